From an optimization exercise on the open Yosys and OpenROAD flow, aimed at small area, a short achievable clock period and few clock cycles per item; shortcuts taken in it are not production practice. RTL that was checked went through simulation tests only; none was proved equivalent to the original. Order is by start time. A run may have started before the one above it ended, and the first run may already hold edits. Some runs may be left out. An edit can pass the tests and still lose a function that they never use. The RTL of runs 2, 6, 14, 15 and 17 was laid out without a check of its function.

## flow/config.mk

```make
export PLATFORM = sky130hd
export DESIGN_NAME = sha256_engine
export DESIGN_NICKNAME = sha256_engine
export VERILOG_FILES = /design/flow/design.v
export SDC_FILE = /design/flow/constraint.sdc
export NUM_CORES = 4
export LEC_CHECK = 0
export CAP_MARGIN = 20
export CORE_MARGIN = 2
export CORE_UTILIZATION = 40
export SLEW_MARGIN = 20
```

## flow/constraint.sdc

```tcl
create_clock -name core_clock -period 10.0 [get_ports {clk}]
set_input_delay 2.0000 -clock core_clock [delete_from_list [all_inputs] [get_ports {clk}]]
set_output_delay 2.0000 -clock core_clock [all_outputs]
set_load 0.01 [all_outputs]
```

## flow/design.v

```verilog
module sha256_engine (
    input  wire         clk,
    input  wire         rst,         
    input  wire         in_valid,
    output wire         in_ready,
    input  wire         in_first,    
    input  wire [511:0] in_block,
    output wire         out_valid,
    input  wire         out_ready,
    output wire [255:0] out_digest
);
  localparam [255:0] IV = 256'h6a09e667bb67ae853c6ef372a54ff53a510e527f9b05688c1f83d9ab5be0cd19;
  localparam [1:0] S_IDLE = 2'd0,
                   S_RUN  = 2'd1,
                   S_ADD  = 2'd2,
                   S_DONE = 2'd3;
  reg [1:0]   fsm;
  reg [5:0]   t;           
  reg [255:0] hreg;        
  reg [31:0]  a, b, c, d, e, f, g, h;
  reg [511:0] w;           
  wire [5:0] k_idx = t;
  reg [31:0] k_t;
  always @(*) begin
    case (k_idx)
      6'd0: k_t = 32'h428a2f98; 6'd1: k_t = 32'h71374491;
      6'd2: k_t = 32'hb5c0fbcf; 6'd3: k_t = 32'he9b5dba5;
      6'd4: k_t = 32'h3956c25b; 6'd5: k_t = 32'h59f111f1;
      6'd6: k_t = 32'h923f82a4; 6'd7: k_t = 32'hab1c5ed5;
      6'd8: k_t = 32'hd807aa98; 6'd9: k_t = 32'h12835b01;
      6'd10: k_t = 32'h243185be; 6'd11: k_t = 32'h550c7dc3;
      6'd12: k_t = 32'h72be5d74; 6'd13: k_t = 32'h80deb1fe;
      6'd14: k_t = 32'h9bdc06a7; 6'd15: k_t = 32'hc19bf174;
      6'd16: k_t = 32'he49b69c1; 6'd17: k_t = 32'hefbe4786;
      6'd18: k_t = 32'h0fc19dc6; 6'd19: k_t = 32'h240ca1cc;
      6'd20: k_t = 32'h2de92c6f; 6'd21: k_t = 32'h4a7484aa;
      6'd22: k_t = 32'h5cb0a9dc; 6'd23: k_t = 32'h76f988da;
      6'd24: k_t = 32'h983e5152; 6'd25: k_t = 32'ha831c66d;
      6'd26: k_t = 32'hb00327c8; 6'd27: k_t = 32'hbf597fc7;
      6'd28: k_t = 32'hc6e00bf3; 6'd29: k_t = 32'hd5a79147;
      6'd30: k_t = 32'h06ca6351; 6'd31: k_t = 32'h14292967;
      6'd32: k_t = 32'h27b70a85; 6'd33: k_t = 32'h2e1b2138;
      6'd34: k_t = 32'h4d2c6dfc; 6'd35: k_t = 32'h53380d13;
      6'd36: k_t = 32'h650a7354; 6'd37: k_t = 32'h766a0abb;
      6'd38: k_t = 32'h81c2c92e; 6'd39: k_t = 32'h92722c85;
      6'd40: k_t = 32'ha2bfe8a1; 6'd41: k_t = 32'ha81a664b;
      6'd42: k_t = 32'hc24b8b70; 6'd43: k_t = 32'hc76c51a3;
      6'd44: k_t = 32'hd192e819; 6'd45: k_t = 32'hd6990624;
      6'd46: k_t = 32'hf40e3585; 6'd47: k_t = 32'h106aa070;
      6'd48: k_t = 32'h19a4c116; 6'd49: k_t = 32'h1e376c08;
      6'd50: k_t = 32'h2748774c; 6'd51: k_t = 32'h34b0bcb5;
      6'd52: k_t = 32'h391c0cb3; 6'd53: k_t = 32'h4ed8aa4a;
      6'd54: k_t = 32'h5b9cca4f; 6'd55: k_t = 32'h682e6ff3;
      6'd56: k_t = 32'h748f82ee; 6'd57: k_t = 32'h78a5636f;
      6'd58: k_t = 32'h84c87814; 6'd59: k_t = 32'h8cc70208;
      6'd60: k_t = 32'h90befffa; 6'd61: k_t = 32'ha4506ceb;
      6'd62: k_t = 32'hbef9a3f7; 6'd63: k_t = 32'hc67178f2;
      default: k_t = 32'h0;
    endcase
  end
  function [31:0] rotr;
    input [31:0] x;
    input integer n;
    rotr = (x >> n) | (x << (32 - n));
  endfunction
  wire [31:0] big_s1 = rotr(e, 6) ^ rotr(e, 11) ^ rotr(e, 25);
  wire [31:0] ch     = (e & f) ^ (~e & g);
  wire [31:0] t1     = h + big_s1 + ch + k_t + w[511:480];
  wire [31:0] big_s0 = rotr(a, 2) ^ rotr(a, 13) ^ rotr(a, 22);
  wire [31:0] maj    = (a & b) ^ (a & c) ^ (b & c);
  wire [31:0] t2     = big_s0 + maj;
  wire [31:0] w1  = w[479:448];
  wire [31:0] w9  = w[223:192];
  wire [31:0] w14 = w[63:32];
  wire [31:0] sm_s0 = rotr(w1, 7) ^ rotr(w1, 18) ^ (w1 >> 3);
  wire [31:0] sm_s1 = rotr(w14, 17) ^ rotr(w14, 19) ^ (w14 >> 10);
  wire [31:0] w_new = w[511:480] + sm_s0 + w9 + sm_s1;
  assign in_ready   = (fsm == S_IDLE);
  assign out_valid  = (fsm == S_DONE);
  assign out_digest = hreg;
  always @(posedge clk) begin
    if (rst) begin
      fsm  <= S_IDLE;
      t    <= 6'd0;
      hreg <= IV;
      {a, b, c, d, e, f, g, h} <= 256'h0;
      w    <= 512'h0;
    end else begin
      case (fsm)
        S_IDLE: begin
          if (in_valid) begin
            fsm <= S_RUN;
            t   <= 6'd0;
            w   <= in_block;
            if (in_first) begin
              hreg <= IV;
              {a, b, c, d, e, f, g, h} <= IV;
            end else begin
              {a, b, c, d, e, f, g, h} <= hreg;
            end
          end
        end
        S_RUN: begin
          h <= g;
          g <= f;
          f <= e;
          e <= d + t1;
          d <= c;
          c <= b;
          b <= a;
          a <= t1 + t2;
          w <= {w[479:0], w_new};
          t <= t + 6'd1;
          if (t == 6'd63)
            fsm <= S_ADD;
        end
        S_ADD: begin
          hreg <= {hreg[255:224] + a, hreg[223:192] + b, hreg[191:160] + c, hreg[159:128] + d,
                   hreg[127:96]  + e, hreg[95:64]   + f, hreg[63:32]   + g, hreg[31:0]    + h};
          fsm  <= S_DONE;
        end
        S_DONE: begin
          if (out_ready)
            fsm <= S_IDLE;
        end
      endcase
    end
  end
endmodule
```

## flow/run.sh

```bash
#!/bin/bash
# synth_recipe.tcl (not shown) runs the flow's synth.tcl, then flattens the netlist and writes it again
# the make line also repeats each setting of config.mk as NAME=value (left out here)
make -C /OpenROAD-flow-scripts/flow DESIGN_CONFIG=/design/flow/config.mk WORK_HOME=/design/flow/orfs CLKGATE_MAP_FILE= SYNTH_SCRIPT=/design/flow/synth_recipe.tcl finish
```

==> run notes, run 1 <==
Post-Syn Nets=9641; clock slew at reported path FFs=0.06 ns; CTS tree=built; Placer Congestion=0.998; Seq/Total Area, Yosys=0.299; Post-synth EDFFs=0; relative slew slack=0.207; htree depth=4; critical path's most frequent cell=inv_1; IO Port Bufs=774; RSZ-0062 raised after global routing=no; largest net degree at the start of global routing=257; Worst Tran Pin Value=1.19 ns; vias per cell=5.92; Die ar.=0.181 mm^2; # DRC=0; fmax=120 MHz; Max Cap Viol=0; post-cts sizing count=0; slowest CP cell=fa_1; placed cell count=11100; final core occ=0.481; Worst Skew=0.0326 ns; Synth Instances=8536; top cell type's share of synthesized area=0.299; io pins=775; # rows=154; Core Footprint=0.176 mm^2; initial antenna violation count=51; most frequent cell after synthesis=dfxtp_1; Starting Density=0.403; Crit path required time=10.73 ns; drt total wl=316000 um; number of buffers created by CTS=132; mapped cell area=0.0712 mm^2; Total Routing Usage GR=0.335; cell taking the most area after synthesis=dfxtp_1; fraction of layout cells with a size suffix above 1=0.0425; Yosys cell types=86; routed len/inst=27.8 um; Clock Tree Buf Depth=3; ys async rst share=0; Max FO, Critical Path=4; drt first pass iters=6; Final Max Slew Viols=0; CP Capture Type=flip-flop; Synth area leaders=dfxtp_1 30%, mux2i_1 7.5%, a211oi_1 7.1%; die boundary height=426 um; Post-synth top flop=dfxtp_1; Fin. Hold Viols=0; first-pass GRT wire length=449000 um; Nets=9994; total congestion overflow=0; Antenna Nets Post-Route=0; DRT iter0 DRCs=6514; fin cells=11400; root buf cell=clkbuf_16; Vias=67200; Yosys reg bits=1064; status=finished clean; Worst-Skew Late Latency=0.83 ns; worst min-delay path category=reg2reg; Fin Setup TNS=0 ns; Post-CTS Hold Fix Bufs=0; commonest cells in the netlist=1064 x dfxtp_1, 943 x nor2_1, 678 x a211oi_1, 588 x clkbuf_1, 537 x mux2i_1; mean post-synth cell area=8.34 um^2; vias in the first global route=63700; post-CTS setup buffers=0; area delta synth->final=19.3%; Sink Count=1064; Synthesis Warnings=1; Final setup viols=0; CP Launch Type=flip-flop; Final min period=8.34 ns; Post-DP HPWL=239000 um; CP arrival=9.07 ns; fin crit share=0.834; Setup CP Type=reg2reg; CP peak stage delay=0.56 ns; die width=426 um
[placed cells by master, fill, tap and decap left out, drive strengths merged, types with 18 or more instances in the layout]
cell	count
dfxtp	1064
nor2	943
clkdlybuf4s50	772
a211oi	678
a21oi	538
mux2i	537
nand2	507
inv	489
ha	393
xnor2	359
o21ai	338
a21o	217
xor2	208
fa	195
clkbuf	186
nor3	163
o211ai	156
or3	146
nor3b	98
nand3	90
buf	88
o22ai	82
a22oi	57
o21a	56
a31oi	49
nand2b	48
nor2b	44
and3	40
o21bai	40
a221oi	31
clkinv	28
diode	27
o31ai	25
a311oi	23
nand4	22
and2	19
or2	18
a31o	18
[layer usage]
metal | wire length, um | global-route usage | up-vias | part of all wire
met2 | 144000 | 0.536 | 2881 | 0.45
met1 | 128000 | 0.420 | 32400 | 0.41
li1 | - | - | 31200 | -
met3 | 25300 | 0.0750 | 701 | 0.080
met5 | 391 | 0 | - | 0.0012
met4 | 18500 | 0.176 | 56 | 0.058
[final cells by class]
| type | count | area (um^2) |
|---|---|---|
| fill | 17200 | 91500 |
| multi-input combinational | 6345 | 45800 |
| sequential | 1064 | 21300 |
| timing repair buffer | 860 | 8460 |
| clock buffer | 186 | 3810 |
| tap | 2340 | 2930 |
| inverter | 486 | 1830 |
| clock inverter | 52 | 773 |
| antenna | 27 | 67.6 |
[per-stage QoR]
stage / instance area [um^2] / hold WS [ns] / setup slack (ns)
finish: 85000 / 0.478 / 1.66
global route: 84900 / 0.492 / 1.19
CTS: 84900 / 0.477 / 1.77
detailed placement: 80300 / 0.470 / 1.80
global placement: 80300 / 0.465 / 1.92
floorplan: 71200 / 0.436 / 3.00
[final timing paths]
path	from	end	slack, ns	cells past startpoint
setup / recovery	w[483]	a[31]	1.66	33
hold / removal	h[8]	h[8]	0.48	2
setup reg to reg	w[483]	a[31]	1.66	33
hold reg to reg	h[8]	h[8]	0.48	2
[worst max-delay path: cells and delay by family, from the launching register on]
kind / cells / cell delay [ns]
buf+inv: 6 / 0.45
simple gates: 9 / 2.23
fa+ha+maj: 6 / 2.66
flops: 1 / 0.32
xor+xnor: 3 / 0.49
compound gates: 9 / 2.06
[state kept, by name, summed over array words and instances, names as in the netlist]
register,count
t,6
k_t,32
w,512
d,32
a,32
g,32
fsm,2
e,32
f,32
b,32
c,32
hreg,256
h,32
[cells by family (layout without fill, tap and decap cells)]
family                     Yosys count  in the layout  synth area share
adders and majority gates          589            589             0.124
xor gates and xnor gates           567            567            0.0697
muxes                              549            549            0.0777
other                                0             27                 0
AOI/OAI and AO/OA                 2459           2459             0.231
buffers and inverters             1127           1584            0.0596
and+or+nand+nor                   2181           2181             0.139
DFF                               1064           1064             0.299
Testbench counts, summed over its fixed seeds: cycles 64,320, items 960.
Power of run 1 is not shown: default switching activity piles up to over one toggle a cycle in this logic, so the estimate is an artifact.
==> run 2, diff against run 1 <==
==> flow/design.v (replaced) <==
module sha256_engine (
    input  wire         clk,
    input  wire         rst,         
    input  wire         in_valid,
    output wire         in_ready,
    input  wire         in_first,    
    input  wire [511:0] in_block,
    output wire         out_valid,
    input  wire         out_ready,
    output wire [255:0] out_digest
);
  localparam [255:0] IV = 256'h6a09e667bb67ae853c6ef372a54ff53a510e527f9b05688c1f83d9ab5be0cd19;
  reg        run;          
  reg  [5:0] t;            
  reg        fill_ok;      
  reg        h_pend;       
  reg        ov;           
  reg  [5:0] rot;          
  reg [31:0]  a, b, c, e, f, g, p, q;
  reg [255:0] hreg;        
  reg [511:0] w;           
  wire [5:0] tn = t + 6'd1;
  reg [31:0] k_n;          
  always @(*) begin
    case (tn)
      6'd0: k_n = 32'h428a2f98; 6'd1: k_n = 32'h71374491;
      6'd2: k_n = 32'hb5c0fbcf; 6'd3: k_n = 32'he9b5dba5;
      6'd4: k_n = 32'h3956c25b; 6'd5: k_n = 32'h59f111f1;
      6'd6: k_n = 32'h923f82a4; 6'd7: k_n = 32'hab1c5ed5;
      6'd8: k_n = 32'hd807aa98; 6'd9: k_n = 32'h12835b01;
      6'd10: k_n = 32'h243185be; 6'd11: k_n = 32'h550c7dc3;
      6'd12: k_n = 32'h72be5d74; 6'd13: k_n = 32'h80deb1fe;
      6'd14: k_n = 32'h9bdc06a7; 6'd15: k_n = 32'hc19bf174;
      6'd16: k_n = 32'he49b69c1; 6'd17: k_n = 32'hefbe4786;
      6'd18: k_n = 32'h0fc19dc6; 6'd19: k_n = 32'h240ca1cc;
      6'd20: k_n = 32'h2de92c6f; 6'd21: k_n = 32'h4a7484aa;
      6'd22: k_n = 32'h5cb0a9dc; 6'd23: k_n = 32'h76f988da;
      6'd24: k_n = 32'h983e5152; 6'd25: k_n = 32'ha831c66d;
      6'd26: k_n = 32'hb00327c8; 6'd27: k_n = 32'hbf597fc7;
      6'd28: k_n = 32'hc6e00bf3; 6'd29: k_n = 32'hd5a79147;
      6'd30: k_n = 32'h06ca6351; 6'd31: k_n = 32'h14292967;
      6'd32: k_n = 32'h27b70a85; 6'd33: k_n = 32'h2e1b2138;
      6'd34: k_n = 32'h4d2c6dfc; 6'd35: k_n = 32'h53380d13;
      6'd36: k_n = 32'h650a7354; 6'd37: k_n = 32'h766a0abb;
      6'd38: k_n = 32'h81c2c92e; 6'd39: k_n = 32'h92722c85;
      6'd40: k_n = 32'ha2bfe8a1; 6'd41: k_n = 32'ha81a664b;
      6'd42: k_n = 32'hc24b8b70; 6'd43: k_n = 32'hc76c51a3;
      6'd44: k_n = 32'hd192e819; 6'd45: k_n = 32'hd6990624;
      6'd46: k_n = 32'hf40e3585; 6'd47: k_n = 32'h106aa070;
      6'd48: k_n = 32'h19a4c116; 6'd49: k_n = 32'h1e376c08;
      6'd50: k_n = 32'h2748774c; 6'd51: k_n = 32'h34b0bcb5;
      6'd52: k_n = 32'h391c0cb3; 6'd53: k_n = 32'h4ed8aa4a;
      6'd54: k_n = 32'h5b9cca4f; 6'd55: k_n = 32'h682e6ff3;
      6'd56: k_n = 32'h748f82ee; 6'd57: k_n = 32'h78a5636f;
      6'd58: k_n = 32'h84c87814; 6'd59: k_n = 32'h8cc70208;
      6'd60: k_n = 32'h90befffa; 6'd61: k_n = 32'ha4506ceb;
      6'd62: k_n = 32'hbef9a3f7; default: k_n = 32'hc67178f2;
    endcase
  end
  function [31:0] rotr;
    input [31:0] x;
    input integer n;
    rotr = (x >> n) | (x << (32 - n));
  endfunction
  wire [31:0] big_s1 = rotr(e, 6) ^ rotr(e, 11) ^ rotr(e, 25);
  wire [31:0] ch     = (e & f) ^ (~e & g);
  wire [31:0] big_s0 = rotr(a, 2) ^ rotr(a, 13) ^ rotr(a, 22);
  wire [31:0] maj    = (a & b) ^ (a & c) ^ (b & c);
  wire [31:0] a_n    = p + big_s1 + ch + big_s0 + maj;
  wire [31:0] e_n    = q + big_s1 + ch;
  wire [31:0] w0  = w[511:480];
  wire [31:0] w1  = w[479:448];
  wire [31:0] w9  = w[223:192];
  wire [31:0] w14 = w[63:32];
  wire [31:0] sm_s0 = rotr(w1, 7) ^ rotr(w1, 18) ^ (w1 >> 3);
  wire [31:0] sm_s1 = rotr(w14, 17) ^ rotr(w14, 19) ^ (w14 >> 10);
  wire [31:0] w_new = w0 + sm_s0 + w9 + sm_s1;
  wire        fill_pos = (tn[5:4] == 2'b11);            
  wire [31:0] in_word  = in_block[511 - 32*tn[3:0] -: 32];
  wire last   = (t == 6'd63);
  wire stall  = run & (((t == 6'd62) & h_pend) | (last & ov & ~out_ready));
  wire spin   = stall | (rot != 6'd0);
  wire finish = run & last & ~spin;
  assign in_ready = last & ~spin & (~run | fill_ok);
  wire acc    = in_ready & in_valid;
  wire set_iv = (h_pend | (acc & ~run & in_first)) & (~ov | out_ready) & ~finish;
  wire [255:0] dg = {a_n, hreg[223:192] + a, hreg[191:160] + b, hreg[159:128] + c,
                     e_n, hreg[95:64] + e, hreg[63:32] + f, hreg[31:0] + g};
  wire [255:0] init = in_first ? IV : (run ? dg : hreg);
  wire        zero_gc = last & (in_first | ~run);
  wire [31:0] g_sel = zero_gc ? 32'h0 : g;
  wire [31:0] c_sel = zero_gc ? 32'h0 : c;
  wire [31:0] h7_sel = in_first ? IV[31:0] : hreg[31:0];
  wire [31:0] h3_sel = in_first ? IV[159:128] : hreg[159:128];
  wire [31:0] xp = (t == 6'd62) ? hreg[255:224] : (last ? h7_sel : 32'h0);
  wire [31:0] xq = (t == 6'd62) ? hreg[127:96]  : (last ? h7_sel : 32'h0);
  wire [31:0] yq = last ? h3_sel : 32'h0;
  wire [31:0] kw = k_n + w0;
  wire [31:0] p_n = g_sel + xp + kw;
  wire [31:0] q_n = g_sel + xq + c_sel + yq + kw;
  assign out_valid  = ov;
  assign out_digest = hreg;
  always @(posedge clk) begin
    if (rst) begin
      run     <= 1'b0;
      t       <= 6'd47;
      fill_ok <= 1'b0;
      h_pend  <= 1'b0;
      ov      <= 1'b0;
      rot     <= 6'd0;
    end else begin
      rot <= spin ? ((rot == 6'd47) ? 6'd0 : rot + 6'd1) : 6'd0;
      if (finish)
        ov <= 1'b1;
      else if (out_ready)
        ov <= 1'b0;
      if (acc & in_first & run)
        h_pend <= 1'b1;
      else if (acc & in_first & ov & ~out_ready)
        h_pend <= 1'b1;
      else if (set_iv)
        h_pend <= 1'b0;
      if (!spin) begin
        if (run & (t == 6'd47))
          fill_ok <= in_valid;
        if (last) begin
          run <= acc;
          t   <= acc ? 6'd0 : 6'd47;
        end else if (run | in_valid | (t != 6'd47)) begin
          t <= tn;
        end
      end
    end
    if (finish)
      hreg <= dg;
    else if (set_iv)
      hreg <= IV;
    if (spin) begin
      w <= {w[479:0], w0};
      {a, b, c} <= {c, a, b};
      {e, f, g} <= {g, e, f};
    end else begin
      w <= {w[479:0], fill_pos ? in_word : w_new};
      if (acc) begin
        {a, b, c} <= init[255:160];
        {e, f, g} <= init[127:32];
      end else begin
        {a, b, c} <= {a_n, a, b};
        {e, f, g} <= {e_n, e, f};
      end
      p <= p_n;
      q <= q_n;
    end
  end
endmodule
==> run 2 against run 1 <==
Effect of this change: flip-flop and latch count down 24; critical path depth is 3 lower; via count shrank 12%; sequential share of layout area increased by 4.3 points; die area fell by 4.7%; critical path type unchanged; first-iteration DRC count shrank 5.3%; setup slack got worse by 0.38 ns; wire length decreased by 0.44%; synthesized cell count down 15%; fmax decreased by 4.4%; count of clock-buffer cells in the layout down 24; critical endpoint is now q[31]; final cell count decreased by 10%.
==> run notes, run 2 <==
Final Max Slew Viols=0; Clock Tree Buf Depth=3; critical path's most frequent cell=o21ai_0; FILL cells=15900; vias in the first global route=58600; Sink Count=1040; Worst Skew=0.0930 ns; met3 Use GR=0.0495; cell taking the most area after synthesis=dfxtp_1; Core Footprint=0.169 mm^2; Vias=59200; Post-Syn Nets=8461; largest family of logic cells by synthesized area=compound AO/OA/AOI/OAI gates; ys async rst share=0; largest net degree at the start of global routing=133; FF-to-FF path depth=30; RSZ-0062 raised after global routing=no; post-synthesis xor/xnor area fraction=0.0759; Crit. Startpoint=t[0]; top cell type's share of synthesized area=0.212; Synth area leaders=dfxtp_1 21%, edfxtp_1 14%, fa_1 9.4%; CTS tree=built; Yosys cell types=97; Post-DP HPWL=254000 um; share of synthesized cell area in and, or, nand and nor gates=0.117; max FFs per register=512; post-CTS setup buffers=0; relative slew slack=0.217; vias per cell=5.81; slowest CP cell=ha_1; compound-gate portion of the synthesized area=0.184; Die ar.=0.173 mm^2; worst min-delay path category=reg2reg; CP Capture Type=flip-flop; Worst Tran Pin Value=1.16 ns; Antenna Nets Post-Route=0; fin crit share=0.872; CP arrival=9.22 ns; Hold Path Origin=w[227]; Final setup viols=0; CP Launch Type=flip-flop; fmax=115 MHz; total congestion overflow=0; DRT iter0 DRCs=6171; worst r2r src=t[0]; Top reg by flops=w; Synth Instances=7230; Nets=9095; htree depth=3; Setup CP Type=reg2reg; fraction of layout cells with a size suffix above 1=0.0607; commonest non-fill, non-tap cell in the layout=clkdlybuf4s50_1; post-synthesis mux area share=0.0498; hold depth=0; routed len/inst=30.9 um; die boundary height=416 um; Total Routing Usage GR=0.355; mapped cell area=0.0678 mm^2; Worst-Skew Late Latency=0.79 ns; drt first pass iters=6; Fin. Hold Viols=0; drt total wl=315000 um; area delta synth->final=20.8%; commonest non-fill, non-tap cells in the layout=773 x clkdlybuf4s50_1, 718 x dfxtp_1, 687 x nand2_1; Post-CTS Hold Fix Bufs=0; CP peak stage delay=0.85 ns; r2r setup slk=1.28 ns; Global Route met2 Usage=0.604; commonest cells in the netlist=720 x dfxtp_1, 691 x nand2_1, 561 x a21oi_1, 547 x o21ai_0, 529 x nor2_1; M1 GR Usage=0.419; io pins=775; first-pass GRT wire length=437000 um; Starting Density=0.402; Final min period=8.72 ns; Synthesis Warnings=1; root buf cell=clkbuf_16; status=finished clean; Seq/Total Area, Yosys=0.354; Yosys reg bits=1040; # rows=151; Fin Setup TNS=0 ns; mean post-synth cell area=9.38 um^2; Max FO, Critical Path=33; biggest regs=w: 512 flops, hreg: 256 flops; Crit path required time=10.49 ns; reg2reg end=q[31]; Adder-Cell Fraction of Synth Area=0.169; number of buffers created by CTS=108; GR peak layer=met2; die width=416 um; worst hold path endpoint=w[259]; IO Port Bufs=774; Post-synth top flop=dfxtp_1; Max Cap Viol=0; most frequent cell after synthesis=dfxtp_1; initial antenna violation count=34; Post-synth EDFFs=320; clock slew at reported path FFs=0.07 ns; # DRC=0; Placer Congestion=1.04; post-cts sizing count=0
[run 2: through the flow]
step	setup slack, ns	utilization	area, um^2	std cells	hold slack (ns)
floorplan	1.89	-	67800	7230	0.310
global route	0.458	0.485	81900	10200	0.303
detailed placement	1.42	0.463	78200	9972	0.312
global placement	1.33	0.463	78200	9972	0.310
finish	1.28	0.485	81900	10200	0.301
CTS	1.37	0.485	81900	10200	0.290
[run 2: area by class of cell]
type                    count  area (um^2)  share of cell area
multi-input cells        5292        40600               0.495
flip-flops and latches   1040        24000               0.293
repair buffers            907         8860               0.108
clock buffers             162         3230              0.0395
well taps                2218         2780              0.0339
inverters                 515         1940              0.0236
clock inverters            41          458             0.00559
diodes                     24         60.1            0.000733
[run 2: how the worst max path moves through the flow]
| stage | end | slack [ns] | cells past startpoint |
|---|---|---|---|
| floorplan | p[31] | 1.89 | 42 |
| global placement | p[31] | 1.33 | 37 |
| detailed placement | p[31] | 1.42 | 37 |
| CTS | p[31] | 1.37 | 36 |
| global route | p[31] | 0.46 | 37 |
| finish | q[31] | 1.28 | 30 |
[run 2: cells by family (layout without fill, tap and decap cells)]
logic type,after synthesis,in the layout
buf+inv,898,1625
other cells,0,24
xor+xnor,588,588
fa+ha+maj,729,729
flops,1040,1040
mux,216,216
compound gates,1980,1980
simple gates,1779,1779
[run 2: critical path, delay by kind of cell, from the launching register on]
kind | cells | cell delay (ns)
AO/OA/AOI/OAI | 18 | 4.44
XOR/XNOR | 1 | 0.16
adder cells (fa/ha/maj) | 4 | 1.98
buffers and inverters | 3 | 0.55
flip-flops | 1 | 0.63
AND/OR/NAND/NOR | 4 | 0.64
[run 2: metal layers]
layer / up-vias / wire length (um)
met2: 2728 / 151000
met1: 29300 / 118000
met5: - / 23
met3: 594 / 21200
met4: 4 / 24800
li1: 26600 / -
Power of run 2 is left out for the same reason.
==> run 3, diff against run 2 <==
==> flow/design.v (replaced) <==
module sha256_engine (
    input  wire         clk,
    input  wire         rst,         
    input  wire         in_valid,
    output wire         in_ready,
    input  wire         in_first,    
    input  wire [511:0] in_block,
    output wire         out_valid,
    input  wire         out_ready,
    output wire [255:0] out_digest
);
  localparam [255:0] IV = 256'h6a09e667bb67ae853c6ef372a54ff53a510e527f9b05688c1f83d9ab5be0cd19;
  reg        run;          
  reg  [5:0] t;            
  reg        fill_ok;      
  reg        h_pend;       
  reg        ov;           
  reg        spin;         
  reg  [5:0] rot;          
  reg        f_last;       
  reg        f61, f62;     
  reg        f_fill;       
  reg        first_r;      
  reg [31:0]  a, b, c, d, e, f, g, p;
  reg [31:0]  xa, xe;      
  reg [255:0] hreg;        
  reg [511:0] w;           
  reg [31:0] k_n;
  always @(*) begin
    case (t)
      6'd0: k_n = 32'h71374491; 6'd1: k_n = 32'hb5c0fbcf;
      6'd2: k_n = 32'he9b5dba5; 6'd3: k_n = 32'h3956c25b;
      6'd4: k_n = 32'h59f111f1; 6'd5: k_n = 32'h923f82a4;
      6'd6: k_n = 32'hab1c5ed5; 6'd7: k_n = 32'hd807aa98;
      6'd8: k_n = 32'h12835b01; 6'd9: k_n = 32'h243185be;
      6'd10: k_n = 32'h550c7dc3; 6'd11: k_n = 32'h72be5d74;
      6'd12: k_n = 32'h80deb1fe; 6'd13: k_n = 32'h9bdc06a7;
      6'd14: k_n = 32'hc19bf174; 6'd15: k_n = 32'he49b69c1;
      6'd16: k_n = 32'hefbe4786; 6'd17: k_n = 32'h0fc19dc6;
      6'd18: k_n = 32'h240ca1cc; 6'd19: k_n = 32'h2de92c6f;
      6'd20: k_n = 32'h4a7484aa; 6'd21: k_n = 32'h5cb0a9dc;
      6'd22: k_n = 32'h76f988da; 6'd23: k_n = 32'h983e5152;
      6'd24: k_n = 32'ha831c66d; 6'd25: k_n = 32'hb00327c8;
      6'd26: k_n = 32'hbf597fc7; 6'd27: k_n = 32'hc6e00bf3;
      6'd28: k_n = 32'hd5a79147; 6'd29: k_n = 32'h06ca6351;
      6'd30: k_n = 32'h14292967; 6'd31: k_n = 32'h27b70a85;
      6'd32: k_n = 32'h2e1b2138; 6'd33: k_n = 32'h4d2c6dfc;
      6'd34: k_n = 32'h53380d13; 6'd35: k_n = 32'h650a7354;
      6'd36: k_n = 32'h766a0abb; 6'd37: k_n = 32'h81c2c92e;
      6'd38: k_n = 32'h92722c85; 6'd39: k_n = 32'ha2bfe8a1;
      6'd40: k_n = 32'ha81a664b; 6'd41: k_n = 32'hc24b8b70;
      6'd42: k_n = 32'hc76c51a3; 6'd43: k_n = 32'hd192e819;
      6'd44: k_n = 32'hd6990624; 6'd45: k_n = 32'hf40e3585;
      6'd46: k_n = 32'h106aa070; 6'd47: k_n = 32'h19a4c116;
      6'd48: k_n = 32'h1e376c08; 6'd49: k_n = 32'h2748774c;
      6'd50: k_n = 32'h34b0bcb5; 6'd51: k_n = 32'h391c0cb3;
      6'd52: k_n = 32'h4ed8aa4a; 6'd53: k_n = 32'h5b9cca4f;
      6'd54: k_n = 32'h682e6ff3; 6'd55: k_n = 32'h748f82ee;
      6'd56: k_n = 32'h78a5636f; 6'd57: k_n = 32'h84c87814;
      6'd58: k_n = 32'h8cc70208; 6'd59: k_n = 32'h90befffa;
      6'd60: k_n = 32'ha4506ceb; 6'd61: k_n = 32'hbef9a3f7;
      6'd62: k_n = 32'hc67178f2; default: k_n = 32'h428a2f98;
    endcase
  end
  wire [5:0] tn = t + 6'd1;
  function [31:0] rotr;
    input [31:0] x;
    input integer n;
    rotr = (x >> n) | (x << (32 - n));
  endfunction
  wire finish = run & f_last;
  assign in_ready = f_last & (~run | fill_ok);
  wire acc    = in_ready & in_valid;
  wire run_nx = f_last ? acc : run;
  wire ov_nx  = finish | (ov & ~out_ready);
  wire hp_nx  = (acc & first_r) | (h_pend & ov);
  reg [5:0] t_nx;
  always @(*) begin
    if (spin)
      t_nx = t;
    else if (f_last)
      t_nx = acc ? 6'd0 : 6'd47;
    else if (run | in_valid | (t != 6'd47))
      t_nx = tn;
    else
      t_nx = t;
  end
  wire [31:0] big_s1 = rotr(e, 6) ^ rotr(e, 11) ^ rotr(e, 25);
  wire [31:0] ch     = (e & f) ^ (~e & g);
  wire [31:0] big_s0 = rotr(a, 2) ^ rotr(a, 13) ^ rotr(a, 22);
  wire [31:0] maj    = (a & b) ^ (a & c) ^ (b & c);
  wire [31:0] a_n    = p + big_s1 + ch + big_s0 + maj + xa;
  wire [31:0] e_n    = d + xe + ch + big_s1 + p;
  wire [31:0] w0  = w[511:480];
  wire [31:0] w1  = w[479:448];
  wire [31:0] w9  = w[223:192];
  wire [31:0] w14 = w[63:32];
  wire [31:0] sm_s0 = rotr(w1, 7) ^ rotr(w1, 18) ^ (w1 >> 3);
  wire [31:0] sm_s1 = rotr(w14, 17) ^ rotr(w14, 19) ^ (w14 >> 10);
  wire [31:0] w_new = w0 + sm_s0 + w9 + sm_s1;
  wire [31:0] in_word = in_block[511 - 32*tn[3:0] -: 32];
  wire [31:0] ha_sel = f61 ? hreg[159:128] : (f62 ? hreg[191:160] : hreg[223:192]);
  wire [31:0] he_sel = f61 ? hreg[31:0]    : (f62 ? hreg[63:32]   : hreg[95:64]);
  wire [31:0] lane_a = ha_sel + (run ? a : 32'h0);
  wire [31:0] lane_e = he_sel + (run ? e : 32'h0);
  wire [255:0] init = first_r ? IV :
                      {run ? a_n : hreg[255:224], lane_a, hreg[191:160], hreg[159:128],
                       run ? e_n : hreg[127:96],  lane_e, hreg[63:32],   hreg[31:0]};
  wire [31:0] h_nx = f_last ? init[31:0] : g;
  wire [31:0] p_n  = h_nx + k_n + w0;
  assign out_valid  = ov;
  assign out_digest = hreg;
  always @(posedge clk) begin
    if (rst) begin
      run     <= 1'b0;
      t       <= 6'd47;
      fill_ok <= 1'b0;
      h_pend  <= 1'b0;
      ov      <= 1'b0;
      rot     <= 6'd0;
      spin    <= 1'b0;
      f_last  <= 1'b0;
      f61     <= 1'b0;
      f62     <= 1'b0;
      f_fill  <= 1'b1;
    end else begin
      rot <= spin ? ((rot == 6'd47) ? 6'd0 : rot + 6'd1) : 6'd0;
      ov     <= ov_nx;
      h_pend <= hp_nx;
      spin   <= run_nx & (t_nx == 6'd61) & (hp_nx | ov_nx | (spin & (rot != 6'd47)));
      if (run & (t == 6'd47))
        fill_ok <= in_valid;
      run    <= run_nx;
      t      <= t_nx;
      f_last <= (t_nx == 6'd63);
      f61    <= (t_nx == 6'd61);
      f62    <= (t_nx == 6'd62);
      f_fill <= (t_nx >= 6'd47) & (t_nx != 6'd63);
    end
    if (f_fill)
      first_r <= in_first;
    if (run & f61 & ~spin) begin
      hreg[159:128] <= lane_a; hreg[31:0] <= lane_e;
    end else if (run & f62) begin
      hreg[191:160] <= lane_a; hreg[63:32] <= lane_e;
    end else if (run & f_last) begin
      hreg[255:224] <= a_n; hreg[223:192] <= lane_a;
      hreg[127:96]  <= e_n; hreg[95:64]   <= lane_e;
    end else if (h_pend & ~ov)
      hreg <= IV;
    if (spin) begin
      w <= {w[479:0], w0};
      {a, b, c, d} <= {d, a, b, c};
      {e, f, g} <= {g, e, f};
    end else begin
      w <= {w[479:0], f_fill ? in_word : w_new};
      if (in_ready) begin
        {a, b, c, d} <= init[255:128];
        {e, f, g} <= init[127:32];
      end else begin
        {a, b, c, d} <= {a_n, a, b, c};
        {e, f, g} <= {e_n, e, f};
      end
      p <= p_n;
      xa <= (t_nx == 6'd63) ? hreg[255:224] : 32'h0;
      xe <= (t_nx == 6'd63) ? hreg[127:96] : 32'h0;
    end
  end
endmodule
==> run 3 against run 2 <==
Effect of this change: still clean; synthesized area is 8.7% lower; setup slack better by 2.7 ns; non-clock buffer count is 45 lower; core utilization is 0.89 points higher; global-route usage hardly changed; via count is 14% lower; final area is 7.2% lower; critical path type unchanged; largest cell class unchanged.
==> run notes, run 3 <==
status=finished clean; Die ar.=0.158 mm^2; Worst Skew=0.0636 ns; DRT iter0 DRCs=6015; fraction of layout cells with a size suffix above 1=0.0756; # DRC=0; Core Footprint=0.154 mm^2; worst hold slack=0.298 ns; Worst Tran Pin Value=1.23 ns; Placer Congestion=0.992; io pins=775; CTS tree=built; initial antenna violation count=27; RSZ-0062 raised after global routing=no; Post-synth top flop=dfxtp_1; hold depth=0; Top reg by flops=w; clock slew at reported path FFs=0.07 ns; Max FO, Critical Path=7; IO Port Bufs=774; Fin. Hold Viols=0; Synthesis Warnings=1; Final Max Slew Viols=0; fmax=165 MHz; Yosys cell types=82; largest net degree at the start of global routing=116; Yosys reg bits=1142; Post-Syn Nets=7156; post-cts sizing count=0; htree depth=3; die boundary height=397 um; Post-synth EDFFs=353; ys async rst share=0; # rows=144; Worst-Skew Late Latency=0.80 ns; mapped cell area=0.0619 mm^2; mean post-synth cell area=10.1 um^2; Final setup viols=0; Seq/Total Area, Yosys=0.426; vias per cell=5.72; Clock Tree Buf Depth=3; drt total wl=285000 um; Post-DP HPWL=225000 um; max FFs per register=512; Vias=51000; area delta synth->final=22.7%; post-CTS setup buffers=0; die width=397 um; commonest cells in the netlist=789 x dfxtp_1, 607 x inv_1, 564 x nand2_1, 413 x nor2_1, 353 x edfxtp_1; worst min-delay path category=reg2reg; vias in the first global route=49500; commonest non-fill, non-tap cells in the layout=781 x dfxtp_1, 774 x clkdlybuf4s50_1, 604 x inv_1; drt first pass iters=5; Sink Count=1142; relative slew slack=0.177; Max Cap Viol=0; top cell type's share of synthesized area=0.255; CP arrival=6.55 ns; Total Routing Usage GR=0.356; Final min period=6.06 ns; Antenna Nets Post-Route=0; Post-CTS Hold Fix Bufs=0; Crit path required time=10.49 ns; fin crit share=0.606; root buf cell=clkbuf_16; Fin Setup TNS=0 ns; most frequent cell after synthesis=dfxtp_1; commonest non-fill, non-tap cell in the layout=dfxtp_1; biggest regs=w: 512 flops, hreg: 256 flops; first-pass GRT wire length=395000 um; FF-to-FF path depth=17; Setup CP Type=reg2reg; Starting Density=0.402; Nets=7787; cell taking the most area after synthesis=dfxtp_1; routed len/inst=32.0 um; total congestion overflow=0; Synth Instances=6120; number of buffers created by CTS=119; Synth area leaders=dfxtp_1 26%, edfxtp_1 17%, fa_1 9.3%; CP Launch Type=flip-flop; CP Capture Type=flip-flop
run 3: cell types whose count changed in the layout (fill, tap and decap cells not counted), sizes merged, moves of 70 or more:
cell   change
o21ai    -245
a21oi    -213
ha       -165
nand2    -126
nor2     -116
inv      +107
a21o      -77
xor2      -70
run 3: logic make-up (layout without fill, tap and decap cells):
kind of cell,count (synthesis),in the layout,share of synthesized area
compound gates,1218,1218,0.124
xor+xnor,471,471,0.0667
fa+ha+maj,549,549,0.145
buf+inv,963,1696,0.0587
flops,1142,1142,0.426
mux,261,261,0.0691
other cells,0,15,0
simple gates,1516,1516,0.111
run 3: per-stage QoR:
| step | instances | instance area, um^2 | worst slack, ns | util |
|---|---|---|---|---|
| floorplan | 6120 | 61900 | 2.78 | - |
| global placement | 8672 | 71700 | 3.47 | 0.466 |
| detailed placement | 8674 | 71800 | 3.48 | 0.467 |
| CTS | 8897 | 76000 | 4.15 | 0.494 |
| global route | 8909 | 76000 | 3.60 | 0.494 |
| finish | 8912 | 76000 | 3.94 | 0.494 |
run 3: worst paths after layout:
| path | start | endpoint | slack [ns] |
|---|---|---|---|
| max reg2reg | e[2] | hreg[254] | 3.94 |
| min reg2reg | w[92] | w[124] | 0.30 |
| max | e[2] | hreg[254] | 3.94 |
| min | w[92] | w[124] | 0.30 |
run 3: metal layers:
metal | up-vias | global-route usage | share of wire | routed length (um)
met5 | - | 0 | 0.00023 | 66
met2 | 2814 | 0.520 | 0.42 | 121000
met4 | 10 | 0.130 | 0.039 | 11100
met1 | 25700 | 0.506 | 0.43 | 124000
li1 | 22100 | - | - | -
met3 | 371 | 0.0911 | 0.10 | 29300
run 3: cell type report:
class | instances | area [um^2]
sequential | 1142 | 26400
tap | 2044 | 2560
multi-input combinational | 4015 | 32100
timing repair buffer | 862 | 8440
inverter | 611 | 2300
fill | 14200 | 77900
clock buffer | 157 | 3360
clock inverter | 66 | 826
antenna | 15 | 37.5
run 3: critical path, cell delays in order, from the launching register on:
cell and delay (ns):
dfxtp_1 0.49, xnor2_1 0.13, xnor2_1 0.73, fa_1 0.54, inv_1 0.08, fa_1 0.42, fa_1 0.50, inv_1 0.05
ha_1 0.34, a21o_1 0.18, a21o_1 0.20, a21oi_1 0.25, nand3_1 0.14, o211ai_1 0.49, a21oi_1 0.28, o41ai_1 0.62
xnor2_1 0.15, nand2b_1 0.16
Testbench counts for the RTL of run 3, summed over its fixed seeds: cycles 61,584, items 960.
Power of run 3 is left out for the same reason.
==> run 4, diff against run 3 <==
--- a/flow/config.mk
+++ b/flow/config.mk
@@ -10,2 +10,3 @@
 export CORE_UTILIZATION = 40
+export SETUP_SLACK_MARGIN = 5
 export SLEW_MARGIN = 20
==> run 4 against run 3 <==
Effect of this change: core utilization increased by 1.1 points; setup slack improved by 0.97 ns; final area rose by 2.2%; via count is 0.20% higher; die area unchanged; fmax grew 19%; register-to-register slack better by 0.97 ns; global-route usage down 0.49 points; worst hold slack worse by 0.0018 ns; critical path depth unchanged; synthesized cell count is the same; synthesized area stayed put.
==> run notes, run 4 <==
area delta synth->final=25.4%; Worst Skew=0.0425 ns; commonest non-fill, non-tap cells in the layout=773 x clkdlybuf4s50_1, 713 x dfxtp_1, 592 x inv_1; ys async rst share=0; Post-synth EDFFs=353; Sink Count=1142; Final min period=5.09 ns; Fin. Hold Viols=0; Placer Congestion=1.01; Seq/Total Area, Yosys=0.426; CP Launch Type=flip-flop; CP arrival=5.59 ns; Final setup viols=0; routed len/inst=31.5 um; Nets=7841; io pins=775; post-place setup slack=2.87 ns; commonest cells in the netlist=789 x dfxtp_1, 607 x inv_1, 564 x nand2_1, 413 x nor2_1, 353 x edfxtp_1; fin crit share=0.509; # rows=144; CP Capture Type=flip-flop; Antenna Nets Post-Route=0; slowest CP cell=dfxtp_1; most frequent cell after synthesis=dfxtp_1; largest net degree at the start of global routing=116; Max Cap Viol=0; RSZ-0062 raised after global routing=yes; initial antenna violation count=31; Synthesis Warnings=1; Fin Setup TNS=0 ns; htree depth=3; IO Port Bufs=774; Top reg by flops=w; Post-synth top flop=dfxtp_1; die boundary height=397 um; Worst Tran Pin Value=1.16 ns; cell taking the most area after synthesis=dfxtp_1; Worst-Skew Late Latency=0.78 ns; Synth Instances=6120; Max FO, Critical Path=7; Post-DP HPWL=220000 um; critical path, cell by cell=mux2_2 > fa_1 > ha_1 > fa_1 > ha_2 > inv_2 > fa_2 > nor2b_1 > o21ai_2 > a21oi_2 > o21a_2 > o211ai_1 > a21oi_2 > buf_4 > o41ai_4 > xnor2_2 > nand2b_1; Final WS setup=4.91 ns; fraction of layout cells with a size suffix above 1=0.116; Setup CP Type=reg2reg; Crit path required time=10.49 ns; status=finished clean; drt total wl=282000 um; Synth area leaders=dfxtp_1 26%, edfxtp_1 17%, fa_1 9.3%; commonest non-fill, non-tap cell in the layout=clkdlybuf4s50_1; Vias=51100; clock slew at reported path FFs=0.07 ns; mapped cell area=0.0619 mm^2; Post-CTS Hold Fix Bufs=0; fmax=196 MHz; drt first pass iters=6; Starting Density=0.402; Total Routing Usage GR=0.351; worst min-delay path category=reg2reg; Die ar.=0.158 mm^2; top cell type's share of synthesized area=0.255; total congestion overflow=0; biggest regs=w: 512 flops, hreg: 256 flops; CTS tree=built; die width=397 um; DRT iter0 DRCs=6257; critical path's top delay family=adder cells; Clock Tree Buf Depth=3; Final Max Slew Viols=0; vias in the first global route=49100; Post-Syn Nets=7156; # DRC=0; first-pass GRT wire length=389000 um; max FFs per register=512; relative slew slack=0.224; Core Footprint=0.154 mm^2; CP peak stage delay=0.75 ns; Worst Path Buf+Inv=2; vias per cell=5.70; Yosys cell types=82; root buf cell=clkbuf_16; number of buffers created by CTS=117; mean post-synth cell area=10.1 um^2; Yosys reg bits=1142
-- run 4: worst paths after layout --
kind,startpoint,to,slack [ns],cells after the start
setup / recovery,e[0],hreg[254],4.91,17
hold / removal,w[256],w[288],0.30,0
setup reg to reg,e[0],hreg[254],4.91,17
hold reg to reg,w[256],w[288],0.30,0
-- run 4: routing by layer --
layer | share of wire | global-route usage | vias to the layer above
li1 | - | - | 22200
met2 | 0.42 | 0.518 | 2730
met5 | 0.000067 | 0 | -
met4 | 0.036 | 0.106 | 2
met1 | 0.43 | 0.508 | 25800
met3 | 0.10 | 0.0822 | 338
-- run 4: cell type report --
class / instances / area (um^2)
Multi-Input combinational cell: 4015 / 33100
Clock inverter: 64 / 706
Fill cell: 14000 / 76200
Clock buffer: 158 / 3360
Inverter: 611 / 2310
Timing Repair Buffer: 918 / 9020
Sequential cell: 1142 / 26600
Tap cell: 2044 / 2560
Antenna cell: 12 / 30.0
-- run 4: kinds of logic (layout without fill, tap and decap cells) --
logic type | Yosys count | count (layout) | synth area share
AND/OR/NAND/NOR | 1516 | 1516 | 0.111
AO/OA/AOI/OAI | 1218 | 1218 | 0.124
flip-flops | 1142 | 1142 | 0.426
buffers and inverters | 963 | 1751 | 0.0587
adder cells (fa/ha/maj) | 549 | 549 | 0.145
XOR/XNOR | 471 | 471 | 0.0667
multiplexers | 261 | 261 | 0.0691
other | 0 | 12 | 0
-- run 4: what timing repair did --
action / CTS / global route
setup buffers: 28 / 34
setup endpoints to repair: 245 / 166
gates resized for setup: 209 / 129
pin swaps: 33 / 23
-- run 4: through the flow --
stage                     hold WS (ns)  instances  area (um^2)  utilization
final                            0.297       8964        77700        0.505
after floorplan                  0.310       6120        61900            -
after detailed placement         0.312       8667        71700        0.466
after CTS                        0.296       8917        76800        0.499
after global placement           0.310       8667        71700        0.466
after global routing             0.298       8957        77600        0.505
Power of run 4 is left out for the same reason.
==> run 5, diff against run 4 <==
--- a/flow/design.v
+++ b/flow/design.v
@@ -24,8 +24,8 @@
   reg [31:0]  a, b, c, d, e, f, g, p;
-  reg [31:0]  xa, xe;      
   reg [255:0] hreg;        
   reg [511:0] w;           
+  wire [5:0] k_idx = run ? t : 6'd63;
   reg [31:0] k_n;
   always @(*) begin
-    case (t)
+    case (k_idx)
       6'd0: k_n = 32'h71374491; 6'd1: k_n = 32'hb5c0fbcf;
@@ -91,2 +91,4 @@
   wire [31:0] maj    = (a & b) ^ (a & c) ^ (b & c);
+  wire [31:0] xa     = f_last ? hreg[255:224] : 32'h0;
+  wire [31:0] xe     = f_last ? hreg[127:96]  : 32'h0;
   wire [31:0] a_n    = p + big_s1 + ch + big_s0 + maj + xa;
@@ -164,4 +166,2 @@
       p <= p_n;
-      xa <= (t_nx == 6'd63) ? hreg[255:224] : 32'h0;
-      xe <= (t_nx == 6'd63) ? hreg[127:96] : 32'h0;
     end
==> flow/flow/run.sh (new file) <==
#!/bin/bash
# Standard layout, with small port buffers and timing repair aimed below the clock period.
set -euo pipefail
bash standard.sh "BUFFER_PORTS_ARGS=-buffer_cell sky130_fd_sc_hd__buf_1" SETUP_SLACK_MARGIN=5 finish > standard_flow.log 2>&1
==> flow/standard.sh (new file) <==
#!/bin/bash
# synth_recipe.tcl (not shown) runs the flow's synth.tcl, then flattens the netlist and writes it again
# the make line also repeats each setting of config.mk as NAME=value (left out here)
make -C /OpenROAD-flow-scripts/flow DESIGN_CONFIG=/design/flow/config.mk WORK_HOME=/design/flow/orfs CLKGATE_MAP_FILE= SYNTH_SCRIPT=/design/flow/synth_recipe.tcl "${@:-finish}"
--- a/flow/config.mk
+++ b/flow/config.mk
@@ -10,3 +10,2 @@
 export CORE_UTILIZATION = 40
-export SETUP_SLACK_MARGIN = 5
 export SLEW_MARGIN = 20
removed: flow/run.sh
==> run 5 against run 4 <==
Effect of this change: synthesized cell count decreased by 3.8%; clock skew rose by 0.035 ns; synthesized area is 5.2% lower; register-to-register slack lost 0.15 ns; non-clock buffer count increased by 102; die area fell by 5.2%; setup slack worse by 0.15 ns; worst hold slack improved by 0.0089 ns; final cell count decreased by 2.9%; sequential share of layout area shrank 0.47 points; first-iteration DRC count is 1.3% higher; core utilization fell by 1.6 points; critical path type unchanged.
==> run notes, run 5 <==
ys async rst share=0; Seq/Total Area, Yosys=0.406; Post-CTS Hold Fix Bufs=0; critical path's top delay family=compound AO/OA/AOI/OAI gates; biggest regs=w: 512 flops, hreg: 256 flops; routed len/inst=31.1 um; IO Port Bufs=774; CTS tree=built; Final WS setup=4.75 ns; post-place setup slack=3.36 ns; fin crit share=0.525; fin cells=8702; Fin Setup TNS=0 ns; Synthesis Warnings=1; die width=387 um; most frequent cell after synthesis=dfxtp_1; drt total wl=270000 um; CP peak stage delay=0.76 ns; Worst-Skew Late Latency=0.78 ns; Setup CP Type=reg2reg; Yosys reg bits=1046; Max Cap Viol=0; status=finished clean; vias per cell=5.78; Post-synth top flop=dfxtp_1; initial antenna violation count=34; Synth area leaders=dfxtp_1 26%, edfxtp_1 15%, fa_1 9.7%; io pins=775; Fin. Hold Viols=0; total congestion overflow=0; critical path's most frequent cell=o21ai_2; CP Launch Type=flip-flop; root buf cell=clkbuf_16; Yosys cell types=96; Final min period=5.25 ns; CP arrival=5.68 ns; die boundary height=387 um; mean post-synth cell area=9.96 um^2; fraction of layout cells with a size suffix above 1=0.147; Post-DP HPWL=210000 um; clock slew at reported path FFs=0.07 ns; Total Routing Usage GR=0.352; fmax=191 MHz; Top reg by flops=w; worst min-delay path category=reg2reg; Crit path required time=10.44 ns; Post-synth EDFFs=289; relative slew slack=0.143; DRT iter0 DRCs=6340; # DRC=0; Worst Skew=0.0775 ns; commonest non-fill, non-tap cells in the layout=774 x buf_1, 700 x nand2_1, 680 x dfxtp_1; Synth Instances=5889; Antenna Nets Post-Route=0; Placer Congestion=0.979; area delta synth->final=21.4%; FILL cells=13600; max FFs per register=512; vias in the first global route=48000; number of buffers created by CTS=106; commonest non-fill, non-tap cell in the layout=buf_1; Max FO, Critical Path=17; commonest cells in the netlist=757 x dfxtp_1, 714 x nand2_1, 471 x inv_1, 423 x o21ai_0, 328 x nor2_1; CP Capture Type=flip-flop; first-pass GRT wire length=374000 um; final core occ=0.489; Clock Tree Buf Depth=3; critical path, cell by cell=buf_16 > nand2_2 > bufbuf_16 > o31ai_1 > o32ai_2 > o21ai_2 > fa_1 > inv_1 > ha_4 > a21oi_4 > nand2_1 > o21ai_2 > o21ai_4 > a31oi_4 > o21ai_2 > a221o_1 > a41oi_2 > a21oi_2 > xor2_1; Vias=50300; mapped cell area=0.0587 mm^2; placed cell count=8311; Post-Syn Nets=6921; Starting Density=0.403; Core Footprint=0.146 mm^2; Nets=7704; Die ar.=0.150 mm^2; # rows=140; cell taking the most area after synthesis=dfxtp_1; largest net degree at the start of global routing=129; htree depth=3; slowest CP cell=o31ai_1; Worst Tran Pin Value=1.27 ns; RSZ-0062 raised after global routing=yes; Final Max Slew Viols=0; Sink Count=1046; Worst Path Buf+Inv=3; top cell type's share of synthesized area=0.258; drt first pass iters=6; Final setup viols=0
==> run 5: cell types whose count changed in the layout (fill, tap and decap cells not counted), sizes merged, moves of 64 or more <==
cell / delta
a21oi: -66
buf: +874
clkdlybuf4s50: -773
edfxtp: -64
inv: -141
nand2: +149
nor2: -85
o21ai: +123
==> run 5: area by class of cell <==
| cell class | count | area, um^2 | area share |
|---|---|---|---|
| well taps | 1917 | 2400 | 0.0337 |
| clock inverters | 56 | 726 | 0.0102 |
| inverters | 474 | 1800 | 0.0252 |
| repair buffers | 1020 | 5350 | 0.0751 |
| flip-flops and latches | 1046 | 24000 | 0.337 |
| diodes | 19 | 47.5 | 0.000668 |
| clock buffers | 146 | 3060 | 0.0429 |
| multi-input cells | 4024 | 33800 | 0.475 |
==> run 5: per-layer routing <==
| metal | vias to the layer above | routed length (um) | track usage |
|---|---|---|---|
| met5 | - | 25 | 0 |
| met4 | 4 | 10500 | 0.121 |
| met3 | 398 | 27900 | 0.0788 |
| met2 | 2904 | 111000 | 0.500 |
| met1 | 25300 | 121000 | 0.523 |
| li1 | 21800 | - | - |
==> run 5: cells by family after synthesis <==
group           count (synthesis)  synth area share
simple gates                 1498             0.113
flops                        1046             0.406
buf+inv                       819            0.0528
compound gates               1244             0.133
mux                           273            0.0737
fa+ha+maj                     539             0.150
xor+xnor                      470            0.0704
==> run 5: through the flow <==
| stage | hold WS (ns) | area (um^2) |
|---|---|---|
| 5_1_grt | 0.299 | 71200 |
| 3_5_place_dp | 0.312 | 63500 |
| 6_report | 0.305 | 71200 |
| 3_3_place_gp | 0.309 | 63500 |
| 2_1_floorplan | 0.310 | 58800 |
| 4_1_cts | 0.296 | 69700 |
==> run 5: worst paths after layout <==
| check | from | end | slack [ns] | depth (start not counted) |
|---|---|---|---|---|
| worst max-delay path | run | p[30] | 4.75 | 19 |
| worst min-delay path | w[288] | w[320] | 0.31 | 0 |
| worst max register to register | run | p[30] | 4.75 | 19 |
| worst min register to register | w[288] | w[320] | 0.31 | 0 |
==> run 5: what timing repair did <==
item / 4_1_cts / 5_1_grt
resized for setup: 335 / 235
endpoints found under the setup margin: 119 / 96
setup buffers: 116 / 48
gates cloned: 6 / 0
pin swaps: 78 / 94
hold endpoints to repair: 0 / 0
Testbench counts for the RTL of run 5, summed over its fixed seeds: cycles 61,584, items 960.
Power of run 5 is left out for the same reason.
==> run 6, diff against run 5 <==
--- a/flow/design.v
+++ b/flow/design.v
@@ -14,2 +14,3 @@
   reg  [5:0] t;            
+  reg        fin;          
   reg        fill_ok;      
@@ -19,5 +20,3 @@
   reg  [5:0] rot;          
-  reg        f_last;       
-  reg        f61, f62;     
-  reg        f_fill;       
+  reg        l61, l62, l63;   
   reg        first_r;      
@@ -26,6 +25,5 @@
   reg [511:0] w;           
-  wire [5:0] k_idx = run ? t : 6'd63;
   reg [31:0] k_n;
   always @(*) begin
-    case (k_idx)
+    case (t)
       6'd0: k_n = 32'h71374491; 6'd1: k_n = 32'hb5c0fbcf;
@@ -64,3 +62,2 @@
   end
-  wire [5:0] tn = t + 6'd1;
   function [31:0] rotr;
@@ -70,6 +67,31 @@
   endfunction
-  wire finish = run & f_last;
-  assign in_ready = f_last & (~run | fill_ok);
+  function [31:0] add_bk;
+    input [31:0] x, y;
+    reg   [31:0] gg, pp, hp;
+    integer lv, i;
+    begin
+      gg = x & y;
+      pp = x ^ y;
+      hp = pp;
+      for (lv = 0; lv < 5; lv = lv + 1)
+        for (i = (2 << lv) - 1; i < 32; i = i + (2 << lv)) begin
+          gg[i] = gg[i] | (pp[i] & gg[i - (1 << lv)]);
+          pp[i] = pp[i] & pp[i - (1 << lv)];
+        end
+      for (lv = 3; lv >= 0; lv = lv - 1)
+        for (i = (3 << lv) - 1; i < 32; i = i + (2 << lv)) begin
+          gg[i] = gg[i] | (pp[i] & gg[i - (1 << lv)]);
+          pp[i] = pp[i] & pp[i - (1 << lv)];
+        end
+      add_bk = hp ^ {gg[30:0], 1'b0};
+    end
+  endfunction
+  function [31:0] maj3;
+    input [31:0] x, y, z;
+    maj3 = (x & y) | (x & z) | (y & z);
+  endfunction
+  wire f_fill = ~fin & (t[5:4] == 2'b11);         
+  assign in_ready = fin & (~run | fill_ok);
   wire acc    = in_ready & in_valid;
-  wire run_nx = f_last ? acc : run;
+  wire finish = fin & run;
   wire ov_nx  = finish | (ov & ~out_ready);
@@ -77,11 +99,15 @@
   reg [5:0] t_nx;
+  reg       run_nx, fin_nx;
   always @(*) begin
-    if (spin)
-      t_nx = t;
-    else if (f_last)
-      t_nx = acc ? 6'd0 : 6'd47;
-    else if (run | in_valid | (t != 6'd47))
-      t_nx = tn;
-    else
-      t_nx = t;
+    t_nx = t; run_nx = run; fin_nx = fin;
+    if (fin) begin
+      run_nx = acc;
+      fin_nx = 1'b0;
+      t_nx   = acc ? 6'd0 : 6'd48;
+    end else if (spin) begin
+    end else if (t == 6'd63) begin
+      fin_nx = 1'b1;
+    end else if (run | in_valid | (t != 6'd48)) begin
+      t_nx = t + 6'd1;
+    end
   end
@@ -91,6 +117,14 @@
   wire [31:0] maj    = (a & b) ^ (a & c) ^ (b & c);
-  wire [31:0] xa     = f_last ? hreg[255:224] : 32'h0;
-  wire [31:0] xe     = f_last ? hreg[127:96]  : 32'h0;
-  wire [31:0] a_n    = p + big_s1 + ch + big_s0 + maj + xa;
-  wire [31:0] e_n    = d + xe + ch + big_s1 + p;
+  wire [31:0] as0 = p ^ ch ^ maj;
+  wire [31:0] ac0 = {maj3(p, ch, maj), 1'b0};
+  wire [31:0] as1 = as0 ^ ac0 ^ big_s1;
+  wire [31:0] ac1 = {maj3(as0, ac0, big_s1), 1'b0};
+  wire [31:0] as2 = as1 ^ ac1 ^ big_s0;
+  wire [31:0] ac2 = {maj3(as1, ac1, big_s0), 1'b0};
+  wire [31:0] a_n = as2 + ac2;
+  wire [31:0] es0 = d ^ p ^ ch;
+  wire [31:0] ec0 = {maj3(d, p, ch), 1'b0};
+  wire [31:0] es1 = es0 ^ ec0 ^ big_s1;
+  wire [31:0] ec1 = {maj3(es0, ec0, big_s1), 1'b0};
+  wire [31:0] e_n = es1 + ec1;
   wire [31:0] w0  = w[511:480];
@@ -101,13 +135,18 @@
   wire [31:0] sm_s1 = rotr(w14, 17) ^ rotr(w14, 19) ^ (w14 >> 10);
-  wire [31:0] w_new = w0 + sm_s0 + w9 + sm_s1;
-  wire [31:0] in_word = in_block[511 - 32*tn[3:0] -: 32];
-  wire [31:0] ha_sel = f61 ? hreg[159:128] : (f62 ? hreg[191:160] : hreg[223:192]);
-  wire [31:0] he_sel = f61 ? hreg[31:0]    : (f62 ? hreg[63:32]   : hreg[95:64]);
-  wire [31:0] lane_a = ha_sel + (run ? a : 32'h0);
-  wire [31:0] lane_e = he_sel + (run ? e : 32'h0);
+  wire [31:0] ws0 = w0 ^ sm_s0 ^ w9;
+  wire [31:0] wc0 = {maj3(w0, sm_s0, w9), 1'b0};
+  wire [31:0] ws1 = ws0 ^ wc0 ^ sm_s1;
+  wire [31:0] wc1 = {maj3(ws0, wc0, sm_s1), 1'b0};
+  wire [31:0] w_new = add_bk(ws1, wc1);
+  wire [31:0] in_word = in_block[511 - 32*t[3:0] -: 32];
+  wire [31:0] ha_sel = l61 ? hreg[159:128] : l62 ? hreg[191:160] : l63 ? hreg[223:192] : hreg[255:224];
+  wire [31:0] he_sel = l61 ? hreg[31:0]    : l62 ? hreg[63:32]   : l63 ? hreg[95:64]   : hreg[127:96];
+  wire [31:0] lane_a = add_bk(ha_sel, run ? a : 32'h0);
+  wire [31:0] lane_e = add_bk(he_sel, run ? e : 32'h0);
   wire [255:0] init = first_r ? IV :
-                      {run ? a_n : hreg[255:224], lane_a, hreg[191:160], hreg[159:128],
-                       run ? e_n : hreg[127:96],  lane_e, hreg[63:32],   hreg[31:0]};
-  wire [31:0] h_nx = f_last ? init[31:0] : g;
-  wire [31:0] p_n  = h_nx + k_n + w0;
+                      {lane_a, hreg[223:128], lane_e, hreg[95:0]};
+  wire [31:0] h_nx = fin ? init[31:0] : g;
+  wire [31:0] ps0  = h_nx ^ k_n ^ w0;
+  wire [31:0] pc0  = {maj3(h_nx, k_n, w0), 1'b0};
+  wire [31:0] p_n  = add_bk(ps0, pc0);
   assign out_valid  = ov;
@@ -116,26 +155,26 @@
     if (rst) begin
-      run     <= 1'b0;
-      t       <= 6'd47;
+      run    <= 1'b0;
+      t      <= 6'd48;
+      fin    <= 1'b0;
       fill_ok <= 1'b0;
-      h_pend  <= 1'b0;
-      ov      <= 1'b0;
-      rot     <= 6'd0;
-      spin    <= 1'b0;
-      f_last  <= 1'b0;
-      f61     <= 1'b0;
-      f62     <= 1'b0;
-      f_fill  <= 1'b1;
+      h_pend <= 1'b0;
+      ov     <= 1'b0;
+      spin   <= 1'b0;
+      rot    <= 6'd0;
+      l61    <= 1'b0;
+      l62    <= 1'b0;
+      l63    <= 1'b0;
     end else begin
-      rot <= spin ? ((rot == 6'd47) ? 6'd0 : rot + 6'd1) : 6'd0;
+      run    <= run_nx;
+      t      <= t_nx;
+      fin    <= fin_nx;
       ov     <= ov_nx;
       h_pend <= hp_nx;
-      spin   <= run_nx & (t_nx == 6'd61) & (hp_nx | ov_nx | (spin & (rot != 6'd47)));
-      if (run & (t == 6'd47))
+      spin   <= run_nx & ~fin_nx & (t_nx == 6'd61) & (hp_nx | ov_nx | (spin & (rot != 6'd47)));
+      rot    <= spin ? ((rot == 6'd47) ? 6'd0 : rot + 6'd1) : 6'd0;
+      if (run & ~fin & (t == 6'd48))
         fill_ok <= in_valid;
-      run    <= run_nx;
-      t      <= t_nx;
-      f_last <= (t_nx == 6'd63);
-      f61    <= (t_nx == 6'd61);
-      f62    <= (t_nx == 6'd62);
-      f_fill <= (t_nx >= 6'd47) & (t_nx != 6'd63);
+      l61    <= ~fin_nx & (t_nx == 6'd61);
+      l62    <= ~fin_nx & (t_nx == 6'd62);
+      l63    <= ~fin_nx & (t_nx == 6'd63);
     end
@@ -143,9 +182,10 @@
       first_r <= in_first;
-    if (run & f61 & ~spin) begin
-      hreg[159:128] <= lane_a; hreg[31:0] <= lane_e;
-    end else if (run & f62) begin
-      hreg[191:160] <= lane_a; hreg[63:32] <= lane_e;
-    end else if (run & f_last) begin
-      hreg[255:224] <= a_n; hreg[223:192] <= lane_a;
-      hreg[127:96]  <= e_n; hreg[95:64]   <= lane_e;
+    if (run & l61 & ~spin) begin
+      hreg[159:128] <= lane_a; hreg[31:0]   <= lane_e;
+    end else if (run & l62) begin
+      hreg[191:160] <= lane_a; hreg[63:32]  <= lane_e;
+    end else if (run & l63) begin
+      hreg[223:192] <= lane_a; hreg[95:64]  <= lane_e;
+    end else if (finish) begin
+      hreg[255:224] <= lane_a; hreg[127:96] <= lane_e;
     end else if (h_pend & ~ov)
==> run 6 against run 5 <==
Effect of this change: first-iteration DRC count is 10% lower; still clean; worst hold slack got worse by 0.0038 ns; largest cell class unchanged; final cell count down 7.8%; fmax grew 5.4%; clock skew fell by 0.030 ns; core utilization down 1.9 points; count of clock-buffer cells in the layout is 5 higher; via count shrank 7.9%.
==> run notes, run 6 <==
Synthesis Warnings=1; CP arrival=5.64 ns; mapped cell area=0.0570 mm^2; post-place setup slack=3.63 ns; htree depth=3; fin crit share=0.498; Final Max Slew Viols=0; M1 GR Usage=0.479; post-synthesis mux area share=0.0733; Final setup viols=0; total congestion overflow=0; relative slew slack=0.229; Die ar.=0.146 mm^2; max FFs per register=512; vias per cell=5.78; Fin Setup TNS=0 ns; Clock Tree Buf Depth=3; commonest non-fill, non-tap cells in the layout=774 x buf_1, 743 x dfxtp_1, 523 x inv_1; Post-DP HPWL=189000 um; clock slew at reported path FFs=0.07 ns; die boundary height=382 um; CP Launch Type=flip-flop; cell taking the most area after synthesis=dfxtp_1; biggest regs=w: 512 flops, hreg: 256 flops; number of buffers created by CTS=110; Final min period=4.98 ns; mean post-synth cell area=10.7 um^2; Post-synth EDFFs=289; routed len/inst=30.5 um; Placer Congestion=1.12; Sink Count=1078; Top reg by flops=w; # DRC=0; Final WS setup=5.02 ns; status=finished clean; met3 Use GR=0.0861; Crit path required time=10.67 ns; CP Capture Type=flip-flop; IO Port Bufs=774; largest family of logic cells by synthesized area=adder cells; die width=382 um; top cell type's share of synthesized area=0.277; Post-Syn Nets=6384; worst hold slack=0.302 ns; Worst Skew=0.0478 ns; io pins=775; Max Cap Viol=0; Yosys reg bits=1078; Yosys cell types=93; fraction of layout cells with a size suffix above 1=0.106; Adder-Cell Fraction of Synth Area=0.158; Core Footprint=0.142 mm^2; commonest cells in the netlist=789 x dfxtp_1, 525 x inv_1, 371 x nand2_1, 308 x fa_1, 307 x nor2_1; GR peak layer=met1; Fin. Hold Viols=0; Global Route met2 Usage=0.458; Synth Instances=5356; # rows=138; ys async rst share=0; Seq/Total Area, Yosys=0.429; Nets=7050; initial antenna violation count=31; final core occ=0.470; Setup CP Type=reg2reg; first-pass GRT wire length=340000 um; vias in the first global route=44200; area delta synth->final=16.7%; most frequent cell after synthesis=dfxtp_1; CTS tree=built; Synth area leaders=dfxtp_1 28%, edfxtp_1 15%, fa_1 11%; Antenna Nets Post-Route=0; root buf cell=clkbuf_16; RSZ-0062 raised after global routing=yes; drt total wl=245000 um; fmax=201 MHz; worst min-delay path category=reg2reg; Worst-Skew Late Latency=0.77 ns; Total Routing Usage GR=0.329; compound-gate portion of the synthesized area=0.137; Post-synth top flop=dfxtp_1; share of synthesized cell area in and, or, nand and nor gates=0.0882; Starting Density=0.403; largest net degree at the start of global routing=72; Worst Tran Pin Value=1.16 ns; DRT iter0 DRCs=5682; post-synthesis xor/xnor area fraction=0.0566; Max FO, Critical Path=6; commonest non-fill, non-tap cell in the layout=buf_1; Vias=46300; drt first pass iters=6
[run 6: cell count changes in the layout (fill, tap and decap cells not counted), moves of 44 or more]
cell,previous run,this run
and2_1,111,65
inv_1,455,523
a22o_1,6,76
xnor2_1,270,226
nand3_1,104,49
o22a_1,1,90
buf_4,179,97
nand2_1,700,365
o21ai_0,384,183
dfxtp_1,680,743
[run 6: critical path, cell delays in order (launching register included)]
cell and delay, ns:
dfxtp_1 0.64, xnor2_1 0.18, xnor2_1 0.63, ha_1 0.30, fa_1 0.43, ha_2 0.21
fa_2 0.38, a211o_1 0.31, a2111oi_4 0.35, o211ai_2 0.21, a21oi_4 0.23, o21ai_2 0.09
a21oi_4 0.21, o41ai_4 0.10, or4_1 0.42, a32oi_1 0.19
[run 6: worst paths after layout]
check,startpoint,end,slack (ns),cells past startpoint
max,e[25],a[31],5.02,15
min,w[108],w[140],0.30,0
max reg2reg,e[25],a[31],5.02,15
min reg2reg,w[108],w[140],0.30,0
[run 6: layout make-up]
cell class	count	area [um^2]
Sequential cell	1078	24600
Antenna cell	14	35.0
Clock inverter	55	566
Clock buffer	151	3120
Timing Repair Buffer	891	4040
Multi-Input combinational cell	3408	29800
Timing Repair inverter	1	5.00
Inverter	532	2000
Tap cell	1890	2360
Fill cell	13300	75000
[run 6: what timing repair did]
action | CTS | global route
gates cloned | 3 | 0
gates resized for setup | 71 | 97
endpoints found under the setup margin | 260 | 74
pin swaps | 20 | 33
setup buffers | 34 | 18
hold buffers | 0 | 0
[run 6: layer usage]
metal,vias up,share of wire
met5,-,0.00042
met4,16,0.046
met3,430,0.11
li1,19800,-
met2,2836,0.41
met1,23200,0.43
[run 6: stage by stage]
stage                     std cells  instance area [um^2]
after global placement         7745                 61600
after CTS                      7988                 66000
after floorplan                5356                 57100
after global routing           8013                 66500
final                          8020                 66600
after detailed placement       7745                 61600
[run 6: cells by family (layout without fill, tap and decap cells)]
kind of cell	after synthesis	after routing
adder cells (fa/ha/maj)	541	541
multiplexers	253	253
AO/OA/AOI/OAI	1159	1159
flip-flops	1078	1078
XOR/XNOR	368	368
buffers and inverters	870	1630
other	0	14
AND/OR/NAND/NOR	1087	1087
Power of run 6 is left out for the same reason.
==> run 7, diff against run 6 <==
--- a/flow/design.v
+++ b/flow/design.v
@@ -67,23 +67,2 @@
   endfunction
-  function [31:0] add_bk;
-    input [31:0] x, y;
-    reg   [31:0] gg, pp, hp;
-    integer lv, i;
-    begin
-      gg = x & y;
-      pp = x ^ y;
-      hp = pp;
-      for (lv = 0; lv < 5; lv = lv + 1)
-        for (i = (2 << lv) - 1; i < 32; i = i + (2 << lv)) begin
-          gg[i] = gg[i] | (pp[i] & gg[i - (1 << lv)]);
-          pp[i] = pp[i] & pp[i - (1 << lv)];
-        end
-      for (lv = 3; lv >= 0; lv = lv - 1)
-        for (i = (3 << lv) - 1; i < 32; i = i + (2 << lv)) begin
-          gg[i] = gg[i] | (pp[i] & gg[i - (1 << lv)]);
-          pp[i] = pp[i] & pp[i - (1 << lv)];
-        end
-      add_bk = hp ^ {gg[30:0], 1'b0};
-    end
-  endfunction
   function [31:0] maj3;
@@ -135,7 +114,3 @@
   wire [31:0] sm_s1 = rotr(w14, 17) ^ rotr(w14, 19) ^ (w14 >> 10);
-  wire [31:0] ws0 = w0 ^ sm_s0 ^ w9;
-  wire [31:0] wc0 = {maj3(w0, sm_s0, w9), 1'b0};
-  wire [31:0] ws1 = ws0 ^ wc0 ^ sm_s1;
-  wire [31:0] wc1 = {maj3(ws0, wc0, sm_s1), 1'b0};
-  wire [31:0] w_new = add_bk(ws1, wc1);
+  wire [31:0] w_new = w0 + sm_s0 + w9 + sm_s1;
   wire [31:0] in_word = in_block[511 - 32*t[3:0] -: 32];
@@ -143,4 +118,4 @@
   wire [31:0] he_sel = l61 ? hreg[31:0]    : l62 ? hreg[63:32]   : l63 ? hreg[95:64]   : hreg[127:96];
-  wire [31:0] lane_a = add_bk(ha_sel, run ? a : 32'h0);
-  wire [31:0] lane_e = add_bk(he_sel, run ? e : 32'h0);
+  wire [31:0] lane_a = ha_sel + (run ? a : 32'h0);
+  wire [31:0] lane_e = he_sel + (run ? e : 32'h0);
   wire [255:0] init = first_r ? IV :
@@ -148,5 +123,3 @@
   wire [31:0] h_nx = fin ? init[31:0] : g;
-  wire [31:0] ps0  = h_nx ^ k_n ^ w0;
-  wire [31:0] pc0  = {maj3(h_nx, k_n, w0), 1'b0};
-  wire [31:0] p_n  = add_bk(ps0, pc0);
+  wire [31:0] p_n  = h_nx + k_n + w0;
   assign out_valid  = ov;
==> run 7 against run 6 <==
Effect of this change: non-clock buffer count up 5; count of clock-buffer cells in the layout down 4; fmax down 1.9%; die area up 2.9%; core utilization down 0.098 points; final cell count up 8.2%; critical path depth up 2; global-route usage up 0.95 points; still clean; flip-flop and latch count unchanged; synthesized area up 3.0%; clock skew up 0.039 ns; worst hold slack worse by 0.040 ns.
==> run notes, run 7 <==
Core Footprint=0.146 mm^2; Post-Syn Nets=6990; Final Max Slew Viols=0; commonest non-fill, non-tap cell in the layout=buf_1; # rows=140; fraction of layout cells with a size suffix above 1=0.0905; number of buffers created by CTS=110; Post-synth EDFFs=289; root buf cell=clkbuf_16; Yosys cell types=94; Global Route met2 Usage=0.484; Starting Density=0.403; first-pass GRT wire length=363000 um; Nets=7630; GR peak layer=met1; DRT iter0 DRCs=6218; CP arrival=5.76 ns; M1 GR Usage=0.512; RSZ-0062 raised after global routing=yes; hold depth=0; commonest non-fill, non-tap cells in the layout=774 x buf_1, 753 x dfxtp_1, 750 x nand2_1; fin crit share=0.507; routed len/inst=30.1 um; Post-CTS Hold Fix Bufs=0; largest net degree at the start of global routing=109; post-place setup slack=4.24 ns; Final min period=5.07 ns; Die ar.=0.150 mm^2; Total Routing Usage GR=0.338; htree depth=3; design area=0.0684 mm^2; Worst Skew=0.0870 ns; CP Capture Type=flip-flop; Final WS setup=4.93 ns; Crit path required time=10.68 ns; Antenna Nets Post-Route=0; IO Port Bufs=774; Final setup viols=0; Sink Count=1078; area delta synth->final=16.4%; Storage cell area=0.0246 mm^2; # DRC=0; Post-synth top flop=dfxtp_1; Fin Setup TNS=0 ns; total congestion overflow=0; mapped cell area=0.0587 mm^2; initial antenna violation count=30; io pins=775; Worst-Skew Late Latency=0.80 ns; drt total wl=261000 um; Setup CP Type=reg2reg; Vias=50300; fmax=197 MHz; vias in the first global route=47300; Clock Tree Buf Depth=3; drt first pass iters=9; met3 Use GR=0.0625; top cell type's share of synthesized area=0.269; Synth area leaders=dfxtp_1 27%, edfxtp_1 15%, fa_1 8.5%; Synthesis Warnings=1; Max FO, Critical Path=4; Post-DP HPWL=204000 um; biggest regs=w: 512 flops, hreg: 256 flops; Worst Tran Pin Value=1.25 ns; die width=387 um; vias per cell=5.80; most frequent cell after synthesis=dfxtp_1; die boundary height=387 um; clock slew at reported path FFs=0.08 ns; worst min-delay path category=reg2reg; ys async rst share=0; DP Area=0.0634 mm^2; Top reg by flops=w; mean post-synth cell area=9.77 um^2; Fin. Hold Viols=0; CP Launch Type=flip-flop; Synth Instances=6014; commonest cells in the netlist=789 x dfxtp_1, 752 x nand2_1, 498 x inv_1, 399 x o21ai_0, 359 x nor2_1; Max Cap Viol=0; CTS tree=built; cell taking the most area after synthesis=dfxtp_1; multi-input combinational cell area=0.0316 mm^2; relative slew slack=0.157; Seq/Total Area, Yosys=0.417; FILL cells=14000; max FFs per register=512; FF-to-FF path depth=17; Placer Congestion=1.02; status=finished clean; Yosys reg bits=1078
## run 7: cell count changes in the layout (fill, tap and decap cells not counted), sizes merged, moves of 47 or more
cell / change
nor2: +52
o211ai: +83
o21ai: +175
mux2i: +47
a22o: -74
nand2: +381
nand3b: +75
fa: -58
o22a: -84
## run 7: per-stage QoR
step | utilization | std cells | hold slack (ns)
2_1_floorplan | - | 6014 | 0.310
3_3_place_gp | 0.435 | 8415 | 0.310
3_5_place_dp | 0.435 | 8415 | 0.312
4_1_cts | 0.464 | 8633 | 0.266
5_1_grt | 0.469 | 8673 | 0.289
6_report | 0.469 | 8676 | 0.262
## run 7: repair_timing
| item | 4_1_cts | 5_1_grt |
|---|---|---|
| resized for setup | 78 | 120 |
| endpoints found under the setup margin | 132 | 109 |
| pin swaps | 17 | 53 |
| setup buffers | 11 | 33 |
## run 7: final cells by class
class                           instances  area share
Multi-Input combinational cell       4062       0.463
Inverter                              506      0.0279
Antenna cell                           10    0.000366
Clock buffer                          147      0.0445
Clock inverter                         60      0.0124
Timing Repair Buffer                  896      0.0580
Tap cell                             1917      0.0351
Sequential cell                      1078       0.359
## run 7: per-layer routing
layer	vias to the layer above	routed length (um)
met5	-	55
met4	8	8700
met3	395	25800
met2	2946	109000
met1	25000	118000
li1	21900	-
## run 7: critical path, stage by stage, from the launching register on
cell,delay [ns]
dfxtp_4,0.35
maj3_2,0.35
fa_1,0.51
inv_2,0.04
fa_1,0.49
inv_2,0.04
fa_1,0.56
ha_4,0.23
a211o_1,0.28
or3_4,0.35
a311oi_4,0.34
nor2_4,0.09
a2111oi_4,0.39
o21ai_2,0.17
a21oi_2,0.21
xor2_1,0.26
o221ai_1,0.14
o21a_1,0.16
## run 7: worst paths after layout
kind,start,to,slack (ns)
setup / recovery,a[11],a[26],4.93
setup reg to reg,a[11],a[26],4.93
hold / removal,w[20],w[52],0.26
hold reg to reg,w[20],w[52],0.26
## run 7: logic make-up (layout without fill, tap and decap cells)
group                    after synthesis  count (layout)  synth area share
AND/OR/NAND/NOR                     1560            1560             0.119
multiplexers                         256             256            0.0648
buffers and inverters                874            1609            0.0573
AO/OA/AOI/OAI                       1329            1329             0.143
XOR/XNOR                             428             428            0.0638
other                                  0              10                 0
flip-flops                          1078            1078             0.417
adder cells (fa/ha/maj)              489             489             0.135
Testbench counts for the RTL of run 7, summed over its fixed seeds: cycles 62,544, items 960.
Power of run 7 is left out for the same reason.
==> run 8, diff against run 7 <==
==> flow/flow/run.sh (replaced) <==
#!/bin/bash
# Standard layout, with the smallest buffer on each port.
set -euo pipefail
bash standard.sh "BUFFER_PORTS_ARGS=-buffer_cell sky130_fd_sc_hd__buf_1" finish > standard_flow.log 2>&1
--- a/flow/config.mk
+++ b/flow/config.mk
@@ -9,3 +9,4 @@
 export CORE_MARGIN = 2
-export CORE_UTILIZATION = 40
+export CORE_UTILIZATION = 55
+export SETUP_SLACK_MARGIN = 5
 export SLEW_MARGIN = 20
==> run 8 against run 7 <==
Effect of this change: register-to-register slack improved by 0.12 ns; critical path depth fell by 11; final area fell by 1.8%; count of clock-buffer cells in the layout fell by 17; critical path type is now reg2out.
==> run notes, run 8 <==
status=finished clean; fraction of layout cells with a size suffix above 1=0.0840; routed len/inst=30.3 um; total congestion overflow=0; critical path, cell by cell=buf_4 > inv_1 > o21ai_4 > inv_2 > buf_4 > buf_1; Worst Tran Pin Value=1.22 ns; Post-DP HPWL=190000 um; drt total wl=246000 um; Yosys cell types=94; Post-Syn Nets=6990; Nets=7593; hold depth=0; htree depth=3; fmax=199 MHz; Synth area leaders=dfxtp_1 27%, edfxtp_1 15%, fa_1 8.5%; Post-synth EDFFs=289; io pins=775; FF-to-FF path depth=15; die boundary height=331 um; Crit path required time=8.00 ns; number of buffers created by CTS=101; Final min period=5.02 ns; initial antenna violation count=38; GR peak layer=met2; CTS tree=built; CP peak stage delay=0.74 ns; Vias=50900; Global Route met2 Usage=0.606; Synth Instances=6014; Max FO, Critical Path=49; first-pass GRT wire length=341000 um; Worst Skew=0.0777 ns; Fin Setup TNS=0 ns; vias per cell=6.27; M1 GR Usage=0.605; commonest non-fill, non-tap cells in the layout=774 x buf_1, 753 x dfxtp_1, 750 x nand2_1; die width=331 um; Post-synth top flop=dfxtp_1; max FFs per register=512; met3 Use GR=0.151; Max Cap Viol=0; fin crit share=0.502; RSZ-0062 raised after global routing=yes; CP Launch Type=flip-flop; # rows=119; IO Port Bufs=774; Setup CP Type=reg2out; drt first pass iters=6; mapped cell area=0.0587 mm^2; worst min-delay path category=reg2reg; root buf cell=clkbuf_16; top cell type's share of synthesized area=0.269; critical path's most frequent cell=buf_4; fin cells=8122; Top reg by flops=w; Fin. Hold Viols=0; placed cell count=7882; largest net degree at the start of global routing=101; Seq/Total Area, Yosys=0.417; most frequent cell after synthesis=dfxtp_1; relative slew slack=0.175; Sink Count=1078; Worst-Skew Late Latency=0.75 ns; CP Capture Type=output pin; Die ar.=0.109 mm^2; biggest regs=w: 512 flops, hreg: 256 flops; clock slew at reported path FFs=0.07 ns; Post-CTS Hold Fix Bufs=0; Placer Congestion=1.07; vias in the first global route=47700; mean post-synth cell area=9.77 um^2; # DRC=0; commonest cells in the netlist=789 x dfxtp_1, 752 x nand2_1, 498 x inv_1, 399 x o21ai_0, 359 x nor2_1; Synthesis Warnings=1; Starting Density=0.556; Core Footprint=0.106 mm^2; area delta synth->final=14.3%; commonest non-fill, non-tap cell in the layout=buf_1; Final setup viols=0; cell taking the most area after synthesis=dfxtp_1; Yosys reg bits=1078; Antenna Nets Post-Route=0; slowest CP cell=buf_4; CP arrival=3.02 ns; DRT iter0 DRCs=7357; Total Routing Usage GR=0.439; Final Max Slew Viols=0; Clock Tree Buf Depth=3; ys async rst share=0
run 8: worst paths after layout:
| kind | from | to | slack (ns) |
|---|---|---|---|
| min | w[392] | w[424] | 0.26 |
| max | run | in_ready | 4.98 |
| min reg2reg | w[392] | w[424] | 0.26 |
| max reg2reg | e[19] | a[25] | 5.05 |
run 8: stage by stage:
stage	area [um^2]	util	setup slack (ns)	hold WS, ns
finish	67100	0.636	4.98	0.259
global route	67100	0.636	4.88	0.286
CTS	66500	0.630	4.89	0.268
detailed placement	62700	0.594	4.32	0.312
global placement	62700	0.594	4.35	0.310
floorplan	58800	-	5.01	0.310
run 8: area by class of cell:
cell class | instances | area [um^2]
Timing Repair Buffer | 868 | 3770
Fill cell | 8642 | 38400
Sequential cell | 1078 | 24600
Clock buffer | 130 | 2780
Tap cell | 1391 | 1740
Clock inverter | 60 | 766
Inverter | 506 | 1900
Multi-Input combinational cell | 4062 | 31500
Antenna cell | 27 | 67.6
run 8: cell families (layout without fill, tap and decap cells):
group | Yosys count | in the layout | synth area share
AOI/OAI and AO/OA | 1329 | 1329 | 0.143
muxes | 256 | 256 | 0.0648
xor gates and xnor gates | 428 | 428 | 0.0638
DFF | 1078 | 1078 | 0.417
and+or+nand+nor | 1560 | 1560 | 0.119
adders and majority gates | 489 | 489 | 0.135
other | 0 | 27 | 0
buffers and inverters | 874 | 1564 | 0.0573
run 8: worst max-delay path: cells and delay by family, from the launching register on:
kind	cells	cell delay, ns
buf+inv	5	1.49
flops	1	0.57
compound gates	1	0.23
run 8: timing repair:
item                       in CTS  in global routing
cloned                          0                  1
pin swaps                      16                 33
setup buffers                   9                 13
gates resized for setup        59                116
setup endpoints to repair      60                 86
run 8: layer usage:
layer,wire (um),vias to the layer above
li1,-,21800
met1,96300,24600
met2,98300,3830
met3,35000,675
met4,16300,14
met5,87,-
Power of run 8 is left out for the same reason.
==> run 9, diff against run 8 <==
--- a/flow/design.v
+++ b/flow/design.v
@@ -16,3 +16,3 @@
   reg        fill_ok;      
-  reg        h_pend;       
+  reg        cur_first;    
   reg        ov;           
@@ -67,2 +67,23 @@
   endfunction
+  function [31:0] add_bk;
+    input [31:0] x, y;
+    reg   [31:0] gg, pp, hp;
+    integer lv, i;
+    begin
+      gg = x & y;
+      pp = x ^ y;
+      hp = pp;
+      for (lv = 0; lv < 5; lv = lv + 1)
+        for (i = (2 << lv) - 1; i < 32; i = i + (2 << lv)) begin
+          gg[i] = gg[i] | (pp[i] & gg[i - (1 << lv)]);
+          pp[i] = pp[i] & pp[i - (1 << lv)];
+        end
+      for (lv = 3; lv >= 0; lv = lv - 1)
+        for (i = (3 << lv) - 1; i < 32; i = i + (2 << lv)) begin
+          gg[i] = gg[i] | (pp[i] & gg[i - (1 << lv)]);
+          pp[i] = pp[i] & pp[i - (1 << lv)];
+        end
+      add_bk = hp ^ {gg[30:0], 1'b0};
+    end
+  endfunction
   function [31:0] maj3;
@@ -76,3 +97,2 @@
   wire ov_nx  = finish | (ov & ~out_ready);
-  wire hp_nx  = (acc & first_r) | (h_pend & ov);
   reg [5:0] t_nx;
@@ -114,12 +134,20 @@
   wire [31:0] sm_s1 = rotr(w14, 17) ^ rotr(w14, 19) ^ (w14 >> 10);
-  wire [31:0] w_new = w0 + sm_s0 + w9 + sm_s1;
+  wire [31:0] ws0 = w0 ^ sm_s0 ^ w9;
+  wire [31:0] wc0 = {maj3(w0, sm_s0, w9), 1'b0};
+  wire [31:0] ws1 = ws0 ^ wc0 ^ sm_s1;
+  wire [31:0] wc1 = {maj3(ws0, wc0, sm_s1), 1'b0};
+  wire [31:0] w_new = add_bk(ws1, wc1);
   wire [31:0] in_word = in_block[511 - 32*t[3:0] -: 32];
-  wire [31:0] ha_sel = l61 ? hreg[159:128] : l62 ? hreg[191:160] : l63 ? hreg[223:192] : hreg[255:224];
-  wire [31:0] he_sel = l61 ? hreg[31:0]    : l62 ? hreg[63:32]   : l63 ? hreg[95:64]   : hreg[127:96];
-  wire [31:0] lane_a = ha_sel + (run ? a : 32'h0);
-  wire [31:0] lane_e = he_sel + (run ? e : 32'h0);
+  wire        hstep  = ~spin & (l61 | l62 | l63 | fin);
+  wire [31:0] iv_a   = l61 ? IV[159:128] : l62 ? IV[191:160] : l63 ? IV[223:192] : IV[255:224];
+  wire [31:0] iv_e   = l61 ? IV[31:0]    : l62 ? IV[63:32]   : l63 ? IV[95:64]   : IV[127:96];
+  wire        use_iv = run & cur_first;
+  wire [31:0] lane_a = add_bk(use_iv ? iv_a : hreg[159:128], run ? a : 32'h0);
+  wire [31:0] lane_e = add_bk(use_iv ? iv_e : hreg[31:0],    run ? e : 32'h0);
   wire [255:0] init = first_r ? IV :
-                      {lane_a, hreg[223:128], lane_e, hreg[95:0]};
+                      {lane_a, hreg[255:160], lane_e, hreg[127:32]};
   wire [31:0] h_nx = fin ? init[31:0] : g;
-  wire [31:0] p_n  = h_nx + k_n + w0;
+  wire [31:0] ps0  = h_nx ^ k_n ^ w0;
+  wire [31:0] pc0  = {maj3(h_nx, k_n, w0), 1'b0};
+  wire [31:0] p_n  = add_bk(ps0, pc0);
   assign out_valid  = ov;
@@ -132,3 +160,2 @@
       fill_ok <= 1'b0;
-      h_pend <= 1'b0;
       ov     <= 1'b0;
@@ -144,4 +171,3 @@
       ov     <= ov_nx;
-      h_pend <= hp_nx;
-      spin   <= run_nx & ~fin_nx & (t_nx == 6'd61) & (hp_nx | ov_nx | (spin & (rot != 6'd47)));
+      spin   <= ~fin_nx & (t_nx == 6'd61) & (ov_nx | (spin & (rot != 6'd47)));
       rot    <= spin ? ((rot == 6'd47) ? 6'd0 : rot + 6'd1) : 6'd0;
@@ -155,12 +181,6 @@
       first_r <= in_first;
-    if (run & l61 & ~spin) begin
-      hreg[159:128] <= lane_a; hreg[31:0]   <= lane_e;
-    end else if (run & l62) begin
-      hreg[191:160] <= lane_a; hreg[63:32]  <= lane_e;
-    end else if (run & l63) begin
-      hreg[223:192] <= lane_a; hreg[95:64]  <= lane_e;
-    end else if (finish) begin
-      hreg[255:224] <= lane_a; hreg[127:96] <= lane_e;
-    end else if (h_pend & ~ov)
-      hreg <= IV;
+    if (hstep)
+      hreg <= {lane_a, hreg[255:160], lane_e, hreg[127:32]};
+    if (acc)
+      cur_first <= first_r;
     if (spin) begin
==> flow/flow/run.sh (replaced) <==
#!/bin/bash
# Standard layout, with small port buffers and timing repair aimed below the clock period.
set -euo pipefail
bash standard.sh "BUFFER_PORTS_ARGS=-buffer_cell sky130_fd_sc_hd__buf_1" SETUP_SLACK_MARGIN=5 finish > standard_flow.log 2>&1
--- a/flow/config.mk
+++ b/flow/config.mk
@@ -9,4 +9,3 @@
 export CORE_MARGIN = 2
-export CORE_UTILIZATION = 55
-export SETUP_SLACK_MARGIN = 5
+export CORE_UTILIZATION = 40
 export SLEW_MARGIN = 20
==> run 9 against run 8 <==
Effect of this change: critical endpoint is now e[27]; first-iteration DRC count decreased by 36%; via count decreased by 18%; largest cell class unchanged; core utilization decreased by 16 points; synthesized area decreased by 7.1%; worst hold slack improved by 0.029 ns; wire length decreased by 7.2%; die area increased by 27%.
==> run notes, run 9 <==
status=finished clean; drt first pass iters=6; mapped cell area=0.0546 mm^2; root buf cell=clkbuf_16; cell taking the most area after synthesis=dfxtp_1; Vias=41700; vias per cell=5.62; CP Launch Type=flip-flop; r2r setup slk=5.03 ns; RSZ-0062 raised after global routing=yes; most frequent cell after synthesis=dfxtp_1; hold depth=0; first-pass GRT wire length=316000 um; fraction of layout cells with a size suffix above 1=0.108; IO Port Bufs=774; Clock Tree Buf Depth=3; Setup CP Type=reg2reg; Sink Count=1078; Worst Tran Pin Value=1.14 ns; GR peak layer=met2; M1 GR Usage=0.400; fin cells=7419; worst min-delay path category=reg2reg; biggest regs=w: 512 flops, hreg: 256 flops; die boundary height=373 um; Final setup viols=0; CTS tree=built; Final min period=4.97 ns; Core Footprint=0.135 mm^2; CP Capture Type=flip-flop; Synth Instances=4850; Global Route met2 Usage=0.510; Final Max Slew Viols=0; Fin Setup TNS=0 ns; Fin. Hold Viols=0; FF-to-FF path depth=14; top cell type's share of synthesized area=0.289; Yosys reg bits=1078; Die ar.=0.139 mm^2; Synth area leaders=dfxtp_1 29%, edfxtp_1 16%, fa_1 11%; ys async rst share=0; Top reg by flops=w; # DRC=0; fmax=201 MHz; htree depth=3; commonest cells in the netlist=788 x dfxtp_1, 548 x inv_1, 308 x fa_1, 290 x edfxtp_1, 254 x nand2_1; total congestion overflow=0; relative slew slack=0.242; Yosys cell types=99; max FFs per register=512; initial antenna violation count=25; io pins=775; Seq/Total Area, Yosys=0.449; met3 Use GR=0.0478; Antenna Nets Post-Route=0; reg2reg end=e[27]; placed cell count=7181; number of buffers created by CTS=105; mean post-synth cell area=11.3 um^2; Worst-Skew Late Latency=0.79 ns; DRT iter0 DRCs=4698; Worst setup endpoint=e[27]; commonest non-fill, non-tap cells in the layout=774 x buf_1, 747 x dfxtp_1, 546 x inv_1; Total Routing Usage GR=0.321; Starting Density=0.403; largest net degree at the start of global routing=107; drt total wl=228000 um; Post-synth top flop=dfxtp_1; clock slew at reported path FFs=0.07 ns; Crit path required time=10.58 ns; Max FO, Critical Path=7; FILL cells=12500; Max Cap Viol=0; Post-synth EDFFs=290; fin crit share=0.497; Synthesis Warnings=1; worst hold slack=0.288 ns; die width=373 um; area delta synth->final=17.0%; routed len/inst=30.8 um; # rows=135; CP arrival=5.55 ns; Worst Skew=0.0684 ns; Placer Congestion=1.01; vias in the first global route=40900; commonest non-fill, non-tap cell in the layout=buf_1; Post-DP HPWL=184000 um; worst r2r src=e[13]; Nets=6558; Post-CTS Hold Fix Bufs=0; Crit. Startpoint=e[13]; Post-Syn Nets=5878
-- run 9: how the worst min path moves through the flow --
| stage | from | end | slack (ns) |
|---|---|---|---|
| after floorplan | w[68] | w[100] | 0.31 |
| after global placement | w[291] | w[323] | 0.31 |
| after detailed placement | w[74] | w[106] | 0.31 |
| after CTS | w[361] | w[393] | 0.31 |
| after global routing | w[290] | w[322] | 0.32 |
| final | w[361] | w[393] | 0.29 |
-- run 9: logic make-up after synthesis --
family,after synthesis,share of synthesized area
buf+inv,841,0.0596
simple gates,738,0.0635
mux,205,0.0677
compound gates,1080,0.137
flops,1078,0.449
fa+ha+maj,541,0.165
xor+xnor,367,0.0589
-- run 9: layer usage --
metal | vias to the layer above | share of wire
met5 | - | 0.00018
met4 | 6 | 0.088
met3 | 476 | 0.073
met2 | 2221 | 0.45
met1 | 20800 | 0.39
li1 | 18200 | -
-- run 9: final cells by class --
| type | instances | area, um^2 | area share |
|---|---|---|---|
| Clock buffer | 145 | 3070 | 0.0481 |
| Sequential cell | 1078 | 24500 | 0.384 |
| Tap cell | 1781 | 2230 | 0.0349 |
| Clock inverter | 53 | 733 | 0.0115 |
| Multi-Input combinational cell | 2931 | 27500 | 0.431 |
| Antenna cell | 17 | 42.5 | 0.000666 |
| Inverter | 553 | 2080 | 0.0326 |
| Timing Repair Buffer | 861 | 3650 | 0.0572 |
-- run 9: timing repair --
item | CTS | global route
hold endpoints to repair | 0 | 0
endpoints found under the setup margin | 89 | 36
pin swaps | 7 | 38
resized for setup | 72 | 88
gates cloned | 0 | 0
setup buffers | 9 | 13
-- run 9: worst max-delay path: stages, from the launching register on --
cell and delay (ns):
dfxtp_1 0.45, o21ai_0 0.77, fa_1 0.31, inv_1 0.06, fa_1 0.54, inv_1 0.05, ha_1 0.37, a21o_1 0.24
a221oi_1 0.37, o21bai_1 0.12, a31o_2 0.27, o41a_1 0.47, a211o_1 0.34, xnor2_1 0.33, o21ai_0 0.12
-- run 9: per-stage QoR --
stage	setup slack, ns	util	cell area, um^2
3_3_place_gp	3.76	0.437	59200
5_1_grt	4.91	0.471	63800
4_1_cts	4.96	0.467	63300
3_5_place_dp	3.97	0.437	59200
2_1_floorplan	4.56	-	54600
6_report	5.03	0.471	63900
Testbench counts for the RTL of run 9, summed over its fixed seeds: cycles 62,544, items 960.
Power of run 9 is left out for the same reason.
==> run 10, diff against run 9 <==
==> flow/flow/run.sh (replaced) <==
#!/bin/bash
# Standard layout, with the smallest buffer on each port and timing repair aimed at a 4 ns period.
set -euo pipefail
bash standard.sh "BUFFER_PORTS_ARGS=-buffer_cell sky130_fd_sc_hd__buf_1" SETUP_SLACK_MARGIN=6 finish > standard_flow.log 2>&1
==> run 10 against run 9 <==
Effect of this change: worst hold slack got worse by 0.0020 ns; final area is 7.8% higher; first-iteration DRC count down 6.9%; via count increased by 5.1%; count of clock-buffer cells in the layout fell by 3; synthesized cell count is the same; critical path depth grew 5; global-route usage grew 1.3 points; synthesized area unchanged; wire length up 4.9%; register-to-register slack gained 0.25 ns; critical path type unchanged.
==> run notes, run 10 <==
Post-Syn Nets=5878; cell taking the most area after synthesis=dfxtp_1; critical path's most frequent cell=xnor2_1; die boundary height=373 um; drt first pass iters=6; ys async rst share=0; CTS tree=built; initial antenna violation count=32; htree depth=3; Top reg by flops=w; RSZ-0062 raised after global routing=yes; Max Cap Viol=0; Die ar.=0.139 mm^2; fin crit share=0.471; routed len/inst=31.3 um; Worst Path Buf+Inv=1; CP peak stage delay=0.50 ns; FILL cells=12000; Yosys cell types=99; relative slew slack=0.219; Final min period=4.71 ns; Worst Tran Pin Value=1.17 ns; Seq/Total Area, Yosys=0.449; Antenna Nets Post-Route=0; Post-synth EDFFs=290; Crit path required time=10.70 ns; clock slew at reported path FFs=0.06 ns; CP Launch Type=flip-flop; Setup CP Type=reg2reg; root buf cell=clkbuf_16; critical path's top delay family=compound AO/OA/AOI/OAI gates; top cell type's share of synthesized area=0.289; Final Max Slew Viols=0; Total Routing Usage GR=0.334; total congestion overflow=0; most frequent cell after synthesis=dfxtp_1; CP Capture Type=flip-flop; first-pass GRT wire length=328000 um; worst min-delay path category=reg2reg; Final setup viols=0; Yosys reg bits=1078; Synth Instances=4850; Synth area leaders=dfxtp_1 29%, edfxtp_1 16%, fa_1 11%; # rows=135; commonest non-fill, non-tap cells in the layout=772 x buf_1, 700 x dfxtp_1, 524 x inv_1; io pins=775; Worst-Skew Late Latency=0.78 ns; vias in the first global route=42500; Max FO, Critical Path=4; Synthesis Warnings=1; fraction of layout cells with a size suffix above 1=0.213; Core Footprint=0.135 mm^2; Nets=6774; Worst Skew=0.0774 ns; DRT iter0 DRCs=4373; critical path, cell by cell=xor2_1 > xnor2_1 > fa_1 > fa_1 > inv_1 > ha_1 > o21a_1 > o211ai_1 > o41a_1 > o31ai_4 > a41oi_2 > a21oi_2 > a31o_2 > fa_2 > xor2_1 > xnor2_1 > xnor2_1 > o21ai_1 > o21ai_1; max FFs per register=512; largest net degree at the start of global routing=171; mapped cell area=0.0546 mm^2; Sink Count=1078; Fin. Hold Viols=0; drt total wl=239000 um; IO Port Bufs=774; number of buffers created by CTS=109; CP arrival=5.41 ns; area delta synth->final=26.1%; commonest cells in the netlist=788 x dfxtp_1, 548 x inv_1, 308 x fa_1, 290 x edfxtp_1, 254 x nand2_1; vias per cell=5.74; die width=373 um; status=finished clean; commonest non-fill, non-tap cell in the layout=buf_1; Clock Tree Buf Depth=3; # DRC=0; Placer Congestion=1.03; slowest CP cell=fa_1; fmax=212 MHz; mean post-synth cell area=11.3 um^2; Fin Setup TNS=0 ns; Post-CTS Hold Fix Bufs=0; biggest regs=w: 512 flops, hreg: 256 flops; Post-synth top flop=dfxtp_1; Post-DP HPWL=183000 um; Vias=43900; Starting Density=0.403
run 10: cell counts after synthesis:
Identical to the previous run, type by type.
run 10: area by class of cell:
class	count	area, um^2	share of cell area
tap	1781	2230	0.0324
timing repair buffer	1067	5880	0.0854
sequential	1078	24700	0.359
clock buffer	142	3060	0.0444
inverter	553	2130	0.0310
timing repair inverter	1	8.76	0.000127
multi-input combinational	2936	30000	0.435
antenna	24	60.1	0.000872
clock inverter	60	773	0.0112
run 10: cells by family (layout without fill, tap and decap cells):
| family | after synthesis | after routing | synth area share |
|---|---|---|---|
| other | 0 | 24 | 0 |
| muxes | 205 | 205 | 0.0677 |
| adders and majority gates | 541 | 541 | 0.165 |
| buffers and inverters | 841 | 1823 | 0.0596 |
| and+or+nand+nor | 738 | 740 | 0.0635 |
| DFF | 1078 | 1078 | 0.449 |
| AOI/OAI and AO/OA | 1080 | 1083 | 0.137 |
| xor gates and xnor gates | 367 | 367 | 0.0589 |
run 10: worst paths after layout:
check         start  endpoint  slack (ns)  depth (start not counted)
min reg2reg  w[116]    w[148]        0.29                          0
max          w[462]     w[31]        5.29                         19
max reg2reg  w[462]     w[31]        5.29                         19
min          w[116]    w[148]        0.29                          0
run 10: what timing repair did:
item                                    in CTS  in global routing
pin swaps                                  181                190
endpoints found under the hold margin        0                  0
resized for setup                          520                242
gates cloned                                 9                  4
setup buffers                              162                 77
endpoints found under the setup margin     233                141
run 10: through the flow:
stage / hold WS (ns) / util / cell area (um^2) / instances / setup slack, ns
global placement: 0.310 / 0.441 / 59800 / 7163 / 4.57
detailed placement: 0.312 / 0.441 / 59800 / 7163 / 4.37
global route: 0.287 / 0.508 / 68800 / 7631 / 5.05
finish: 0.286 / 0.508 / 68900 / 7642 / 5.29
floorplan: 0.310 / - / 55700 / 4850 / 4.56
CTS: 0.279 / 0.495 / 67100 / 7536 / 5.30
run 10: layer usage:
layer  wire [um]  part of all wire  up-vias  track usage
met1       91100              0.38    21900        0.415
met2      107000              0.45     2549        0.522
li1            -                 -    18700            -
met5          94           0.00039        -            0
met3       18400             0.077      639       0.0526
met4       22700             0.095       12        0.257
Power of run 10 is left out for the same reason.
==> run 11, diff against run 10 <==
==> flow/flow/run.sh (replaced) <==
#!/bin/bash
# Standard layout, with the smallest buffer on each port.
set -euo pipefail
bash standard.sh "BUFFER_PORTS_ARGS=-buffer_cell sky130_fd_sc_hd__buf_1" finish > standard_flow.log 2>&1
--- a/flow/config.mk
+++ b/flow/config.mk
@@ -9,3 +9,6 @@
 export CORE_MARGIN = 2
-export CORE_UTILIZATION = 40
+export CORE_UTILIZATION = 55
+export CTS_BUF_LIST = sky130_fd_sc_hd__clkbuf_8
+export CTS_CLUSTER_SIZE = 30
+export SETUP_SLACK_MARGIN = 5
 export SLEW_MARGIN = 20
==> run 11 against run 10 <==
Effect of this change: still clean; global-route usage is 8.3 points higher; count of clock-buffer cells in the layout is 56 higher; setup slack worse by 0.29 ns; clock skew is 0.0057 ns lower; first-iteration DRC count is 6.3% higher.
==> run notes, run 11 <==
status=finished clean; commonest non-fill, non-tap cell in the layout=buf_1; Sink Count=1078; initial antenna violation count=25; drt total wl=215000 um; most frequent cell after synthesis=dfxtp_1; largest family of logic cells by synthesized area=adder cells; CTS tree=built; Clock Tree Buf Depth=3; Met3 Routed Length=19200 um; fmax=200 MHz; number of buffers created by CTS=169; clock slew at reported path FFs=0.06 ns; CP arrival=5.77 ns; root buf cell=clkbuf_8; DP Area=0.0584 mm^2; Adder-Cell Fraction of Synth Area=0.165; Post-Syn Nets=5878; post-place setup slack=3.91 ns; reg2reg end=e[25]; htree depth=4; commonest non-fill, non-tap cells in the layout=774 x buf_1, 740 x dfxtp_1, 607 x inv_1; compound-gate portion of the synthesized area=0.137; fin crit share=0.500; mapped cell area=0.0546 mm^2; met1 WL=81900 um; biggest regs=w: 512 flops, hreg: 256 flops; Setup CP Type=reg2reg; Post-synth EDFFs=290; fraction of layout cells with a size suffix above 1=0.117; Final WS setup=5.00 ns; Synthesis Warnings=1; first-pass GRT wire length=301000 um; Fin. Hold Viols=0; critical path, cell by cell=buf_8 > and3b_4 > a21boi_2 > buf_4 > a21o_1 > ha_1 > o21a_1 > a2111oi_4 > nor3_4 > a2111oi_4 > buf_4 > o31ai_1 > a21oi_1 > fa_1 > xnor2_1 > nand2_1 > o21ai_0 > or3_1 > a221oi_1 > nor2_1; Worst-Skew Late Latency=0.90 ns; Yosys reg bits=1078; max FFs per register=512; Top reg by flops=w; placed cell count=6671; cell taking the most area after synthesis=dfxtp_1; Crit. Startpoint=run; RSZ-0062 raised after global routing=yes; design area=0.0630 mm^2; Worst Skew=0.0717 ns; Core Footprint=0.0984 mm^2; relative slew slack=0.231; share of synthesized cell area in and, or, nand and nor gates=0.0635; commonest cells in the netlist=788 x dfxtp_1, 548 x inv_1, 308 x fa_1, 290 x edfxtp_1, 254 x nand2_1; routed len/inst=30.6 um; CP Capture Type=flip-flop; Synth Instances=4850; Fin Setup TNS=0 ns; Max Cap Viol=0; Vias=43000; ys async rst share=0; Max FO, Critical Path=34; Seq/Total Area, Yosys=0.449; worst r2r src=run; Antenna Nets Post-Route=0; area delta synth->final=15.5%; FF-to-FF path depth=20; Worst Tran Pin Value=1.15 ns; mean post-synth cell area=11.3 um^2; total congestion overflow=0; # DRC=0; vias in the first global route=41500; Placer Congestion=1.03; Nets=6612; Final Max Slew Viols=0; # rows=115; Final min period=5.00 ns; DRT iter0 DRCs=4647; worst min-delay path category=reg2reg; Post-synth top flop=dfxtp_1; fin cells=7030; io pins=775; Max Used Layer=met5; IO Port Bufs=774; post-synthesis mux area share=0.0677; die boundary height=319 um; vias per cell=6.12; CP peak stage delay=0.45 ns; Starting Density=0.555; post-synthesis xor/xnor area fraction=0.0589; Post-DP HPWL=169000 um; Crit path required time=10.77 ns; WL met2=97600 um; CP Launch Type=flip-flop; r2r setup slk=5.00 ns; die width=319 um; Total Routing Usage GR=0.416; largest net degree at the start of global routing=100; Final setup viols=0; top cell type's share of synthesized area=0.289; Worst setup endpoint=e[25]; Synth area leaders=dfxtp_1 29%, edfxtp_1 16%, fa_1 11%; slowest CP cell=fa_1; drt first pass iters=6; Die ar.=0.102 mm^2; Yosys cell types=99
==> run 11: area by class of cell <==
| cell class | instances | area [um^2] |
|---|---|---|
| fillers | 7991 | 35400 |
| multi-input cells | 2931 | 27600 |
| flip-flops and latches | 1078 | 24600 |
| repair buffers | 851 | 3550 |
| clock buffers | 198 | 2730 |
| inverters | 553 | 2090 |
| well taps | 1287 | 1610 |
| clock inverters | 119 | 873 |
| diodes | 13 | 32.5 |
==> run 11: critical path, delay by kind of cell (launching register included) <==
kind / cells / cell delay [ns]
compound gates: 9 / 1.80
simple gates: 5 / 1.14
buf+inv: 3 / 0.76
fa+ha+maj: 2 / 0.61
flops: 1 / 0.36
xor+xnor: 1 / 0.18
==> run 11: repair_timing <==
action	in CTS	in global routing
setup buffers	15	14
resized for setup	80	118
pin swaps	11	34
hold buffers	0	0
gates cloned	0	0
setup endpoints to repair	93	37
==> run 11: cells by family after synthesis <==
kind of cell / count (synthesis)
adders and majority gates: 541
muxes: 205
buffers and inverters: 841
AOI/OAI and AO/OA: 1080
xor gates and xnor gates: 367
and+or+nand+nor: 738
DFF: 1078
==> run 11: worst min path at each step <==
stage / from / end / slack, ns / cells past startpoint
2_1_floorplan: w[68] / w[100] / 0.31 / 0
3_3_place_gp: w[98] / w[130] / 0.31 / 0
3_5_place_dp: w[248] / w[280] / 0.31 / 0
4_1_cts: w[25] / w[57] / 0.28 / 0
5_1_grt: w[25] / w[57] / 0.30 / 0
6_report: w[25] / w[57] / 0.28 / 0
==> run 11: routing by layer <==
layer / vias up / GRT usage
met5: - / 0
met4: 14 / 0.279
met3: 597 / 0.0805
met2: 2567 / 0.646
met1: 21500 / 0.532
li1: 18400 / -
==> run 11: through the flow <==
stage          hold slack, ns   util
5_1_grt                 0.299  0.640
2_1_floorplan           0.310      -
3_3_place_gp            0.310  0.594
4_1_cts                 0.282  0.634
3_5_place_dp            0.312  0.594
6_report                0.278  0.641
Power of run 11 is left out for the same reason.
==> run 12, diff against run 11 <==
--- a/flow/config.mk
+++ b/flow/config.mk
@@ -7,3 +7,3 @@
 export LEC_CHECK = 0
-export CAP_MARGIN = 20
+export CAP_MARGIN = 5
 export CORE_MARGIN = 2
@@ -13,2 +13,2 @@
 export SETUP_SLACK_MARGIN = 5
-export SLEW_MARGIN = 20
+export SLEW_MARGIN = 5
==> run 12 against run 11 <==
Effect of this change: critical path depth stayed put; die area is the same; setup slack stayed put; fmax unchanged; flip-flop and latch count is the same; still clean on timing, DRC and antenna; first-iteration DRC count unchanged; final area did not move; clock skew stayed put; final cell count unchanged; critical path type unchanged.
==> run notes, run 12 <==
CP Launch Type=flip-flop; commonest non-fill, non-tap cells in the layout=774 x buf_1, 740 x dfxtp_1, 607 x inv_1; Final WS setup=5.00 ns; DRT iter0 DRCs=4647; Post-synth top flop=dfxtp_1; drt total wl=215000 um; root buf cell=clkbuf_8; drt first pass iters=6; Crit path required time=10.77 ns; number of buffers created by CTS=169; Post-synth EDFFs=290; Starting Density=0.555; largest net degree at the start of global routing=100; fraction of layout cells with a size suffix above 1=0.117; max FFs per register=512; Setup CP Type=reg2reg; Final Max Slew Viols=0; Fin. Hold Viols=0; area delta synth->final=15.5%; Synth Instances=4850; Top reg by flops=w; RSZ-0062 raised after global routing=yes; Fin Setup TNS=0 ns; ys async rst share=0; most frequent cell after synthesis=dfxtp_1; Worst-Skew Late Latency=0.90 ns; Post-DP HPWL=169000 um; critical path's top delay family=compound AO/OA/AOI/OAI gates; Final setup viols=0; CTS tree=built; Post-Syn Nets=5878; Clock Tree Buf Depth=3; commonest non-fill, non-tap cell in the layout=buf_1; routed len/inst=30.6 um; Seq/Total Area, Yosys=0.449; biggest regs=w: 512 flops, hreg: 256 flops; fin crit share=0.500; commonest cells in the netlist=788 x dfxtp_1, 548 x inv_1, 308 x fa_1, 290 x edfxtp_1, 254 x nand2_1; Final min period=5.00 ns; critical path, cell by cell=buf_8 > and3b_4 > a21boi_2 > buf_4 > a21o_1 > ha_1 > o21a_1 > a2111oi_4 > nor3_4 > a2111oi_4 > buf_4 > o31ai_1 > a21oi_1 > fa_1 > xnor2_1 > nand2_1 > o21ai_0 > or3_1 > a221oi_1 > nor2_1; relative slew slack=0.231; IO Port Bufs=774; htree depth=4; post-place setup slack=3.91 ns; Worst Skew=0.0717 ns; Yosys reg bits=1078; fmax=200 MHz; clock slew at reported path FFs=0.06 ns; Max Cap Viol=0; worst min-delay path category=reg2reg; Core Footprint=0.0984 mm^2; vias per cell=6.12; die boundary height=319 um; io pins=775; initial antenna violation count=25; Sink Count=1078; Worst Tran Pin Value=1.15 ns; top cell type's share of synthesized area=0.289; Synthesis Warnings=1; Antenna Nets Post-Route=0; Yosys cell types=99; Worst Path Buf+Inv=3; Die ar.=0.102 mm^2; Synth area leaders=dfxtp_1 29%, edfxtp_1 16%, fa_1 11%; Placer Congestion=1.03; final core occ=0.641; status=finished clean; cell taking the most area after synthesis=dfxtp_1; # rows=115; CP peak stage delay=0.45 ns; slowest CP cell=fa_1; CP arrival=5.77 ns; vias in the first global route=41500; die width=319 um; CP Capture Type=flip-flop; Total Routing Usage GR=0.416; mean post-synth cell area=11.3 um^2; Nets=6612; Max FO, Critical Path=34; mapped cell area=0.0546 mm^2; first-pass GRT wire length=301000 um; # DRC=0; Vias=43000; total congestion overflow=0
==> run 12: cell counts in the layout (fill, tap and decap cells not counted) <==
Identical to the previous run, type by type.
==> run 12: worst paths after layout <==
kind,slack [ns],end,depth (start not counted),start
worst max-delay path,5.00,e[25],20,run
worst min-delay path,0.28,w[57],0,w[25]
worst max register to register,5.00,e[25],20,run
worst min register to register,0.28,w[57],0,w[25]
==> run 12: worst reg2reg max path: cells and delay by family (launching register included) <==
| family | cells | cell delay (ns) |
|---|---|---|
| AND/OR/NAND/NOR | 5 | 1.16 |
| flip-flops | 1 | 0.36 |
| AO/OA/AOI/OAI | 9 | 1.83 |
| adder cells (fa/ha/maj) | 2 | 0.61 |
| buffers and inverters | 3 | 0.76 |
| XOR/XNOR | 1 | 0.18 |
==> run 12: through the flow <==
stage	area [um^2]	hold WS (ns)	cells
global placement	58400	0.310	6671
detailed placement	58400	0.312	6671
CTS	62400	0.282	7003
floorplan	54600	0.310	4850
finish	63000	0.278	7030
global route	63000	0.299	7024
==> run 12: area by class of cell <==
type / count / area, um^2
fill: 7991 / 35400
multi-input combinational: 2931 / 27600
sequential: 1078 / 24600
timing repair buffer: 851 / 3550
clock buffer: 198 / 2730
inverter: 553 / 2090
tap: 1287 / 1610
clock inverter: 119 / 873
antenna: 13 / 32.5
==> run 12: logic make-up after synthesis <==
group / share of synthesized area
and+or+nand+nor: 0.0635
muxes: 0.0677
adders and majority gates: 0.165
DFF: 0.449
buffers and inverters: 0.0596
xor gates and xnor gates: 0.0589
AOI/OAI and AO/OA: 0.137
==> run 12: layer usage <==
metal  share of wire  vias to the layer above  wire, um  global-route usage
li1                -                    18400         -                   -
met1            0.38                    21500     81900               0.532
met2            0.45                     2567     97600               0.646
met3           0.089                      597     19200              0.0805
met4           0.077                       14     16500               0.279
met5         0.00050                        -       108                   0
==> run 12: repair_timing <==
action | CTS | global route
setup buffers | 15 | 14
resized for setup | 80 | 118
setup endpoints to repair | 93 | 37
hold buffers | 0 | 0
pin swaps | 11 | 34
Power of run 12 is left out for the same reason.
==> run 13, diff against run 12 <==
--- a/flow/config.mk
+++ b/flow/config.mk
@@ -7,5 +7,5 @@
 export LEC_CHECK = 0
-export CAP_MARGIN = 5
+export CAP_MARGIN = 20
 export CORE_MARGIN = 2
-export CORE_UTILIZATION = 55
+export CORE_UTILIZATION = 40
 export CTS_BUF_LIST = sky130_fd_sc_hd__clkbuf_8
@@ -13,2 +13,2 @@
 export SETUP_SLACK_MARGIN = 5
-export SLEW_MARGIN = 5
+export SLEW_MARGIN = 20
==> run 13 against run 12 <==
Effect of this change: still clean on timing, DRC and antenna; final cell count rose by 7.2%; first-iteration DRC count rose by 2.8%; critical path depth fell by 5; die area rose by 37%; wire length rose by 6.2%; final area rose by 0.90%; critical endpoint is now a[31].
==> run notes, run 13 <==
Post-synth EDFFs=290; compound-gate portion of the synthesized area=0.137; Post-DP HPWL=184000 um; hold depth=0; r2r setup slk=5.07 ns; Max Cap Viol=0; Final Max Slew Viols=0; design area=0.0636 mm^2; Max FO, Critical Path=6; post-synthesis xor/xnor area fraction=0.0589; Final setup viols=0; CP arrival=5.73 ns; CP peak stage delay=0.53 ns; commonest cells in the netlist=788 x dfxtp_1, 548 x inv_1, 308 x fa_1, 290 x edfxtp_1, 254 x nand2_1; critical path's most frequent cell=fa_1; drt first pass iters=6; Die ar.=0.139 mm^2; Synthesis Warnings=1; io pins=775; IO Port Bufs=774; CP Capture Type=flip-flop; RSZ-0062 raised after global routing=yes; Yosys cell types=99; htree depth=4; DP Area=0.0592 mm^2; FF-to-FF path depth=15; share of synthesized cell area in and, or, nand and nor gates=0.0635; Crit. Startpoint=a[10]; mean post-synth cell area=11.3 um^2; Setup CP Type=reg2reg; critical path, cell by cell=maj3_1 > fa_1 > inv_1 > fa_1 > inv_1 > fa_1 > ha_1 > nand4_1 > nor3_2 > nand2_1 > a21oi_1 > o21ai_1 > o211ai_1 > xnor2_1 > a221oi_1; fin crit share=0.493; most frequent cell after synthesis=dfxtp_1; largest family of logic cells by synthesized area=adder cells; Clock Tree Buf Depth=3; fmax=203 MHz; first-pass GRT wire length=317000 um; Final min period=4.93 ns; die boundary height=373 um; # rows=135; relative slew slack=0.226; worst min-delay path category=reg2reg; Adder-Cell Fraction of Synth Area=0.165; Starting Density=0.403; Placer Congestion=1.01; final core occ=0.470; # DRC=0; routed len/inst=30.3 um; Vias=42100; Top reg by flops=w; Worst Tran Pin Value=1.16 ns; Yosys reg bits=1078; Fin. Hold Viols=0; Worst-Skew Late Latency=0.93 ns; top cell type's share of synthesized area=0.289; Post-Syn Nets=5878; Antenna Nets Post-Route=0; mapped cell area=0.0546 mm^2; worst hold slack=0.305 ns; biggest regs=w: 512 flops, hreg: 256 flops; cell taking the most area after synthesis=dfxtp_1; Sink Count=1078; Post-synth top flop=dfxtp_1; slowest CP cell=fa_1; DRT iter0 DRCs=4776; die width=373 um; Nets=6618; Worst Skew=0.0675 ns; initial antenna violation count=26; Worst setup endpoint=a[31]; CTS tree=built; root buf cell=clkbuf_8; Seq/Total Area, Yosys=0.449; largest net degree at the start of global routing=107; total congestion overflow=0; area delta synth->final=16.5%; status=finished clean; max FFs per register=512; Synth Instances=4850; Fin Setup TNS=0 ns; Synth area leaders=dfxtp_1 29%, edfxtp_1 16%, fa_1 11%; commonest non-fill, non-tap cells in the layout=774 x buf_1, 741 x dfxtp_1, 607 x inv_1; reg2reg end=a[31]; commonest non-fill, non-tap cell in the layout=buf_1; worst r2r src=a[10]; fraction of layout cells with a size suffix above 1=0.116; clock slew at reported path FFs=0.07 ns; number of buffers created by CTS=167; ys async rst share=0; CP Launch Type=flip-flop; vias per cell=5.59; Core Footprint=0.135 mm^2; Total Routing Usage GR=0.323; Post-CTS Hold Fix Bufs=0; drt total wl=229000 um; Crit path required time=10.80 ns; post-synthesis mux area share=0.0677; vias in the first global route=41400
## run 13: cell count changes in the layout (fill, tap and decap cells not counted), moves of 5 or more
| cell | delta |
|---|---|
| dfxtp_2 | +18 |
| ha_2 | -6 |
| ha_1 | +10 |
| clkbuf_8 | -8 |
| a22oi_1 | -5 |
| a22oi_2 | +5 |
| diode_2 | +10 |
| nand2_4 | -5 |
| buf_6 | +7 |
| dfxtp_4 | -19 |
| clkinvlp_4 | -6 |
## run 13: layer usage
layer,vias to the layer above,track usage,share of wire
met3,526,0.0575,0.076
li1,18400,-,-
met4,4,0.246,0.088
met2,2267,0.507,0.45
met1,20900,0.396,0.38
met5,-,0,0.00014
## run 13: worst min path at each step
stage            from      to
2_1_floorplan   w[68]  w[100]
3_3_place_gp   w[291]  w[323]
3_5_place_dp    w[74]  w[106]
4_1_cts        w[418]  w[450]
5_1_grt        w[352]  w[384]
6_report       w[418]  w[450]
## run 13: layout make-up
| type | instances | area, um^2 |
|---|---|---|
| fillers | 12600 | 71900 |
| well taps | 1781 | 2230 |
| repair buffers | 859 | 3610 |
| inverters | 553 | 2080 |
| diodes | 23 | 57.6 |
| clock inverters | 123 | 1000 |
| flip-flops and latches | 1078 | 24600 |
| multi-input cells | 2931 | 27500 |
| clock buffers | 190 | 2620 |
## run 13: worst max-delay path: cells and delay by family, from the launching register on
family	cells	cell delay (ns)
buffers and inverters	2	0.10
AOI/OAI and AO/OA	4	1.13
adders and majority gates	5	2.37
DFF	1	0.42
xor gates and xnor gates	1	0.10
and+or+nand+nor	3	0.71
## run 13: metrics by stage
step	setup WS, ns	cells
2_1_floorplan	4.56	4850
3_3_place_gp	3.76	7181
3_5_place_dp	3.97	7181
4_1_cts	4.97	7501
5_1_grt	4.91	7531
6_report	5.07	7538
## run 13: what timing repair did
action,4_1_cts,5_1_grt
gates resized for setup,70,94
pin swaps,7,34
endpoints found under the setup margin,90,36
setup buffers,7,14
## run 13: logic make-up (layout without fill, tap and decap cells)
| group | Yosys count | after routing |
|---|---|---|
| compound gates | 1080 | 1080 |
| xor+xnor | 367 | 367 |
| fa+ha+maj | 541 | 541 |
| buf+inv | 841 | 1725 |
| flops | 1078 | 1078 |
| mux | 205 | 205 |
| other cells | 0 | 23 |
| simple gates | 738 | 738 |
Power of run 13 is left out for the same reason.
==> run 14, diff against run 13 <==
--- a/flow/design.v
+++ b/flow/design.v
@@ -116,4 +116,8 @@
   wire [31:0] maj    = (a & b) ^ (a & c) ^ (b & c);
-  wire [31:0] as0 = p ^ ch ^ maj;
-  wire [31:0] ac0 = {maj3(p, ch, maj), 1'b0};
+  wire [31:0] pch_x = (e & (p ^ f)) | (~e & (p ^ g));    
+  wire [31:0] pch_a = (e & (p & f)) | (~e & (p & g));    
+  wire [31:0] pch_o = (e & (p | f)) | (~e & (p | g));    
+  wire [31:0] maj_m = (a & (b | c)) | (~a & (b & c));    
+  wire [31:0] as0 = pch_x ^ maj_m;
+  wire [31:0] ac0 = {pch_a | (pch_o & maj_m), 1'b0};
   wire [31:0] as1 = as0 ^ ac0 ^ big_s1;
==> run 14 against run 13 <==
Effect of this change: synthesized cell count grew 7.9%; register-to-register slack worse by 0.26 ns; non-clock buffer count up 49; via count rose by 6.3%; still clean on timing, DRC and antenna; critical path type unchanged; final area up 5.8%; sequential share of layout area shrank 2.1 points; count of clock-buffer cells in the layout up 16; synthesized area increased by 3.9%; critical path depth rose by 6; core utilization increased by 0.69 points; fmax down 5.0%.
==> run notes, run 14 <==
Worst Tran Pin Value=1.06 ns; Seq/Total Area, Yosys=0.432; Yosys cell types=88; io pins=775; post-place setup slack=3.91 ns; total congestion overflow=0; Starting Density=0.402; number of buffers created by CTS=175; WL met2=108000 um; initial antenna violation count=38; vias per cell=5.52; FILL cells=13300; Final min period=5.19 ns; commonest non-fill, non-tap cell in the layout=buf_1; Sink Count=1078; largest net degree at the start of global routing=80; Synth Instances=5235; multi-input combinational cell area=0.0299 mm^2; CP Launch Type=flip-flop; Setup CP Type=reg2reg; fin crit share=0.519; Placer Congestion=0.976; Post-DP HPWL=188000 um; Top reg by flops=w; mapped cell area=0.0567 mm^2; Antenna Nets Post-Route=0; CP Capture Type=flip-flop; cell taking the most area after synthesis=dfxtp_1; Nets=7153; Post-synth EDFFs=290; clock slew at reported path FFs=0.06 ns; root buf cell=clkbuf_8; Storage cell area=0.0246 mm^2; DRT iter0 DRCs=4399; Final Max Slew Viols=0; Crit path required time=10.74 ns; Yosys reg bits=1078; Post-CTS Hold Fix Bufs=0; status=finished clean; first-pass GRT wire length=330000 um; CTS tree=built; htree depth=4; die width=381 um; DP Area=0.0616 mm^2; met1 WL=93700 um; worst min-delay path category=reg2reg; Die ar.=0.145 mm^2; routed len/inst=29.5 um; max FFs per register=512; relative slew slack=0.271; # DRC=0; final core occ=0.476; hold depth=0; CP arrival=5.93 ns; Max Used Layer=met5; design area=0.0673 mm^2; FF-to-FF path depth=21; Met3 Routed Length=17400 um; Total Routing Usage GR=0.322; area delta synth->final=18.6%; top cell type's share of synthesized area=0.278; drt total wl=240000 um; die boundary height=381 um; most frequent cell after synthesis=dfxtp_1; Max Cap Viol=0; Clock Tree Buf Depth=3; Worst-Skew Late Latency=0.93 ns; Core Footprint=0.141 mm^2; mean post-synth cell area=10.8 um^2; biggest regs=w: 512 flops, hreg: 256 flops; RSZ-0062 raised after global routing=yes; Fin Setup TNS=0 ns; Synth area leaders=dfxtp_1 28%, edfxtp_1 15%, fa_1 9.8%; commonest non-fill, non-tap cells in the layout=774 x buf_1, 731 x dfxtp_1, 637 x inv_1; Post-Syn Nets=6356; Final WS setup=4.81 ns; ys async rst share=0; commonest cells in the netlist=788 x dfxtp_1, 604 x inv_1, 329 x nand2_1, 327 x ha_1, 290 x edfxtp_1; Fin. Hold Viols=0; fraction of layout cells with a size suffix above 1=0.128; IO Port Bufs=774; Worst Skew=0.0459 ns; vias in the first global route=43700; Post-synth top flop=dfxtp_1; Final setup viols=0; Max FO, Critical Path=4; Synthesis Warnings=1; drt first pass iters=6; Vias=44800; # rows=138; fmax=193 MHz
-- run 14: cells by family after synthesis --
logic type | after synthesis | synth area share
AND/OR/NAND/NOR | 866 | 0.0704
AO/OA/AOI/OAI | 1155 | 0.136
XOR/XNOR | 403 | 0.0622
multiplexers | 202 | 0.0642
flip-flops | 1078 | 0.432
adder cells (fa/ha/maj) | 635 | 0.175
buffers and inverters | 896 | 0.0602
-- run 14: worst max-delay path, stage by stage (launching register included) --
cell and delay, ns:
dfxtp_2 0.39, xor2_2 0.22, xnor2_2 0.13, fa_1 0.51
fa_1 0.54, inv_2 0.06, ha_4 0.23, a211oi_4 0.28
o21ai_2 0.11, nand2_2 0.11, o21ai_4 0.08, a221o_1 0.38
a221o_1 0.42, a21oi_4 0.21, o31ai_4 0.10, a31o_2 0.25
fa_2 0.35, xor2_2 0.16, xnor2_1 0.17, xnor2_1 0.10
o21ai_1 0.14, o21ai_1 0.07
-- run 14: layout make-up --
cell class              instances  area share
clock inverters               120      0.0151
inverters                     608      0.0340
multi-input cells            3261       0.445
flip-flops and latches       1078       0.366
repair buffers                908      0.0616
diodes                         44     0.00164
clock buffers                 206      0.0421
well taps                    1890      0.0351
-- run 14: routing by layer --
metal | track usage | up-vias
li1 | - | 19700
met3 | 0.0535 | 544
met1 | 0.401 | 22100
met2 | 0.508 | 2359
met5 | 0 | -
met4 | 0.232 | 16
-- run 14: what timing repair did --
item                       CTS  global route
gates resized for setup    145           133
pin swaps                   37            56
setup endpoints to repair  150            56
cloned                       1             1
setup buffers               17            44
-- run 14: through the flow --
stage / hold slack [ns] / std cells
after global placement: 0.310 / 7680
after global routing: 0.283 / 8108
after floorplan: 0.310 / 5235
final: 0.290 / 8115
after detailed placement: 0.312 / 7681
after CTS: 0.270 / 8025
-- run 14: worst paths after layout --
kind	startpoint	to	slack [ns]
setup / recovery	w[453]	w[31]	4.81
hold / removal	w[387]	w[419]	0.29
setup reg to reg	w[453]	w[31]	4.81
hold reg to reg	w[387]	w[419]	0.29
Power of run 14 is left out for the same reason.
==> run 15, diff against run 14 <==
--- a/flow/design.v
+++ b/flow/design.v
@@ -68,6 +68,8 @@
   function [31:0] add_bk;
-    input [31:0] x, y;
-    reg   [31:0] gg, pp, hp;
+    input [31:0] xi, yi;
+    reg   [31:0] x, y, gg, pp, hp;
     integer lv, i;
     begin
+      x  = ~xi;
+      y  = ~yi;
       gg = x & y;
@@ -75,2 +77,3 @@
       hp = pp;
+      gg[0] = gg[0] | pp[0];
       for (lv = 0; lv < 5; lv = lv + 1)
@@ -85,3 +88,3 @@
         end
-      add_bk = hp ^ {gg[30:0], 1'b0};
+      add_bk = ~(hp ^ {gg[30:0], 1'b1});
     end
@@ -116,8 +119,4 @@
   wire [31:0] maj    = (a & b) ^ (a & c) ^ (b & c);
-  wire [31:0] pch_x = (e & (p ^ f)) | (~e & (p ^ g));    
-  wire [31:0] pch_a = (e & (p & f)) | (~e & (p & g));    
-  wire [31:0] pch_o = (e & (p | f)) | (~e & (p | g));    
-  wire [31:0] maj_m = (a & (b | c)) | (~a & (b & c));    
-  wire [31:0] as0 = pch_x ^ maj_m;
-  wire [31:0] ac0 = {pch_a | (pch_o & maj_m), 1'b0};
+  wire [31:0] as0 = p ^ ch ^ maj;
+  wire [31:0] ac0 = {maj3(p, ch, maj), 1'b0};
   wire [31:0] as1 = as0 ^ ac0 ^ big_s1;
@@ -126,3 +125,3 @@
   wire [31:0] ac2 = {maj3(as1, ac1, big_s0), 1'b0};
-  wire [31:0] a_n = as2 + ac2;
+  wire [31:0] a_n = ~((~as2) + (~ac2) + 32'd1);
   wire [31:0] es0 = d ^ p ^ ch;
@@ -131,3 +130,3 @@
   wire [31:0] ec1 = {maj3(es0, ec0, big_s1), 1'b0};
-  wire [31:0] e_n = es1 + ec1;
+  wire [31:0] e_n = ~((~es1) + (~ec1) + 32'd1);
   wire [31:0] w0  = w[511:480];
==> run 15 against run 14 <==
Effect of this change: die area shrank 5.3%; synthesized cell count shrank 9.3%; highest routed layer unchanged; via count shrank 4.4%; clock skew grew 0.011 ns; count of clock-buffer cells in the layout shrank 16; flip-flop and latch count is the same; register-to-register slack lost 0.21 ns; synthesized area shrank 5.4%; first-iteration DRC count grew 13%; global-route usage grew 3.0 points; worst hold slack gained 0.0047 ns; core utilization grew 0.22 points.
==> run notes, run 15 <==
status=finished clean; fmax=185 MHz; commonest non-fill, non-tap cells in the layout=774 x buf_1, 722 x dfxtp_1, 531 x inv_1; vias in the first global route=41500; Fin Setup TNS=0 ns; drt total wl=246000 um; die boundary height=370 um; Clock Tree Buf Depth=3; fraction of layout cells with a size suffix above 1=0.141; htree depth=4; Core Footprint=0.133 mm^2; Max Used Layer=met5; io pins=775; drt first pass iters=6; share of synthesized cell area in and, or, nand and nor gates=0.0584; total congestion overflow=0; Worst Skew=0.0569 ns; Placer Congestion=1.02; Adder-Cell Fraction of Synth Area=0.168; Synth Instances=4750; commonest cells in the netlist=788 x dfxtp_1, 482 x inv_1, 312 x nand2_1, 308 x fa_1, 290 x edfxtp_1; Crit path required time=10.81 ns; Starting Density=0.403; CP arrival=6.22 ns; Post-DP HPWL=195000 um; clock slew at reported path FFs=0.06 ns; Final setup viols=0; largest net degree at the start of global routing=115; met1 WL=95800 um; cell taking the most area after synthesis=dfxtp_1; routed len/inst=32.8 um; Antenna Nets Post-Route=0; IO Port Bufs=774; compound-gate portion of the synthesized area=0.133; Worst-Skew Late Latency=0.95 ns; Yosys cell types=78; Seq/Total Area, Yosys=0.456; r2r setup slk=4.60 ns; most frequent cell after synthesis=dfxtp_1; Post-synth top flop=dfxtp_1; post-synthesis xor/xnor area fraction=0.0620; Fin. Hold Viols=0; area delta synth->final=18.9%; Post-CTS Hold Fix Bufs=0; initial antenna violation count=41; RSZ-0062 raised after global routing=yes; CP Launch Type=flip-flop; number of buffers created by CTS=171; top cell type's share of synthesized area=0.294; hold depth=0; worst min-delay path category=reg2reg; ys async rst share=0; Vias=42800; fin cells=7478; fin crit share=0.540; placed cell count=7081; Met3 Routed Length=23800 um; DP Area=0.0584 mm^2; FF-to-FF path depth=23; Nets=6582; max FFs per register=512; Die ar.=0.137 mm^2; # rows=134; design area=0.0638 mm^2; Final min period=5.40 ns; mean post-synth cell area=11.3 um^2; die width=370 um; FILL cells=12400; DRT iter0 DRCs=4964; biggest regs=w: 512 flops, hreg: 256 flops; Sink Count=1078; commonest non-fill, non-tap cell in the layout=buf_1; Synth area leaders=dfxtp_1 29%, edfxtp_1 16%, fa_1 11%; vias per cell=5.73; Post-synth EDFFs=290; Worst Tran Pin Value=1.30 ns; relative slew slack=0.132; Setup CP Type=reg2reg; Max Cap Viol=0; Final Max Slew Viols=0; CP Capture Type=flip-flop; first-pass GRT wire length=333000 um; post-synthesis mux area share=0.0664; Max FO, Critical Path=4; largest family of logic cells by synthesized area=adder cells; mapped cell area=0.0537 mm^2; WL met2=107000 um; # DRC=0; Synthesis Warnings=1; Top reg by flops=w; root buf cell=clkbuf_8; Yosys reg bits=1078; Post-Syn Nets=5778; CTS tree=built; Total Routing Usage GR=0.352
-- run 15: cell types whose count changed in the layout (fill, tap and decap cells not counted), moves of 29 or more --
cell	delta
a21o_1	-42
a21oi_1	-30
and2_1	-47
ha_1	-117
inv_1	-106
mux2i_1	-29
nor2_1	-43
nor2b_1	-32
xor2_1	-44
-- run 15: cell families (layout without fill, tap and decap cells) --
logic type      after synthesis  in the layout
flops                      1078           1078
compound gates             1073           1073
fa+ha+maj                   541            541
other cells                   0             17
xor+xnor                    380            380
simple gates                711            711
buf+inv                     774           1717
mux                         193            193
-- run 15: worst max-delay path: stages, from the launching register on --
cell and delay [ns]:
dfxtp_4 0.46, xnor2_4 0.14, xnor2_2 0.14, fa_2 0.48
inv_2 0.08, fa_2 0.46, ha_4 0.18, a21o_1 0.17
a21o_1 0.17, a21o_1 0.19, a221o_1 0.30, a21o_1 0.21
a31o_4 0.27, a221o_1 0.37, a31oi_4 0.23, o21a_1 0.18
o21a_1 0.16, fa_2 0.23, xnor2_2 0.14, xnor2_2 0.15
xnor2_1 0.15, xnor2_1 0.15, a21oi_1 0.08, a22o_1 0.20
-- run 15: cell type report --
cell class / instances / area, um^2 / share of cell area
multi-input cells: 2898 / 27300 / 0.427
flip-flops and latches: 1078 / 24600 / 0.386
well taps: 1768 / 2210 / 0.0347
clock buffers: 190 / 2620 / 0.0410
repair buffers: 919 / 4280 / 0.0671
inverters: 486 / 1830 / 0.0286
diodes: 17 / 42.5 / 0.000667
clock inverters: 122 / 897 / 0.0141
-- run 15: per-stage QoR --
step           hold WS, ns  setup slack [ns]   util
4_1_cts              0.293              4.48  0.473
6_report             0.294              4.60  0.479
3_3_place_gp         0.310              3.62  0.438
5_1_grt              0.304              4.39  0.478
3_5_place_dp         0.312              3.48  0.438
2_1_floorplan        0.310              4.58      -
-- run 15: layer usage --
layer	up-vias	GRT usage
li1	18200	-
met3	493	0.0820
met5	-	0
met4	24	0.229
met2	2537	0.529
met1	21600	0.455
-- run 15: worst paths after layout --
| kind | startpoint | endpoint |
|---|---|---|
| hold / removal | w[114] | w[146] |
| setup / recovery | w[474] | w[31] |
| setup reg to reg | w[474] | w[31] |
| hold reg to reg | w[114] | w[146] |
-- run 15: timing repair --
item,4_1_cts,5_1_grt
pin swaps,55,68
gates cloned,5,0
setup endpoints to repair,157,57
resized for setup,180,133
setup buffers,35,27
Power of run 15 is left out for the same reason.
==> run 16, diff against run 15 <==
--- a/flow/design.v
+++ b/flow/design.v
@@ -68,8 +68,6 @@
   function [31:0] add_bk;
-    input [31:0] xi, yi;
-    reg   [31:0] x, y, gg, pp, hp;
+    input [31:0] x, y;
+    reg   [31:0] gg, pp, hp;
     integer lv, i;
     begin
-      x  = ~xi;
-      y  = ~yi;
       gg = x & y;
@@ -77,3 +75,2 @@
       hp = pp;
-      gg[0] = gg[0] | pp[0];
       for (lv = 0; lv < 5; lv = lv + 1)
@@ -88,3 +85,3 @@
         end
-      add_bk = ~(hp ^ {gg[30:0], 1'b1});
+      add_bk = hp ^ {gg[30:0], 1'b0};
     end
@@ -125,3 +122,3 @@
   wire [31:0] ac2 = {maj3(as1, ac1, big_s0), 1'b0};
-  wire [31:0] a_n = ~((~as2) + (~ac2) + 32'd1);
+  wire [31:0] a_n = as2 + ac2;
   wire [31:0] es0 = d ^ p ^ ch;
@@ -130,3 +127,3 @@
   wire [31:0] ec1 = {maj3(es0, ec0, big_s1), 1'b0};
-  wire [31:0] e_n = ~((~es1) + (~ec1) + 32'd1);
+  wire [31:0] e_n = es1 + ec1;
   wire [31:0] w0  = w[511:480];
--- a/flow/config.mk
+++ b/flow/config.mk
@@ -12,3 +12,5 @@
 export CTS_CLUSTER_SIZE = 30
+export PLACE_DENSITY = 0.75
 export SETUP_SLACK_MARGIN = 5
 export SLEW_MARGIN = 20
+export TNS_END_PERCENT = 5
==> run 16 against run 15 <==
Effect of this change: core utilization fell by 1.2 points; global-route usage fell by 3.9 points; non-clock buffer count decreased by 74; fmax is 7.7% higher; final area fell by 0.98%; clock skew is 0.0068 ns lower; register-to-register slack better by 0.39 ns; highest routed layer unchanged; final cell count up 0.37%; flip-flop and latch count unchanged; count of clock-buffer cells in the layout is 1 higher; critical path depth fell by 8.
==> run notes, run 16 <==
cell taking the most area after synthesis=dfxtp_1; Adder-Cell Fraction of Synth Area=0.165; Worst-Skew Late Latency=0.92 ns; commonest non-fill, non-tap cells in the layout=774 x buf_1, 754 x dfxtp_1, 582 x inv_1; io pins=775; Core Footprint=0.135 mm^2; Worst Tran Pin Value=1.11 ns; Yosys cell types=99; first-pass GRT wire length=311000 um; CP Launch Type=flip-flop; Nets=6602; # rows=135; Synth Instances=4850; Fin. Hold Viols=0; status=finished clean; Synth area leaders=dfxtp_1 29%, edfxtp_1 16%, fa_1 11%; r2r setup slk=4.98 ns; Post-CTS Hold Fix Bufs=0; vias in the first global route=42300; Die ar.=0.139 mm^2; FF-to-FF path depth=15; biggest regs=w: 512 flops, hreg: 256 flops; largest family of logic cells by synthesized area=adder cells; Yosys reg bits=1078; # DRC=0; ys async rst share=0; Placer Congestion=1.04; Crit path required time=10.83 ns; RSZ-0062 raised after global routing=yes; Clock Tree Buf Depth=3; Post-Syn Nets=5878; mapped cell area=0.0546 mm^2; Worst Skew=0.0501 ns; fmax=199 MHz; reg2reg end=a[11]; worst hold path endpoint=w[50]; Fin Setup TNS=0 ns; die width=373 um; fin crit share=0.502; Seq/Total Area, Yosys=0.449; fraction of layout cells with a size suffix above 1=0.106; htree depth=4; CTS tree=built; Setup CP Type=reg2reg; slowest CP cell=or4b_2; CP arrival=5.85 ns; drt first pass iters=9; top cell type's share of synthesized area=0.289; CP peak stage delay=0.62 ns; worst min-delay path category=reg2reg; Max FO, Critical Path=6; area delta synth->final=15.7%; commonest cells in the netlist=788 x dfxtp_1, 548 x inv_1, 308 x fa_1, 290 x edfxtp_1, 254 x nand2_1; Final min period=5.02 ns; share of synthesized cell area in and, or, nand and nor gates=0.0635; clock slew at reported path FFs=0.07 ns; die boundary height=373 um; Worst Path Buf+Inv=1; most frequent cell after synthesis=dfxtp_1; critical path's most frequent cell=fa_1; number of buffers created by CTS=164; mean post-synth cell area=11.3 um^2; Antenna Nets Post-Route=0; Total Routing Usage GR=0.313; post-synthesis xor/xnor area fraction=0.0589; vias per cell=5.67; initial antenna violation count=35; Max Cap Viol=0; IO Port Bufs=774; critical path, cell by cell=mux2i_1 > fa_1 > inv_1 > fa_1 > fa_1 > ha_1 > fa_1 > a211oi_4 > o21bai_1 > a21oi_1 > o21bai_1 > a21oi_1 > o21ai_0 > or4b_2 > nand4_1; largest net degree at the start of global routing=81; post-synthesis mux area share=0.0677; Hold Path Origin=w[18]; Vias=42600; Post-synth EDFFs=290; Final Max Slew Viols=0; compound-gate portion of the synthesized area=0.137; total congestion overflow=0; drt total wl=223000 um; Synthesis Warnings=1; max FFs per register=512; Final setup viols=0; Starting Density=0.403; Post-DP HPWL=178000 um; Top reg by flops=w; DRT iter0 DRCs=4622; CP Capture Type=flip-flop; relative slew slack=0.262; root buf cell=clkbuf_8; commonest non-fill, non-tap cell in the layout=buf_1; hold depth=0; critical path's top delay family=adder cells; worst r2r src=e[0]; Sink Count=1078; Post-synth top flop=dfxtp_1; routed len/inst=29.7 um
[run 16: final cells by class]
cell class                 count  area (um^2)
clock buffer                 191         2630
fill                       12400        72300
clock inverter               107          926
antenna                       19         47.5
tap                         1781         2230
sequential                  1078        24500
multi-input combinational   2931        27200
inverter                     553         2090
timing repair inverter         1         5.00
timing repair buffer         845         3490
[run 16: routing by layer]
metal,part of all wire,GRT usage
met2,0.47,0.512
met4,0.077,0.219
met5,0.00018,0
met1,0.37,0.374
met3,0.086,0.0586
[run 16: worst max-delay path by stage]
stage          startpoint  endpoint  slack (ns)  cells past startpoint
5_1_grt             a[10]     a[27]        4.87                     15
6_report             e[0]     a[11]        4.98                     15
3_5_place_dp      first_r     p[31]        3.77                     19
3_3_place_gp      first_r     p[31]        3.70                     19
4_1_cts              e[2]     a[26]        4.82                     15
2_1_floorplan        spin   hreg[0]        4.56                      5
[run 16: logic make-up after synthesis]
| family | after synthesis |
|---|---|
| AOI/OAI and AO/OA | 1080 |
| DFF | 1078 |
| buffers and inverters | 841 |
| and+or+nand+nor | 738 |
| adders and majority gates | 541 |
| xor gates and xnor gates | 367 |
| muxes | 205 |
[run 16: timing repair]
action	in CTS	in global routing
gates resized for setup	42	71
setup buffers	6	5
setup endpoints to repair	93	52
cloned	1	0
pin swaps	1	14
[run 16: metrics by stage]
step                area, um^2  setup slack, ns  hold WS (ns)  std cells   util
floorplan                54600             4.56         0.310       4850      -
global placement         59100             3.70         0.310       7177  0.436
finish                   63200             4.98         0.278       7506  0.466
CTS                      62800             4.82         0.261       7482  0.464
global route             63100             4.87         0.282       7500  0.466
detailed placement       59100             3.77         0.312       7177  0.436
Testbench counts for the RTL of run 16, summed over its fixed seeds: cycles 62,544, items 960.
Power of run 16 is left out for the same reason.
==> run 17, diff against run 16 <==
--- a/flow/design.v
+++ b/flow/design.v
@@ -122,3 +122,3 @@
   wire [31:0] ac2 = {maj3(as1, ac1, big_s0), 1'b0};
-  wire [31:0] a_n = as2 + ac2;
+  wire [31:0] a_n = ~((~as2) + (~ac2) + 32'd1);
   wire [31:0] es0 = d ^ p ^ ch;
@@ -127,3 +127,3 @@
   wire [31:0] ec1 = {maj3(es0, ec0, big_s1), 1'b0};
-  wire [31:0] e_n = es1 + ec1;
+  wire [31:0] e_n = ~((~es1) + (~ec1) + 32'd1);
   wire [31:0] w0  = w[511:480];
--- a/flow/config.mk
+++ b/flow/config.mk
@@ -12,3 +12,2 @@
 export CTS_CLUSTER_SIZE = 30
-export PLACE_DENSITY = 0.75
 export SETUP_SLACK_MARGIN = 5
==> run 17 against run 16 <==
Effect of this change: die area shrank 0.53%; synthesized area shrank 0.53%; sequential share of layout area shrank 0.35 points; core utilization grew 0.53 points; via count shrank 0.96%; count of clock-buffer cells in the layout grew 13; synthesized cell count shrank 0.10%; register-to-register slack lost 0.03 ns; first-iteration DRC count shrank 12%; clock skew grew 0.011 ns; fmax shrank 0.53%; critical endpoint is now k_n[5]; largest cell class unchanged.
==> run notes, run 17 <==
CTS tree=built; number of buffers created by CTS=171; FILL cells=12700; CP Launch Type=flip-flop; share of synthesized cell area in and, or, nand and nor gates=0.0633; status=finished clean; fin crit share=0.505; Vias=42200; io pins=775; Final setup viols=0; Final min period=5.05 ns; Final Max Slew Viols=0; Yosys reg bits=1078; Worst Path Buf+Inv=5; fin cells=7583; post-synthesis xor/xnor area fraction=0.0605; vias in the first global route=40900; r2r setup slk=4.96 ns; Yosys cell types=88; Fin. Hold Viols=0; Seq/Total Area, Yosys=0.451; Max Cap Viol=0; commonest non-fill, non-tap cell in the layout=buf_1; largest net degree at the start of global routing=165; compound-gate portion of the synthesized area=0.135; max FFs per register=512; placed cell count=7186; most frequent cell after synthesis=dfxtp_1; ys async rst share=0; Antenna Nets Post-Route=0; IO Port Bufs=774; Crit. Startpoint=t[0]; Setup CP Type=reg2reg; Post-Syn Nets=5873; slowest CP cell=or4_1; DRT iter0 DRCs=4056; # DRC=0; critical path, cell by cell=inv_1 > ha_4 > or3b_1 > buf_4 > or4_1 > a21o_1 > a21oi_4 > buf_4 > inv_1 > ha_2 > buf_4 > nand2_1 > nand3_1 > a21oi_1 > a311oi_1 > nor3_1; Worst Tran Pin Value=1.21 ns; biggest regs=w: 512 flops, hreg: 256 flops; worst r2r src=t[0]; vias per cell=5.56; initial antenna violation count=50; relative slew slack=0.191; routed len/inst=30.4 um; Placer Congestion=1.03; CP Capture Type=flip-flop; Post-synth EDFFs=290; Levels on crit path=16; Post-synth top flop=dfxtp_1; Top reg by flops=w; Worst Skew=0.0609 ns; top cell type's share of synthesized area=0.291; Synth area leaders=dfxtp_1 29%, edfxtp_1 16%, fa_1 11%; largest family of logic cells by synthesized area=adder cells; RSZ-0062 raised after global routing=yes; critical path's top delay family=simple AND/OR/NAND/NOR gates; Synth Instances=4845; CP peak stage delay=0.65 ns; htree depth=4; drt first pass iters=8; first-pass GRT wire length=314000 um; die boundary height=372 um; worst min-delay path category=reg2reg; Sink Count=1078; cell taking the most area after synthesis=dfxtp_1; die width=372 um; # rows=135; total congestion overflow=0; fraction of layout cells with a size suffix above 1=0.115; Starting Density=0.402; Synthesis Warnings=1; multi-input combinational cell area=0.0272 mm^2; FF-to-FF path depth=16; CP arrival=5.81 ns; Post-CTS Hold Fix Bufs=0; Core Footprint=0.135 mm^2; Post-DP HPWL=184000 um; Die ar.=0.139 mm^2; fmax=198 MHz; Nets=6646; commonest non-fill, non-tap cells in the layout=774 x buf_1, 752 x dfxtp_1, 597 x inv_1; commonest cells in the netlist=788 x dfxtp_1, 542 x inv_1, 308 x fa_1, 290 x edfxtp_1, 274 x nand2_1; critical path's most frequent cell=buf_4; Storage cell area=0.0245 mm^2; Fin Setup TNS=0 ns; area delta synth->final=17.4%; Adder-Cell Fraction of Synth Area=0.166; Crit path required time=10.76 ns; Worst-Skew Late Latency=0.93 ns; Worst setup endpoint=k_n[5]; clock slew at reported path FFs=0.07 ns; drt total wl=231000 um; mean post-synth cell area=11.2 um^2; Max FO, Critical Path=36; Clock Tree Buf Depth=3; mapped cell area=0.0543 mm^2; post-synthesis mux area share=0.0655; reg2reg end=k_n[5]; root buf cell=clkbuf_8; Total Routing Usage GR=0.326
## run 17: cell count changes in the layout (fill, tap and decap cells not counted), moves of 17 or more
cell,delta
a21oi_1,+44
buf_4,+29
nand2_1,+21
o31ai_1,-21
diode_2,+19
o21ai_0,+17
## run 17: layout make-up
cell class	count	share of cell area
flip-flops and latches	1078	0.385
multi-input cells	2935	0.426
clock inverters	115	0.0139
clock buffers	204	0.0441
repair buffers	883	0.0616
diodes	38	0.00149
inverters	549	0.0324
well taps	1781	0.0350
## run 17: stage by stage
stage               hold WS [ns]  worst slack [ns]  cell area [um^2]  utilization
floorplan                  0.310              4.35             54400            -
finish                     0.304              4.96             63700        0.472
detailed placement         0.312              3.64             59000        0.436
global placement           0.310              3.75             59000        0.436
global route               0.309              4.83             63700        0.471
CTS                        0.297              4.88             63100        0.467
## run 17: worst register-to-register path, stage by stage (launching register included)
cell	delay (ns)
dfxtp_4	0.47
inv_1	0.18
ha_4	0.16
or3b_1	0.34
buf_4	0.28
or4_1	0.66
a21o_1	0.30
a21oi_4	0.13
buf_4	0.28
inv_1	0.24
ha_2	0.57
buf_4	0.29
nand2_1	0.20
nand3_1	0.15
a21oi_1	0.08
a311oi_1	0.48
nor3_1	0.10
## run 17: worst min-delay path by stage
stage	start	depth (start not counted)	slack, ns	to
4_1_cts	w[252]	0	0.30	w[284]
6_report	w[416]	0	0.30	w[448]
5_1_grt	w[252]	0	0.31	w[284]
2_1_floorplan	w[68]	0	0.31	w[100]
3_5_place_dp	w[69]	0	0.31	w[101]
3_3_place_gp	w[175]	0	0.31	w[207]
## run 17: timing repair
action                     in CTS  in global routing
pin swaps                      14                 33
gates cloned                    1                  3
setup buffers                  12                 23
gates resized for setup        70                 83
setup endpoints to repair      72                 69
## run 17: kinds of logic after synthesis
group	after synthesis
buffers and inverters	832
adder cells (fa/ha/maj)	541
multiplexers	192
flip-flops	1078
AO/OA/AOI/OAI	1089
AND/OR/NAND/NOR	738
XOR/XNOR	375
## run 17: routing by layer
layer,track usage,wire (um),vias up
li1,-,-,18400
met1,0.415,91200,21100
met2,0.518,106000,2209
met3,0.0472,16200,448
met4,0.214,17300,12
met5,0,76,-
Power of run 17 is left out for the same reason.
==> run 18, diff against run 17 <==
--- a/flow/design.v
+++ b/flow/design.v
@@ -122,3 +122,3 @@
   wire [31:0] ac2 = {maj3(as1, ac1, big_s0), 1'b0};
-  wire [31:0] a_n = ~((~as2) + (~ac2) + 32'd1);
+  wire [31:0] a_n = as2 + ac2;
   wire [31:0] es0 = d ^ p ^ ch;
@@ -127,3 +127,3 @@
   wire [31:0] ec1 = {maj3(es0, ec0, big_s1), 1'b0};
-  wire [31:0] e_n = ~((~es1) + (~ec1) + 32'd1);
+  wire [31:0] e_n = es1 + ec1;
   wire [31:0] w0  = w[511:480];
==> run 18 against run 17 <==
Effect of this change: wire length decreased by 0.80%; critical endpoint is now a[25]; largest cell class unchanged; non-clock buffer count decreased by 28; via count about the same; critical path depth decreased by 1; flip-flop and latch count unchanged; fmax increased by 2.3%; final cell count decreased by 0.66%; die area increased by 0.53%; critical path type unchanged; core utilization decreased by 0.26 points; global-route usage decreased by 0.35 points.
==> run notes, run 18 <==
Synth Instances=4850; Max Cap Viol=0; Setup CP Type=reg2reg; max FFs per register=512; Synth area leaders=dfxtp_1 29%, edfxtp_1 16%, fa_1 11%; FILL cells=12600; Worst Skew=0.0646 ns; commonest cells in the netlist=788 x dfxtp_1, 548 x inv_1, 308 x fa_1, 290 x edfxtp_1, 254 x nand2_1; vias in the first global route=41300; Clock Tree Buf Depth=3; drt first pass iters=8; io pins=775; Starting Density=0.403; most frequent cell after synthesis=dfxtp_1; largest net degree at the start of global routing=107; routed len/inst=30.4 um; CP Capture Type=flip-flop; DRT iter0 DRCs=4574; Max Used Layer=met5; fraction of layout cells with a size suffix above 1=0.114; Die ar.=0.139 mm^2; worst hold path endpoint=w[450]; Worst Path Buf+Inv=2; Fin Setup TNS=0 ns; ys async rst share=0; Fin. Hold Viols=0; Post-Syn Nets=5878; biggest regs=w: 512 flops, hreg: 256 flops; Sink Count=1078; worst min-delay path category=reg2reg; Post-synth EDFFs=290; area delta synth->final=16.4%; hold depth=0; htree depth=4; CP Launch Type=flip-flop; FF-to-FF path depth=15; Antenna Nets Post-Route=0; Post-DP HPWL=184000 um; total congestion overflow=0; Max FO, Critical Path=6; top cell type's share of synthesized area=0.289; commonest non-fill, non-tap cell in the layout=buf_1; Yosys cell types=99; Final min period=4.93 ns; critical path's most frequent cell=fa_1; fin crit share=0.493; RSZ-0062 raised after global routing=yes; vias per cell=5.60; CTS tree=built; drt total wl=229000 um; Seq/Total Area, Yosys=0.449; CP arrival=5.73 ns; mapped cell area=0.0546 mm^2; cell taking the most area after synthesis=dfxtp_1; initial antenna violation count=26; critical path's top delay family=adder cells; # DRC=0; reg2reg end=a[25]; Core Footprint=0.135 mm^2; Final Max Slew Viols=0; root buf cell=clkbuf_8; status=finished clean; multi-input combinational cell area=0.0274 mm^2; WL met2=104000 um; Synthesis Warnings=1; Vias=42200; Nets=6614; Met3 Routed Length=17100 um; Worst-Skew Late Latency=0.93 ns; Post-synth top flop=dfxtp_1; worst r2r src=e[2]; critical path, cell by cell=mux2_2 > fa_1 > inv_1 > fa_1 > inv_1 > fa_1 > fa_1 > a211oi_2 > o21ai_1 > a21oi_2 > o31ai_2 > a31oi_2 > o21ai_0 > xnor2_1 > a221oi_1; Final setup viols=0; Storage cell area=0.0246 mm^2; Yosys reg bits=1078; IO Port Bufs=774; Hold Path Origin=w[418]; Total Routing Usage GR=0.323; slowest CP cell=dfxtp_1; relative slew slack=0.228; # rows=135; mean post-synth cell area=11.3 um^2; commonest non-fill, non-tap cells in the layout=774 x buf_1, 744 x dfxtp_1, 607 x inv_1; fmax=203 MHz; Placer Congestion=1.01; CP peak stage delay=0.59 ns; clock slew at reported path FFs=0.07 ns; die boundary height=373 um; Worst Tran Pin Value=1.16 ns; number of buffers created by CTS=167; met1 WL=88000 um; Top reg by flops=w; die width=373 um; r2r setup slk=5.07 ns; first-pass GRT wire length=317000 um; Crit path required time=10.80 ns
-- run 18: timing repair --
| item | in CTS | in global routing |
|---|---|---|
| pin swaps | 4 | 32 |
| setup endpoints to repair | 90 | 41 |
| hold buffers | 0 | 0 |
| setup buffers | 7 | 10 |
| resized for setup | 54 | 101 |
| gates cloned | 0 | 0 |
-- run 18: metal layers --
metal	global-route usage	vias up
met5	0	-
met4	0.246	4
met3	0.0574	516
met2	0.507	2313
met1	0.396	20900
li1	-	18400
-- run 18: worst register-to-register path: cells and delay by family (launching register included) --
family	cells	cell delay, ns
AO/OA/AOI/OAI	7	1.63
XOR/XNOR	1	0.16
adder cells (fa/ha/maj)	4	1.93
buffers and inverters	2	0.10
flip-flops	1	0.59
multiplexers	1	0.43
-- run 18: cell type report --
| class | instances | share of cell area |
|---|---|---|
| clock inverter | 123 | 0.0157 |
| clock buffer | 190 | 0.0412 |
| multi-input combinational | 2931 | 0.432 |
| timing repair buffer | 855 | 0.0564 |
| inverter | 553 | 0.0327 |
| antenna | 22 | 0.000867 |
| sequential | 1078 | 0.387 |
| tap | 1781 | 0.0351 |
-- run 18: worst max-delay path by stage --
stage               startpoint  endpoint  slack, ns  cells after the start
floorplan                 spin   hreg[0]       4.56                      5
global placement     cur_first     e[30]       3.76                     14
detailed placement   cur_first     e[30]       3.97                     15
CTS                     w[457]     w[31]       4.92                     20
global route         cur_first     a[14]       4.90                     20
finish                    e[2]     a[25]       5.07                     15
-- run 18: cell families after synthesis --
kind of cell / count (synthesis) / share of synthesized area
AO/OA/AOI/OAI: 1080 / 0.137
XOR/XNOR: 367 / 0.0589
adder cells (fa/ha/maj): 541 / 0.165
buffers and inverters: 841 / 0.0596
flip-flops: 1078 / 0.449
multiplexers: 205 / 0.0677
AND/OR/NAND/NOR: 738 / 0.0635
-- run 18: through the flow --
stage	setup WS (ns)	hold WS, ns	util	instances	cell area, um^2
floorplan	4.56	0.310	-	4850	54600
global placement	3.76	0.310	0.437	7181	59200
detailed placement	3.97	0.312	0.437	7181	59200
CTS	4.92	0.304	0.465	7501	63000
global route	4.90	0.296	0.469	7527	63500
finish	5.07	0.303	0.469	7533	63500
Testbench counts for the RTL of run 18, summed over its fixed seeds: cycles 62,544, items 960.
Power of run 18 is left out for the same reason.
==> run 19, diff against run 18 <==
--- a/flow/config.mk
+++ b/flow/config.mk
@@ -10,4 +10,4 @@
 export CORE_UTILIZATION = 40
-export CTS_BUF_LIST = sky130_fd_sc_hd__clkbuf_8
-export CTS_CLUSTER_SIZE = 30
+export CTS_BUF_LIST = sky130_fd_sc_hd__clkbuf_4
+export CTS_CLUSTER_SIZE = 20
 export SETUP_SLACK_MARGIN = 5
==> run 19 against run 18 <==
Effect of this change: setup slack got worse by 0.035 ns; still clean; critical path depth grew 1; via count is 1.5% higher; worst hold slack worse by 0.027 ns; sequential share of layout area is essentially flat; count of clock-buffer cells in the layout rose by 211; critical endpoint is now a[24].
==> run notes, run 19 <==
status=finished clean; Post-synth EDFFs=290; initial antenna violation count=33; io pins=775; die width=373 um; design area=0.0635 mm^2; clock slew at reported path FFs=0.07 ns; Fin. Hold Viols=0; Setup CP Type=reg2reg; CP arrival=5.97 ns; die boundary height=373 um; Post-DP HPWL=184000 um; Worst Tran Pin Value=1.14 ns; Final min period=4.97 ns; Post-Syn Nets=5878; critical path's most frequent cell=fa_1; number of buffers created by CTS=287; Synthesis Warnings=1; fin cells=7706; root buf cell=clkbuf_4; critical path, cell by cell=maj3_1 > fa_1 > inv_1 > fa_1 > inv_1 > fa_1 > ha_1 > a211oi_1 > o21ai_1 > a311oi_2 > buf_4 > a21oi_2 > a22oi_1 > a21oi_1 > xnor2_1 > o221ai_1; Final setup viols=0; post-place setup slack=3.97 ns; Die ar.=0.139 mm^2; relative slew slack=0.241; first-pass GRT wire length=319000 um; Final Max Slew Viols=0; most frequent cell after synthesis=dfxtp_1; Crit path required time=11.00 ns; commonest non-fill, non-tap cells in the layout=774 x buf_1, 751 x dfxtp_1, 545 x inv_1; # DRC=0; Core Footprint=0.135 mm^2; Global Route met2 Usage=0.511; Fin Setup TNS=0 ns; Total Routing Usage GR=0.324; Yosys cell types=99; slowest CP cell=fa_1; GR peak layer=met2; fraction of layout cells with a size suffix above 1=0.141; Seq/Total Area, Yosys=0.449; IO Port Bufs=774; CTS tree=built; area delta synth->final=16.4%; commonest non-fill, non-tap cell in the layout=buf_1; max FFs per register=512; routed len/inst=29.8 um; # rows=135; Vias=42800; drt first pass iters=6; placed cell count=7181; Worst-Skew Late Latency=1.25 ns; largest net degree at the start of global routing=107; DP Area=0.0592 mm^2; vias in the first global route=42500; Final WS setup=5.03 ns; Starting Density=0.403; met3 Use GR=0.0625; Synth Instances=4850; cell taking the most area after synthesis=dfxtp_1; total congestion overflow=0; CP Capture Type=flip-flop; DRT iter0 DRCs=4330; CP Launch Type=flip-flop; Antenna Nets Post-Route=0; top cell type's share of synthesized area=0.289; htree depth=5; Nets=6736; Worst Skew=0.136 ns; biggest regs=w: 512 flops, hreg: 256 flops; vias per cell=5.55; drt total wl=229000 um; Post-synth top flop=dfxtp_1; mean post-synth cell area=11.3 um^2; fin crit share=0.497; Top reg by flops=w; Max FO, Critical Path=6; commonest cells in the netlist=788 x dfxtp_1, 548 x inv_1, 308 x fa_1, 290 x edfxtp_1, 254 x nand2_1; worst min-delay path category=reg2reg; Synth area leaders=dfxtp_1 29%, edfxtp_1 16%, fa_1 11%; mapped cell area=0.0546 mm^2; Max Cap Viol=0; CP peak stage delay=0.54 ns; Yosys reg bits=1078; FILL cells=12700; M1 GR Usage=0.392; Placer Congestion=1.01; Clock Tree Buf Depth=4; Sink Count=1078; ys async rst share=0; RSZ-0062 raised after global routing=yes; fmax=201 MHz
[run 19: cell counts after synthesis]
No cell type changed its count.
[run 19: what timing repair did]
action	CTS	global route
hold buffers	0	0
endpoints found under the setup margin	88	43
setup buffers	7	10
resized for setup	60	87
pin swaps	4	36
[run 19: worst paths after layout]
kind	depth (start not counted)	slack (ns)	startpoint	end
setup / recovery	16	5.03	a[11]	a[24]
hold / removal	0	0.28	w[330]	w[362]
setup reg to reg	16	5.03	a[11]	a[24]
hold reg to reg	0	0.28	w[330]	w[362]
[run 19: stage by stage]
stage	hold WS [ns]	utilization
floorplan	0.310	-
global placement	0.310	0.437
detailed placement	0.312	0.437
CTS	0.265	0.465
global route	0.287	0.469
finish	0.276	0.469
[run 19: area by class of cell]
| type | instances | area (um^2) | area share |
|---|---|---|---|
| multi-input combinational | 2931 | 27400 | 0.432 |
| sequential | 1078 | 24600 | 0.387 |
| timing repair buffer | 857 | 3640 | 0.0573 |
| clock buffer | 401 | 3010 | 0.0474 |
| tap | 1781 | 2230 | 0.0351 |
| inverter | 553 | 2080 | 0.0327 |
| clock inverter | 83 | 542 | 0.00853 |
| antenna | 22 | 55.1 | 0.000867 |
[run 19: critical path: cells and delay by family (launching register included)]
family                   cells  cell delay [ns]
flip-flops                   1             0.42
AO/OA/AOI/OAI                7             1.41
buffers and inverters        3             0.27
XOR/XNOR                     1             0.26
adder cells (fa/ha/maj)      5             2.36
[run 19: logic make-up after synthesis]
group	share of synthesized area
compound gates	0.137
flops	0.449
buf+inv	0.0596
simple gates	0.0635
fa+ha+maj	0.165
xor+xnor	0.0589
mux	0.0677
[run 19: layer usage]
layer / wire (um) / vias up / part of all wire
li1: - / 18800 / -
met1: 87000 / 21100 / 0.38
met2: 104000 / 2442 / 0.45
met3: 18300 / 518 / 0.080
met4: 19700 / 8 / 0.086
met5: 56 / - / 0.00024
Power of run 19 is left out for the same reason.
==> run 20, diff against run 19 <==
--- a/flow/config.mk
+++ b/flow/config.mk
@@ -10,6 +10,6 @@
 export CORE_UTILIZATION = 40
-export CTS_BUF_LIST = sky130_fd_sc_hd__clkbuf_4
-export CTS_CLUSTER_SIZE = 20
+export CTS_BUF_LIST = sky130_fd_sc_hd__clkbuf_8
+export CTS_CLUSTER_SIZE = 30
 export SETUP_SLACK_MARGIN = 5
 export SLEW_MARGIN = 20
-export TNS_END_PERCENT = 5
+export TNS_END_PERCENT = 0
==> run 20 against run 19 <==
Effect of this change: non-clock buffer count up 2; synthesized area unchanged; synthesized cell count unchanged; final cell count down 2.2%; first-iteration DRC count up 8.7%; setup slack better by 0.0017 ns; final area about the same; count of clock-buffer cells in the layout down 211; via count down 1.7%; register-to-register slack about the same; wire length down 0.27%; critical path depth down 2; largest cell class unchanged.
==> run notes, run 20 <==
status=finished clean; drt total wl=229000 um; fin cells=7533; slowest CP cell=o21ai_0; Storage cell area=0.0246 mm^2; Worst setup endpoint=e[27]; total congestion overflow=0; reg2reg end=e[27]; r2r setup slk=5.04 ns; Synth area leaders=dfxtp_1 29%, edfxtp_1 16%, fa_1 11%; Post-Syn Nets=5878; Clock Tree Buf Depth=3; vias per cell=5.59; routed len/inst=30.4 um; Post-synth top flop=dfxtp_1; Vias=42100; Final min period=4.96 ns; Total Routing Usage GR=0.323; CP arrival=5.70 ns; Sink Count=1078; Nets=6618; biggest regs=w: 512 flops, hreg: 256 flops; Starting Density=0.403; Post-DP HPWL=184000 um; worst min-delay path category=reg2reg; area delta synth->final=16.4%; Max Cap Viol=0; clock slew at reported path FFs=0.07 ns; commonest non-fill, non-tap cell in the layout=buf_1; root buf cell=clkbuf_8; Antenna Nets Post-Route=0; initial antenna violation count=25; Post-synth EDFFs=290; Top reg by flops=w; die width=373 um; Fin Setup TNS=0 ns; ys async rst share=0; DRT iter0 DRCs=4707; Seq/Total Area, Yosys=0.449; CP Launch Type=flip-flop; die boundary height=373 um; RSZ-0062 raised after global routing=yes; Yosys cell types=99; io pins=775; fmax=201 MHz; Placer Congestion=1.01; relative slew slack=0.218; multi-input combinational cell area=0.0274 mm^2; Die ar.=0.139 mm^2; Synthesis Warnings=1; Setup CP Type=reg2reg; fraction of layout cells with a size suffix above 1=0.114; top cell type's share of synthesized area=0.289; IO Port Bufs=774; Worst Tran Pin Value=1.17 ns; htree depth=4; cell taking the most area after synthesis=dfxtp_1; placed cell count=7181; # DRC=0; Final setup viols=0; CP peak stage delay=0.78 ns; commonest non-fill, non-tap cells in the layout=774 x buf_1, 746 x dfxtp_1, 607 x inv_1; vias in the first global route=41300; Crit. Startpoint=e[13]; max FFs per register=512; mapped cell area=0.0546 mm^2; Crit path required time=10.73 ns; worst r2r src=e[13]; Core Footprint=0.135 mm^2; drt first pass iters=6; Synth Instances=4850; Worst-Skew Late Latency=0.93 ns; Post-CTS Hold Fix Bufs=0; commonest cells in the netlist=788 x dfxtp_1, 548 x inv_1, 308 x fa_1, 290 x edfxtp_1, 254 x nand2_1; FF-to-FF path depth=14; number of buffers created by CTS=167; Fin. Hold Viols=0; Max FO, Critical Path=7; Worst Skew=0.0661 ns; most frequent cell after synthesis=dfxtp_1; CP Capture Type=flip-flop; FILL cells=12600; Final Max Slew Viols=0; mean post-synth cell area=11.3 um^2; Yosys reg bits=1078; largest net degree at the start of global routing=107; CTS tree=built; first-pass GRT wire length=317000 um; critical path, cell by cell=o21ai_0 > fa_1 > inv_1 > fa_1 > inv_1 > ha_1 > a21o_1 > a221oi_1 > o21bai_1 > a31o_2 > o41a_1 > a211o_1 > xnor2_1 > o21ai_0; # rows=135; fin crit share=0.496
-- run 20: cell counts after synthesis --
No cell type changed its count.
-- run 20: how the worst min path moves through the flow --
stage | cells past startpoint | end | from | slack (ns)
2_1_floorplan | 0 | w[100] | w[68] | 0.31
3_3_place_gp | 0 | w[323] | w[291] | 0.31
3_5_place_dp | 0 | w[106] | w[74] | 0.31
4_1_cts | 0 | w[450] | w[418] | 0.30
5_1_grt | 0 | w[384] | w[352] | 0.30
6_report | 0 | w[450] | w[418] | 0.31
-- run 20: layer usage --
metal | part of all wire | routed length, um | GRT usage | up-vias
li1 | - | - | - | 18400
met4 | 0.088 | 20000 | 0.242 | 2
met2 | 0.45 | 103000 | 0.509 | 2315
met3 | 0.078 | 17800 | 0.0572 | 505
met5 | 0.000057 | 13 | 0 | -
met1 | 0.38 | 87400 | 0.396 | 20900
-- run 20: metrics by stage --
stage	utilization	cell area (um^2)	worst slack, ns	hold WS (ns)
floorplan	-	54600	4.56	0.310
global placement	0.437	59200	3.76	0.310
detailed placement	0.437	59200	3.97	0.312
CTS	0.465	63000	4.92	0.304
global route	0.469	63500	4.90	0.296
finish	0.469	63500	5.04	0.305
-- run 20: logic make-up after synthesis --
| logic type | synth area share |
|---|---|
| AO/OA/AOI/OAI | 0.137 |
| flip-flops | 0.449 |
| buffers and inverters | 0.0596 |
| AND/OR/NAND/NOR | 0.0635 |
| adder cells (fa/ha/maj) | 0.165 |
| XOR/XNOR | 0.0589 |
| multiplexers | 0.0677 |
-- run 20: cell type report --
cell class	instances	area share
inverter	553	0.0327
antenna	18	0.000709
sequential	1078	0.387
timing repair buffer	859	0.0568
clock buffer	190	0.0412
tap	1781	0.0351
multi-input combinational	2931	0.431
clock inverter	123	0.0157
-- run 20: repair_timing --
action / CTS / global route
setup buffers: 6 / 15
pin swaps: 4 / 34
resized for setup: 49 / 99
setup endpoints to repair: 90 / 43
-- run 20: worst max-delay path, delay by kind of cell (launching register included) --
kind / cells / cell delay, ns
buffers and inverters: 2 / 0.11
xor gates and xnor gates: 1 / 0.35
DFF: 1 / 0.44
AOI/OAI and AO/OA: 8 / 2.70
adders and majority gates: 3 / 1.22
Power of run 20 is left out for the same reason.
==> run 21, diff against run 20 <==
--- a/flow/config.mk
+++ b/flow/config.mk
@@ -12,4 +12,5 @@
 export CTS_CLUSTER_SIZE = 30
+export GPL_ROUTABILITY_DRIVEN = 0
 export SETUP_SLACK_MARGIN = 5
 export SLEW_MARGIN = 20
-export TNS_END_PERCENT = 0
+export TNS_END_PERCENT = 5
==> run 21 against run 20 <==
Effect of this change: still clean on timing, DRC and antenna; count of clock-buffer cells in the layout up 12; final cell count decreased by 0.37%; sequential share of layout area is 0.054 points higher; critical path depth grew 1; final area shrank 0.17%; synthesized area did not move; via count rose by 0.94%; critical endpoint is now a[24]; highest routed layer unchanged.
==> run notes, run 21 <==
Storage cell area=0.0245 mm^2; die boundary height=373 um; post-place setup slack=4.12 ns; drt total wl=219000 um; Final setup viols=0; DRT iter0 DRCs=5119; largest net degree at the start of global routing=167; max FFs per register=512; mapped cell area=0.0546 mm^2; Yosys reg bits=1078; most frequent cell after synthesis=dfxtp_1; Top reg by flops=w; # rows=135; Die ar.=0.139 mm^2; drt first pass iters=6; Final WS setup=4.99 ns; biggest regs=w: 512 flops, hreg: 256 flops; number of buffers created by CTS=168; Post-DP HPWL=173000 um; initial antenna violation count=28; critical path, cell by cell=mux2_2 > fa_1 > inv_1 > fa_1 > inv_1 > fa_1 > ha_1 > a211oi_1 > o21ai_0 > a311oi_2 > a21oi_1 > a22oi_1 > a21oi_1 > xnor2_1 > o221ai_1; Crit path required time=10.73 ns; final core occ=0.468; Worst Path Buf+Inv=2; mean post-synth cell area=11.3 um^2; Final min period=5.01 ns; commonest non-fill, non-tap cell in the layout=buf_1; Fin Setup TNS=0 ns; CP peak stage delay=0.67 ns; io pins=775; Total Routing Usage GR=0.308; CP Capture Type=flip-flop; Starting Density=0.403; critical path's most frequent cell=fa_1; IO Port Bufs=774; Antenna Nets Post-Route=0; Setup CP Type=reg2reg; root buf cell=clkbuf_8; Worst Tran Pin Value=1.13 ns; slowest CP cell=dfxtp_1; fraction of layout cells with a size suffix above 1=0.111; vias in the first global route=41300; Post-Syn Nets=5878; Final Max Slew Viols=0; CTS tree=built; vias per cell=5.66; Sink Count=1078; commonest non-fill, non-tap cells in the layout=774 x buf_1, 748 x dfxtp_1, 591 x inv_1; cell taking the most area after synthesis=dfxtp_1; commonest cells in the netlist=788 x dfxtp_1, 548 x inv_1, 308 x fa_1, 290 x edfxtp_1, 254 x nand2_1; Worst-Skew Late Latency=0.92 ns; relative slew slack=0.245; Max FO, Critical Path=6; Post-synth top flop=dfxtp_1; Fin. Hold Viols=0; Clock Tree Buf Depth=3; # DRC=0; Post-CTS Hold Fix Bufs=0; Worst Skew=0.0366 ns; Synth Instances=4850; Core Footprint=0.135 mm^2; CP Launch Type=flip-flop; multi-input combinational cell area=0.0272 mm^2; total congestion overflow=0; Max Cap Viol=0; Vias=42500; design area=0.0634 mm^2; htree depth=4; first-pass GRT wire length=305000 um; Synthesis Warnings=1; Post-synth EDFFs=290; routed len/inst=29.2 um; DP Area=0.0591 mm^2; clock slew at reported path FFs=0.06 ns; area delta synth->final=16.2%; status=finished clean; FILL cells=12600; Synth area leaders=dfxtp_1 29%, edfxtp_1 16%, fa_1 11%; Nets=6597; fin crit share=0.501; fmax=200 MHz; critical path's top delay family=compound AO/OA/AOI/OAI gates; RSZ-0062 raised after global routing=yes; Yosys cell types=99; ys async rst share=0; die width=373 um; Seq/Total Area, Yosys=0.449; worst min-delay path category=reg2reg; CP arrival=5.74 ns; top cell type's share of synthesized area=0.289
run 21: path summary, 6_finish.rpt:
| path | startpoint | to | slack, ns | cells past startpoint |
|---|---|---|---|---|
| max | e[5] | a[24] | 4.99 | 15 |
| min | w[418] | w[450] | 0.30 | 0 |
| max reg2reg | e[5] | a[24] | 4.99 | 15 |
| min reg2reg | w[418] | w[450] | 0.30 | 0 |
run 21: layer usage:
layer / wire length, um / global-route usage
met3: 19200 / 0.0597
met2: 102000 / 0.507
met4: 15200 / 0.183
met1: 82400 / 0.374
met5: 44 / 0
run 21: cell type report:
type,count,area share
Inverter,553,0.0328
Clock buffer,202,0.0438
Clock inverter,111,0.0153
Sequential cell,1078,0.387
Timing Repair Buffer,837,0.0558
Multi-Input combinational cell,2931,0.430
Tap cell,1781,0.0351
Antenna cell,12,0.000473
run 21: stage by stage:
step           cells  hold WS [ns]
6_report        7505         0.298
3_3_place_gp    7165         0.310
2_1_floorplan   4850         0.310
3_5_place_dp    7165         0.312
4_1_cts         7486         0.281
5_1_grt         7503         0.303
run 21: timing repair:
action | in CTS | in global routing
gates cloned | 1 | 0
pin swaps | 3 | 16
resized for setup | 45 | 74
endpoints found under the setup margin | 90 | 40
setup buffers | 7 | 5
run 21: logic make-up (layout without fill, tap and decap cells):
logic type	count (synthesis)	in the layout	share of synthesized area
AO/OA/AOI/OAI	1080	1080	0.137
flip-flops	1078	1078	0.449
buffers and inverters	841	1703	0.0596
AND/OR/NAND/NOR	738	738	0.0635
adder cells (fa/ha/maj)	541	541	0.165
XOR/XNOR	367	367	0.0589
multiplexers	205	205	0.0677
other	0	12	0
Power of run 21 is left out for the same reason.

==> port drivers added, routing unchanged <==
The flow's constraints put no driver on any port. The routed layouts listed below were extracted and timed again, unchanged, in two steps.
Step 1 (the two cells are an assumption about what drives the block):
set clk [get_ports {clk}]
set_driving_cell -lib_cell sky130_fd_sc_hd__clkbuf_16 $clk
set_driving_cell -lib_cell sky130_fd_sc_hd__buf_2 [delete_from_list [all_inputs] $clk]
Step 2, shift: input delay + t, output delay - t, t = (earliest + latest rising clock arrival at the registers) / 2. This alone moves slack from input paths to output paths.
Three values: no drivers, after step 1, after step 2; two values: the first two.
| run | t, ns | setup WS [ns] | worst hold slack (ns) | worst setup path after step 2 |
|---|---|---|---|---|
| run 1 | 0.907 | 1.659 / 1.659 / 1.659 | 0.478 / 0.478 / 0.478 | register to register |
| run 2 | 0.840 | 1.276 / 1.276 / 1.276 | 0.301 / 0.301 / 0.301 | register to register |
| run 3 | 0.830 | 3.938 / 3.937 / 3.253 | 0.298 / 0.298 / 0.298 | input to register |
| run 4 | 0.817 | 4.908 / 4.908 / 4.351 | 0.297 / 0.297 / 0.297 | input to register |
| run 5 | 0.826 | 4.754 / 4.754 / 4.754 | 0.305 / 0.305 / 0.305 | register to register |
| run 6 | 0.811 | 5.021 / 5.021 / 4.220 | 0.302 / 0.302 / 0.302 | input to register |
| run 7 | 0.825 | 4.925 / 4.925 / 4.432 | 0.262 / 0.262 / 0.262 | input to register |
| run 8 | 0.800 | 4.982 / 4.896 / 4.455 | 0.259 / 0.259 / 0.259 | input to register |
| run 9 | 0.811 | 5.034 / 5.034 / 4.395 | 0.288 / 0.288 / 0.288 | input to register |
| run 10 | 0.799 | 5.288 / 5.288 / 5.101 | 0.286 / 0.286 / 0.286 | input to register |
| run 11 | 0.941 | 5.003 / 5.003 / 4.178 | 0.278 / 0.278 / 0.278 | input to register |
| run 12 | 0.941 | 5.003 / 5.003 / 4.178 | 0.278 / 0.278 / 0.278 | input to register |
| run 13 | 0.949 | 5.070 / 5.070 / 4.411 | 0.305 / 0.305 / 0.305 | input to register |
| run 14 | 0.962 | 4.810 / 4.810 / 4.357 | 0.290 / 0.290 / 0.290 | input to register |
| run 15 | 0.972 | 4.595 / 4.595 / 4.049 | 0.294 / 0.294 / 0.294 | input to register |
| run 16 | 0.950 | 4.982 / 4.974 / 4.077 | 0.278 / 0.278 / 0.278 | input to register |
| run 17 | 0.963 | 4.955 / 4.955 / 4.149 | 0.304 / 0.304 / 0.304 | input to register |
| run 18 | 0.952 | 5.069 / 5.069 / 4.384 | 0.303 / 0.303 / 0.303 | input to register |
| run 19 | 1.232 | 5.034 / 5.034 / 4.362 | 0.276 / 0.276 / 0.276 | input to register |
| run 20 | 0.953 | 5.036 / 5.036 / 4.353 | 0.305 / 0.305 / 0.305 | input to register |
| run 21 | 0.953 | 4.991 / 4.983 / 4.394 | 0.298 / 0.298 / 0.298 | input to register |
After both steps every run listed still meets setup and hold. The setup slack of run 16, which loses most, moves by -0.008 ns with the drivers and by -0.905 ns with both steps.
